What follows belongs to an exercise in optimizing a design on an open flow for small area, a short achievable clock period and few clock cycles per item; a production flow would make more cautious choices.
Where RTL was checked, it was by simulation tests only, not by an equivalence proof against the original.
Runs are listed by start time; runs that overlapped did not see each other's results, and the first one shown may already differ from the original design.
The series may have gaps, and a smaller design here may also do less where the tests do not look.
Function not checked in runs 4 to 10, 16, 17 and 20: the RTL went through the layout flow alone.
Power figures rest on the tool's default switching activity, not on a simulated workload.

**flow/config.mk**
```make
export PLATFORM = sky130hd
export DESIGN_NAME = lp_div
export DESIGN_NICKNAME = lp_div
export VERILOG_FILES = /design/flow/design.v
export SDC_FILE = /design/flow/constraint.sdc
export NUM_CORES = 4
export LEC_CHECK = 0
export CAP_MARGIN = 20
export CORE_MARGIN = 2
export CORE_UTILIZATION = 40
export SLEW_MARGIN = 20
```
**flow/constraint.sdc**
```tcl
create_clock -name core_clock -period 5.0 [get_ports {clk}]
set_input_delay 1.0000 -clock core_clock [delete_from_list [all_inputs] [get_ports {clk}]]
set_output_delay 1.0000 -clock core_clock [all_outputs]
set_load 0.01 [all_outputs]
```
**flow/design.v**
```verilog
module lp_div (
    input  wire        clk,
    input  wire        rst,         
    input  wire        start,       
    input  wire        signed_op,   
    input  wire [31:0] dividend,    
    input  wire [31:0] divisor,     
    output wire        in_ready,
    output reg         done,
    output reg  [31:0] quotient,
    output reg  [31:0] remainder,
    output reg         dz,          
    output reg         ov           
);
    localparam S_IDLE = 1'b0;
    localparam S_RUN  = 1'b1;
    reg        state;
    reg [5:0]  count;
    reg [31:0] rem_r;       
    reg [31:0] quo_r;       
    reg [31:0] dsr_r;       
    reg        neg_q;       
    reg        neg_r;       
    reg        dz_r;
    reg        ov_r;
    assign in_ready = (state == S_IDLE);
    wire        dvd_neg = signed_op & dividend[31];
    wire        dsr_neg = signed_op & divisor[31];
    wire [31:0] dvd_mag = dvd_neg ? (32'd0 - dividend) : dividend;
    wire [31:0] dsr_mag = dsr_neg ? (32'd0 - divisor)  : divisor;
    wire [32:0] shifted = {rem_r, quo_r[31]};
    wire [32:0] diff    = shifted - {1'b0, dsr_r};
    wire        fits    = ~diff[32];
    wire [31:0] rem_nx  = fits ? diff[31:0] : shifted[31:0];
    wire [31:0] quo_nx  = {quo_r[30:0], fits};
    always @(posedge clk) begin
        if (rst) begin
            state <= S_IDLE;
            done  <= 1'b0;
        end else begin
            done <= 1'b0;
            case (state)
                S_IDLE: begin
                    if (start) begin
                        state <= S_RUN;
                        count <= 6'd0;
                        rem_r <= 32'd0;
                        quo_r <= dvd_mag;
                        dsr_r <= dsr_mag;
                        neg_q <= dvd_neg ^ dsr_neg;
                        neg_r <= dvd_neg;
                        dz_r  <= (divisor == 32'd0);
                        ov_r  <= signed_op & (dividend == 32'h8000_0000)
                                           & (divisor == 32'hFFFF_FFFF);
                    end
                end
                S_RUN: begin
                    rem_r <= rem_nx;
                    quo_r <= quo_nx;
                    count <= count + 6'd1;
                    if (count == 6'd31) begin
                        state     <= S_IDLE;
                        done      <= 1'b1;
                        quotient  <= neg_q ? (32'd0 - quo_nx) : quo_nx;
                        remainder <= neg_r ? (32'd0 - rem_nx) : rem_nx;
                        dz        <= dz_r;
                        ov        <= ov_r;
                    end
                end
            endcase
        end
    end
endmodule
```
**flow/run.sh**
```bash
#!/bin/bash
# synth_recipe.tcl (not shown) runs the flow's synth.tcl, then flattens the netlist and writes it again
# the make line also repeats each setting of config.mk as NAME=value (left out here)
make -C /OpenROAD-flow-scripts/flow DESIGN_CONFIG=/design/flow/config.mk WORK_HOME=/design/flow/orfs CLKGATE_MAP_FILE= SYNTH_SCRIPT=/design/flow/synth_recipe.tcl finish
```
==> results_dict.tcl, run 1 <==
set metrics [dict create \
    hp-class "reg2reg" \
    reg2reg_depth 18 \
    path_class "reg2reg" \
    period_minus_slack_ns 4.69 \
    rows 62 \
    syn_avg_cell_area_um2 10.0 \
    yosys_warnings 1 \
    synthFlopType "edfxtp_1" \
    fin_cells 1689 \
    final_net_count 1399 \
    synth_area_um2 11600 \
    cap_violations 0 \
    placed_cells 1656 \
    clkLatencyLatePin_ns 0.45 \
    fin_util 0.491 \
    seq_area_um2 5210 \
    routabilityCongestion 0.927 \
    ys_ff_latch 174 \
    cts_root_buffer "clkbuf_16" \
    power.leakage_nw 4.99 \
    synthTopCellsByArea "edfxtp_1, xnor2_1, xor2_1, o21ai_0, ha_1" \
    gr-total-overflow 0 \
    route.detailed.drc 0 \
    hp-start "ov_r" \
    hold_viol_final 0 \
    dieArea_um2 30400 \
    tightest_slew_ns 1.04 \
    cp-end-kind "register" \
    wl_per_cell_um 18.2 \
    syn-num-nets 1265 \
    cp_slowest_stage_delay_ns 0.54 \
    syn_inst 1158 \
    clock_path_buffers 2 \
    critPathMaxFanout 12 \
    cts_inserted_buffers 17 \
    ios 136 \
    regToRegSetupSlack_ns 0.31 \
    cp_data_required_time_ns 5.20 \
    outcome "no timing/DRC/antenna violations" \
    multiInputGateArea_um2 6050 \
    grt_pass1_wl_mm 48.3 \
    start_util 0.405 \
    ir_drop_mv 0.225 \
    ant_nets 0 \
    synth_edf_count 172 \
    yosysTopAreaCell "edfxtp_1" \
    antenna_found_initial 0 \
    portBuffers 135 \
    drive_above_1_share 0.0835 \
    antennaDiodeCount 0 \
    vias 9236 \
    crit_arrival_ns 4.89 \
    core_um2 28600 \
    r2r_start "quo_r[31]" \
    ys_types 88 \
    crit_top_cell "nand2b_1" \
    synth_top_area_frac 0.445 \
    fp.dieW_um 174 \
    grt_max_degree 71 \
    clkSlewWorstSetupHoldPaths_ns 0.08 \
    async_reset_ff_frac 0 \
    skew_ns 0.0222 \
    h-tree-depth 4 \
    clock-sinks 174 \
    hold_depth 0 \
    crit_chain "inv_1 -> ha_1 -> fa_1 -> nand2b_1 -> a21oi_4 -> o21ai_4 -> o211ai_4 -> a31o_4 -> nor2_8 -> inv_4 -> ha_1 -> nand2b_1 -> or3_1 -> nand2b_1 -> or4_4 -> or4_4 -> o31ai_2 -> xnor2_1" \
    detail_route.first_pass.iterations 5 \
    setup_viol 0 \
    relSlewSlack 0.306 \
    holdPathEnd "ov" \
    ys_seq_area_frac 0.449 \
    die_y_um 174 \
    fill_cells 2624 \
    syn2layout_area_growth_pct 21.2 \
    wl_mm 30.7 \
    first_iter_violations 776 \
    cts_tree "done" \
    maxSlewViolCount 0 \
    tns_ns 0 \
    grt_use_total 0.203 \
    grt_pass1_vias 8820 \
    start_kind "register" \
    dp_hpwl_mm 23.0 \
    post_drt_via_cell_ratio 5.47 \
    reg2reg_to "quotient[28]" \
    max_freq_mhz 213 \
    slowest_stage "or4_4" \
    power_density_nw_per_um2 312 \
    post-route-period-util 0.939 \
]
-- metal layers --
layer  vias up  global-route usage  routed length (µm)
met5         -                   0                   0
met4         0              0.0557                 443
met3        31              0.0363                2080
met2       304               0.312               13700
met1      4371               0.292               14500
li1       4530                   -                   -
-- synth_stat cells, drive strengths merged, types with 7 or more instances --
| master | instances |
|---|---|
| edfxtp | 172 |
| nand2 | 111 |
| nor2 | 110 |
| o21ai | 102 |
| xnor2 | 94 |
| a21oi | 80 |
| xor2 | 61 |
| inv | 57 |
| ha | 38 |
| nor3 | 29 |
| o31ai | 29 |
| buf | 21 |
| clkbuf | 20 |
| mux2i | 20 |
| or4 | 18 |
| nand4 | 17 |
| nand2b | 16 |
| o41ai | 16 |
| or3 | 16 |
| nand3 | 15 |
| nor4 | 15 |
| and2 | 10 |
| o211ai | 10 |
| a21o | 8 |
| a31oi | 7 |
-- placed cells by master, fill, tap and decap left out, types with 4 or more instances in the layout --
cell type and n:
nor3_1 25, or4_1 13, xnor2_1 94, nor4_1 13
clkbuf_16 17, buf_4 21, a21oi_4 4, o31ai_2 4
or4_4 5, clkdlybuf4s50_1 135, o31ai_1 25, ha_1 38
o211ai_1 8, nor2_1 108, a21o_1 8, xor2_1 61
mux2i_1 20, nand2b_1 14, inv_1 55, o21ai_1 4
and2_1 10, inv_8 4, edfxtp_1 172, nand2_1 109
nand4_1 14, o41ai_2 4, o21ai_0 96, a31oi_1 7
o21a_1 5, clkinv_8 4, or3_1 16, a21oi_1 73
nand3_1 13, nor2b_1 5, o41ai_1 11, a211oi_1 5
and3_1 5
-- kinds of logic after synthesis --
logic type               Yosys count  synth area share
buffers and inverters             98            0.0348
flip-flops                       174             0.449
AO/OA/AOI/OAI                    291             0.169
adder cells (fa/ha/maj)           39            0.0427
multiplexers                      20            0.0173
XOR/XNOR                         155             0.117
AND/OR/NAND/NOR                  381             0.170
-- stage by stage --
stage	worst slack, ns	total power, mW	hold slack [ns]	area, µm²
after global placement	0.336	3.03	0.435	13400
after detailed placement	0.221	3.04	0.405	13400
after floorplan	0.0316	2.69	0.400	11600
final	0.306	4.38	0.450	14100
after global routing	-0.0134	4.59	0.464	14100
after CTS	0.213	4.39	0.453	14000
-- layout make-up --
type	instances	share of cell area
Sequential cell	174	0.370
Inverter	57	0.0154
Timing Repair Buffer	156	0.107
Multi-Input combinational cell	886	0.430
Clock buffer	17	0.0303
Tap cell	384	0.0342
Clock inverter	15	0.0119
-- registers in the layout, indices dropped and copies added, names as in the netlist, 6 cells and up --
register	cells
quo_r	32
quotient	32
count	6
rem_r	32
dsr_r	32
remainder	32
-- how the worst max path moves through the flow --
stage | start | endpoint | slack [ns] | cells after the start
final | quo_r[31] | quotient[28] | 0.31 | 18
after global routing | quo_r[31] | remainder[28] | -0.01 | 21
after CTS | quo_r[31] | quotient[28] | 0.21 | 18
after detailed placement | quo_r[31] | quotient[28] | 0.22 | 18
after global placement | quo_r[31] | quotient[30] | 0.34 | 18
after floorplan | quo_r[31] | quotient[30] | 0.03 | 21
-- critical path, delay by kind of cell, from the launching register on --
kind                       cells  cell delay [ns]
and+or+nand+nor                7             2.06
buffers and inverters          2             0.18
adders and majority gates      3             0.78
AOI/OAI and AO/OA              5             0.92
xor gates and xnor gates       1             0.09
DFF                            1             0.40
-- power by group --
part	switching [mW]	internal (mW)	leakage (nW)
Sequential	0.0739	1.74	1.63
Clock	0.684	0.672	0.279
Combinational	0.745	0.464	3.08
Total	1.50	2.88	4.99
-- timing repair --
| action | CTS | global route |
|---|---|---|
| setup buffers | 0 | 1 |
| hold buffers | 0 | 0 |
| endpoints found under the setup margin | 0 | 7 |
| resized for setup | 0 | 5 |
Testbench counts, summed over its fixed seeds: cycles 105,608, divs 3,200.
==> run 2: changes to the inputs <==
==> flow/design.v (replaced) <==
module lp_div (
    input  wire        clk,
    input  wire        rst,         
    input  wire        start,       
    input  wire        signed_op,   
    input  wire [31:0] dividend,    
    input  wire [31:0] divisor,     
    output wire        in_ready,
    output reg         done,
    output wire [31:0] quotient,
    output wire [31:0] remainder,
    output wire        dz,          
    output wire        ov           
);
    reg        a_vld;
    reg [31:0] a_dvd;       
    reg [31:0] a_dsr;       
    reg        a_nq, a_nr, a_dz, a_ov;
    reg        b_busy;      
    reg [4:0]  b_cnt;       
    reg [31:0] b_rem;       
    reg [31:0] b_d;         
    reg [31:0] b_q;         
    reg        b_nq, b_nr, b_dz, b_ov;
    wire load = a_vld & ~b_busy;
    assign in_ready = ~a_vld | ~b_busy;
    wire        dvd_neg = signed_op & dividend[31];
    wire        dsr_neg = signed_op & divisor[31];
    function [5:0] lzc(input [31:0] x);
        integer i;
        begin
            lzc = 6'd32;
            for (i = 0; i < 32; i = i + 1)
                if (x[i]) lzc = 6'd31 - i[5:0];
        end
    endfunction
    wire [5:0] lz_a = lzc(a_dvd);
    wire [5:0] lz_d = lzc(a_dsr);
    wire [5:0] sh   = lz_d - lz_a;           
    wire       qz   = (lz_d < lz_a);          
    wire [31:0] d_al = a_dsr << sh[4:0];
    wire [32:0] diff = {1'b0, b_rem} - {1'b0, b_d};
    wire        fits = ~diff[32];
    always @(posedge clk) begin
        if (rst) begin
            a_vld  <= 1'b0;
            b_busy <= 1'b0;
            done   <= 1'b0;
        end else begin
            if (start & in_ready) begin
                a_vld <= 1'b1;
            end else if (load) begin
                a_vld <= 1'b0;
            end
            if (load) begin
                b_busy <= ~(qz | a_dz);
                done   <= qz | a_dz;
            end else if (b_busy) begin
                b_busy <= (b_cnt != 5'd0);
                done   <= (b_cnt == 5'd0);
            end else begin
                done   <= 1'b0;
            end
        end
        if (start & in_ready) begin
            a_dvd <= dvd_neg ? (32'd0 - dividend) : dividend;
            a_dsr <= dsr_neg ? (32'd0 - divisor)  : divisor;
            a_nq  <= dvd_neg ^ dsr_neg;
            a_nr  <= dvd_neg;
            a_dz  <= (divisor == 32'd0);
            a_ov  <= signed_op & (dividend == 32'h8000_0000) & (divisor == 32'hFFFF_FFFF);
        end
        if (load) begin
            b_rem <= a_dvd;
            b_d   <= d_al;
            b_q   <= {32{a_dz}};
            b_cnt <= sh[4:0];
            b_nq  <= a_nq;
            b_nr  <= a_nr;
            b_dz  <= a_dz;
            b_ov  <= a_ov;
        end else if (b_busy) begin
            if (fits) b_rem <= diff[31:0];
            b_d   <= {1'b0, b_d[31:1]};
            b_q   <= {b_q[30:0], fits};
            b_cnt <= b_cnt - 5'd1;
        end
    end
    assign quotient  = b_nq ? (32'd0 - b_q)   : b_q;
    assign remainder = b_nr ? (32'd0 - b_rem) : b_rem;
    assign dz = b_dz;
    assign ov = b_ov;
endmodule
==> run 2 against run 1 <==
First-iteration DRC count is 30% higher. Register-to-register slack better by 0.12 ns. Die area is 13% higher. Sequential power is 16% higher. Largest power group is now combinational logic. Power is 36% higher. Non-clock buffer count is 1 higher. Critical path type is now reg2out.
==> results_dict.tcl, run 2 <==
set metrics [dict create \
    outcome "no timing/DRC/antenna violations" \
    crit_arrival_ns 3.82 \
    period_minus_slack_ns 4.82 \
    cap_violations 0 \
    detail_route.first_pass.iterations 5 \
    grt_pass1_vias 10413 \
    syn_avg_cell_area_um2 9.19 \
    path_class "reg2out" \
    critPathMaxFanout 5 \
    setup_viol 0 \
    synthFlopType "edfxtp_1" \
    final_net_count 1661 \
    rows 66 \
    antenna_found_initial 0 \
    clkSlewWorstSetupHoldPaths_ns 0.07 \
    post-route-period-util 0.964 \
    async_reset_ff_frac 0 \
    maxSlewViolCount 0 \
    clock_path_buffers 2 \
    gr-total-overflow 0 \
    antennaDiodeCount 0 \
    cp_slowest_stage_delay_ns 0.56 \
    first_iter_violations 1007 \
    slowest_stage "clkdlybuf4s50_1" \
    grt_use_total 0.210 \
    ios 136 \
    h-tree-depth 4 \
    syn_inst 1425 \
    ant_nets 0 \
    dieArea_um2 34200 \
    die_y_um 185 \
    yosysMostFrequentCell "nand2_1" \
    crit_chain "nor4_2 -> nand3b_1 -> or3_4 -> or4_4 -> or2_4 -> or3_4 -> o41ai_4 -> xnor2_1 -> clkdlybuf4s50_1" \
    wl_per_cell_um 17.7 \
    dp_hpwl_mm 27.2 \
    ys_ff_latch 176 \
    max_freq_mhz 207 \
    core_um2 32400 \
    clock-sinks 176 \
    yosys_warnings 1 \
    cp-end-kind "output pin" \
    start_util 0.404 \
    rsz0062_at_grt "false" \
    ir_drop_mv 0.268 \
    portBuffers 135 \
    cts_root_buffer "clkbuf_16" \
    route.detailed.drc 0 \
    synthTopCellsByArea "edfxtp_1, xnor2_1, nand2_1, a21oi_1, ha_1" \
    ys_types 77 \
    cts_setup_buffers 0 \
    cts_inserted_buffers 17 \
    yosysTopAreaCell "edfxtp_1" \
    finalPower_mw 5.96 \
    power.leakage_nw 5.78 \
    start_kind "register" \
    post_drt_via_cell_ratio 5.52 \
    wl_mm 35.3 \
    hp-class "reg2reg" \
    tightest_slew_ns 0.973 \
    synth_top_area_frac 0.397 \
    fill_cells 3149 \
    crit_top_cell "or3_4" \
    syn2layout_area_growth_pct 19.2 \
    ys_seq_area_frac 0.401 \
    ys_top_cells_by_count "nand2_1, edfxtp_1, a21oi_1, nor2_1, xnor2_1" \
    final_common_cell "nand2_1" \
    clkLatencyLatePin_ns 0.44 \
    stdcell_area_um2 15600 \
    routabilityCongestion 0.988 \
    syn-num-nets 1540 \
    grt_max_degree 88 \
    cp_data_required_time_ns 4.00 \
    relSlewSlack 0.350 \
    fp.dieW_um 185 \
    drive_above_1_share 0.0648 \
    vias 11048 \
    final_cell_mix "nand2_1, edfxtp_1, clkdlybuf4s50_1, a21oi_1, nor2_1" \
    synth_edf_count 173 \
    power_density_nw_per_um2 382 \
    hold_viol_final 0 \
    post_dp_cell_area_um2 15000 \
    synth_area_um2 13100 \
    cts_tree "done" \
    grt_pass1_wl_mm 56.2 \
    tns_ns 0 \
    skew_ns 0.0134 \
]
## run 2: cell types whose count changed after synthesis, moves of 8 or more
cell,delta
mux2i_1,+14
a211oi_1,+29
inv_1,+29
buf_2,-8
clkbuf_1,+24
o31ai_1,+10
a21oi_1,+40
mux4_2,+16
nand2_1,+88
nor4_1,+13
o21bai_1,+8
xnor2_1,+8
xor2_1,-18
## run 2: path summary, 6_finish.rpt
| path | endpoint | slack (ns) | cells past startpoint | start |
|---|---|---|---|---|
| max | remainder[29] | 0.18 | 9 | b_rem[4] |
| min | b_nq | 0.42 | 0 | a_nq |
| max reg2reg | b_d[24] | 0.43 | 17 | a_dvd[1] |
| min reg2reg | b_nq | 0.42 | 0 | a_nq |
## run 2: power breakdown
group          switching (mW)  leakage [nW]  internal, mW  total, mW
Combinational            1.33          3.79          1.11       2.44
Clock                   0.594         0.291         0.797       1.39
Sequential              0.216          1.69          1.91       2.12
Total                    2.14          5.78          3.81       5.96
## run 2: metrics by stage
stage | utilization | hold slack (ns) | setup WS (ns) | cells
global route | 0.482 | 0.440 | 0.00597 | 2001
detailed placement | 0.463 | 0.405 | 0.461 | 1968
floorplan | - | 0.400 | 0.159 | 1425
finish | 0.482 | 0.421 | 0.178 | 2001
global placement | 0.463 | 0.404 | 0.534 | 1968
CTS | 0.481 | 0.422 | 0.142 | 2000
## run 2: cell families after synthesis
| group | synth area share |
|---|---|
| adder cells (fa/ha/maj) | 0.0461 |
| buffers and inverters | 0.0411 |
| flip-flops | 0.401 |
| AND/OR/NAND/NOR | 0.174 |
| XOR/XNOR | 0.0970 |
| multiplexers | 0.0570 |
| AO/OA/AOI/OAI | 0.183 |
## run 2: timing repair
item | CTS | global route
endpoints found under the hold margin | 0 | 0
gates resized for setup | 0 | 1
endpoints found under the setup margin | 0 | 1
hold buffers | 0 | 0
## run 2: worst max-delay path: cells and delay by family (launching register included)
family / cells / cell delay (ns)
simple gates: 6 / 1.97
buf+inv: 1 / 0.56
flops: 1 / 0.47
compound gates: 1 / 0.23
xor+xnor: 1 / 0.16
## run 2: cell type report
| type | instances | area, µm² | share of cell area |
|---|---|---|---|
| clock buffer | 19 | 433 | 0.0277 |
| clock inverter | 13 | 174 | 0.0111 |
| inverter | 85 | 319 | 0.0205 |
| multi-input combinational | 1109 | 7340 | 0.471 |
| sequential | 176 | 5260 | 0.337 |
| tap | 442 | 553 | 0.0354 |
| timing repair buffer | 157 | 1520 | 0.0977 |
## run 2: routing by layer
metal / vias to the layer above / share of wire / track usage
met5: - / 0 / 0
met3: 26 / 0.065 / 0.0399
met4: 0 / 0.013 / 0.0473
met2: 336 / 0.46 / 0.332
li1: 5483 / - / -
met1: 5203 / 0.47 / 0.297
Testbench counts for the RTL of run 2, summed over its fixed seeds: cycles 21,145, divs 3,200.
==> run 3: changes to the inputs <==
--- a/flow/config.mk
+++ b/flow/config.mk
@@ -6,6 +6,8 @@
 export NUM_CORES = 4
 export LEC_CHECK = 0
+export ABC_CLOCK_PERIOD_IN_PS = 2000
 export CAP_MARGIN = 20
 export CORE_MARGIN = 2
 export CORE_UTILIZATION = 40
+export SETUP_SLACK_MARGIN = 2.8
 export SLEW_MARGIN = 20
==> run 3 against run 2 <==
Die area stayed put. Cell area rose by 34%. Via count grew 17%. Global-route usage up 4.1 points. Final cell count increased by 13%. Synthesized area is the same. Fmax rose by 11%. Sequential cell count stayed put. Sequential share of layout area down 8.6 points. Routed wire length rose by 27%. Hold slack about the same. Non-clock buffer count increased by 251. Critical endpoint unchanged. Largest cell class unchanged. Largest power group unchanged.
==> results_dict.tcl, run 3 <==
set metrics [dict create \
    ir_drop_mv 0.291 \
    top_layer "met5" \
    hold_depth 0 \
    setup_viol 0 \
    fill_cells 2451 \
    fp.dieW_um 185 \
    cts_root_buffer "clkbuf_16" \
    grt_use_total 0.250 \
    maxSlewViolCount 0 \
    rsz0062_at_grt "true" \
    regToRegSetupSlack_ns 0.74 \
    post_drt_via_cell_ratio 5.71 \
    syn_avg_cell_area_um2 9.19 \
    cp-end-kind "output pin" \
    drive_above_1_share 0.462 \
    wl_mm 44.9 \
    finalPower_mw 7.71 \
    synth_area_um2 13100 \
    syn_inst 1425 \
    grt_pass1_wl_mm 66.8 \
    dp_hpwl_mm 27.3 \
    pwr-share-seq 0.278 \
    post-route-period-util 0.868 \
    die_y_um 185 \
    grt_pass1_vias 12211 \
    yosys_warnings 1 \
    power.leakage_nw 8.12 \
    grt_max_degree 88 \
    cts_inserted_buffers 17 \
    hp-class "reg2reg" \
    path_class "reg2out" \
    core_um2 32400 \
    critPathMaxFanout 3 \
    outcome "no timing/DRC/antenna violations" \
    p_comb_frac 0.534 \
    ys_seq_area_frac 0.401 \
    gr-total-overflow 0 \
    reg2reg_depth 20 \
    met3_wirelength_mm 2.56 \
    syn-num-nets 1540 \
    tightest_slew_ns 1.11 \
    synthFlopType "edfxtp_1" \
    async_reset_ff_frac 0 \
    wl_per_cell_um 19.9 \
    clock-sinks 176 \
    skew_ns 0.0131 \
    rows 66 \
    cts_tree "done" \
    yosysTopAreaCell "edfxtp_1" \
    synth_top_area_frac 0.397 \
    final_common_cell "edfxtp_1" \
    start_util 0.404 \
    clkLatencyLatePin_ns 0.45 \
    r2r_start "a_dvd[1]" \
    postCtsHoldBufs 0 \
    clock_path_buffers 2 \
    ant_nets 0 \
    final_net_count 1917 \
    max_freq_mhz 230 \
    hp-start "a_nq" \
    synthTopCellsByArea "edfxtp_1, xnor2_1, nand2_1, a21oi_1, ha_1" \
    pwr-share-clk 0.189 \
    routabilityCongestion 0.929 \
    wl_met2_mm 21.3 \
    dp_slack_ns 0.612 \
    ios 136 \
    route.detailed.drc 0 \
    first_iter_violations 1047 \
    detail_route.first_pass.iterations 5 \
    swShare 0.383 \
    ys_types 77 \
    hold_viol_final 0 \
    yosysMostFrequentCell "nand2_1" \
    power_density_nw_per_um2 367 \
    antenna_found_initial 1 \
    cap_violations 0 \
    wl_met1_mm 19.3 \
    syn2layout_area_growth_pct 60.2 \
    ys_top_cells_by_count "nand2_1, edfxtp_1, a21oi_1, nor2_1, xnor2_1" \
    worst_slack_ns 0.660 \
    ys_ff_latch 176 \
    vias 12891 \
    final_cell_mix "edfxtp_1, nand2_1, buf_4, buf_6, nor2_1" \
    dieArea_um2 34200 \
    tns_ns 0 \
    antennaDiodeCount 0 \
    period_minus_slack_ns 4.34 \
    start_kind "register" \
    clkSlewWorstSetupHoldPaths_ns 0.08 \
    reg2reg_to "b_d[28]" \
    holdPathEnd "b_nq" \
    portBuffers 135 \
    cp_data_required_time_ns 4.00 \
    h-tree-depth 4 \
    crit_arrival_ns 3.34 \
    synth_edf_count 173 \
    relSlewSlack 0.257 \
    p_switching_mw 2.95 \
    p_int_mw 4.76 \
]
[run 3: cell counts after synthesis]
No cell type changed its count.
[run 3: cell type report]
| cell class | count | area, µm² | share of cell area |
|---|---|---|---|
| Clock buffer | 17 | 425 | 0.0203 |
| Multi-Input combinational cell | 1114 | 10400 | 0.497 |
| Timing Repair Buffer | 408 | 3790 | 0.181 |
| Tap cell | 442 | 553 | 0.0264 |
| Clock inverter | 15 | 205 | 0.00978 |
| Inverter | 85 | 328 | 0.0156 |
| Sequential cell | 176 | 5260 | 0.251 |
[run 3: worst max-delay path, stage by stage, from the launching register on]
cell,delay [ns]
edfxtp_1,0.43
nor4_2,0.34
nand3b_1,0.16
or3_4,0.37
or4_4,0.43
or2_4,0.26
or3_4,0.38
o41ai_4,0.23
xnor2_1,0.15
buf_2,0.15
[run 3: logic make-up after synthesis]
kind of cell,Yosys count,share of synthesized area
flops,176,0.401
mux,54,0.0570
xor+xnor,145,0.0970
buf+inv,140,0.0411
fa+ha+maj,47,0.0461
compound gates,381,0.183
simple gates,482,0.174
[run 3: how the worst max path moves through the flow]
stage,from,cells past startpoint,endpoint,slack (ns)
6_report,b_rem[3],9,remainder[29],0.66
5_1_grt,a_dvd[1],20,b_d[28],0.48
4_1_cts,b_rem[5],9,remainder[29],0.68
2_1_floorplan,b_rem[4],8,remainder[29],1.34
3_5_place_dp,a_dsr[0],17,b_d[28],0.61
3_3_place_gp,a_dvd[1],17,b_d[18],0.68
[run 3: power groups by stage]
stage / sequential [mW] / combinational (mW) / clock [mW]
after floorplan: 2.10 / 1.82 / 0
after global placement: 2.17 / 2.51 / 0
after detailed placement: 2.18 / 2.52 / 0
after CTS: 2.13 / 3.40 / 1.47
after global routing: 2.16 / 4.35 / 1.52
final: 2.14 / 4.11 / 1.45
[run 3: per-layer routing]
metal,up-vias,global-route usage
met3,119,0.0374
li1,6025,-
met5,-,0
met1,6255,0.340
met2,490,0.405
met4,2,0.0933
[run 3: timing repair]
item	CTS	global route
pin swaps	144	164
gates resized for setup	704	260
gates cloned	13	1
endpoints found under the setup margin	258	301
setup buffers	173	78
[run 3: stage by stage]
stage | util | hold slack [ns] | instances | instance area (µm²)
final | 0.648 | 0.421 | 2257 | 21000
after global routing | 0.648 | 0.426 | 2257 | 21000
after CTS | 0.597 | 0.426 | 2178 | 19300
after detailed placement | 0.489 | 0.412 | 1960 | 15800
after global placement | 0.489 | 0.400 | 1960 | 15800
after floorplan | - | 0.400 | 1425 | 14100
==> run 4: changes to the inputs <==
--- a/flow/design.v
+++ b/flow/design.v
@@ -18,4 +18,5 @@
     reg        a_nq, a_nr, a_dz, a_ov;
     reg        b_busy;      
+    reg        b_fix;       
     reg [4:0]  b_cnt;       
     reg [31:0] b_rem;       
@@ -23,6 +24,7 @@
     reg [31:0] b_q;         
     reg        b_nq, b_nr, b_dz, b_ov;
-    wire load = a_vld & ~b_busy;
-    assign in_ready = ~a_vld | ~b_busy;
+    wire b_free = ~b_busy & ~b_fix;
+    wire load = a_vld & b_free;
+    assign in_ready = ~a_vld | b_free;
     wire        dvd_neg = signed_op & dividend[31];
     wire        dsr_neg = signed_op & divisor[31];
@@ -46,4 +48,5 @@
             a_vld  <= 1'b0;
             b_busy <= 1'b0;
+            b_fix  <= 1'b0;
             done   <= 1'b0;
         end else begin
@@ -55,10 +58,13 @@
             if (load) begin
                 b_busy <= ~(qz | a_dz);
-                done   <= qz | a_dz;
+                b_fix  <= (qz | a_dz) & a_nr;
+                done   <= (qz | a_dz) & ~a_nr;
             end else if (b_busy) begin
                 b_busy <= (b_cnt != 5'd0);
-                done   <= (b_cnt == 5'd0);
+                b_fix  <= (b_cnt == 5'd0) & (b_nq | b_nr);
+                done   <= (b_cnt == 5'd0) & ~(b_nq | b_nr);
             end else begin
-                done   <= 1'b0;
+                b_fix  <= 1'b0;
+                done   <= b_fix;
             end
         end
@@ -74,5 +80,5 @@
             b_rem <= a_dvd;
             b_d   <= d_al;
-            b_q   <= {32{a_dz}};
+            b_q   <= a_dz ? (a_nq ? 32'd1 : 32'hFFFF_FFFF) : 32'd0;
             b_cnt <= sh[4:0];
             b_nq  <= a_nq;
@@ -85,8 +91,11 @@
             b_q   <= {b_q[30:0], fits};
             b_cnt <= b_cnt - 5'd1;
+        end else if (b_fix) begin
+            if (b_nq & ~b_dz) b_q <= 32'd0 - b_q;
+            if (b_nr) b_rem <= 32'd0 - b_rem;
         end
     end
-    assign quotient  = b_nq ? (32'd0 - b_q)   : b_q;
-    assign remainder = b_nr ? (32'd0 - b_rem) : b_rem;
+    assign quotient  = b_q;
+    assign remainder = b_rem;
     assign dz = b_dz;
     assign ov = b_ov;
==> run 4 against run 3 <==
Routed wire length increased by 7.9%. Final cell count increased by 2.4%. Critical path depth increased by 10. Combinational power decreased by 12%. Synthesized area increased by 2.0%. Register-to-register slack got worse by 0.23 ns. Setup slack got worse by 0.15 ns. First-iteration DRC count increased by 32%. Hold slack improved by 0.015 ns. Via count increased by 4.5%. Count of clock-buffer cells in the layout unchanged. Sequential power decreased by 3%. Highest routed layer is now met4.
==> results_dict.tcl, run 4 <==
set metrics [dict create \
    rsz0062_at_grt "true" \
    wl_per_cell_um 21.0 \
    start_util 0.408 \
    portBuffers 135 \
    async_reset_ff_frac 0 \
    drive_above_1_share 0.429 \
    first_iter_violations 1384 \
    synth_edf_count 173 \
    fill_cells 2518 \
    ys_ff_latch 177 \
    syn_avg_cell_area_um2 9.42 \
    hold_depth 0 \
    dp_hpwl_mm 28.6 \
    final_cell_mix "buf_4, edfxtp_1, buf_6, nor2_1, a21oi_1" \
    fin_cells 2312 \
    tightest_slew_ns 1.09 \
    ys_types 66 \
    ios 136 \
    start_kind "register" \
    ys_seq_area_frac 0.395 \
    core_um2 32700 \
    post_drt_via_cell_ratio 5.83 \
    clkSlewWorstSetupHoldPaths_ns 0.07 \
    grt_use_total 0.258 \
    path_class "reg2reg" \
    power_density_nw_per_um2 345 \
    clock-sinks 177 \
    cts_tree "done" \
    critPathMaxFanout 8 \
    max_freq_mhz 223 \
    period_minus_slack_ns 4.49 \
    hp-class "reg2reg" \
    r2r_start "a_dvd[1]" \
    rows 66 \
    dp_slack_ns 0.100 \
    cap_violations 0 \
    regToRegSetupSlack_ns 0.51 \
    skew_ns 0.0133 \
    gr-total-overflow 0 \
    dieArea_um2 34900 \
    yosysMostFrequentCell "edfxtp_1" \
    ys_top_cells_by_count "edfxtp_1, a21oi_1, nor2_1, nand2_1, inv_1" \
    syn2layout_area_growth_pct 56.1 \
    final_net_count 1974 \
    post-route-period-util 0.898 \
    clkLatencyLatePin_ns 0.45 \
    grt_pass1_vias 12891 \
    tns_ns 0 \
    ant_nets 0 \
    antenna_found_initial 1 \
    relSlewSlack 0.271 \
    wl_mm 48.4 \
    fp.dieW_um 187 \
    grt_pass1_wl_mm 71.2 \
    die_y_um 187 \
    reg2reg_to "b_d[24]" \
    worst_slack_ns 0.512 \
    finalPower_mw 7.19 \
    hold_viol_final 0 \
    cts_inserted_buffers 17 \
    hp-start "a_ov" \
    setup_viol 0 \
    synthFlopType "edfxtp_1" \
    synth_area_um2 13400 \
    ir_drop_mv 0.280 \
    vias 13468 \
    yosysTopAreaCell "edfxtp_1" \
    yosys_warnings 1 \
    crit_arrival_ns 4.68 \
    cts_root_buffer "clkbuf_16" \
    final_common_cell "buf_4" \
    synthTopCellsByArea "edfxtp_1, a21oi_1, xor2_1, ha_1, xnor2_1" \
    post_dp_cell_area_um2 15800 \
    power.leakage_nw 8.24 \
    detail_route.first_pass.iterations 5 \
    synth_top_area_frac 0.389 \
    route.detailed.drc 0 \
    grt_max_degree 54 \
    cp-end-kind "register" \
    maxSlewViolCount 0 \
    outcome "no timing/DRC/antenna violations" \
    clock_path_buffers 2 \
    fin_util 0.637 \
    cp_data_required_time_ns 5.19 \
    syn-num-nets 1533 \
    placed_cells 1955 \
    fin_hold_ws_ns 0.436 \
    antennaDiodeCount 0 \
    syn_inst 1418 \
    stdcell_area_um2 20800 \
    reg2reg_depth 19 \
    h-tree-depth 4 \
    routabilityCongestion 0.874 \
    holdPathEnd "b_ov" \
]
==> run 4: cell types whose count changed after synthesis, moves of 18 or more <==
cell / previous run / this run
o21ai_0: 94 / 67
nor2_1: 108 / 131
xnor2_1: 102 / 64
o22ai_1: 1 / 21
nor2b_1: 8 / 28
a221o_1: 1 / 19
o31ai_1: 38 / 18
xor2_1: 43 / 73
nor3_1: 31 / 49
nand2_1: 197 / 95
a21oi_1: 113 / 150
==> run 4: how the worst max path moves through the flow <==
stage | start | end | slack, ns
2_1_floorplan | a_dvd[0] | b_d[28] | 1.02
3_3_place_gp | a_dvd[0] | b_d[17] | 0.15
3_5_place_dp | a_dvd[0] | b_d[17] | 0.10
4_1_cts | a_dvd[0] | b_d[21] | 0.70
5_1_grt | a_dvd[1] | b_d[19] | 0.28
6_report | a_dvd[1] | b_d[24] | 0.51
==> run 4: kinds of logic (layout without fill, tap and decap cells) <==
group | after synthesis | after routing | synth area share
simple gates | 435 | 438 | 0.161
xor+xnor | 137 | 137 | 0.0899
compound gates | 398 | 401 | 0.188
mux | 80 | 80 | 0.0804
fa+ha+maj | 47 | 47 | 0.0452
flops | 177 | 177 | 0.395
buf+inv | 144 | 590 | 0.0408
==> run 4: cell type report <==
type                       count  area, µm²  share of cell area
clock inverter                13        201             0.00967
clock buffer                  17        425              0.0204
sequential                   177       5280               0.254
tap                          442        553              0.0265
multi-input combinational   1103       9630               0.462
inverter                      83        323              0.0155
timing repair buffer         477       4420               0.212
==> run 4: per-layer routing <==
metal | routed length (µm) | vias to the layer above | global-route usage
met5 | 0 | - | 0
met4 | 1940 | 0 | 0.111
li1 | - | 6205 | -
met1 | 19900 | 6495 | 0.336
met2 | 23300 | 643 | 0.426
met3 | 3320 | 125 | 0.0402
==> run 4: critical path, stage by stage, from the launching register on <==
cell       delay [ns]
edfxtp_1         0.39
inv_1            0.08
a21oi_1          0.15
o21bai_1         0.09
a21oi_1          0.17
o21ai_1          0.11
a2111oi_2        0.44
o31ai_2          0.13
a2111oi_2        0.41
nor3_2           0.08
ha_2             0.21
fa_2             0.60
buf_12           0.15
buf_8            0.13
mux4_2           0.33
nor2b_1          0.18
a211oi_4         0.22
a211oi_1         0.09
a211oi_1         0.22
a21oi_1          0.06
==> run 4: report_power, final <==
| part | switching [mW] | total, mW | internal (mW) | leakage (nW) |
|---|---|---|---|---|
| Sequential | 0.182 | 2.08 | 1.90 | 1.70 |
| Clock | 0.648 | 1.49 | 0.845 | 0.300 |
| Combinational | 1.83 | 3.62 | 1.79 | 6.24 |
==> run 4: timing repair <==
| action | CTS | global route |
|---|---|---|
| pin swaps | 112 | 124 |
| setup buffers | 243 | 75 |
| hold buffers | 0 | 0 |
| gates resized for setup | 583 | 241 |
| setup endpoints to repair | 313 | 240 |
| hold endpoints to repair | 0 | 0 |
| cloned | 8 | 1 |
==> run 5: changes to the inputs <==
--- a/flow/design.v
+++ b/flow/design.v
@@ -13,8 +13,47 @@
     output wire        ov           
 );
+    function [5:0] lzc32(input [31:0] x);
+        reg [15:0] z1; reg [15:0] c1;
+        reg [7:0]  z2; reg [15:0] c2;
+        reg [3:0]  z3; reg [11:0] c3;
+        reg [1:0]  z4; reg [7:0]  c4;
+        integer i;
+        begin
+            for (i = 0; i < 16; i = i + 1) begin
+                z1[i] = ~(x[2*i+1] | x[2*i]);
+                c1[i] = ~x[2*i+1];
+            end
+            for (i = 0; i < 8; i = i + 1) begin
+                z2[i] = z1[2*i+1] & z1[2*i];
+                c2[2*i +: 2] = z1[2*i+1] ? {1'b1, c1[2*i]} : {1'b0, c1[2*i+1]};
+            end
+            for (i = 0; i < 4; i = i + 1) begin
+                z3[i] = z2[2*i+1] & z2[2*i];
+                c3[3*i +: 3] = z2[2*i+1] ? {1'b1, c2[4*i +: 2]} : {1'b0, c2[4*i+2 +: 2]};
+            end
+            for (i = 0; i < 2; i = i + 1) begin
+                z4[i] = z3[2*i+1] & z3[2*i];
+                c4[4*i +: 4] = z3[2*i+1] ? {1'b1, c3[6*i +: 3]} : {1'b0, c3[6*i+3 +: 3]};
+            end
+            lzc32 = (z4[1] & z4[0]) ? 6'd32
+                  : (z4[1] ? {2'b01, c4[3:0]} : {2'b00, c4[7:4]});
+        end
+    endfunction
+    function [5:0] lzmag(input [31:0] x, input neg);
+        reg pw;
+        integer i;
+        begin
+            pw = neg;
+            for (i = 1; i < 32; i = i + 1)
+                pw = pw & (x[i] | ~x[i-1]);
+            lzmag = lzc32(x ^ {32{neg}}) - {5'd0, pw};
+        end
+    endfunction
     reg        a_vld;
     reg [31:0] a_dvd;       
     reg [31:0] a_dsr;       
-    reg        a_nq, a_nr, a_dz, a_ov;
+    reg [5:0]  a_lza;       
+    reg [5:0]  a_lzd;       
+    reg        a_nq, a_nr;
     reg        b_busy;      
     reg        b_fix;       
@@ -29,17 +68,10 @@
     wire        dvd_neg = signed_op & dividend[31];
     wire        dsr_neg = signed_op & divisor[31];
-    function [5:0] lzc(input [31:0] x);
-        integer i;
-        begin
-            lzc = 6'd32;
-            for (i = 0; i < 32; i = i + 1)
-                if (x[i]) lzc = 6'd31 - i[5:0];
-        end
-    endfunction
-    wire [5:0] lz_a = lzc(a_dvd);
-    wire [5:0] lz_d = lzc(a_dsr);
-    wire [5:0] sh   = lz_d - lz_a;           
-    wire       qz   = (lz_d < lz_a);          
+    wire       a_dz = a_lzd[5];
+    wire [5:0] sh   = a_lzd - a_lza;          
+    wire       qz   = (a_lzd < a_lza);        
     wire [31:0] d_al = a_dsr << sh[4:0];
+    wire       short = qz | a_dz;
+    wire       a_ov = a_nr & ~a_nq & (a_lza == 6'd0) & (a_lzd == 6'd31);
     wire [32:0] diff = {1'b0, b_rem} - {1'b0, b_d};
     wire        fits = ~diff[32];
@@ -57,7 +89,7 @@
             end
             if (load) begin
-                b_busy <= ~(qz | a_dz);
-                b_fix  <= (qz | a_dz) & a_nr;
-                done   <= (qz | a_dz) & ~a_nr;
+                b_busy <= ~short;
+                b_fix  <= short & a_nr;
+                done   <= short & ~a_nr;
             end else if (b_busy) begin
                 b_busy <= (b_cnt != 5'd0);
@@ -72,8 +104,8 @@
             a_dvd <= dvd_neg ? (32'd0 - dividend) : dividend;
             a_dsr <= dsr_neg ? (32'd0 - divisor)  : divisor;
+            a_lza <= lzmag(dividend, dvd_neg);
+            a_lzd <= lzmag(divisor, dsr_neg);
             a_nq  <= dvd_neg ^ dsr_neg;
             a_nr  <= dvd_neg;
-            a_dz  <= (divisor == 32'd0);
-            a_ov  <= signed_op & (dividend == 32'h8000_0000) & (divisor == 32'hFFFF_FFFF);
         end
         if (load) begin
--- a/flow/config.mk
+++ b/flow/config.mk
@@ -6,8 +6,7 @@
 export NUM_CORES = 4
 export LEC_CHECK = 0
-export ABC_CLOCK_PERIOD_IN_PS = 2000
 export CAP_MARGIN = 20
 export CORE_MARGIN = 2
 export CORE_UTILIZATION = 40
-export SETUP_SLACK_MARGIN = 2.8
+export SETUP_SLACK_MARGIN = 2.0
 export SLEW_MARGIN = 20
==> run 5 against run 4 <==
Synthesized area is 16% higher. Routed wire length up 2.5%. Sequential share of layout area up 4.2 points. Fmax rose by 44%. Still clean on timing, DRC and antenna. Highest routed layer unchanged. Combinational power fell by 41%. Core utilization down 15 points.
==> results_dict.tcl, run 5 <==
set metrics [dict create \
    outcome "no timing/DRC/antenna violations" \
    critPathMaxFanout 9 \
    power_density_nw_per_um2 296 \
    tns_ns 0 \
    crit_chain "clkdlybuf4s15_1 -> nand4_1 -> or2_2 -> a2111oi_4 -> nor3_4 -> a32oi_1 -> ha_2 -> ha_4 -> nand2_2 -> mux2_4" \
    route.detailed.drc 0 \
    gr-total-overflow 0 \
    post-route-period-util 0.622 \
    cap_violations 0 \
    maxSlewViolCount 0 \
    clock-sinks 187 \
    p_switching_mw 2.06 \
    cts_tree "done" \
    final_cell_mix "edfxtp_1, nand2_1, a21oi_1, nor2_1, o21ai_0" \
    async_reset_ff_frac 0 \
    p_int_mw 3.53 \
    antennaDiodeCount 0 \
    yosys_warnings 1 \
    pwr-share-clk 0.248 \
    syn2layout_area_growth_pct 21.6 \
    power.leakage_nw 6.89 \
    ios 136 \
    ys_seq_area_frac 0.359 \
    swShare 0.368 \
    wl_per_cell_um 20.5 \
    postCtsHoldBufs 0 \
    finalPower_mw 5.59 \
    path_class "in2reg" \
    cp_data_required_time_ns 5.21 \
    synth_area_um2 15500 \
    synthFlopType "edfxtp_1" \
    first_iter_violations 1235 \
    slowest_stage "a2111oi_4" \
    yosysMostFrequentCell "edfxtp_1" \
    portBuffers 135 \
    dp_hpwl_mm 36.6 \
    cts_inserted_buffers 17 \
    max_freq_mhz 322 \
    syn_inst 1770 \
    synth_top_area_frac 0.354 \
    final_net_count 2013 \
    p_comb_frac 0.379 \
    syn-num-nets 1890 \
    post_drt_via_cell_ratio 5.90 \
    h-tree-depth 4 \
    routabilityCongestion 0.954 \
    fp.dieW_um 201 \
    wl_mm 49.7 \
    clkSlewWorstSetupHoldPaths_ns 0.07 \
    hold_viol_final 0 \
    antenna_found_initial 0 \
    rsz0062_at_grt "true" \
    start_util 0.403 \
    drive_above_1_share 0.165 \
    relSlewSlack 0.335 \
    grt_max_degree 79 \
    cp_slowest_stage_delay_ns 0.42 \
    ys_ff_latch 187 \
    cp-end-kind "register" \
    yosysTopAreaCell "edfxtp_1" \
    vias 14304 \
    ir_drop_mv 0.267 \
    core_um2 38500 \
    ys_top_cells_by_count "edfxtp_1, nand2_1, a21oi_1, nor2_1, o21ai_0" \
    grt_pass1_vias 13031 \
    ant_nets 0 \
    ys_types 96 \
    skew_ns 0.0152 \
    dieArea_um2 40400 \
    detail_route.first_pass.iterations 5 \
    final_common_cell "edfxtp_1" \
    setup_viol 0 \
    grt_use_total 0.238 \
    syn_avg_cell_area_um2 8.77 \
    clkLatencyLatePin_ns 0.46 \
    period_minus_slack_ns 3.11 \
    cts_root_buffer "clkbuf_16" \
    pwr-share-seq 0.373 \
    crit_arrival_ns 3.32 \
    synth_edf_count 183 \
    tightest_slew_ns 0.997 \
    hp-class "reg2reg" \
    die_y_um 201 \
    clock_path_buffers 2 \
    synthTopCellsByArea "edfxtp_1, a21oi_1, xnor2_1, ha_1, o21ai_0" \
    start_kind "input port" \
    grt_pass1_wl_mm 75.6 \
    rows 72 \
]
-- run 5: changes by cell type in the layout (fill, tap and decap cells not counted), moves of 40 or more --
cell	change
buf_4	-134
buf_6	-147
a21oi_1	+40
nand2_1	+82
clkdlybuf4s50_1	+42
o21ai_0	+92
-- run 5: metal layers --
metal | vias to the layer above | track usage | wire, µm
met5 | - | 0 | 0
met4 | 0 | 0.0770 | 1230
met3 | 70 | 0.0365 | 3150
met2 | 510 | 0.365 | 22400
met1 | 6889 | 0.343 | 22900
li1 | 6835 | - | -
-- run 5: worst paths after layout --
kind	endpoint	cells after the start	start	slack (ns)
worst max-delay path	a_lza[4]	10	dividend[6]	1.89
worst min register to register	b_nr	0	a_nr	0.54
worst max register to register	b_rem[18]	12	b_rem[0]	1.94
worst min-delay path	b_nr	0	a_nr	0.54
-- run 5: kinds of logic after synthesis --
family,after synthesis,synth area share
buffers and inverters,218,0.0557
AO/OA/AOI/OAI,540,0.228
XOR/XNOR,129,0.0728
flip-flops,187,0.359
multiplexers,76,0.0551
AND/OR/NAND/NOR,568,0.187
adder cells (fa/ha/maj),52,0.0429
-- run 5: critical path: cells and delay by family --
family,cells,cell delay [ns]
compound gates,2,0.65
mux,1,0.29
buf+inv,1,0.40
simple gates,4,0.61
fa+ha+maj,2,0.37
-- run 5: area by class of cell --
cell class | instances | area (µm²)
Multi-Input combinational cell | 1366 | 9660
Tap cell | 518 | 648
Inverter | 93 | 369
Timing Repair Buffer | 225 | 2000
Clock inverter | 15 | 166
Sequential cell | 187 | 5580
Fill cell | 3654 | 19600
Timing Repair inverter | 3 | 23.8
Clock buffer | 17 | 425
-- run 5: repair_timing --
item | in CTS | in global routing
cloned | 6 | 1
setup endpoints to repair | 92 | 81
resized for setup | 193 | 89
pin swaps | 16 | 14
setup buffers | 35 | 26
-- run 5: power by group through the flow --
stage	Clock [mW]	Combinational [mW]	Sequential, mW
2_1_floorplan	0	1.32	2.09
5_1_grt	1.46	2.30	2.11
4_1_cts	1.41	1.99	2.09
3_5_place_dp	0	1.90	2.13
3_3_place_gp	0	1.89	2.13
6_report	1.39	2.12	2.09
-- run 5: per-stage QoR --
stage	util	instance area [µm²]	hold slack [ns]	cells	worst slack, ns
final	0.491	18900	0.544	2424	1.89
after global routing	0.491	18900	0.569	2424	1.86
after CTS	0.482	18500	0.559	2397	1.86
after detailed placement	0.451	17300	0.541	2324	0.676
after global placement	0.451	17300	0.537	2324	0.788
after floorplan	-	15700	0.451	1770	1.63
==> run 6: changes to the inputs <==
--- a/flow/config.mk
+++ b/flow/config.mk
@@ -9,4 +9,3 @@
 export CORE_MARGIN = 2
 export CORE_UTILIZATION = 40
-export SETUP_SLACK_MARGIN = 2.0
 export SLEW_MARGIN = 20
==> run 6 against run 5 <==
Global-route usage fell by 0.65 points. Cell area fell by 5.6%. Sequential cell count did not move. Synthesized cell count did not move. Die area did not move. Count of clock-buffer cells in the layout did not move. Largest power group is now sequential cells. Critical path depth did not move. Still clean on timing, DRC and antenna. Power fell by 4.7%. Core utilization fell by 2.7 points.
==> results_dict.tcl, run 6 <==
set metrics [dict create \
    gr-total-overflow 0 \
    clkSlewWorstSetupHoldPaths_ns 0.07 \
    p_int_mw 3.38 \
    slowest_stage "clkdlybuf4s50_1" \
    antennaDiodeCount 0 \
    start_kind "input port" \
    final_net_count 1948 \
    crit_buf_inv 2 \
    fin_hold_ws_ns 0.530 \
    synthFlopType "edfxtp_1" \
    syn_avg_cell_area_um2 8.77 \
    antenna_found_initial 0 \
    cp-end-kind "register" \
    cts_tree "done" \
    swShare 0.365 \
    grt_pass1_vias 12902 \
    ys_ff_latch 187 \
    critPathMaxFanout 18 \
    detail_route.first_pass.iterations 6 \
    crit_arrival_ns 4.26 \
    routabilityCongestion 0.952 \
    ios 136 \
    clock_path_buffers 2 \
    post-route-period-util 0.813 \
    wl_per_cell_um 20.3 \
    grt_use_total 0.232 \
    rsz0062_at_grt "false" \
    power_density_nw_per_um2 299 \
    pwr-share-clk 0.246 \
    grt_pass1_wl_mm 74.2 \
    yosysMostFrequentCell "edfxtp_1" \
    route.detailed.drc 0 \
    post_drt_via_cell_ratio 5.92 \
    cp_data_required_time_ns 5.20 \
    start_util 0.403 \
    syn_inst 1770 \
    cp_slowest_stage_delay_ns 0.81 \
    final_cell_mix "edfxtp_1, nand2_1, a21oi_1, nor2_1, clkdlybuf4s50_1" \
    synth_area_um2 15500 \
    drive_above_1_share 0.0728 \
    ys_types 96 \
    postCtsHoldBufs 0 \
    wl_mm 47.9 \
    tightest_slew_ns 0.989 \
    power.leakage_nw 6.43 \
    synthTopCellsByArea "edfxtp_1, a21oi_1, xnor2_1, ha_1, o21ai_0" \
    setup_viol 0 \
    max_freq_mhz 246 \
    dieArea_um2 40400 \
    async_reset_ff_frac 0 \
    cts_setup_buffers 0 \
    final_common_cell "edfxtp_1" \
    cap_violations 0 \
    clock-sinks 187 \
    dp_slack_ns 0.540 \
    regToRegSetupSlack_ns 1.24 \
    h-tree-depth 4 \
    synth_top_area_frac 0.354 \
    worst_slack_ns 0.936 \
    hold_viol_final 0 \
    ys_top_cells_by_count "edfxtp_1, nand2_1, a21oi_1, nor2_1, o21ai_0" \
    path_delay_family "buffers and inverters" \
    grt_max_degree 79 \
    rows 72 \
    maxSlewViolCount 0 \
    hp-class "reg2reg" \
    syn-num-nets 1890 \
    pwr-share-seq 0.394 \
    p_switching_mw 1.95 \
    core_um2 38500 \
    clkLatencyLatePin_ns 0.44 \
    ir_drop_mv 0.250 \
    skew_ns 0.0107 \
    outcome "no timing/DRC/antenna violations" \
    period_minus_slack_ns 4.06 \
    path_class "in2reg" \
    ctsResizeCount 0 \
    tns_ns 0 \
    synth_edf_count 183 \
    cts_inserted_buffers 17 \
    ys_seq_area_frac 0.359 \
    syn2layout_area_growth_pct 14.8 \
    vias 13974 \
    portBuffers 135 \
    dp_hpwl_mm 36.6 \
    p_comb_frac 0.361 \
    yosys_warnings 1 \
    yosysTopAreaCell "edfxtp_1" \
    ant_nets 0 \
    crit_chain "clkdlybuf4s50_1 -> and2_1 -> buf_4 -> or3_1 -> a21oi_1 -> a2111oi_0 -> o32a_1 -> ha_1 -> and3_4 -> mux2_4" \
    die_y_um 201 \
    relSlewSlack 0.341 \
    first_iter_violations 1294 \
    cts_root_buffer "clkbuf_16" \
    fp.dieW_um 201 \
]
run 6: cell counts after synthesis:
Identical to the previous run, type by type.
run 6: cells by family after synthesis:
group,Yosys count,synth area share
adder cells (fa/ha/maj),52,0.0429
AO/OA/AOI/OAI,540,0.228
buffers and inverters,218,0.0557
XOR/XNOR,129,0.0728
multiplexers,76,0.0551
AND/OR/NAND/NOR,568,0.187
flip-flops,187,0.359
run 6: worst reg2reg max path, stage by stage, from the launching register on:
cell       delay (ns)
edfxtp_1         0.53
inv_1            0.12
ha_1             0.24
fa_1             0.40
nor2b_1          0.19
o2111ai_1        0.22
a31o_2           0.33
a311oi_1         0.33
nor3_1           0.18
o31a_1           0.34
o21ai_2          0.08
buf_4            0.39
run 6: layer usage:
metal / GRT usage / share of wire
met5: 0 / 0
met4: 0.0630 / 0.018
met3: 0.0299 / 0.065
met2: 0.352 / 0.44
met1: 0.345 / 0.47
run 6: final cells by class:
class                   count  area, µm²
inverters                  93        349
fillers                  3762      20700
multi-input cells        1365       9120
flip-flops and latches    187       5580
clock buffers              17        425
clock inverters            15        130
repair buffers            164       1570
well taps                 518        648
run 6: path summary, 6_finish.rpt:
kind	end	cells past startpoint	start
hold reg to reg	b_rem[0]	2	a_dvd[0]
hold / removal	b_rem[0]	2	a_dvd[0]
setup reg to reg	b_rem[1]	11	b_rem[0]
setup / recovery	a_lzd[5]	10	divisor[31]
run 6: through the flow:
stage / utilization / cell area (µm²) / std cells / power, mW
finish: 0.463 / 17800 / 2359 / 5.33
global route: 0.463 / 17800 / 2359 / 5.61
CTS: 0.463 / 17800 / 2359 / 5.33
detailed placement: 0.449 / 17300 / 2327 / 4.02
global placement: 0.449 / 17300 / 2327 / 4.01
floorplan: - / 15500 / 1770 / 3.40
run 6: power by group through the flow:
stage	clock network, mW	logic (mW)	registers, mW
after global routing	1.39	2.10	2.12
after floorplan	0	1.31	2.09
after CTS	1.33	1.90	2.10
after global placement	0	1.89	2.13
final	1.31	1.92	2.10
after detailed placement	0	1.89	2.13
==> run 7: changes to the inputs <==
--- a/flow/design.v
+++ b/flow/design.v
@@ -13,4 +13,41 @@
     output wire        ov           
 );
+    function [31:0] below_or(input [31:0] x);
+        reg [31:0] p;
+        integer l, i, j;
+        begin
+            p = {x[30:0], 1'b0};
+            for (l = 0; l < 5; l = l + 1)
+                for (i = 0; i < 32; i = i + 1)
+                    if ((i >> l) & 1) begin
+                        j = ((i >> l) << l) - 1;
+                        p[i] = p[i] | p[j];
+                    end
+            below_or = p;
+        end
+    endfunction
+    function [31:0] cneg(input [31:0] x, input s);
+        cneg = x ^ ({32{s}} & below_or(x));
+    endfunction
+    function [32:0] sub32(input [31:0] x, input [31:0] y);
+        reg [31:0] g, p, t;
+        integer l, i, j;
+        begin
+            t = x ^ ~y;
+            g = x & ~y;
+            p = t;
+            for (l = 0; l < 5; l = l + 1)
+                for (i = 0; i < 32; i = i + 1)
+                    if ((i >> l) & 1) begin
+                        j = ((i >> l) << l) - 1;
+                        g[i] = g[i] | (p[i] & g[j]);
+                        p[i] = p[i] & p[j];
+                    end
+            sub32[32] = g[31] | p[31];
+            sub32[0]  = ~t[0];
+            for (i = 1; i < 32; i = i + 1)
+                sub32[i] = t[i] ^ (g[i-1] | p[i-1]);
+        end
+    endfunction
     function [5:0] lzc32(input [31:0] x);
         reg [15:0] z1; reg [15:0] c1;
@@ -66,14 +103,20 @@
     wire load = a_vld & b_free;
     assign in_ready = ~a_vld | b_free;
-    wire        dvd_neg = signed_op & dividend[31];
-    wire        dsr_neg = signed_op & divisor[31];
-    wire       a_dz = a_lzd[5];
-    wire [5:0] sh   = a_lzd - a_lza;          
-    wire       qz   = (a_lzd < a_lza);        
-    wire [31:0] d_al = a_dsr << sh[4:0];
-    wire       short = qz | a_dz;
-    wire       a_ov = a_nr & ~a_nq & (a_lza == 6'd0) & (a_lzd == 6'd31);
-    wire [32:0] diff = {1'b0, b_rem} - {1'b0, b_d};
-    wire        fits = ~diff[32];
+    wire take = start & in_ready;
+    wire dvd_neg = signed_op & dividend[31];
+    wire dsr_neg = signed_op & divisor[31];
+    wire [6:0]  shd  = {1'b0, a_lzd} - {1'b0, a_lza};
+    wire [5:0]  sh   = shd[5:0];              
+    wire        qz   = shd[6];                
+    wire        a_dz = a_lzd[5];
+    wire        short = qz | a_dz;
+    wire [31:0] d_s0 = sh[0] ? {a_dsr[30:0], 1'b0}  : a_dsr;
+    wire [31:0] d_s1 = sh[1] ? {d_s0[29:0], 2'b0}   : d_s0;
+    wire [31:0] d_s2 = sh[2] ? {d_s1[27:0], 4'b0}   : d_s1;
+    wire [31:0] d_s3 = sh[3] ? {d_s2[23:0], 8'b0}   : d_s2;
+    wire [31:0] d_al = sh[4] ? {d_s3[15:0], 16'b0}  : d_s3;
+    wire        a_ov = a_nr & ~a_nq & (a_lza == 6'd0) & (a_lzd == 6'd31);
+    wire [32:0] diff = sub32(b_rem, b_d);
+    wire        fits = diff[32];
     always @(posedge clk) begin
         if (rst) begin
@@ -83,5 +126,5 @@
             done   <= 1'b0;
         end else begin
-            if (start & in_ready) begin
+            if (take) begin
                 a_vld <= 1'b1;
             end else if (load) begin
@@ -101,7 +144,7 @@
             end
         end
-        if (start & in_ready) begin
-            a_dvd <= dvd_neg ? (32'd0 - dividend) : dividend;
-            a_dsr <= dsr_neg ? (32'd0 - divisor)  : divisor;
+        if (take) begin
+            a_dvd <= cneg(dividend, dvd_neg);
+            a_dsr <= cneg(divisor, dsr_neg);
             a_lza <= lzmag(dividend, dvd_neg);
             a_lzd <= lzmag(divisor, dsr_neg);
@@ -124,6 +167,6 @@
             b_cnt <= b_cnt - 5'd1;
         end else if (b_fix) begin
-            if (b_nq & ~b_dz) b_q <= 32'd0 - b_q;
-            if (b_nr) b_rem <= 32'd0 - b_rem;
+            b_q   <= cneg(b_q, b_nq & ~b_dz);
+            b_rem <= cneg(b_rem, b_nr);
         end
     end
--- a/flow/config.mk
+++ b/flow/config.mk
@@ -9,3 +9,4 @@
 export CORE_MARGIN = 2
 export CORE_UTILIZATION = 40
+export SETUP_SLACK_MARGIN = 2.5
 export SLEW_MARGIN = 20
==> run 7 against run 6 <==
Still clean on timing, DRC and antenna. Routed wire length up 2.6%. Sequential power hardly changed. Die area down 6.6%. Hold slack better by 0.0062 ns. Power up 15%. Count of clock-buffer cells in the layout rose by 4. Synthesized cell count fell by 9.9%. Critical endpoint unchanged.
==> results_dict.tcl, run 7 <==
set metrics [dict create \
    postCtsHoldBufs 0 \
    post_dp_cell_area_um2 16700 \
    synthTopCellsByArea "edfxtp_1, xnor2_1, o21ai_0, a21oi_1, ha_1" \
    setup_viol 0 \
    ys_top_cells_by_count "edfxtp_1, nand2_1, o21ai_0, nor2_1, a21oi_1" \
    multiInputGateArea_um2 10100 \
    cap_violations 0 \
    maxSlewViolCount 0 \
    antennaDiodeCount 0 \
    regToRegSetupSlack_ns 1.87 \
    final_common_cell "buf_4" \
    synth_top_area_frac 0.380 \
    slowest_stage "a2111oi_2" \
    vias 14199 \
    fp.dieW_um 194 \
    stdcell_area_um2 21000 \
    clock-sinks 187 \
    crit_arrival_ns 3.32 \
    clkLatencyLatePin_ns 0.45 \
    crit_chain "buf_12 -> nand2_8 -> inv_6 -> ha_4 -> and4b_1 -> a32oi_2 -> nor2b_2 -> a211o_1 -> a211oi_2 -> a2111oi_2 -> ha_2 -> and3_4 -> mux2_4" \
    routabilityCongestion 0.904 \
    core_um2 35600 \
    dp_hpwl_mm 31.7 \
    tns_ns 0 \
    clkSlewWorstSetupHoldPaths_ns 0.07 \
    drive_above_1_share 0.346 \
    path_class "in2reg" \
    period_minus_slack_ns 3.13 \
    dieArea_um2 37700 \
    critical_path_depth 13 \
    tightest_slew_ns 0.978 \
    gr-total-overflow 0 \
    syn_avg_cell_area_um2 9.08 \
    critPathMaxFanout 4 \
    hold_viol_final 0 \
    cp_data_required_time_ns 5.19 \
    relSlewSlack 0.342 \
    clock_path_buffers 2 \
    portBuffers 135 \
    path_delay_family "compound AO/OA/AOI/OAI gates" \
    first_iter_violations 989 \
    ys_ff_latch 187 \
    route.detailed.drc 0 \
    die_y_um 194 \
    cp-end-kind "register" \
    startpoint "signed_op" \
    antenna_found_initial 1 \
    rsz0062_at_grt "true" \
    fill_cells 3027 \
    yosysTopAreaCell "edfxtp_1" \
    grt_pass1_wl_mm 74.8 \
    r2r_start "a_lzd[0]" \
    syn2layout_area_growth_pct 44.9 \
    cts_tree "done" \
    ios 136 \
    ir_drop_mv 0.234 \
    wl_per_cell_um 20.4 \
    cts_inserted_buffers 17 \
    outcome "no timing/DRC/antenna violations" \
    hp-start "a_dvd[4]" \
    power.leakage_nw 8.07 \
    synth_edf_count 183 \
    power_density_nw_per_um2 293 \
    start_util 0.407 \
    final_net_count 2052 \
    final_cell_mix "buf_4, edfxtp_1, nand2_1, nor2_1, a21oi_1" \
    grt_max_degree 58 \
    reg2reg_depth 10 \
    h-tree-depth 4 \
    reg2reg_to "b_d[21]" \
    syn-num-nets 1710 \
    cts_root_buffer "clkbuf_16" \
    skew_ns 0.0180 \
    syn_inst 1594 \
    grt_pass1_vias 13483 \
    post_drt_via_cell_ratio 5.89 \
    wl_mm 49.1 \
    cp_slowest_stage_delay_ns 0.39 \
    synth_area_um2 14500 \
    ys_seq_area_frac 0.385 \
    yosysMostFrequentCell "edfxtp_1" \
    hp-class "reg2reg" \
    ys_types 74 \
    crit_buf_inv 2 \
    yosys_warnings 1 \
    seq_area_um2 5580 \
    detail_route.first_pass.iterations 5 \
    start_kind "input port" \
    rows 69 \
    post-route-period-util 0.625 \
    max_freq_mhz 320 \
    ant_nets 0 \
    async_reset_ff_frac 0 \
    crit_path_end "a_lzd[5]" \
    synthFlopType "edfxtp_1" \
    grt_use_total 0.249 \
    finalPower_mw 6.14 \
    fin_hold_ws_ns 0.536 \
]
-- run 7: changes by cell type after synthesis, moves of 12 or more --
cell | before | now
nor2_1 | 144 | 124
a21oi_1 | 148 | 118
nand2_1 | 159 | 138
xnor2_1 | 81 | 96
a211oi_1 | 39 | 6
mux2i_1 | 57 | 43
nand4_1 | 28 | 16
buf_2 | 18 | 3
mux4_2 | 6 | 20
or4_1 | 7 | 19
-- run 7: metal layers --
metal | global-route usage | up-vias | routed length, µm
met4 | 0.0685 | 0 | 1130
met5 | 0 | - | 0
met2 | 0.421 | 579 | 23900
li1 | - | 6648 | -
met1 | 0.338 | 6886 | 20800
met3 | 0.0278 | 86 | 3190
-- run 7: timing repair --
| action | 4_1_cts | 5_1_grt |
|---|---|---|
| gates resized for setup | 531 | 153 |
| gates cloned | 5 | 1 |
| setup buffers | 174 | 79 |
| endpoints found under the setup margin | 287 | 174 |
| pin swaps | 122 | 102 |
| endpoints found under the hold margin | 0 | 0 |
-- run 7: worst min-delay path by stage --
stage / cells after the start / to / slack (ns)
6_report: 2 / b_rem[4] / 0.54
5_1_grt: 2 / b_rem[4] / 0.57
4_1_cts: 2 / b_rem[4] / 0.54
3_5_place_dp: 2 / b_rem[4] / 0.51
3_3_place_gp: 2 / b_rem[4] / 0.51
2_1_floorplan: 0 / b_nq / 0.47
-- run 7: final cells by class --
type | count | area share
inverters | 91 | 0.0166
clock inverters | 11 | 0.00650
multi-input cells | 1222 | 0.479
well taps | 461 | 0.0275
flip-flops and latches | 187 | 0.266
clock buffers | 21 | 0.0220
repair buffers | 417 | 0.182
-- run 7: stage by stage --
step                       util  instances  setup WS [ns]
after CTS                 0.559       2330           1.84
after floorplan               -       1594          0.971
final                     0.590       2410           1.87
after global routing      0.590       2410           1.78
after detailed placement  0.471       2119          0.601
after global placement    0.471       2119          0.690
-- run 7: worst register-to-register path, stage by stage (launching register included) --
cell and delay, ns:
edfxtp_1 0.38, inv_2 0.09, ha_4 0.13, inv_2 0.04
fa_4 0.84, buf_12 0.14, mux4_2 0.53, mux2i_2 0.21
nor3_1 0.09, a311oi_2 0.34, a21oi_1 0.07
-- run 7: cell families after synthesis --
family / synth area share
muxes: 0.0678
and+or+nand+nor: 0.167
buffers and inverters: 0.0490
AOI/OAI and AO/OA: 0.197
xor gates and xnor gates: 0.0913
adders and majority gates: 0.0420
DFF: 0.385
-- run 7: power by group --
part | internal [mW] | switching (mW)
Clock | 0.774 | 0.642
Sequential | 1.95 | 0.125
Combinational | 1.24 | 1.41
Total | 3.97 | 2.18
==> run 8: changes to the inputs <==
--- a/flow/config.mk
+++ b/flow/config.mk
@@ -9,4 +9,4 @@
 export CORE_MARGIN = 2
 export CORE_UTILIZATION = 40
-export SETUP_SLACK_MARGIN = 2.5
+export SETUP_SLACK_MARGIN = 1.5
 export SLEW_MARGIN = 20
==> run 8 against run 7 <==
Critical path type unchanged. Register-to-register slack worse by 0.19 ns. Global-route usage shrank 2.7 points. Count of clock-buffer cells in the layout fell by 4. Core utilization is 10 points lower. Largest cell class unchanged.
==> results_dict.tcl, run 8 <==
set metrics [dict create \
    multiInputGateArea_um2 8460 \
    met3_wirelength_mm 2.23 \
    grt_use_total 0.222 \
    first_iter_violations 998 \
    synthFlopType "edfxtp_1" \
    ys_types 74 \
    maxSlewViolCount 0 \
    slowest_stage "or4_1" \
    cts_tree "done" \
    period_minus_slack_ns 3.41 \
    synth_top_area_frac 0.380 \
    syn_avg_cell_area_um2 9.08 \
    synth_area_um2 14500 \
    setup_viol 0 \
    outcome "no timing/DRC/antenna violations" \
    crit_top_cell "ha_1" \
    route.detailed.drc 0 \
    async_reset_ff_frac 0 \
    detail_route.first_pass.iterations 7 \
    grt_max_degree 68 \
    start_kind "input port" \
    postCtsHoldBufs 0 \
    h-tree-depth 4 \
    grt_pass1_vias 12103 \
    pwr-share-clk 0.254 \
    core_um2 35600 \
    wl_per_cell_um 19.7 \
    ant_nets 0 \
    antennaDiodeCount 0 \
    cts_inserted_buffers 17 \
    ys_seq_area_frac 0.385 \
    crit_buf_inv 1 \
    p_comb_frac 0.354 \
    yosys_warnings 1 \
    yosysMostFrequentCell "edfxtp_1" \
    crit_arrival_ns 3.62 \
    fill_cells 3405 \
    cp_slowest_stage_delay_ns 0.55 \
    start_util 0.407 \
    p_switching_mw 1.96 \
    syn-num-nets 1710 \
    final_common_cell "edfxtp_1" \
    syn_inst 1594 \
    seq_area_um2 5580 \
    ios 136 \
    max_freq_mhz 293 \
    hold_viol_final 0 \
    routabilityCongestion 0.904 \
    antenna_found_initial 0 \
    power_density_nw_per_um2 312 \
    synth_edf_count 183 \
    final_cell_mix "edfxtp_1, nand2_1, o21ai_0, nor2_1, a21oi_1" \
    placed_cells 2121 \
    drive_above_1_share 0.103 \
    ir_drop_mv 0.247 \
    syn2layout_area_growth_pct 20.0 \
    clock-sinks 187 \
    top_layer "met4" \
    vias 12766 \
    final_net_count 1818 \
    ys_top_cells_by_count "edfxtp_1, nand2_1, o21ai_0, nor2_1, a21oi_1" \
    grt_pass1_wl_mm 67.3 \
    gr-total-overflow 0 \
    p_int_mw 3.46 \
    path_class "in2reg" \
    hp-class "reg2reg" \
    power.leakage_nw 6.47 \
    relSlewSlack 0.385 \
    ys_ff_latch 187 \
    post-route-period-util 0.683 \
    clkLatencyLatePin_ns 0.45 \
    fin_cells 2176 \
    wl_met1_mm 19.5 \
    skew_ns 0.0136 \
    cap_violations 0 \
    rows 69 \
    crit_chain "dlygate4sd2_1 -> or4_1 -> o32a_1 -> o21bai_2 -> nor3b_2 -> a32oi_1 -> ha_1 -> ha_1 -> nand2_1 -> mux2_2" \
    tns_ns 0 \
    tightest_slew_ns 0.919 \
    dp_hpwl_mm 31.5 \
    wl_mm 42.9 \
    clkSlewWorstSetupHoldPaths_ns 0.08 \
    post_drt_via_cell_ratio 5.87 \
    yosysTopAreaCell "edfxtp_1" \
    die_y_um 194 \
    clock_path_buffers 2 \
    portBuffers 135 \
    pwr-share-seq 0.391 \
    rsz0062_at_grt "true" \
    wl_met2_mm 20.1 \
    dieArea_um2 37700 \
    fp.dieW_um 194 \
    synthTopCellsByArea "edfxtp_1, xnor2_1, o21ai_0, a21oi_1, ha_1" \
    swShare 0.361 \
    critPathMaxFanout 8 \
    cp-end-kind "register" \
    path_delay_family "simple AND/OR/NAND/NOR gates" \
    cp_data_required_time_ns 5.20 \
    cts_root_buffer "clkbuf_16" \
]
run 8: cell types whose count changed in the layout (fill, tap and decap cells not counted), moves of 23 or more:
cell / delta
a21oi_1: +23
buf_4: -180
buf_6: -48
clkdlybuf4s50_1: +63
o21ai_0: +43
o21ai_1: -26
run 8: worst paths after layout:
path	slack, ns	cells past startpoint	endpoint	startpoint
hold reg to reg	0.56	1	b_rem[5]	a_dvd[5]
hold / removal	0.56	1	b_rem[5]	a_dvd[5]
setup / recovery	1.59	10	a_lza[4]	dividend[22]
setup reg to reg	1.68	7	b_rem[28]	b_rem[0]
run 8: final cells by class:
type | instances | area share
well taps | 461 | 0.0332
clock buffers | 17 | 0.0245
flip-flops and latches | 187 | 0.321
clock inverters | 15 | 0.00979
inverters | 91 | 0.0205
repair buffers | 184 | 0.104
repair inverters | 1 | 0.000432
multi-input cells | 1220 | 0.487
run 8: power groups by stage:
stage	Combinational, mW	Clock (mW)	Sequential [mW]
6_report	1.92	1.38	2.12
5_1_grt	2.10	1.47	2.14
3_3_place_gp	1.81	0	2.15
4_1_cts	1.88	1.41	2.12
3_5_place_dp	1.84	0	2.15
2_1_floorplan	1.24	0	2.13
run 8: stage by stage:
stage	utilization	total power [mW]	worst slack [ns]	area (µm²)	hold WS, ns
floorplan	-	3.37	0.971	14600	0.467
global placement	0.459	3.96	0.477	16300	0.539
detailed placement	0.459	4.00	0.400	16300	0.545
CTS	0.481	5.41	1.39	17100	0.569
global route	0.488	5.71	1.46	17400	0.585
finish	0.488	5.42	1.59	17400	0.564
run 8: worst register-to-register path, stage by stage (launching register included):
cell,delay [ns]
edfxtp_1,0.54
or4_4,0.63
or3_1,0.52
or4_4,0.61
or4_1,0.41
nand3_1,0.10
a21oi_1,0.08
nor4_2,0.26
run 8: kinds of logic (layout without fill, tap and decap cells):
group | Yosys count | in the layout | share of synthesized area
simple gates | 494 | 495 | 0.167
compound gates | 454 | 454 | 0.197
xor+xnor | 151 | 151 | 0.0913
mux | 72 | 72 | 0.0678
fa+ha+maj | 48 | 48 | 0.0420
buf+inv | 188 | 308 | 0.0490
flops | 187 | 187 | 0.385
run 8: repair_timing:
action                                  in CTS  in global routing
setup buffers                                9                 10
endpoints found under the setup margin      57                 52
gates cloned                                 2                  1
resized for setup                           41                 50
pin swaps                                    6                  8
endpoints found under the hold margin        0                  0
run 8: metal layers:
layer	vias up	GRT usage
li1	6179	-
met1	6133	0.309
met2	397	0.359
met3	57	0.0282
met4	0	0.0724
met5	-	0
==> run 9: changes to the inputs <==
--- a/flow/design.v
+++ b/flow/design.v
@@ -50,4 +50,24 @@
         end
     endfunction
+    function [34:0] add35(input [34:0] x, input [34:0] y, input cin);
+        reg [34:0] g, p, t;
+        integer l, i, j;
+        begin
+            t = x ^ y;
+            g = x & y;
+            p = t;
+            g[0] = g[0] | (p[0] & cin);
+            for (l = 0; l < 6; l = l + 1)
+                for (i = 0; i < 35; i = i + 1)
+                    if ((i >> l) & 1) begin
+                        j = ((i >> l) << l) - 1;
+                        g[i] = g[i] | (p[i] & g[j]);
+                        p[i] = p[i] & p[j];
+                    end
+            add35[0] = t[0] ^ cin;
+            for (i = 1; i < 35; i = i + 1)
+                add35[i] = t[i] ^ g[i-1];
+        end
+    endfunction
     function [5:0] lzc32(input [31:0] x);
         reg [15:0] z1; reg [15:0] c1;
@@ -95,5 +115,5 @@
     reg        b_busy;      
     reg        b_fix;       
-    reg [4:0]  b_cnt;       
+    reg [3:0]  b_cnt;       
     reg [31:0] b_rem;       
     reg [31:0] b_d;         
@@ -111,12 +131,21 @@
     wire        a_dz = a_lzd[5];
     wire        short = qz | a_dz;
-    wire [31:0] d_s0 = sh[0] ? {a_dsr[30:0], 1'b0}  : a_dsr;
-    wire [31:0] d_s1 = sh[1] ? {d_s0[29:0], 2'b0}   : d_s0;
+    wire [31:0] d_s1 = sh[1] ? {a_dsr[29:0], 2'b0}  : a_dsr;
     wire [31:0] d_s2 = sh[2] ? {d_s1[27:0], 4'b0}   : d_s1;
     wire [31:0] d_s3 = sh[3] ? {d_s2[23:0], 8'b0}   : d_s2;
     wire [31:0] d_al = sh[4] ? {d_s3[15:0], 16'b0}  : d_s3;
     wire        a_ov = a_nr & ~a_nq & (a_lza == 6'd0) & (a_lzd == 6'd31);
-    wire [32:0] diff = sub32(b_rem, b_d);
-    wire        fits = diff[32];
+    wire [32:0] r1 = sub32(b_rem, b_d);
+    wire [32:0] r2 = sub32(b_rem, {b_d[30:0], 1'b0});
+    wire [34:0] x3 = {3'b000, b_rem};
+    wire [34:0] y3 = ~{3'b000, b_d};
+    wire [34:0] z3 = ~{2'b00, b_d, 1'b0};
+    wire [34:0] cs_s = x3 ^ y3 ^ z3;
+    wire [34:0] cs_c = (x3 & y3) | (x3 & z3) | (y3 & z3);
+    wire [34:0] r3 = add35(cs_s, {cs_c[33:0], 1'b1}, 1'b1);
+    wire        f1 = r1[32];
+    wire        f2 = r2[32] & ~b_d[31];
+    wire        f3 = ~r3[34];
+    wire [31:0] rem_nx = f3 ? r3[31:0] : f2 ? r2[31:0] : f1 ? r1[31:0] : b_rem;
     always @(posedge clk) begin
         if (rst) begin
@@ -136,7 +165,7 @@
                 done   <= short & ~a_nr;
             end else if (b_busy) begin
-                b_busy <= (b_cnt != 5'd0);
-                b_fix  <= (b_cnt == 5'd0) & (b_nq | b_nr);
-                done   <= (b_cnt == 5'd0) & ~(b_nq | b_nr);
+                b_busy <= (b_cnt != 4'd0);
+                b_fix  <= (b_cnt == 4'd0) & (b_nq | b_nr);
+                done   <= (b_cnt == 4'd0) & ~(b_nq | b_nr);
             end else begin
                 b_fix  <= 1'b0;
@@ -156,5 +185,5 @@
             b_d   <= d_al;
             b_q   <= a_dz ? (a_nq ? 32'd1 : 32'hFFFF_FFFF) : 32'd0;
-            b_cnt <= sh[4:0];
+            b_cnt <= sh[4:1];
             b_nq  <= a_nq;
             b_nr  <= a_nr;
@@ -162,8 +191,8 @@
             b_ov  <= a_ov;
         end else if (b_busy) begin
-            if (fits) b_rem <= diff[31:0];
-            b_d   <= {1'b0, b_d[31:1]};
-            b_q   <= {b_q[30:0], fits};
-            b_cnt <= b_cnt - 5'd1;
+            b_rem <= rem_nx;
+            b_d   <= {2'b00, b_d[31:2]};
+            b_q   <= {b_q[29:0], f2, f3 | (f1 & ~f2)};
+            b_cnt <= b_cnt - 4'd1;
         end else if (b_fix) begin
             b_q   <= cneg(b_q, b_nq & ~b_dz);
--- a/flow/config.mk
+++ b/flow/config.mk
@@ -9,4 +9,4 @@
 export CORE_MARGIN = 2
 export CORE_UTILIZATION = 40
-export SETUP_SLACK_MARGIN = 1.5
+export SETUP_SLACK_MARGIN = 1.0
 export SLEW_MARGIN = 20
==> run 9 against run 8 <==
Still clean on timing, DRC and antenna. Power up 29%. Routed wire length grew 25%. Via count grew 22%. Hold slack got worse by 0.042 ns. Critical path type is now reg2reg. Largest power group is now combinational logic.
==> results_dict.tcl, run 9 <==
set metrics [dict create \
    outcome "no timing/DRC/antenna violations" \
    syn_avg_cell_area_um2 8.83 \
    fill_cells 4085 \
    finalPower_mw 6.98 \
    max_freq_mhz 257 \
    crit_path_end "b_q[31]" \
    grt_use_total 0.239 \
    regToRegSetupSlack_ns 1.11 \
    detail_route.first_pass.iterations 7 \
    ios 136 \
    reg2reg_to "b_q[31]" \
    cts_root_buffer "clkbuf_16" \
    hp-class "reg2reg" \
    die_y_um 212 \
    dp_hpwl_mm 40.4 \
    ys_top_cells_by_count "o21ai_0, edfxtp_1, a21oi_1, nand2_1, nor2_1" \
    p_switching_mw 2.83 \
    clkLatencyLatePin_ns 0.46 \
    hold_viol_final 0 \
    antennaDiodeCount 0 \
    vias 15619 \
    maxSlewViolCount 0 \
    yosys_warnings 1 \
    ys_types 78 \
    crit_arrival_ns 4.09 \
    final_net_count 2276 \
    multiInputGateArea_um2 11200 \
    synth_area_um2 17300 \
    grt_pass1_wl_mm 83.4 \
    first_iter_violations 1348 \
    syn-num-nets 2172 \
    gr-total-overflow 0 \
    pwr-share-seq 0.306 \
    rows 76 \
    wl_mm 53.8 \
    tns_ns 0 \
    final_cell_mix "edfxtp_1, o21ai_0, a21oi_1, nand2_1, clkdlybuf4s50_1" \
    syn2layout_area_growth_pct 17.6 \
    ir_drop_mv 0.248 \
    fin_cells 2663 \
    yosysMostFrequentCell "o21ai_0" \
    ant_nets 0 \
    cts_tree "done" \
    clock_path_buffers 2 \
    tightest_slew_ns 1.05 \
    start_kind "register" \
    wl_per_cell_um 20.2 \
    routabilityCongestion 0.919 \
    syn_inst 1961 \
    dieArea_um2 45000 \
    fp.dieW_um 212 \
    critPathMaxFanout 7 \
    placed_cells 2614 \
    cap_violations 0 \
    grt_max_degree 79 \
    reg2reg_depth 9 \
    yosysTopAreaCell "edfxtp_1" \
    synthFlopType "edfxtp_1" \
    power.leakage_nw 7.57 \
    portBuffers 135 \
    seq_area_um2 5550 \
    async_reset_ff_frac 0 \
    antenna_found_initial 0 \
    start_util 0.404 \
    final_common_cell "edfxtp_1" \
    clkSlewWorstSetupHoldPaths_ns 0.07 \
    power_density_nw_per_um2 343 \
    swShare 0.406 \
    synth_edf_count 182 \
    post-route-period-util 0.777 \
    drive_above_1_share 0.0765 \
    r2r_start "b_q[1]" \
    synthTopCellsByArea "edfxtp_1, ha_1, xnor2_1, o21ai_0, xor2_1" \
    cp-end-kind "register" \
    core_um2 42900 \
    post_drt_via_cell_ratio 5.87 \
    cts_inserted_buffers 17 \
    clock-sinks 186 \
    route.detailed.drc 0 \
    p_comb_frac 0.488 \
    cp_data_required_time_ns 5.21 \
    ys_ff_latch 186 \
    startpoint "b_q[1]" \
    relSlewSlack 0.296 \
    pwr-share-clk 0.206 \
    path_class "reg2reg" \
    rsz0062_at_grt "false" \
    setup_viol 0 \
    p_int_mw 4.15 \
    synth_top_area_frac 0.316 \
    period_minus_slack_ns 3.89 \
    grt_pass1_vias 14773 \
    ys_seq_area_frac 0.320 \
    h-tree-depth 4 \
    skew_ns 0.0158 \
]
-- run 9: cell types whose count changed in the layout (fill, tap and decap cells not counted), sizes merged, moves of 16 or more --
cell,delta
mux4,-20
clkdlybuf4s50,+34
nand2,+16
xor2,+35
dlymetal6s2s,-16
o21ai,+60
buf,+17
fa,+35
xnor2,+20
a211oi,+28
a21oi,+39
ha,+60
-- run 9: worst min path at each step --
| stage | end | cells past startpoint | startpoint |
|---|---|---|---|
| finish | b_fix | 2 | b_busy |
| global route | b_fix | 2 | b_busy |
| CTS | b_fix | 2 | b_busy |
| detailed placement | b_fix | 2 | b_busy |
| global placement | b_fix | 2 | b_busy |
| floorplan | b_nq | 0 | a_nq |
-- run 9: layout make-up --
type | count | share of cell area
Clock inverter | 15 | 0.00891
Clock buffer | 17 | 0.0209
Tap cell | 585 | 0.0359
Timing Repair Buffer | 202 | 0.0950
Sequential cell | 186 | 0.272
Multi-Input combinational cell | 1563 | 0.549
Inverter | 95 | 0.0177
-- run 9: cell families (layout without fill, tap and decap cells) --
| family | after synthesis | after routing | share of synthesized area |
|---|---|---|---|
| buf+inv | 213 | 329 | 0.0467 |
| fa+ha+maj | 143 | 143 | 0.119 |
| flops | 186 | 186 | 0.320 |
| mux | 60 | 60 | 0.0350 |
| xor+xnor | 206 | 206 | 0.104 |
| simple gates | 537 | 538 | 0.153 |
| compound gates | 616 | 616 | 0.222 |
-- run 9: through the flow --
stage / hold slack [ns] / area (µm²) / utilization / setup WS (ns)
6_report: 0.523 / 20400 / 0.475 / 1.11
5_1_grt: 0.541 / 20400 / 0.475 / 0.997
4_1_cts: 0.519 / 20100 / 0.470 / 1.01
3_5_place_dp: 0.506 / 19400 / 0.453 / 0.494
3_3_place_gp: 0.497 / 19400 / 0.453 / 0.423
2_1_floorplan: 0.452 / 17300 / - / 1.01
-- run 9: routing by layer --
metal / up-vias / part of all wire / track usage
met4: 0 / 0.029 / 0.0797
met3: 87 / 0.058 / 0.0328
met2: 512 / 0.45 / 0.378
met5: - / 0 / 0
li1: 7498 / - / -
met1: 7522 / 0.46 / 0.336
-- run 9: worst max-delay path, cell delays in order (launching register included) --
cell and delay (ns):
edfxtp_1 0.46, or4_4 0.57, or4_4 0.47, or4_4 0.56
or4_1 0.43, or2_1 0.32, or4_4 0.45, o21ai_2 0.13
xor2_1 0.17, o21ai_1 0.07
-- run 9: power by group through the flow --
| stage | logic [mW] | clock network, mW | registers, mW |
|---|---|---|---|
| 6_report | 3.41 | 1.44 | 2.14 |
| 2_1_floorplan | 2.30 | 0 | 2.15 |
| 5_1_grt | 3.75 | 1.52 | 2.16 |
| 3_5_place_dp | 3.28 | 0 | 2.17 |
| 4_1_cts | 3.33 | 1.46 | 2.14 |
| 3_3_place_gp | 3.23 | 0 | 2.17 |
-- run 9: what timing repair did --
action,4_1_cts,5_1_grt
setup buffers,6,9
cloned,1,1
setup endpoints to repair,67,67
pin swaps,4,1
resized for setup,15,34
hold buffers,0,0
==> run 10: changes to the inputs <==
--- a/flow/config.mk
+++ b/flow/config.mk
@@ -9,4 +9,4 @@
 export CORE_MARGIN = 2
 export CORE_UTILIZATION = 40
-export SETUP_SLACK_MARGIN = 1.0
+export SETUP_SLACK_MARGIN = 1.6
 export SLEW_MARGIN = 20
==> run 10 against run 9 <==
Still clean on timing, DRC and antenna. Setup slack improved by 0.20 ns. Clock power about the same. Routed wire length increased by 7.2%. Combinational power increased by 23%. Critical endpoint is now b_rem[30].
==> results_dict.tcl, run 10 <==
set metrics [dict create \
    outcome "no timing/DRC/antenna violations" \
    power.leakage_nw 8.64 \
    grt_pass1_wl_mm 87.4 \
    max_freq_mhz 271 \
    final_cell_mix "buf_4, edfxtp_1, o21ai_0, nand2_1, a21oi_1" \
    yosysMostFrequentCell "o21ai_0" \
    syn_inst 1961 \
    clock_path_buffers 2 \
    grt_pass1_vias 15670 \
    antenna_found_initial 0 \
    grt_max_degree 79 \
    synthFlopType "edfxtp_1" \
    postCtsHoldBufs 0 \
    path_class "reg2reg" \
    final_common_cell "buf_4" \
    swShare 0.412 \
    tns_ns 0 \
    post_drt_via_cell_ratio 5.87 \
    clkSlewWorstSetupHoldPaths_ns 0.09 \
    cp_data_required_time_ns 5.22 \
    route.detailed.drc 0 \
    vias 16584 \
    ys_ff_latch 186 \
    stdcell_area_um2 22900 \
    fin_cells 2825 \
    regToRegSetupSlack_ns 1.31 \
    seq_area_um2 5550 \
    cts_tree "done" \
    core_um2 42900 \
    post-route-period-util 0.738 \
    r2r_start "b_d[10]" \
    yosys_warnings 1 \
    antennaDiodeCount 0 \
    routabilityCongestion 0.936 \
    fill_cells 3874 \
    skew_ns 0.0210 \
    reg2reg_depth 14 \
    start_kind "register" \
    dieArea_um2 45000 \
    detail_route.first_pass.iterations 9 \
    relSlewSlack 0.341 \
    period_minus_slack_ns 3.69 \
    syn_avg_cell_area_um2 8.83 \
    pwr-share-seq 0.273 \
    syn-num-nets 2172 \
    ir_drop_mv 0.290 \
    ys_types 78 \
    yosysTopAreaCell "edfxtp_1" \
    multiInputGateArea_um2 12400 \
    ios 136 \
    die_y_um 212 \
    final_net_count 2438 \
    synth_area_um2 17300 \
    hold_depth 0 \
    cp-end-kind "register" \
    p_switching_mw 3.19 \
    maxSlewViolCount 0 \
    fp.dieW_um 212 \
    start_util 0.404 \
    cts_root_buffer "clkbuf_16" \
    hold_viol_final 0 \
    wl_per_cell_um 20.4 \
    ys_top_cells_by_count "o21ai_0, edfxtp_1, a21oi_1, nand2_1, nor2_1" \
    portBuffers 135 \
    tightest_slew_ns 0.989 \
    clock-sinks 186 \
    hp-start "a_nr" \
    hp-class "reg2reg" \
    setup_viol 0 \
    syn2layout_area_growth_pct 32.3 \
    grt_use_total 0.248 \
    synthTopCellsByArea "edfxtp_1, ha_1, xnor2_1, o21ai_0, xor2_1" \
    p_int_mw 4.56 \
    async_reset_ff_frac 0 \
    drive_above_1_share 0.224 \
    cts_inserted_buffers 17 \
    synth_top_area_frac 0.316 \
    h-tree-depth 4 \
    critPathMaxFanout 8 \
    p_comb_frac 0.541 \
    wl_mm 57.7 \
    holdPathEnd "b_nr" \
    crit_arrival_ns 3.91 \
    dp_hpwl_mm 39.8 \
    rsz0062_at_grt "true" \
    placed_cells 2591 \
    first_iter_violations 1587 \
    cap_violations 0 \
    rows 76 \
    fin_hold_ws_ns 0.536 \
    clkLatencyLatePin_ns 0.46 \
    reg2reg_to "b_rem[30]" \
    ant_nets 0 \
    pwr-share-clk 0.186 \
    synth_edf_count 182 \
    gr-total-overflow 0 \
    ys_seq_area_frac 0.320 \
    post_dp_cell_area_um2 19500 \
    power_density_nw_per_um2 338 \
]
## run 10: cell counts after synthesis
Identical to the previous run, type by type.
## run 10: worst max path at each step
stage	from	slack [ns]	endpoint
4_1_cts	b_q[3]	1.41	b_q[31]
2_1_floorplan	b_q[3]	1.21	b_q[30]
3_3_place_gp	signed_op	0.61	a_lza[4]
6_report	b_d[10]	1.31	b_rem[30]
3_5_place_dp	dividend[31]	0.51	a_lza[4]
5_1_grt	b_d[10]	1.23	b_rem[30]
## run 10: metal layers
layer,up-vias,GRT usage,wire (µm)
met5,-,0,0
met4,0,0.0631,1580
met3,119,0.0384,3970
met2,604,0.406,26900
met1,8045,0.342,25200
li1,7816,-,-
## run 10: power groups by stage
stage          registers (mW)  clock network [mW]  logic [mW]
2_1_floorplan            2.15                   0        2.37
5_1_grt                  2.13                1.52        4.55
3_5_place_dp             2.19                   0        3.27
3_3_place_gp             2.19                   0        3.21
6_report                 2.11                1.44        4.20
4_1_cts                  2.11                1.46        3.87
## run 10: stage by stage
step / utilization / power [mW] / setup slack (ns)
finish: 0.534 / 7.75 / 1.31
global route: 0.534 / 8.20 / 1.23
CTS: 0.515 / 7.43 / 1.41
detailed placement: 0.455 / 5.46 / 0.505
global placement: 0.455 / 5.40 / 0.614
floorplan: - / 4.52 / 1.21
## run 10: what timing repair did
action,CTS,global route
setup endpoints to repair,101,107
gates cloned,4,6
pin swaps,43,60
setup buffers,137,55
gates resized for setup,215,150
## run 10: logic make-up after synthesis
kind of cell | synth area share
buffers and inverters | 0.0467
DFF | 0.320
muxes | 0.0350
and+or+nand+nor | 0.153
adders and majority gates | 0.119
xor gates and xnor gates | 0.104
AOI/OAI and AO/OA | 0.222
## run 10: cell type report
class                   count  share of cell area
multi-input cells        1569               0.540
repair inverters            1            0.000382
clock buffers              17              0.0186
well taps                 585              0.0320
repair buffers            357               0.139
flip-flops and latches    186               0.242
clock inverters            15             0.00847
inverters                  95              0.0193
## run 10: critical path: stages, from the launching register on
cell	delay, ns
edfxtp_1	0.43
inv_4	0.12
fa_1	0.47
ha_4	0.24
and2_1	0.16
a22o_1	0.24
or2_4	0.24
o21ba_4	0.22
o21ai_4	0.16
a31oi_4	0.14
nand2b_4	0.20
nor4_4	0.38
nor2_4	0.13
buf_6	0.17
buf_16	0.14
==> run 11: changes to the inputs <==
--- a/flow/design.v
+++ b/flow/design.v
@@ -114,5 +114,6 @@
     reg        a_nq, a_nr;
     reg        b_busy;      
-    reg        b_fix;       
+    reg        b_short;     
+    reg        b_first;     
     reg [3:0]  b_cnt;       
     reg [31:0] b_rem;       
@@ -120,8 +121,11 @@
     reg [31:0] b_q;         
     reg        b_nq, b_nr, b_dz, b_ov;
-    wire b_free = ~b_busy & ~b_fix;
-    wire load = a_vld & b_free;
-    assign in_ready = ~a_vld | b_free;
-    wire take = start & in_ready;
+    reg [31:0] o_rem;       
+    reg        o_nq, o_nr, o_dz, o_ov;
+    wire fin_it  = b_busy & (b_cnt == 4'd0);
+    wire b_ready = ~b_busy | fin_it;          
+    wire load    = a_vld & b_ready;
+    assign in_ready = ~a_vld | b_ready;
+    wire take    = start & in_ready;
     wire dvd_neg = signed_op & dividend[31];
     wire dsr_neg = signed_op & divisor[31];
@@ -148,10 +152,11 @@
     wire        f3 = ~r3[34];
     wire [31:0] rem_nx = f3 ? r3[31:0] : f2 ? r2[31:0] : f1 ? r1[31:0] : b_rem;
+    wire [1:0]  dig    = {f2, f3 | (f1 & ~f2)};
     always @(posedge clk) begin
         if (rst) begin
-            a_vld  <= 1'b0;
-            b_busy <= 1'b0;
-            b_fix  <= 1'b0;
-            done   <= 1'b0;
+            a_vld   <= 1'b0;
+            b_busy  <= 1'b0;
+            b_short <= 1'b0;
+            done    <= 1'b0;
         end else begin
             if (take) begin
@@ -160,16 +165,7 @@
                 a_vld <= 1'b0;
             end
-            if (load) begin
-                b_busy <= ~short;
-                b_fix  <= short & a_nr;
-                done   <= short & ~a_nr;
-            end else if (b_busy) begin
-                b_busy <= (b_cnt != 4'd0);
-                b_fix  <= (b_cnt == 4'd0) & (b_nq | b_nr);
-                done   <= (b_cnt == 4'd0) & ~(b_nq | b_nr);
-            end else begin
-                b_fix  <= 1'b0;
-                done   <= b_fix;
-            end
+            b_busy  <= load ? ~short : (b_busy & (b_cnt != 4'd0));
+            b_short <= load & short;
+            done    <= fin_it | b_short;
         end
         if (take) begin
@@ -182,25 +178,24 @@
         end
         if (load) begin
-            b_rem <= a_dvd;
-            b_d   <= d_al;
-            b_q   <= a_dz ? (a_nq ? 32'd1 : 32'hFFFF_FFFF) : 32'd0;
-            b_cnt <= sh[4:1];
             b_nq  <= a_nq;
             b_nr  <= a_nr;
             b_dz  <= a_dz;
             b_ov  <= a_ov;
-        end else if (b_busy) begin
-            b_rem <= rem_nx;
-            b_d   <= {2'b00, b_d[31:2]};
-            b_q   <= {b_q[29:0], f2, f3 | (f1 & ~f2)};
-            b_cnt <= b_cnt - 4'd1;
-        end else if (b_fix) begin
-            b_q   <= cneg(b_q, b_nq & ~b_dz);
-            b_rem <= cneg(b_rem, b_nr);
-        end
+        end
+        b_rem   <= load ? a_dvd : rem_nx;
+        b_d     <= load ? d_al  : {2'b00, b_d[31:2]};
+        b_cnt   <= load ? sh[4:1] : b_cnt - 4'd1;
+        b_first <= load;
+        b_q     <= b_short ? {32{b_dz}}
+                           : {b_q[29:0] & {30{~b_first}}, dig};
+        o_rem   <= b_short ? b_rem : rem_nx;
+        o_nq    <= b_nq;
+        o_nr    <= b_nr;
+        o_dz    <= b_dz;
+        o_ov    <= b_ov;
     end
-    assign quotient  = b_q;
-    assign remainder = b_rem;
-    assign dz = b_dz;
-    assign ov = b_ov;
+    assign quotient  = cneg(b_q, o_nq);
+    assign remainder = cneg(o_rem, o_nr);
+    assign dz = o_dz;
+    assign ov = o_ov;
 endmodule
--- a/flow/config.mk
+++ b/flow/config.mk
@@ -9,4 +9,4 @@
 export CORE_MARGIN = 2
 export CORE_UTILIZATION = 40
-export SETUP_SLACK_MARGIN = 1.6
+export SETUP_SLACK_MARGIN = 1.2
 export SLEW_MARGIN = 20
==> run 11 against run 10 <==
The layout now fails its checks (negative setup slack). Via count down 0.49%. Synthesized area up 3.1%. Core utilization down 4.0 points. Sequential cell count up 37. First-iteration DRC count down 22%. Sequential share of layout area up 0.095 points. Routed wire length down 5.5%. Non-clock buffer count down 119. Critical path type is now reg2out. Critical endpoint is now remainder[31]. Highest routed layer is now met5.
==> results_dict.tcl, run 11 <==
set metrics [dict create \
    outcome "failed layout checks" \
    violatedChecks "negative setup slack" \
    yosys_warnings 1 \
    tightest_slew_ns 1.10 \
    portBuffers 135 \
    h-tree-depth 1 \
    fp.dieW_um 215 \
    regToRegSetupSlack_ns 1.28 \
    cts_root_buffer "clkbuf_16" \
    hp-class "reg2reg" \
    cts_tree "done" \
    path_class "reg2out" \
    cts_inserted_buffers 26 \
    synth_top_area_frac 0.158 \
    routabilityCongestion 0.926 \
    skew_ns 0.0190 \
    rsz0062_at_grt "true" \
    final_net_count 2495 \
    period_minus_slack_ns 5.14 \
    hold_viol_final 0 \
    core_um2 44100 \
    wl_mm 54.5 \
    synthTopCellsByArea "dfxtp_1, edfxtp_1, ha_1, xnor2_1, nand2_1" \
    clock-sinks 223 \
    route.detailed.drc 0 \
    ant_nets 0 \
    start_util 0.405 \
    slowest_stage "or4_4" \
    gr-total-overflow 0 \
    final_cell_mix "nand2_1, nor2_1, a21oi_1, o21ai_0, xnor2_1" \
    fin_util 0.494 \
    syn2layout_area_growth_pct 22.0 \
    ys_top_cells_by_count "nand2_1, o21ai_0, nor2_1, a21oi_1, xnor2_1" \
    gr-usage-met3 0.0361 \
    antennaDiodeCount 0 \
    syn_inst 2135 \
    vias 16503 \
    grt_pass1_vias 15469 \
    grt_pass1_wl_mm 84.4 \
    fill_cells 4230 \
    worst_slack_ns -0.144 \
    use_met1 0.301 \
    synth_area_um2 17900 \
    max_freq_mhz 194 \
    cp_slowest_stage_delay_ns 0.52 \
    ys_types 85 \
    syn_avg_cell_area_um2 8.36 \
    grtUsageMet2 0.378 \
    busiest_layer "met2" \
    clkLatencyLatePin_ns 0.56 \
    syn-num-nets 2347 \
    post-route-period-util 1.03 \
    final_common_cell "nand2_1" \
    cp-end-kind "output pin" \
    async_reset_ff_frac 0 \
    cap_violations 0 \
    post_drt_via_cell_ratio 5.70 \
    dp_hpwl_mm 41.5 \
    maxSlewViolCount 0 \
    relSlewSlack 0.265 \
    setup_viol 4 \
    ios 136 \
    synthFlopType "dfxtp_1" \
    drive_above_1_share 0.149 \
    ys_seq_area_frac 0.296 \
    yosysMostFrequentCell "nand2_1" \
    grt_use_total 0.227 \
    detail_route.first_pass.iterations 5 \
    clock_path_buffers 3 \
    clkSlewWorstSetupHoldPaths_ns 0.06 \
    wl_per_cell_um 18.8 \
    tns_ns -0.496 \
    grt_max_degree 79 \
    start_kind "register" \
    synth_edf_count 82 \
    crit_arrival_ns 4.14 \
    rows 77 \
    yosysTopAreaCell "dfxtp_1" \
    critPathMaxFanout 3 \
    dieArea_um2 46400 \
    first_iter_violations 1244 \
    die_y_um 215 \
    crit_chain "or4_4 -> or3_1 -> or4_4 -> or4_4 -> or3_4 -> or3_4 -> or3_4 -> o31ai_4 -> xnor2_2 -> buf_2" \
    ys_ff_latch 223 \
    antenna_found_initial 5 \
    cp_data_required_time_ns 4.00 \
]
run 11: area by class of cell:
type                            instances  area (µm²)  area share
Multi-Input combinational cell       1692       12300       0.567
Sequential cell                       223        5300       0.243
Timing Repair Buffer                  238        2120      0.0974
Clock buffer                           38         743      0.0341
Tap cell                              592         741      0.0340
Inverter                              101         388      0.0178
Clock inverter                          9         144     0.00660
Timing Repair inverter                  1        5.00    0.000230
run 11: per-layer routing:
| layer | up-vias | share of wire |
|---|---|---|
| met1 | 7861 | 0.43 |
| met3 | 93 | 0.066 |
| met4 | 4 | 0.030 |
| met2 | 501 | 0.47 |
| li1 | 8044 | - |
| met5 | - | 0.00062 |
run 11: stage by stage:
stage	hold slack [ns]	instance area (µm²)	std cells	setup slack, ns
after global routing	0.384	21800	2894	-0.267
final	0.383	21800	2894	-0.144
after detailed placement	0.356	20100	2801	-0.00912
after floorplan	0.323	18000	2135	0.596
after CTS	0.382	21300	2875	-0.209
after global placement	0.363	20100	2801	0.00487
run 11: path summary, 6_finish.rpt:
kind                        end      start  cells after the start
setup / recovery  remainder[31]  o_rem[17]                     10
hold / removal             o_dz       b_dz                      0
setup reg to reg      b_rem[22]    b_d[24]                     13
hold reg to reg            o_dz       b_dz                      0
run 11: kinds of logic (layout without fill, tap and decap cells):
group                    after synthesis  in the layout  synth area share
AO/OA/AOI/OAI                        613            613             0.220
flip-flops                           223            223             0.296
multiplexers                          88             88            0.0519
XOR/XNOR                             195            195            0.0956
adder cells (fa/ha/maj)              144            144             0.116
buffers and inverters                220            387            0.0467
AND/OR/NAND/NOR                      652            652             0.174
run 11: critical path: cells and delay by family (launching register included):
kind                   cells  cell delay [ns]
XOR/XNOR                   1             0.12
AO/OA/AOI/OAI              1             0.21
buffers and inverters      1             0.14
AND/OR/NAND/NOR            7             2.80
flip-flops                 1             0.32
run 11: timing repair:
| item | in CTS | in global routing |
|---|---|---|
| gates resized for setup | 227 | 88 |
| hold buffers | 0 | 0 |
| gates cloned | 0 | 1 |
| setup buffers | 27 | 17 |
| pin swaps | 37 | 32 |
| endpoints found under the setup margin | 119 | 120 |
Testbench counts for the RTL of run 11, summed over its fixed seeds: cycles 11,019, divs 3,200.
Power of run 11 is not shown: the default activity estimate is doubtful for this run.
==> run 12: changes to the inputs <==
--- a/flow/design.v
+++ b/flow/design.v
@@ -8,8 +8,8 @@
     output wire        in_ready,
     output reg         done,
-    output wire [31:0] quotient,
-    output wire [31:0] remainder,
-    output wire        dz,          
-    output wire        ov           
+    output reg  [31:0] quotient,
+    output reg  [31:0] remainder,
+    output reg         dz,          
+    output reg         ov           
 );
     function [31:0] below_or(input [31:0] x);
@@ -30,11 +30,12 @@
         cneg = x ^ ({32{s}} & below_or(x));
     endfunction
-    function [32:0] sub32(input [31:0] x, input [31:0] y);
+    function [32:0] add32c(input [31:0] x, input [31:0] y, input cin);
         reg [31:0] g, p, t;
         integer l, i, j;
         begin
-            t = x ^ ~y;
-            g = x & ~y;
+            t = x ^ y;
+            g = x & y;
             p = t;
+            g[0] = g[0] | (p[0] & cin);
             for (l = 0; l < 5; l = l + 1)
                 for (i = 0; i < 32; i = i + 1)
@@ -44,8 +45,29 @@
                         p[i] = p[i] & p[j];
                     end
-            sub32[32] = g[31] | p[31];
-            sub32[0]  = ~t[0];
+            add32c[32] = g[31];
+            add32c[0]  = t[0] ^ cin;
             for (i = 1; i < 32; i = i + 1)
-                sub32[i] = t[i] ^ (g[i-1] | p[i-1]);
+                add32c[i] = t[i] ^ g[i-1];
+        end
+    endfunction
+    function [33:0] add33c(input [32:0] x, input [32:0] y, input cin);
+        reg [32:0] g, p, t;
+        integer l, i, j;
+        begin
+            t = x ^ y;
+            g = x & y;
+            p = t;
+            g[0] = g[0] | (p[0] & cin);
+            for (l = 0; l < 6; l = l + 1)
+                for (i = 0; i < 33; i = i + 1)
+                    if ((i >> l) & 1) begin
+                        j = ((i >> l) << l) - 1;
+                        g[i] = g[i] | (p[i] & g[j]);
+                        p[i] = p[i] & p[j];
+                    end
+            add33c[33] = g[32];
+            add33c[0]  = t[0] ^ cin;
+            for (i = 1; i < 33; i = i + 1)
+                add33c[i] = t[i] ^ g[i-1];
         end
     endfunction
@@ -109,5 +131,5 @@
     reg        a_vld;
     reg [31:0] a_dvd;       
-    reg [31:0] a_dsr;       
+    reg [31:0] a_dsx;       
     reg [5:0]  a_lza;       
     reg [5:0]  a_lzd;       
@@ -123,4 +145,5 @@
     reg [31:0] o_rem;       
     reg        o_nq, o_nr, o_dz, o_ov;
+    reg        o_done;
     wire fin_it  = b_busy & (b_cnt == 4'd0);
     wire b_ready = ~b_busy | fin_it;          
@@ -135,19 +158,21 @@
     wire        a_dz = a_lzd[5];
     wire        short = qz | a_dz;
-    wire [31:0] d_s1 = sh[1] ? {a_dsr[29:0], 2'b0}  : a_dsr;
-    wire [31:0] d_s2 = sh[2] ? {d_s1[27:0], 4'b0}   : d_s1;
-    wire [31:0] d_s3 = sh[3] ? {d_s2[23:0], 8'b0}   : d_s2;
-    wire [31:0] d_al = sh[4] ? {d_s3[15:0], 16'b0}  : d_s3;
+    wire        a_pos = ~(a_nq ^ a_nr);       
+    wire [31:0] d_s1 = sh[1] ? {a_dsx[29:0], {2{a_pos}}}  : a_dsx;
+    wire [31:0] d_s2 = sh[2] ? {d_s1[27:0],  {4{a_pos}}}  : d_s1;
+    wire [31:0] d_s3 = sh[3] ? {d_s2[23:0],  {8{a_pos}}}  : d_s2;
+    wire [31:0] d_al = sh[4] ? {d_s3[15:0], {16{a_pos}}}  : d_s3;
     wire        a_ov = a_nr & ~a_nq & (a_lza == 6'd0) & (a_lzd == 6'd31);
-    wire [32:0] r1 = sub32(b_rem, b_d);
-    wire [32:0] r2 = sub32(b_rem, {b_d[30:0], 1'b0});
+    wire        b_pos = ~(b_nq ^ b_nr);
     wire [34:0] x3 = {3'b000, b_rem};
-    wire [34:0] y3 = ~{3'b000, b_d};
-    wire [34:0] z3 = ~{2'b00, b_d, 1'b0};
+    wire [34:0] y3 = {3'b111, b_d};
+    wire [34:0] z3 = {2'b11, b_d, b_pos};
+    wire [32:0] r1 = add32c(b_rem, b_d, b_pos);
+    wire [33:0] r2 = add33c({1'b0, b_rem}, {b_d, b_pos}, b_pos);
     wire [34:0] cs_s = x3 ^ y3 ^ z3;
     wire [34:0] cs_c = (x3 & y3) | (x3 & z3) | (y3 & z3);
-    wire [34:0] r3 = add35(cs_s, {cs_c[33:0], 1'b1}, 1'b1);
+    wire [34:0] r3 = add35(cs_s, {cs_c[33:0], b_pos}, b_pos);
     wire        f1 = r1[32];
-    wire        f2 = r2[32] & ~b_d[31];
+    wire        f2 = r2[33];
     wire        f3 = ~r3[34];
     wire [31:0] rem_nx = f3 ? r3[31:0] : f2 ? r2[31:0] : f1 ? r1[31:0] : b_rem;
@@ -158,4 +183,5 @@
             b_busy  <= 1'b0;
             b_short <= 1'b0;
+            o_done  <= 1'b0;
             done    <= 1'b0;
         end else begin
@@ -167,9 +193,10 @@
             b_busy  <= load ? ~short : (b_busy & (b_cnt != 4'd0));
             b_short <= load & short;
-            done    <= fin_it | b_short;
+            o_done  <= fin_it | b_short;
+            done    <= o_done;
         end
         if (take) begin
             a_dvd <= cneg(dividend, dvd_neg);
-            a_dsr <= cneg(divisor, dsr_neg);
+            a_dsx <= divisor ^ {32{~dsr_neg}};
             a_lza <= lzmag(dividend, dvd_neg);
             a_lzd <= lzmag(divisor, dsr_neg);
@@ -184,5 +211,5 @@
         end
         b_rem   <= load ? a_dvd : rem_nx;
-        b_d     <= load ? d_al  : {2'b00, b_d[31:2]};
+        b_d     <= load ? d_al  : {2'b11, b_d[31:2]};
         b_cnt   <= load ? sh[4:1] : b_cnt - 4'd1;
         b_first <= load;
@@ -195,7 +222,9 @@
         o_ov    <= b_ov;
     end
-    assign quotient  = cneg(b_q, o_nq);
-    assign remainder = cneg(o_rem, o_nr);
-    assign dz = o_dz;
-    assign ov = o_ov;
+    always @(posedge clk) begin
+        quotient  <= cneg(b_q, o_nq);
+        remainder <= cneg(o_rem, o_nr);
+        dz        <= o_dz;
+        ov        <= o_ov;
+    end
 endmodule
--- a/flow/config.mk
+++ b/flow/config.mk
@@ -6,7 +6,8 @@
 export NUM_CORES = 4
 export LEC_CHECK = 0
+export ABC_AREA = 1
 export CAP_MARGIN = 20
 export CORE_MARGIN = 2
 export CORE_UTILIZATION = 40
-export SETUP_SLACK_MARGIN = 1.2
+export SETUP_SLACK_MARGIN = 2.0
 export SLEW_MARGIN = 20
==> run 12 against run 11 <==
The run now finishes clean. Core utilization up 2.5 points. Cell area grew 17%. Register-to-register slack improved by 0.43 ns. Fmax rose by 56%. First-iteration DRC count up 13%. Global-route usage up 0.79 points. Sequential cell count increased by 67. Setup slack gained 1.9 ns. Sequential share of layout area grew 1.8 points. Hold slack worse by 0.044 ns. Clock skew down 0.0093 ns. Largest cell class unchanged.
==> results_dict.tcl, run 12 <==
set metrics [dict create \
    crit_arrival_ns 3.76 \
    grt_use_total 0.235 \
    syn_avg_cell_area_um2 7.37 \
    wl_per_cell_um 16.9 \
    clkSlewWorstSetupHoldPaths_ns 0.06 \
    synth_top_area_frac 0.208 \
    crit_buf_inv 4 \
    final_common_cell "nand2_1" \
    syn_inst 2709 \
    cts_inserted_buffers 34 \
    final_cell_mix "nand2_1, inv_1, dfxtp_1, nand3_1, o21ai_0" \
    ys_ff_latch 290 \
    slowest_stage "edfxtp_1" \
    yosys_warnings 1 \
    cp_data_required_time_ns 5.47 \
    relSlewSlack 0.421 \
    crit_top_cell "nand2_4" \
    rows 81 \
    detail_route.first_pass.iterations 5 \
    fp.dieW_um 227 \
    clkLatencyLatePin_ns 0.55 \
    start_kind "register" \
    antenna_found_initial 3 \
    vias 18530 \
    path_class "reg2reg" \
    h-tree-depth 2 \
    ant_nets 0 \
    hold_viol_final 0 \
    grt_pass1_vias 17476 \
    multiInputGateArea_um2 12700 \
    gr-total-overflow 0 \
    cp_slowest_stage_delay_ns 0.44 \
    crit_chain "xnor2_2 -> inv_2 -> fa_2 -> fa_2 -> inv_2 -> nand3_2 -> nand2_4 -> nand2_4 -> nand3_4 -> nand2_2 -> nand2_4 -> buf_8 -> inv_4 -> fa_1 -> or2_4 -> o21ai_2 -> nand2_1 -> nand2_2" \
    tightest_slew_ns 0.867 \
    portBuffers 135 \
    grt_pass1_wl_mm 95.0 \
    post_drt_via_cell_ratio 5.15 \
    ios 136 \
    fin_cells 3598 \
    period_minus_slack_ns 3.29 \
    start_util 0.406 \
    fin_util 0.519 \
    wl_mm 60.9 \
    syn-num-nets 2929 \
    synthTopCellsByArea "dfxtp_1, nand2_1, edfxtp_1, ha_1, inv_1" \
    synthFlopType "dfxtp_1" \
    yosysTopAreaCell "dfxtp_1" \
    die_y_um 227 \
    route.detailed.drc 0 \
    maxSlewViolCount 0 \
    outcome "no timing/DRC/antenna violations" \
    tns_ns 0 \
    yosysMostFrequentCell "nand2_1" \
    routabilityCongestion 0.936 \
    postCtsHoldBufs 0 \
    ys_types 59 \
    cp-end-kind "register" \
    clock_path_buffers 3 \
    fill_cells 4600 \
    post-route-period-util 0.658 \
    critPathMaxFanout 4 \
    async_reset_ff_frac 0 \
    fin_hold_ws_ns 0.339 \
    rsz0062_at_grt "true" \
    clock-sinks 290 \
    skew_ns 0.00974 \
    final_net_count 3130 \
    placed_cells 3454 \
    path_delay_family "adder cells" \
    grt_max_degree 65 \
    dp_hpwl_mm 43.0 \
    dieArea_um2 51700 \
    cts_tree "done" \
    ys_top_cells_by_count "nand2_1, inv_1, dfxtp_1, nand3_1, o21ai_0" \
    syn2layout_area_growth_pct 27.7 \
    synth_area_um2 20000 \
    hp-class "reg2reg" \
    seq_area_um2 6660 \
    ys_seq_area_frac 0.332 \
    cap_violations 0 \
    synth_edf_count 82 \
    core_um2 49200 \
    drive_above_1_share 0.159 \
    first_iter_violations 1411 \
    cts_root_buffer "clkbuf_16" \
    max_freq_mhz 304 \
    setup_viol 0 \
]
[run 12: routing by layer]
metal,up-vias,part of all wire,GRT usage
li1,9188,-,-
met1,8627,0.44,0.317
met2,591,0.46,0.379
met3,124,0.065,0.0398
met4,0,0.037,0.0829
met5,-,0,0
[run 12: final cells by class]
class	instances	share of cell area
Antenna cell	1	0.0000981
Clock buffer	46	0.0372
Clock inverter	13	0.00637
Inverter	345	0.0530
Multi-Input combinational cell	1998	0.499
Sequential cell	290	0.261
Tap cell	664	0.0326
Timing Repair Buffer	239	0.110
Timing Repair inverter	2	0.000490
[run 12: per-stage QoR]
stage | worst slack, ns | instance area [µm²]
after floorplan | 1.95 | 20100
after global placement | 0.762 | 22100
after detailed placement | 0.731 | 22100
after CTS | 1.75 | 24900
after global routing | 1.58 | 25500
final | 1.71 | 25500
[run 12: cells by family after synthesis]
family | count (synthesis) | synth area share
mux | 23 | 0.0115
compound gates | 394 | 0.112
flops | 290 | 0.332
fa+ha+maj | 152 | 0.113
simple gates | 1261 | 0.270
buf+inv | 423 | 0.0834
xor+xnor | 166 | 0.0784
[run 12: path summary, 6_finish.rpt]
check        start  depth (start not counted)  slack [ns]        end
max reg2reg   b_nq                         18        1.71  o_rem[16]
max           b_nq                         18        1.71  o_rem[16]
min reg2reg   o_ov                          0        0.34         ov
min           o_ov                          0        0.34         ov
[run 12: timing repair]
item                       CTS  global route
gates resized for setup    257           122
setup buffers               49            16
gates cloned                17             2
pin swaps                   78            87
hold endpoints to repair     0             0
setup endpoints to repair   87           124
Testbench counts for the RTL of run 12, summed over its fixed seeds: cycles 11,027, divs 3,200.
Power of run 12 is not shown: the default activity estimate is doubtful for this run.
==> run 13: changes to the inputs <==
==> flow/design.v: back to that of run 11 <==
==> run 13 against run 12 <==
Via count is 3.2% higher. Die area is 3.8% lower. Fmax is 7.0% lower. Hold slack better by 0.0037 ns. Sequential share of layout area is 4.3 points lower. Final cell count is 1.2% higher. Largest cell class unchanged.
==> results_dict.tcl, run 13 <==
set metrics [dict create \
    multiInputGateArea_um2 13500 \
    grt_pass1_wl_mm 94.4 \
    vias 19116 \
    synth_adder_area_share 0.108 \
    cts_tree "done" \
    dp_hpwl_mm 44.6 \
    cp-end-kind "output pin" \
    critPathMaxFanout 3 \
    wl_per_cell_um 17.1 \
    yosysTopAreaCell "nand2_1" \
    ys_ff_latch 223 \
    antenna_found_initial 1 \
    seq_area_um2 5370 \
    final_common_cell "nand2_1" \
    syn-num-nets 2989 \
    detail_route.first_pass.iterations 5 \
    setup_viol 0 \
    gr-total-overflow 0 \
    placed_cells 3461 \
    h-tree-depth 1 \
    ys_top_cells_by_count "nand2_1, inv_1, nand3_1, nor2_1, o21ai_0" \
    synth_compound_area_frac 0.129 \
    die_y_um 223 \
    synthTopCellsByArea "nand2_1, dfxtp_1, edfxtp_1, ha_1, inv_1" \
    clkLatencyLatePin_ns 0.57 \
    relSlewSlack 0.450 \
    start_util 0.404 \
    fin_util 0.518 \
    core_um2 47500 \
    routabilityCongestion 0.938 \
    ios 136 \
    clkSlewWorstSetupHoldPaths_ns 0.06 \
    route.detailed.drc 0 \
    post-route-period-util 0.708 \
    clock_path_buffers 3 \
    ant_nets 0 \
    grt_pass1_vias 17641 \
    syn2layout_area_growth_pct 28.2 \
    cp_data_required_time_ns 4.00 \
    cts_inserted_buffers 27 \
    ys_types 63 \
    period_minus_slack_ns 3.54 \
    start_kind "register" \
    wl_met2_mm 28.4 \
    hp-class "reg2reg" \
    drive_above_1_share 0.214 \
    final_cell_mix "nand2_1, inv_1, nand3_1, nor2_1, o21ai_0" \
    synthSimpleGateAreaFrac 0.309 \
    dp_slack_ns 0.828 \
    worst_slack_ns 1.46 \
    clock-sinks 223 \
    syn_avg_cell_area_um2 6.92 \
    rsz0062_at_grt "true" \
    dieArea_um2 49800 \
    async_reset_ff_frac 0 \
    hold_viol_final 0 \
    synth_top_area_frac 0.154 \
    synth_comb_area_leader "simple AND/OR/NAND/NOR gates" \
    outcome "no timing/DRC/antenna violations" \
    skew_ns 0.0315 \
    tightest_slew_ns 0.825 \
    synthMuxAreaShare 0.00886 \
    wl_mm 62.1 \
    synthFlopType "dfxtp_1" \
    met3_wirelength_mm 3.53 \
    path_class "reg2out" \
    yosysMostFrequentCell "nand2_1" \
    max_freq_mhz 283 \
    crit_arrival_ns 2.54 \
    wl_met1_mm 28.8 \
    tns_ns 0 \
    post_drt_via_cell_ratio 5.25 \
    fp.dieW_um 223 \
    fin_cells 3640 \
    ys_seq_area_frac 0.275 \
    yosys_warnings 1 \
    synth_xor_area_frac 0.0731 \
    final_net_count 3215 \
    cts_root_buffer "clkbuf_16" \
    syn_inst 2777 \
    maxSlewViolCount 0 \
    synth_edf_count 82 \
    grt_max_degree 75 \
    first_iter_violations 1400 \
    grt_use_total 0.235 \
    rows 80 \
    synth_area_um2 19200 \
    cap_violations 0 \
    fill_cells 4593 \
    top_layer "met4" \
    portBuffers 135 \
]
-- run 13: final cells by class --
class,instances,share of cell area
multi-input cells,2100,0.550
flip-flops and latches,223,0.218
repair buffers,269,0.101
inverters,379,0.0616
well taps,615,0.0313
clock buffers,30,0.0279
clock inverters,20,0.00940
repair inverters,3,0.00153
diodes,1,0.000102
-- run 13: cells by family (layout without fill, tap and decap cells) --
kind of cell	count (synthesis)	count (layout)
flip-flops	223	223
AND/OR/NAND/NOR	1353	1360
adder cells (fa/ha/maj)	144	144
XOR/XNOR	156	156
AO/OA/AOI/OAI	423	423
multiplexers	17	17
buffers and inverters	461	701
other	0	1
-- run 13: final timing paths --
kind         cells after the start           end  slack (ns)  startpoint
min                              0          o_nq        0.34        b_nq
max                             11  quotient[26]        1.46      b_q[1]
max reg2reg                     17     o_rem[26]        2.06     b_d[18]
min reg2reg                      0          o_nq        0.34        b_nq
-- run 13: critical path, stage by stage (launching register included) --
cell and delay (ns):
dfxtp_4 0.35, nor3_4 0.17, nand4_1 0.17, nor2_4 0.17, buf_6 0.13, nand4_1 0.16
nor2_1 0.20, buf_4 0.14, buf_6 0.08, a21oi_2 0.05, xor2_1 0.17, buf_2 0.17
-- run 13: layer usage --
metal / vias to the layer above / global-route usage
li1: 9579 / -
met1: 8792 / 0.340
met2: 634 / 0.377
met3: 111 / 0.0228
met4: 0 / 0.0574
met5: - / 0
-- run 13: through the flow --
step | instance area (µm²) | hold WS, ns
CTS | 23000 | 0.345
detailed placement | 21100 | 0.332
global placement | 21100 | 0.329
floorplan | 19300 | 0.323
global route | 24600 | 0.351
finish | 24600 | 0.342
-- run 13: timing repair --
action                                  4_1_cts  5_1_grt
resized for setup                           388      318
hold buffers                                  0        0
endpoints found under the setup margin      166      178
pin swaps                                    58       90
cloned                                        8        9
setup buffers                                59       51
Testbench counts for the RTL of run 13, summed over its fixed seeds: cycles 11,019, divs 3,200.
Power of run 13 is not shown: the default activity estimate is doubtful for this run.
==> run 14: changes to the inputs <==
--- a/flow/design.v
+++ b/flow/design.v
@@ -8,8 +8,8 @@
     output wire        in_ready,
     output reg         done,
-    output wire [31:0] quotient,
-    output wire [31:0] remainder,
-    output wire        dz,          
-    output wire        ov           
+    output reg  [31:0] quotient,
+    output reg  [31:0] remainder,
+    output reg         dz,          
+    output reg         ov           
 );
     function [31:0] below_or(input [31:0] x);
@@ -30,11 +30,12 @@
         cneg = x ^ ({32{s}} & below_or(x));
     endfunction
-    function [32:0] sub32(input [31:0] x, input [31:0] y);
+    function [32:0] add32c(input [31:0] x, input [31:0] y, input cin);
         reg [31:0] g, p, t;
         integer l, i, j;
         begin
-            t = x ^ ~y;
-            g = x & ~y;
+            t = x ^ y;
+            g = x & y;
             p = t;
+            g[0] = g[0] | (p[0] & cin);
             for (l = 0; l < 5; l = l + 1)
                 for (i = 0; i < 32; i = i + 1)
@@ -44,8 +45,29 @@
                         p[i] = p[i] & p[j];
                     end
-            sub32[32] = g[31] | p[31];
-            sub32[0]  = ~t[0];
+            add32c[32] = g[31];
+            add32c[0]  = t[0] ^ cin;
             for (i = 1; i < 32; i = i + 1)
-                sub32[i] = t[i] ^ (g[i-1] | p[i-1]);
+                add32c[i] = t[i] ^ g[i-1];
+        end
+    endfunction
+    function [33:0] add33c(input [32:0] x, input [32:0] y, input cin);
+        reg [32:0] g, p, t;
+        integer l, i, j;
+        begin
+            t = x ^ y;
+            g = x & y;
+            p = t;
+            g[0] = g[0] | (p[0] & cin);
+            for (l = 0; l < 6; l = l + 1)
+                for (i = 0; i < 33; i = i + 1)
+                    if ((i >> l) & 1) begin
+                        j = ((i >> l) << l) - 1;
+                        g[i] = g[i] | (p[i] & g[j]);
+                        p[i] = p[i] & p[j];
+                    end
+            add33c[33] = g[32];
+            add33c[0]  = t[0] ^ cin;
+            for (i = 1; i < 33; i = i + 1)
+                add33c[i] = t[i] ^ g[i-1];
         end
     endfunction
@@ -109,8 +131,9 @@
     reg        a_vld;
     reg [31:0] a_dvd;       
-    reg [31:0] a_dsr;       
+    reg [31:0] a_dsx;       
     reg [5:0]  a_lza;       
     reg [5:0]  a_lzd;       
     reg        a_nq, a_nr;
+    reg        a_pos;       
     reg        b_busy;      
     reg        b_short;     
@@ -121,6 +144,8 @@
     reg [31:0] b_q;         
     reg        b_nq, b_nr, b_dz, b_ov;
+    reg        b_pos;       
     reg [31:0] o_rem;       
     reg        o_nq, o_nr, o_dz, o_ov;
+    reg        o_done;
     wire fin_it  = b_busy & (b_cnt == 4'd0);
     wire b_ready = ~b_busy | fin_it;          
@@ -135,19 +160,19 @@
     wire        a_dz = a_lzd[5];
     wire        short = qz | a_dz;
-    wire [31:0] d_s1 = sh[1] ? {a_dsr[29:0], 2'b0}  : a_dsr;
-    wire [31:0] d_s2 = sh[2] ? {d_s1[27:0], 4'b0}   : d_s1;
-    wire [31:0] d_s3 = sh[3] ? {d_s2[23:0], 8'b0}   : d_s2;
-    wire [31:0] d_al = sh[4] ? {d_s3[15:0], 16'b0}  : d_s3;
+    wire [31:0] d_s1 = sh[1] ? {a_dsx[29:0], {2{a_pos}}}  : a_dsx;
+    wire [31:0] d_s2 = sh[2] ? {d_s1[27:0],  {4{a_pos}}}  : d_s1;
+    wire [31:0] d_s3 = sh[3] ? {d_s2[23:0],  {8{a_pos}}}  : d_s2;
+    wire [31:0] d_al = sh[4] ? {d_s3[15:0], {16{a_pos}}}  : d_s3;
     wire        a_ov = a_nr & ~a_nq & (a_lza == 6'd0) & (a_lzd == 6'd31);
-    wire [32:0] r1 = sub32(b_rem, b_d);
-    wire [32:0] r2 = sub32(b_rem, {b_d[30:0], 1'b0});
     wire [34:0] x3 = {3'b000, b_rem};
-    wire [34:0] y3 = ~{3'b000, b_d};
-    wire [34:0] z3 = ~{2'b00, b_d, 1'b0};
+    wire [34:0] y3 = {3'b111, b_d};
+    wire [34:0] z3 = {2'b11, b_d, b_pos};
+    wire [32:0] r1 = add32c(b_rem, b_d, b_pos);
+    wire [33:0] r2 = add33c({1'b0, b_rem}, {b_d, b_pos}, b_pos);
     wire [34:0] cs_s = x3 ^ y3 ^ z3;
     wire [34:0] cs_c = (x3 & y3) | (x3 & z3) | (y3 & z3);
-    wire [34:0] r3 = add35(cs_s, {cs_c[33:0], 1'b1}, 1'b1);
+    wire [34:0] r3 = add35(cs_s, {cs_c[33:0], b_pos}, b_pos);
     wire        f1 = r1[32];
-    wire        f2 = r2[32] & ~b_d[31];
+    wire        f2 = r2[33];
     wire        f3 = ~r3[34];
     wire [31:0] rem_nx = f3 ? r3[31:0] : f2 ? r2[31:0] : f1 ? r1[31:0] : b_rem;
@@ -158,4 +183,5 @@
             b_busy  <= 1'b0;
             b_short <= 1'b0;
+            o_done  <= 1'b0;
             done    <= 1'b0;
         end else begin
@@ -167,13 +193,15 @@
             b_busy  <= load ? ~short : (b_busy & (b_cnt != 4'd0));
             b_short <= load & short;
-            done    <= fin_it | b_short;
+            o_done  <= fin_it | b_short;
+            done    <= o_done;
         end
         if (take) begin
             a_dvd <= cneg(dividend, dvd_neg);
-            a_dsr <= cneg(divisor, dsr_neg);
+            a_dsx <= divisor ^ {32{~dsr_neg}};
             a_lza <= lzmag(dividend, dvd_neg);
             a_lzd <= lzmag(divisor, dsr_neg);
             a_nq  <= dvd_neg ^ dsr_neg;
             a_nr  <= dvd_neg;
+            a_pos <= ~dsr_neg;
         end
         if (load) begin
@@ -182,7 +210,8 @@
             b_dz  <= a_dz;
             b_ov  <= a_ov;
+            b_pos <= a_pos;
         end
         b_rem   <= load ? a_dvd : rem_nx;
-        b_d     <= load ? d_al  : {2'b00, b_d[31:2]};
+        b_d     <= load ? d_al  : {2'b11, b_d[31:2]};
         b_cnt   <= load ? sh[4:1] : b_cnt - 4'd1;
         b_first <= load;
@@ -195,7 +224,9 @@
         o_ov    <= b_ov;
     end
-    assign quotient  = cneg(b_q, o_nq);
-    assign remainder = cneg(o_rem, o_nr);
-    assign dz = o_dz;
-    assign ov = o_ov;
+    always @(posedge clk) begin
+        quotient  <= cneg(b_q, o_nq);
+        remainder <= cneg(o_rem, o_nr);
+        dz        <= o_dz;
+        ov        <= o_ov;
+    end
 endmodule
--- a/flow/config.mk
+++ b/flow/config.mk
@@ -9,5 +9,6 @@
 export CAP_MARGIN = 20
 export CORE_MARGIN = 2
-export CORE_UTILIZATION = 40
+export CORE_UTILIZATION = 55
 export SETUP_SLACK_MARGIN = 2.0
 export SLEW_MARGIN = 20
+export TNS_END_PERCENT = 0
==> run 14 against run 13 <==
Sequential cell count rose by 69. Hold slack got worse by 0.0017 ns. Fmax rose by 16%. Count of clock-buffer cells in the layout is 16 higher. Non-clock buffer count decreased by 77.
==> results_dict.tcl, run 14 <==
set metrics [dict create \
    outcome "no timing/DRC/antenna violations" \
    ant_nets 0 \
    tns_ns 0 \
    wl_per_cell_um 17.5 \
    ios 136 \
    tightest_slew_ns 0.887 \
    detail_route.first_pass.iterations 6 \
    yosysTopAreaCell "dfxtp_1" \
    clkSlewWorstSetupHoldPaths_ns 0.06 \
    route.detailed.drc 0 \
    fp.dieW_um 194 \
    yosysMostFrequentCell "nand2_1" \
    fill_cells 3108 \
    clock-sinks 292 \
    path_class "reg2reg" \
    grt_pass1_wl_mm 90.2 \
    grt_pass1_vias 17269 \
    syn-num-nets 2885 \
    final_common_cell "nand2_1" \
    start_kind "register" \
    synth_area_um2 19900 \
    cts_root_buffer "clkbuf_16" \
    crit_arrival_ns 3.52 \
    ys_ff_latch 292 \
    critPathMaxFanout 5 \
    vias 18372 \
    hold_viol_final 0 \
    grt_max_degree 64 \
    hold_depth 0 \
    slowest_stage "fa_1" \
    yosys_warnings 1 \
    ys_top_cells_by_count "nand2_1, inv_1, nand3_1, dfxtp_1, o21ai_0" \
    first_iter_violations 1584 \
    syn2layout_area_growth_pct 19.4 \
    dieArea_um2 37700 \
    grt_use_total 0.297 \
    async_reset_ff_frac 0 \
    syn_inst 2666 \
    final_net_count 3039 \
    gr-total-overflow 0 \
    setup_viol 0 \
    die_y_um 194 \
    hp-start "o_ov" \
    clock_path_buffers 3 \
    h-tree-depth 2 \
    rows 69 \
    postCtsHoldBufs 0 \
    synthFlopType "dfxtp_1" \
    cp-end-kind "register" \
    synth_edf_count 84 \
    synth_top_area_frac 0.209 \
    post_dp_cell_area_um2 21700 \
    relSlewSlack 0.408 \
    cts_inserted_buffers 34 \
    drive_above_1_share 0.111 \
    routabilityCongestion 0.913 \
    synthTopCellsByArea "dfxtp_1, nand2_1, edfxtp_1, ha_1, inv_1" \
    clkLatencyLatePin_ns 0.54 \
    syn_avg_cell_area_um2 7.47 \
    post-route-period-util 0.608 \
    reg2reg_to "o_rem[16]" \
    maxSlewViolCount 0 \
    start_util 0.560 \
    final_cell_mix "nand2_1, inv_1, nand3_1, dfxtp_1, o21ai_0" \
    r2r_start "b_d[9]" \
    antennaDiodeCount 0 \
    holdPathEnd "ov" \
    reg2reg_depth 13 \
    portBuffers 135 \
    max_freq_mhz 329 \
    ys_seq_area_frac 0.336 \
    post_drt_via_cell_ratio 5.56 \
    hp-class "reg2reg" \
    cp_slowest_stage_delay_ns 0.44 \
    crit_chain "fa_1 -> ha_1 -> a21oi_2 -> o21ai_2 -> a21oi_2 -> nand2_4 -> buf_8 -> inv_1 -> fa_2 -> or2_4 -> o21ai_4 -> nand2_2 -> nand2_2" \
    cts_tree "done" \
    wl_mm 57.8 \
    antenna_found_initial 1 \
    regToRegSetupSlack_ns 1.96 \
    cp_data_required_time_ns 5.47 \
    skew_ns 0.0217 \
    stdcell_area_um2 23800 \
    rsz0062_at_grt "true" \
    core_um2 35600 \
    dp_hpwl_mm 42.3 \
    cap_violations 0 \
    period_minus_slack_ns 3.04 \
    ys_types 61 \
]
## run 14: cell count changes in the layout (fill, tap and decap cells not counted), moves of 24 or more
cell	change
buf_6	-24
buf_2	-49
inv_2	-37
nand2_1	+51
o211ai_1	+25
buf_4	-53
dfxtp_1	+65
nor2_1	-36
clkdlybuf4s50_1	+73
nand2_2	-36
## run 14: worst max-delay path by stage
stage                      start         to  slack [ns]  cells past startpoint
floorplan              signed_op   a_lzd[4]        1.92                     17
global placement    dividend[31]   a_lza[4]        0.86                     11
detailed placement  dividend[31]   a_lza[4]        0.90                     11
CTS                        b_pos  o_rem[29]        1.90                     20
global route             b_d[18]  b_rem[30]        1.83                     17
finish                    b_d[9]  o_rem[16]        1.96                     13
## run 14: through the flow
| step | hold slack, ns | cells | setup slack, ns | utilization |
|---|---|---|---|---|
| floorplan | 0.310 | 2666 | 1.92 | - |
| global placement | 0.318 | 3205 | 0.864 | 0.610 |
| detailed placement | 0.314 | 3205 | 0.896 | 0.610 |
| CTS | 0.336 | 3286 | 1.90 | 0.656 |
| global route | 0.340 | 3304 | 1.83 | 0.669 |
| finish | 0.341 | 3304 | 1.96 | 0.669 |
## run 14: area by class of cell
type,instances,area [µm²],share of cell area
multi-input combinational,1962,12000,0.504
sequential,292,6780,0.285
timing repair buffer,192,2020,0.0850
inverter,336,1300,0.0546
clock buffer,46,1000,0.0420
tap,461,577,0.0243
clock inverter,13,119,0.00500
timing repair inverter,2,13.8,0.000579
## run 14: kinds of logic after synthesis
logic type               synth area share
AND/OR/NAND/NOR                     0.260
adder cells (fa/ha/maj)             0.113
AO/OA/AOI/OAI                       0.115
flip-flops                          0.336
buffers and inverters              0.0850
XOR/XNOR                           0.0803
multiplexers                       0.0111
## run 14: critical path, delay by kind of cell (launching register included)
kind,cells,cell delay [ns]
AOI/OAI and AO/OA,4,0.58
adders and majority gates,3,1.26
DFF,1,0.42
and+or+nand+nor,4,0.53
buffers and inverters,2,0.20
## run 14: timing repair
item | in CTS | in global routing
pin swaps | 11 | 12
cloned | 7 | 5
setup endpoints to repair | 83 | 115
gates resized for setup | 100 | 91
setup buffers | 15 | 13
## run 14: metal layers
layer,part of all wire,vias up,track usage
met1,0.43,8499,0.400
li1,-,8994,-
met3,0.072,130,0.0369
met2,0.46,747,0.495
met4,0.037,2,0.100
met5,0.00022,-,0
Testbench counts for the RTL of run 14, summed over its fixed seeds: cycles 11,027, divs 3,200.
Power of run 14 is not shown: the default activity estimate is doubtful for this run.
==> run 15: changes to the inputs <==
==> flow/flow/run.sh (new file) <==
#!/bin/bash
# Standard layout flow, run whole; keeps its log here.
bash standard.sh > standard.log 2>&1
==> flow/standard.sh (new file) <==
#!/bin/bash
# synth_recipe.tcl (not shown) runs the flow's synth.tcl, then flattens the netlist and writes it again
# the make line also repeats each setting of config.mk as NAME=value (left out here)
make -C /OpenROAD-flow-scripts/flow DESIGN_CONFIG=/design/flow/config.mk WORK_HOME=/design/flow/orfs CLKGATE_MAP_FILE= SYNTH_SCRIPT=/design/flow/synth_recipe.tcl "${@:-finish}"
removed: flow/run.sh
==> run 15 against run 14 <==
Non-clock buffer count stayed put. Via count unchanged. Synthesized area is the same. Routed wire length did not move. Die area did not move. Global-route usage is the same. Critical path depth unchanged. Core utilization unchanged. Count of clock-buffer cells in the layout is the same. Fmax is the same. Hold slack stayed put. Final cell count unchanged. Critical path type unchanged.
==> results_dict.tcl, run 15 <==
set metrics [dict create \
    critical_path_depth 13 \
    drive_above_1_share 0.111 \
    vias 18372 \
    cts_root_buffer "clkbuf_16" \
    critPathMaxFanout 5 \
    clock_path_buffers 3 \
    yosys_warnings 1 \
    wl_per_cell_um 17.5 \
    met3_wirelength_mm 4.14 \
    setup_viol 0 \
    post_drt_via_cell_ratio 5.56 \
    ys_ff_latch 292 \
    ys_seq_area_frac 0.336 \
    post-route-period-util 0.608 \
    yosysTopAreaCell "dfxtp_1" \
    syn2layout_area_growth_pct 19.4 \
    antennaDiodeCount 0 \
    skew_ns 0.0217 \
    start_util 0.560 \
    hold_depth 0 \
    period_minus_slack_ns 3.04 \
    r2r_start "b_d[9]" \
    cap_violations 0 \
    crit_chain "fa_1 -> ha_1 -> a21oi_2 -> o21ai_2 -> a21oi_2 -> nand2_4 -> buf_8 -> inv_1 -> fa_2 -> or2_4 -> o21ai_4 -> nand2_2 -> nand2_2" \
    portBuffers 135 \
    syn_avg_cell_area_um2 7.47 \
    synthTopCellsByArea "dfxtp_1, nand2_1, edfxtp_1, ha_1, inv_1" \
    reg2reg_to "o_rem[16]" \
    hold_viol_final 0 \
    max_freq_mhz 329 \
    path_delay_family "adder cells" \
    ios 136 \
    detail_route.first_pass.iterations 6 \
    fill_cells 3108 \
    synthFlopType "dfxtp_1" \
    die_y_um 194 \
    final_common_cell "nand2_1" \
    rsz0062_at_grt "true" \
    postCtsHoldBufs 0 \
    maxSlewViolCount 0 \
    cp-end-kind "register" \
    first_iter_violations 1584 \
    grt_use_total 0.297 \
    clock-sinks 292 \
    slowest_stage "fa_1" \
    start_kind "register" \
    syn-num-nets 2885 \
    relSlewSlack 0.408 \
    wl_met1_mm 24.7 \
    synth_area_um2 19900 \
    cp_slowest_stage_delay_ns 0.44 \
    tightest_slew_ns 0.887 \
    crit_arrival_ns 3.52 \
    cts_inserted_buffers 34 \
    routabilityCongestion 0.913 \
    crit_buf_inv 2 \
    ys_top_cells_by_count "nand2_1, inv_1, nand3_1, dfxtp_1, o21ai_0" \
    rows 69 \
    top_layer "met5" \
    hp-start "o_ov" \
    path_class "reg2reg" \
    grt_max_degree 64 \
    async_reset_ff_frac 0 \
    gr-total-overflow 0 \
    dieArea_um2 37700 \
    outcome "no timing/DRC/antenna violations" \
    final_cell_mix "nand2_1, inv_1, nand3_1, dfxtp_1, o21ai_0" \
    ant_nets 0 \
    synth_edf_count 84 \
    grt_pass1_wl_mm 90.2 \
    regToRegSetupSlack_ns 1.96 \
    hp-class "reg2reg" \
    cts_tree "done" \
    ys_types 61 \
    clkLatencyLatePin_ns 0.54 \
    h-tree-depth 2 \
    core_um2 35600 \
    tns_ns 0 \
    synth_top_area_frac 0.209 \
    route.detailed.drc 0 \
    wl_met2_mm 26.9 \
    cp_data_required_time_ns 5.47 \
    grt_pass1_vias 17269 \
    final_net_count 3039 \
    yosysMostFrequentCell "nand2_1" \
    dp_hpwl_mm 42.3 \
    antenna_found_initial 1 \
    holdPathEnd "ov" \
    fp.dieW_um 194 \
    syn_inst 2666 \
    reg2reg_depth 13 \
    clkSlewWorstSetupHoldPaths_ns 0.06 \
    wl_mm 57.8 \
]
## run 15: cell counts after synthesis
Identical to the previous run, type by type.
## run 15: worst max path at each step
stage | end | start
after floorplan | a_lzd[4] | signed_op
after global placement | a_lza[4] | dividend[31]
after detailed placement | a_lza[4] | dividend[31]
after CTS | o_rem[29] | b_pos
after global routing | b_rem[30] | b_d[18]
final | o_rem[16] | b_d[9]
## run 15: logic make-up after synthesis
family,synth area share
AO/OA/AOI/OAI,0.115
XOR/XNOR,0.0803
adder cells (fa/ha/maj),0.113
buffers and inverters,0.0850
flip-flops,0.336
multiplexers,0.0111
AND/OR/NAND/NOR,0.260
## run 15: area by class of cell
cell class | instances | area [µm²] | share of cell area
multi-input cells | 1962 | 12000 | 0.504
flip-flops and latches | 292 | 6780 | 0.285
repair buffers | 192 | 2020 | 0.0850
inverters | 336 | 1300 | 0.0546
clock buffers | 46 | 1000 | 0.0420
well taps | 461 | 577 | 0.0243
clock inverters | 13 | 119 | 0.00500
repair inverters | 2 | 13.8 | 0.000579
## run 15: per-stage QoR
stage	instance area (µm²)	hold slack [ns]	std cells	utilization	setup slack, ns
after floorplan	20000	0.310	2666	-	1.92
after global placement	21700	0.318	3205	0.610	0.864
after detailed placement	21700	0.314	3205	0.610	0.896
after CTS	23300	0.336	3286	0.656	1.90
after global routing	23800	0.340	3304	0.669	1.83
final	23800	0.341	3304	0.669	1.96
## run 15: metal layers
metal	GRT usage	up-vias
met4	0.100	2
met3	0.0369	130
met1	0.400	8499
met2	0.495	747
li1	-	8994
met5	0	-
## run 15: repair_timing
action / in CTS / in global routing
setup buffers: 15 / 13
pin swaps: 11 / 12
setup endpoints to repair: 83 / 115
gates cloned: 7 / 5
gates resized for setup: 100 / 91
Power of run 15 is not shown: the default activity estimate is doubtful for this run.
==> run 16: changes to the inputs <==
--- a/flow/design.v
+++ b/flow/design.v
@@ -148,9 +148,10 @@
     reg        o_nq, o_nr, o_dz, o_ov;
     reg        o_done;
+    reg  r_ready;                             
     wire fin_it  = b_busy & (b_cnt == 4'd0);
     wire b_ready = ~b_busy | fin_it;          
     wire load    = a_vld & b_ready;
-    assign in_ready = ~a_vld | b_ready;
-    wire take    = start & in_ready;
+    assign in_ready = r_ready;
+    wire take    = start & r_ready;
     wire dvd_neg = signed_op & dividend[31];
     wire dsr_neg = signed_op & divisor[31];
@@ -181,4 +182,5 @@
         if (rst) begin
             a_vld   <= 1'b0;
+            r_ready <= 1'b1;
             b_busy  <= 1'b0;
             b_short <= 1'b0;
@@ -192,4 +194,7 @@
             end
             b_busy  <= load ? ~short : (b_busy & (b_cnt != 4'd0));
+            r_ready <= ~(take | (a_vld & ~load))
+                     | (load ? (short | (sh[4:1] == 4'd0))
+                             : (~b_busy | (b_cnt == 4'd0) | (b_cnt == 4'd1)));
             b_short <= load & short;
             o_done  <= fin_it | b_short;
==> flow/flow/run.sh (replaced) <==
#!/bin/bash
# The standard layout flow, unchanged except that the port buffers
# are the library's smallest plain buffer instead of a delay buffer.
# Every input and output port still gets its own buffer.
set -euo pipefail
export BUFFER_PORTS_ARGS="-buffer_cell sky130_fd_sc_hd__buf_1"
bash standard.sh > standard.log 2>&1
==> run 16 against run 15 <==
Synthesized cell count up 1.3%. Global-route usage down 0.50 points. Die area up 1.3%. Sequential share of layout area up 0.87 points. Hold slack worse by 0.0058 ns. Clock skew down 0.0040 ns. Core utilization down 3.3 points.
==> results_dict.tcl, run 16 <==
set metrics [dict create \
    ant_nets 0 \
    fp.dieW_um 196 \
    cts_tree "done" \
    synthFlopType "dfxtp_1" \
    relSlewSlack 0.385 \
    grt_pass1_vias 16695 \
    antenna_found_initial 1 \
    async_reset_ff_frac 0 \
    wl_per_cell_um 17.3 \
    slowest_stage "edfxtp_1" \
    synth_edf_count 84 \
    hold_viol_final 0 \
    syn_avg_cell_area_um2 7.48 \
    grt_pass1_wl_mm 88.3 \
    path_delay_family "simple AND/OR/NAND/NOR gates" \
    wl_mm 58.0 \
    ys_seq_area_frac 0.332 \
    cp_data_required_time_ns 5.48 \
    ys_types 62 \
    route.detailed.drc 0 \
    crit_buf_inv 4 \
    cts_root_buffer "clkbuf_16" \
    syn_inst 2700 \
    syn-num-nets 2921 \
    drive_above_1_share 0.120 \
    ys_top_cells_by_count "nand2_1, inv_1, dfxtp_1, nand3_1, o21ai_0" \
    fin_cells 3348 \
    cap_violations 0 \
    dieArea_um2 38200 \
    post-route-period-util 0.626 \
    grt_use_total 0.292 \
    clkLatencyLatePin_ns 0.56 \
    fill_cells 3296 \
    ios 136 \
    cp-end-kind "register" \
    postCtsHoldBufs 0 \
    h-tree-depth 2 \
    detail_route.first_pass.iterations 6 \
    crit_top_cell "nand2_4" \
    synthTopCellsByArea "dfxtp_1, nand2_1, edfxtp_1, ha_1, inv_1" \
    crit_chain "ha_2 -> or2_4 -> fa_2 -> nand3_2 -> nand3_4 -> nand2_4 -> nand2_4 -> nand2_4 -> nand2_4 -> buf_12 -> nand2_2 -> nand2_2 -> nand2_4 -> buf_12 -> buf_12 -> clkbuf_16 -> o211ai_1 -> nand3_1 -> nand3_1 -> nand2_1" \
    routabilityCongestion 0.979 \
    clock-sinks 293 \
    final_common_cell "nand2_1" \
    portBuffers 135 \
    gr-total-overflow 0 \
    setup_viol 0 \
    cts_inserted_buffers 35 \
    core_um2 36300 \
    max_freq_mhz 320 \
    yosys_warnings 1 \
    tns_ns 0 \
    yosysMostFrequentCell "nand2_1" \
    period_minus_slack_ns 3.13 \
    yosysTopAreaCell "dfxtp_1" \
    crit_arrival_ns 3.61 \
    clock_path_buffers 3 \
    dp_hpwl_mm 43.3 \
    rsz0062_at_grt "true" \
    first_iter_violations 1373 \
    cp_slowest_stage_delay_ns 0.45 \
    grt_max_degree 68 \
    syn2layout_area_growth_pct 14.5 \
    placed_cells 3244 \
    hp-class "reg2reg" \
    post_drt_via_cell_ratio 5.49 \
    outcome "no timing/DRC/antenna violations" \
    die_y_um 196 \
    tightest_slew_ns 0.920 \
    start_util 0.555 \
    antennaDiodeCount 0 \
    vias 18386 \
    skew_ns 0.0177 \
    final_net_count 3076 \
    start_kind "register" \
    final_cell_mix "nand2_1, inv_1, nand3_1, dfxtp_1, o21ai_0" \
    clkSlewWorstSetupHoldPaths_ns 0.06 \
    path_class "reg2reg" \
    synth_top_area_frac 0.207 \
    maxSlewViolCount 0 \
    rows 70 \
    synth_area_um2 20200 \
    critPathMaxFanout 7 \
    ys_ff_latch 293 \
]
-- run 16: cell types whose count changed in the layout (fill, tap and decap cells not counted), sizes merged, moves of 6 or more --
cell,change
inv,-6
xor2,-6
nand3,-24
a21oi,+11
nor2,+39
buf,+134
clkdlybuf4s50,-129
o21ai,+12
nand3b,+11
-- run 16: cells by family (layout without fill, tap and decap cells) --
family,Yosys count,after routing,share of synthesized area
fa+ha+maj,153,153,0.113
xor+xnor,157,157,0.0769
buf+inv,414,592,0.0834
mux,24,24,0.0120
compound gates,408,408,0.116
flops,293,293,0.332
simple gates,1251,1253,0.267
-- run 16: path summary, 6_finish.rpt --
path,from,endpoint,slack [ns],cells past startpoint
setup / recovery,b_pos,o_rem[3],1.87,20
hold / removal,o_ov,ov,0.33,0
setup reg to reg,b_pos,o_rem[3],1.87,20
hold reg to reg,o_ov,ov,0.33,0
-- run 16: per-stage QoR --
step | utilization | hold WS [ns] | setup WS (ns) | area [µm²]
floorplan | - | 0.310 | 1.97 | 20300
global placement | 0.580 | 0.314 | 1.22 | 21100
detailed placement | 0.580 | 0.327 | 1.15 | 21100
CTS | 0.616 | 0.342 | 1.75 | 22400
global route | 0.636 | 0.347 | 1.68 | 23100
finish | 0.636 | 0.335 | 1.87 | 23100
-- run 16: repair_timing --
item	4_1_cts	5_1_grt
cloned	0	8
resized for setup	38	140
setup buffers	5	29
endpoints found under the setup margin	81	102
pin swaps	3	22
-- run 16: routing by layer --
| layer | share of wire | global-route usage | vias up |
|---|---|---|---|
| li1 | - | - | 9083 |
| met2 | 0.46 | 0.464 | 634 |
| met1 | 0.45 | 0.405 | 8569 |
| met5 | 0 | 0 | - |
| met4 | 0.030 | 0.0992 | 0 |
| met3 | 0.068 | 0.0482 | 100 |
-- run 16: cell type report --
type,count,area (µm²),area share
clock inverter,18,233,0.0101
clock buffer,44,930,0.0402
tap,468,586,0.0253
sequential,293,6790,0.294
multi-input combinational,1995,12200,0.527
timing repair inverter,3,21.3,0.000920
timing repair buffer,192,1100,0.0475
inverter,335,1280,0.0555
Power of run 16 is not shown: the default activity estimate is doubtful for this run.
==> run 17: changes to the inputs <==
==> flow/run.sh (new file) <==
#!/bin/bash
# synth_recipe.tcl (not shown) runs the flow's synth.tcl, then flattens the netlist and writes it again
# the make line also repeats each setting of config.mk as NAME=value (left out here)
make -C /OpenROAD-flow-scripts/flow DESIGN_CONFIG=/design/flow/config.mk WORK_HOME=/design/flow/orfs CLKGATE_MAP_FILE= SYNTH_SCRIPT=/design/flow/synth_recipe.tcl finish
removed: flow/flow/run.sh
removed: flow/standard.sh
==> run 17 against run 16 <==
Hold slack lost 0.0041 ns. Still clean. Critical path depth down 8. Final cell count grew 0.54%.
==> results_dict.tcl, run 17 <==
set metrics [dict create \
    outcome "no timing/DRC/antenna violations" \
    cts_inserted_buffers 34 \
    cts_tree "done" \
    ys_top_cells_by_count "nand2_1, inv_1, dfxtp_1, nand3_1, o21ai_0" \
    grt_pass1_wl_mm 88.3 \
    synth_area_um2 20200 \
    path_class "reg2reg" \
    fin_hold_ws_ns 0.331 \
    detail_route.first_pass.iterations 6 \
    dieArea_um2 38200 \
    multiInputGateArea_um2 12200 \
    ios 136 \
    period_minus_slack_ns 3.11 \
    final_common_cell "nand2_1" \
    skew_ns 0.0291 \
    die_y_um 196 \
    synth_top_area_frac 0.207 \
    hp-class "reg2reg" \
    yosys_warnings 1 \
    synthFlopType "dfxtp_1" \
    post_drt_via_cell_ratio 5.49 \
    crit_buf_inv 1 \
    yosysMostFrequentCell "nand2_1" \
    startpoint "b_rem[11]" \
    start_util 0.555 \
    clock-sinks 293 \
    fin_cells 3366 \
    clkLatencyLatePin_ns 0.56 \
    synthTopCellsByArea "dfxtp_1, nand2_1, edfxtp_1, ha_1, inv_1" \
    portBuffers 135 \
    synth_edf_count 84 \
    r2r_start "b_rem[11]" \
    syn2layout_area_growth_pct 20.3 \
    clkSlewWorstSetupHoldPaths_ns 0.06 \
    grt_use_total 0.291 \
    crit_arrival_ns 3.60 \
    core_um2 36300 \
    first_iter_violations 1580 \
    final_cell_mix "nand2_1, inv_1, nand3_1, dfxtp_1, o21ai_0" \
    yosysTopAreaCell "dfxtp_1" \
    ys_types 62 \
    rows 70 \
    hold_depth 0 \
    critical_path_depth 12 \
    route.detailed.drc 0 \
    ys_seq_area_frac 0.332 \
    grt_pass1_vias 16933 \
    drive_above_1_share 0.124 \
    syn_inst 2700 \
    reg2reg_depth 12 \
    hold_viol_final 0 \
    tns_ns 0 \
    routabilityCongestion 0.947 \
    fp.dieW_um 196 \
    crit_chain "fa_1 -> ha_1 -> nand2_1 -> o21ai_1 -> a21oi_2 -> nand2_4 -> inv_1 -> fa_1 -> or2_4 -> o21ai_2 -> nand2_1 -> nand2_2" \
    setup_viol 0 \
    gr-total-overflow 0 \
    wl_mm 57.5 \
    rsz0062_at_grt "true" \
    async_reset_ff_frac 0 \
    cp_slowest_stage_delay_ns 0.46 \
    seq_area_um2 6780 \
    wl_per_cell_um 17.1 \
    max_freq_mhz 322 \
    cp_data_required_time_ns 5.49 \
    fill_cells 3111 \
    clock_path_buffers 3 \
    slowest_stage "dfxtp_1" \
    placed_cells 3243 \
    cts_root_buffer "clkbuf_16" \
    syn_avg_cell_area_um2 7.48 \
    vias 18475 \
    tightest_slew_ns 0.837 \
    ant_nets 0 \
    cp-end-kind "register" \
    dp_hpwl_mm 41.8 \
    relSlewSlack 0.441 \
    cap_violations 0 \
    hp-start "o_dz" \
    syn-num-nets 2921 \
    final_net_count 3093 \
    path_delay_family "adder cells" \
    ys_ff_latch 293 \
    maxSlewViolCount 0 \
    post-route-period-util 0.621 \
    critPathMaxFanout 5 \
    start_kind "register" \
    grt_max_degree 62 \
    postCtsHoldBufs 0 \
    h-tree-depth 2 \
    antenna_found_initial 1 \
]
run 17: final cells by class:
type	instances	share of cell area
Timing Repair Buffer	211	0.0918
Tap cell	468	0.0241
Multi-Input combinational cell	1995	0.504
Sequential cell	293	0.279
Timing Repair inverter	2	0.000567
Clock inverter	20	0.00973
Clock buffer	41	0.0378
Inverter	335	0.0529
Antenna cell	1	0.000103
run 17: metrics by stage:
| step | instance area (µm²) | setup slack [ns] | utilization |
|---|---|---|---|
| after detailed placement | 21900 | 0.837 | 0.602 |
| after CTS | 23600 | 1.96 | 0.649 |
| after global routing | 24300 | 1.79 | 0.668 |
| after global placement | 21900 | 0.943 | 0.602 |
| final | 24300 | 1.89 | 0.668 |
| after floorplan | 20300 | 1.97 | - |
run 17: what timing repair did:
item,4_1_cts,5_1_grt
gates cloned,3,8
setup endpoints to repair,84,100
pin swaps,12,26
resized for setup,106,91
setup buffers,22,28
run 17: layer usage:
layer  track usage  share of wire  vias up  routed length (µm)
li1              -              -     9134                   -
met1         0.393           0.43     8476               24900
met2         0.472           0.45      730               26000
met3        0.0577          0.081      135                4650
met4        0.0882          0.033        0                1920
met5             0              0        -                   0
run 17: path summary, 6_finish.rpt:
kind	endpoint	slack [ns]
setup / recovery	o_rem[16]	1.89
hold / removal	dz	0.33
setup reg to reg	o_rem[16]	1.89
hold reg to reg	dz	0.33
run 17: cells by family after synthesis:
logic type,after synthesis,synth area share
muxes,24,0.0120
buffers and inverters,414,0.0834
xor gates and xnor gates,157,0.0769
AOI/OAI and AO/OA,408,0.116
DFF,293,0.332
adders and majority gates,153,0.113
and+or+nand+nor,1251,0.267
Power of run 17 is not shown: the default activity estimate is doubtful for this run.
==> run 18: changes to the inputs <==
--- a/flow/design.v
+++ b/flow/design.v
@@ -148,10 +148,9 @@
     reg        o_nq, o_nr, o_dz, o_ov;
     reg        o_done;
-    reg  r_ready;                             
     wire fin_it  = b_busy & (b_cnt == 4'd0);
     wire b_ready = ~b_busy | fin_it;          
     wire load    = a_vld & b_ready;
-    assign in_ready = r_ready;
-    wire take    = start & r_ready;
+    assign in_ready = ~a_vld | b_ready;
+    wire take    = start & in_ready;
     wire dvd_neg = signed_op & dividend[31];
     wire dsr_neg = signed_op & divisor[31];
@@ -182,5 +181,4 @@
         if (rst) begin
             a_vld   <= 1'b0;
-            r_ready <= 1'b1;
             b_busy  <= 1'b0;
             b_short <= 1'b0;
@@ -194,7 +192,4 @@
             end
             b_busy  <= load ? ~short : (b_busy & (b_cnt != 4'd0));
-            r_ready <= ~(take | (a_vld & ~load))
-                     | (load ? (short | (sh[4:1] == 4'd0))
-                             : (~b_busy | (b_cnt == 4'd0) | (b_cnt == 4'd1)));
             b_short <= load & short;
             o_done  <= fin_it | b_short;
==> flow/flow/run.sh (new file) <==
#!/bin/bash
# The standard layout flow, unchanged except that the port buffers
# are the library's smallest plain buffer instead of a delay buffer.
# Every input and output port still gets its own buffer.
set -euo pipefail
export BUFFER_PORTS_ARGS="-buffer_cell sky130_fd_sc_hd__buf_1"
bash standard.sh > standard.log 2>&1
==> flow/standard.sh (new file) <==
#!/bin/bash
# synth_recipe.tcl (not shown) runs the flow's synth.tcl, then flattens the netlist and writes it again
# the make line also repeats each setting of config.mk as NAME=value (left out here)
make -C /OpenROAD-flow-scripts/flow DESIGN_CONFIG=/design/flow/config.mk WORK_HOME=/design/flow/orfs CLKGATE_MAP_FILE= SYNTH_SCRIPT=/design/flow/synth_recipe.tcl "${@:-finish}"
removed: flow/run.sh
==> run 18 against run 17 <==
Still clean on timing, DRC and antenna. Setup slack gained 0.043 ns. Synthesized area is 1.4% lower. Sequential share of layout area increased by 2.3 points. Critical path depth increased by 8. Clock skew rose by 0.0037 ns. Largest cell class unchanged.
==> results_dict.tcl, run 18 <==
set metrics [dict create \
    route.detailed.drc 0 \
    ys_top_cells_by_count "nand2_1, inv_1, nand3_1, dfxtp_1, o21ai_0" \
    syn_inst 2666 \
    clkLatencyLatePin_ns 0.56 \
    syn_avg_cell_area_um2 7.47 \
    core_um2 35600 \
    start_util 0.560 \
    grtUsageMet2 0.467 \
    tightest_slew_ns 0.872 \
    r2r_start "b_pos" \
    clkSlewWorstSetupHoldPaths_ns 0.06 \
    dp_hpwl_mm 41.1 \
    rsz0062_at_grt "true" \
    wl_mm 55.1 \
    drive_above_1_share 0.0813 \
    post_drt_via_cell_ratio 5.43 \
    grt_pass1_wl_mm 86.2 \
    setup_viol 0 \
    rows 69 \
    cts_tree "done" \
    critPathMaxFanout 8 \
    grt_max_degree 64 \
    max_freq_mhz 327 \
    holdPathEnd "ov" \
    ys_seq_area_frac 0.336 \
    relSlewSlack 0.417 \
    path_class "reg2reg" \
    hp-start "o_ov" \
    hold_viol_final 0 \
    cp_data_required_time_ns 5.40 \
    detail_route.first_pass.iterations 5 \
    grt_pass1_vias 16551 \
    tns_ns 0 \
    first_iter_violations 1317 \
    wl_per_cell_um 16.8 \
    hold_depth 0 \
    synthMuxAreaShare 0.0111 \
    synth_area_um2 19900 \
    outcome "no timing/DRC/antenna violations" \
    clock_path_buffers 3 \
    gr-total-overflow 0 \
    start_kind "register" \
    dieArea_um2 37700 \
    skew_ns 0.0329 \
    cts_root_buffer "clkbuf_16" \
    die_y_um 194 \
    syn2layout_area_growth_pct 11.9 \
    antenna_found_initial 1 \
    synthSimpleGateAreaFrac 0.260 \
    h-tree-depth 2 \
    reg2reg_depth 20 \
    use_met1 0.390 \
    grt_use_total 0.285 \
    routabilityCongestion 0.936 \
    post-route-period-util 0.612 \
    clock-sinks 292 \
    ys_ff_latch 292 \
    vias 17806 \
    ys_types 61 \
    synth_compound_area_frac 0.115 \
    maxSlewViolCount 0 \
    gr-usage-met3 0.0471 \
    ant_nets 0 \
    cap_violations 0 \
    period_minus_slack_ns 3.06 \
    hp-class "reg2reg" \
    synthFlopType "dfxtp_1" \
    yosysTopAreaCell "dfxtp_1" \
    final_net_count 3013 \
    cp-end-kind "register" \
    synth_top_area_frac 0.209 \
    postCtsHoldBufs 0 \
    final_cell_mix "nand2_1, inv_1, nand3_1, dfxtp_1, o21ai_0" \
    synth_edf_count 84 \
    ios 136 \
    synthTopCellsByArea "dfxtp_1, nand2_1, edfxtp_1, ha_1, inv_1" \
    portBuffers 135 \
    synth_adder_area_share 0.113 \
    regToRegSetupSlack_ns 1.94 \
    reg2reg_to "o_rem[22]" \
    cts_inserted_buffers 34 \
    syn-num-nets 2885 \
    antennaDiodeCount 0 \
    async_reset_ff_frac 0 \
    final_common_cell "nand2_1" \
    yosysMostFrequentCell "nand2_1" \
    crit_arrival_ns 3.46 \
    synth_comb_area_leader "simple AND/OR/NAND/NOR gates" \
    synth_xor_area_frac 0.0803 \
    yosys_warnings 1 \
    busiest_layer "met2" \
    fp.dieW_um 194 \
]
[run 18: changes by cell type in the layout (fill, tap and decap cells not counted), moves of 10 or more]
cell and change:
nand3b_1 -11, buf_1 +133, buf_12 -10, nand3_1 +33, o21ai_1 -10, clkdlybuf4s50_1 -132, buf_4 -22, xor2_1 +10
nand2_1 +27, nor2_1 -24, dfxtp_1 +11, nand2_2 -20
[run 18: what timing repair did]
action                                  CTS  global route
pin swaps                                 5             4
endpoints found under the setup margin   86           106
cloned                                    0             5
setup buffers                            10             5
resized for setup                        57            33
[run 18: cell families (layout without fill, tap and decap cells)]
group	Yosys count	in the layout
buffers and inverters	416	566
XOR/XNOR	168	168
AND/OR/NAND/NOR	1222	1224
multiplexers	22	22
adder cells (fa/ha/maj)	151	151
AO/OA/AOI/OAI	395	395
flip-flops	292	292
[run 18: worst max-delay path, stage by stage, from the launching register on]
cell and delay (ns):
edfxtp_1 0.44, ha_1 0.20, or2_2 0.30, fa_2 0.35, nand3_1 0.09, nand3_2 0.11
nand3_2 0.10, nand2_4 0.09, nand2_2 0.10, nand2_4 0.08, nand2_1 0.08, nand2_1 0.09
nand2_4 0.11, clkinvlp_4 0.14, buf_4 0.19, nand3_1 0.08, nand2_1 0.06, nand2_1 0.05
nand2_1 0.07, nand2_1 0.06, nand2_1 0.10
[run 18: metal layers]
| layer | up-vias | share of wire |
|---|---|---|
| met5 | - | 0.00024 |
| met4 | 2 | 0.024 |
| met3 | 85 | 0.070 |
| met2 | 570 | 0.46 |
| met1 | 8221 | 0.45 |
| li1 | 8928 | - |
[run 18: cell type report]
class	count	area [µm²]
Fill cell	3278	13300
Multi-Input combinational cell	1960	11700
Sequential cell	292	6730
Inverter	336	1290
Clock buffer	45	913
Timing Repair Buffer	169	867
Tap cell	461	577
Clock inverter	15	161
Timing Repair inverter	1	5.00
[run 18: stage by stage]
| stage | worst slack [ns] | util | area, µm² | instances | hold WS (ns) |
|---|---|---|---|---|---|
| 6_report | 1.94 | 0.627 | 22300 | 3279 | 0.331 |
| 5_1_grt | 1.74 | 0.627 | 22300 | 3279 | 0.343 |
| 4_1_cts | 1.92 | 0.621 | 22100 | 3269 | 0.333 |
| 3_5_place_dp | 0.871 | 0.584 | 20800 | 3199 | 0.319 |
| 3_3_place_gp | 0.965 | 0.584 | 20800 | 3199 | 0.318 |
| 2_1_floorplan | 1.92 | - | 20000 | 2666 | 0.310 |
[run 18: worst max-delay path by stage]
stage                  from   endpoint
3_5_place_dp      signed_op   a_lza[4]
6_report              b_pos  o_rem[22]
4_1_cts        dividend[31]   a_lza[4]
3_3_place_gp      signed_op   a_lza[4]
5_1_grt            a_lzd[0]    b_d[11]
2_1_floorplan     signed_op   a_lzd[4]
Testbench counts for the RTL of run 18, summed over its fixed seeds: cycles 11,027, divs 3,200.
Power of run 18 is not shown: the default activity estimate is doubtful for this run.
==> run 19: changes to the inputs <==
--- a/flow/flow/run.sh
+++ b/flow/flow/run.sh
@@ -4,4 +4,4 @@
 # Every input and output port still gets its own buffer.
 set -euo pipefail
-export BUFFER_PORTS_ARGS="-buffer_cell sky130_fd_sc_hd__buf_1"
+export BUFFER_PORTS_ARGS="-buffer_cell sky130_fd_sc_hd__buf_2"
 bash standard.sh > standard.log 2>&1
==> run 19 against run 18 <==
Routed wire length grew 2.3%. Fmax increased by 1.2%. Hold slack lost 0.0026 ns. Synthesized area unchanged. Final cell count is essentially flat. Critical path depth is 3 lower. Sequential share of layout area shrank 0.36 points. Sequential cell count stayed put. Synthesized cell count did not move. Critical endpoint is now b_rem[16]. Largest cell class unchanged. Highest routed layer unchanged.
==> results_dict.tcl, run 19 <==
set metrics [dict create \
    yosysTopAreaCell "dfxtp_1" \
    hold_depth 0 \
    antenna_found_initial 1 \
    synth_xor_area_frac 0.0803 \
    wl_mm 56.4 \
    clkLatencyLatePin_ns 0.55 \
    crit_top_cell "nand2_1" \
    vias 17989 \
    syn_inst 2666 \
    reg2reg_to "b_rem[16]" \
    cp_data_required_time_ns 5.48 \
    yosys_warnings 1 \
    clkSlewWorstSetupHoldPaths_ns 0.06 \
    synth_top_area_frac 0.209 \
    crit_arrival_ns 3.51 \
    yosysMostFrequentCell "nand2_1" \
    final_net_count 3015 \
    r2r_start "b_pos" \
    rows 69 \
    final_common_cell "nand2_1" \
    post-route-period-util 0.605 \
    synthMuxAreaShare 0.0111 \
    ios 136 \
    cp-end-kind "register" \
    stdcell_area_um2 22600 \
    top_layer "met5" \
    h-tree-depth 2 \
    met3_wirelength_mm 3.82 \
    hold_viol_final 0 \
    path_delay_family "simple AND/OR/NAND/NOR gates" \
    ant_nets 0 \
    outcome "no timing/DRC/antenna violations" \
    tns_ns 0 \
    synth_comb_area_leader "simple AND/OR/NAND/NOR gates" \
    wl_met1_mm 24.4 \
    postCtsHoldBufs 0 \
    ys_seq_area_frac 0.336 \
    grt_pass1_wl_mm 88.7 \
    dp_hpwl_mm 42.7 \
    fp.dieW_um 194 \
    synthTopCellsByArea "dfxtp_1, nand2_1, edfxtp_1, ha_1, inv_1" \
    reg2reg_depth 17 \
    maxSlewViolCount 0 \
    grt_max_degree 64 \
    drive_above_1_share 0.136 \
    first_iter_violations 1299 \
    syn_avg_cell_area_um2 7.47 \
    clock-sinks 292 \
    crit_buf_inv 2 \
    synth_edf_count 84 \
    tightest_slew_ns 0.934 \
    hp-start "o_ov" \
    gr-total-overflow 0 \
    routabilityCongestion 0.934 \
    cts_tree "done" \
    grt_pass1_vias 16993 \
    synth_area_um2 19900 \
    syn2layout_area_growth_pct 13.6 \
    start_kind "register" \
    rsz0062_at_grt "true" \
    path_class "reg2reg" \
    period_minus_slack_ns 3.03 \
    crit_chain "ha_2 -> or2_4 -> fa_2 -> nand3_2 -> nand3_4 -> nand3_2 -> nand2_4 -> nand2_4 -> nand2_4 -> buf_12 -> clkinv_4 -> fa_1 -> nand2_1 -> nand2_1 -> o21ai_2 -> nand2_1 -> nand2_1" \
    start_util 0.560 \
    cp_slowest_stage_delay_ns 0.46 \
    post_dp_cell_area_um2 21000 \
    synth_adder_area_share 0.113 \
    holdPathEnd "ov" \
    ys_top_cells_by_count "nand2_1, inv_1, nand3_1, dfxtp_1, o21ai_0" \
    antennaDiodeCount 0 \
    synthSimpleGateAreaFrac 0.260 \
    synthFlopType "dfxtp_1" \
    cts_inserted_buffers 34 \
    portBuffers 135 \
    detail_route.first_pass.iterations 6 \
    regToRegSetupSlack_ns 1.97 \
    slowest_stage "edfxtp_1" \
    critPathMaxFanout 6 \
    route.detailed.drc 0 \
    setup_viol 0 \
    hp-class "reg2reg" \
    wl_met2_mm 26.5 \
    max_freq_mhz 330 \
    post_drt_via_cell_ratio 5.48 \
    core_um2 35600 \
    relSlewSlack 0.376 \
    final_cell_mix "nand2_1, inv_1, nand3_1, dfxtp_1, o21ai_0" \
    cap_violations 0 \
    clock_path_buffers 3 \
    dieArea_um2 37700 \
    wl_per_cell_um 17.2 \
    ys_types 61 \
    synth_compound_area_frac 0.115 \
    die_y_um 194 \
    ys_ff_latch 292 \
    grt_use_total 0.292 \
    syn-num-nets 2885 \
    cts_root_buffer "clkbuf_16" \
    fill_cells 3197 \
    skew_ns 0.0175 \
    async_reset_ff_frac 0 \
]
-- run 19: stage by stage --
step | setup WS [ns] | hold WS, ns | std cells | util
2_1_floorplan | 1.92 | 0.310 | 2666 | -
3_3_place_gp | 1.25 | 0.314 | 3201 | 0.590
3_5_place_dp | 1.22 | 0.319 | 3201 | 0.590
4_1_cts | 1.92 | 0.334 | 3267 | 0.627
5_1_grt | 1.81 | 0.342 | 3282 | 0.636
6_report | 1.97 | 0.328 | 3282 | 0.636
-- run 19: how the worst max path moves through the flow --
stage	startpoint	end	depth (start not counted)
3_5_place_dp	signed_op	a_lza[4]	17
2_1_floorplan	signed_op	a_lzd[4]	17
5_1_grt	a_lzd[0]	b_d[26]	11
3_3_place_gp	signed_op	a_lza[4]	17
6_report	b_pos	b_rem[16]	17
4_1_cts	b_pos	b_rem[16]	17
-- run 19: cell families (layout without fill, tap and decap cells) --
kind of cell / count (synthesis) / count (layout)
compound gates: 395 / 395
mux: 22 / 22
xor+xnor: 168 / 168
simple gates: 1222 / 1224
buf+inv: 416 / 569
fa+ha+maj: 151 / 151
flops: 292 / 292
-- run 19: area by class of cell --
class                      count  area [µm²]  share of cell area
clock buffer                  48        1020              0.0449
tap                          461         577              0.0255
clock inverter                13         155             0.00686
timing repair buffer         171        1040              0.0458
timing repair inverter         1        5.00            0.000221
inverter                     336        1290              0.0570
multi-input combinational   1960       11800               0.521
sequential                   292        6750               0.298
-- run 19: layer usage --
metal  up-vias  GRT usage
met2       585      0.490
li1       8927          -
met5         -          0
met3       113     0.0386
met1      8362      0.389
met4         2      0.101
-- run 19: timing repair --
item | in CTS | in global routing
setup endpoints to repair | 76 | 103
cloned | 0 | 4
gates resized for setup | 47 | 65
setup buffers | 5 | 11
pin swaps | 3 | 21
Power of run 19 is not shown: the default activity estimate is doubtful for this run.
==> run 20: changes to the inputs <==
--- a/flow/design.v
+++ b/flow/design.v
@@ -148,9 +148,10 @@
     reg        o_nq, o_nr, o_dz, o_ov;
     reg        o_done;
+    reg  r_ready;                             
     wire fin_it  = b_busy & (b_cnt == 4'd0);
     wire b_ready = ~b_busy | fin_it;          
     wire load    = a_vld & b_ready;
-    assign in_ready = ~a_vld | b_ready;
-    wire take    = start & in_ready;
+    assign in_ready = r_ready;
+    wire take    = start & r_ready;
     wire dvd_neg = signed_op & dividend[31];
     wire dsr_neg = signed_op & divisor[31];
@@ -181,4 +182,5 @@
         if (rst) begin
             a_vld   <= 1'b0;
+            r_ready <= 1'b1;
             b_busy  <= 1'b0;
             b_short <= 1'b0;
@@ -192,4 +194,7 @@
             end
             b_busy  <= load ? ~short : (b_busy & (b_cnt != 4'd0));
+            r_ready <= ~(take | (a_vld & ~load))
+                     | (load ? (short | (sh[4:1] == 4'd0))
+                             : (~b_busy | (b_cnt == 4'd0) | (b_cnt == 4'd1)));
             b_short <= load & short;
             o_done  <= fin_it | b_short;
@@ -210,13 +215,13 @@
             b_dz  <= a_dz;
             b_ov  <= a_ov;
-            b_pos <= a_pos;
+            b_pos <= a_pos & ~short;             
         end
         b_rem   <= load ? a_dvd : rem_nx;
-        b_d     <= load ? d_al  : {2'b11, b_d[31:2]};
+        b_d     <= load ? (d_al & {32{~short}}) : {2'b11, b_d[31:2]};
         b_cnt   <= load ? sh[4:1] : b_cnt - 4'd1;
         b_first <= load;
         b_q     <= b_short ? {32{b_dz}}
                            : {b_q[29:0] & {30{~b_first}}, dig};
-        o_rem   <= b_short ? b_rem : rem_nx;
+        o_rem   <= rem_nx;                   
         o_nq    <= b_nq;
         o_nr    <= b_nr;
==> run 20 against run 19 <==
Setup slack got worse by 0.037 ns. Largest cell class unchanged. Core utilization increased by 1.0 points. Non-clock buffer count increased by 12. Sequential share of layout area decreased by 0.27 points.
==> results_dict.tcl, run 20 <==
set metrics [dict create \
    r2r_start "b_pos" \
    cts_inserted_buffers 35 \
    fp.dieW_um 194 \
    core_um2 35600 \
    synth_compound_area_frac 0.118 \
    clock_path_buffers 3 \
    grt_use_total 0.287 \
    yosys_warnings 1 \
    finalPower_mw 15.7 \
    grt_max_degree 68 \
    ys_types 55 \
    synth_adder_area_share 0.114 \
    detail_route.first_pass.iterations 6 \
    syn-num-nets 2934 \
    tightest_slew_ns 0.822 \
    power_density_nw_per_um2 685 \
    reg2reg_depth 18 \
    first_iter_violations 1192 \
    hold_viol_final 0 \
    final_common_cell "nand2_1" \
    post_drt_via_cell_ratio 5.49 \
    synthFlopType "dfxtp_1" \
    clock-sinks 293 \
    max_freq_mhz 326 \
    post_dp_cell_area_um2 21000 \
    synthMuxAreaShare 0.000503 \
    ant_nets 0 \
    clkSlewWorstSetupHoldPaths_ns 0.06 \
    gr-total-overflow 0 \
    synth_top_area_frac 0.210 \
    antennaDiodeCount 0 \
    grt_pass1_wl_mm 87.0 \
    power.leakage_nw 11.4 \
    syn_avg_cell_area_um2 7.33 \
    critPathMaxFanout 13 \
    syn2layout_area_growth_pct 15.6 \
    synthSimpleGateAreaFrac 0.269 \
    final_cell_mix "nand2_1, inv_1, o21ai_0, nand3_1, dfxtp_1" \
    dp_hpwl_mm 42.6 \
    synth_area_um2 19900 \
    reg2reg_to "b_rem[0]" \
    routabilityCongestion 0.947 \
    hp-class "reg2reg" \
    tns_ns 0 \
    start_util 0.559 \
    cp-end-kind "register" \
    maxSlewViolCount 0 \
    ys_ff_latch 293 \
    drive_above_1_share 0.148 \
    regToRegSetupSlack_ns 1.94 \
    route.detailed.drc 0 \
    start_kind "register" \
    postCtsHoldBufs 0 \
    vias 18366 \
    cp_data_required_time_ns 5.44 \
    dieArea_um2 37700 \
    synth_xor_area_frac 0.0725 \
    ir_drop_mv 0.650 \
    ys_seq_area_frac 0.337 \
    yosysTopAreaCell "dfxtp_1" \
    fin_hold_ws_ns 0.329 \
    setup_viol 0 \
    cts_tree "done" \
    wl_mm 58.1 \
    antenna_found_initial 0 \
    rows 69 \
    outcome "no timing/DRC/antenna violations" \
    ys_top_cells_by_count "nand2_1, inv_1, dfxtp_1, nand3_1, o21ai_0" \
    synth_edf_count 84 \
    clkLatencyLatePin_ns 0.57 \
    crit_arrival_ns 3.50 \
    h-tree-depth 2 \
    stdcell_area_um2 23000 \
    period_minus_slack_ns 3.06 \
    async_reset_ff_frac 0 \
    holdPathEnd "ov" \
    synthTopCellsByArea "dfxtp_1, nand2_1, edfxtp_1, inv_1, ha_1" \
    portBuffers 135 \
    path_class "reg2reg" \
    wl_per_cell_um 17.4 \
    relSlewSlack 0.451 \
    ios 136 \
    cts_root_buffer "clkbuf_16" \
    hold_depth 0 \
    synth_comb_area_leader "simple AND/OR/NAND/NOR gates" \
    rsz0062_at_grt "true" \
    grt_pass1_vias 16840 \
    syn_inst 2713 \
    skew_ns 0.0289 \
    final_net_count 3083 \
    cap_violations 0 \
    post-route-period-util 0.613 \
    yosysMostFrequentCell "nand2_1" \
    hp-start "o_ov" \
    die_y_um 194 \
]
[run 20: cell types whose count changed after synthesis, sizes merged, moves of 7 or more]
cell,previous run,this run
mux2i,22,1
nor2,121,148
nand2,814,785
o211ai,43,29
xor2,126,114
and2,1,9
inv,333,373
nand3,217,207
buf,43,36
nand3b,6,20
a21oi,118,126
o21ai,159,205
[run 20: per-layer routing]
metal | global-route usage | wire, µm | up-vias
met4 | 0.107 | 2100 | 0
met5 | 0 | 0 | -
met3 | 0.0390 | 3640 | 114
met1 | 0.366 | 24400 | 8576
met2 | 0.494 | 27900 | 601
li1 | - | - | 9075
[run 20: worst max path at each step]
stage / cells after the start / slack, ns / startpoint / to
after floorplan: 14 / 1.98 / dividend[31] / a_lza[4]
after global placement: 12 / 1.29 / signed_op / a_lza[4]
after detailed placement: 13 / 1.18 / signed_op / a_lzd[4]
after CTS: 15 / 1.77 / b_d[19] / b_rem[18]
after global routing: 18 / 1.83 / b_pos / b_rem[0]
final: 18 / 1.94 / b_pos / b_rem[0]
[run 20: where the power goes]
| group | leakage, nW | total, mW | switching [mW] | internal [mW] |
|---|---|---|---|---|
| Clock | 0.541 | 2.44 | 1.04 | 1.40 |
| Sequential | 2.59 | 3.92 | 0.671 | 3.25 |
| Combinational | 8.26 | 9.38 | 5.77 | 3.62 |
| Total | 11.4 | 15.7 | 7.48 | 8.26 |
[run 20: stage by stage]
| step | util | cells | setup slack (ns) |
|---|---|---|---|
| finish | 0.646 | 3346 | 1.94 |
| floorplan | - | 2713 | 1.98 |
| CTS | 0.624 | 3318 | 1.77 |
| global placement | 0.590 | 3254 | 1.29 |
| detailed placement | 0.590 | 3254 | 1.18 |
| global route | 0.646 | 3346 | 1.83 |
[run 20: logic make-up after synthesis]
| kind of cell | after synthesis |
|---|---|
| simple gates | 1236 |
| buf+inv | 451 |
| compound gates | 423 |
| flops | 293 |
| xor+xnor | 156 |
| fa+ha+maj | 153 |
| mux | 1 |
[run 20: timing repair]
action,4_1_cts,5_1_grt
setup buffers,4,18
cloned,0,10
pin swaps,1,20
gates resized for setup,38,139
endpoints found under the setup margin,105,106
[run 20: critical path: stages, from the launching register on]
cell and delay (ns):
edfxtp_1 0.47, ha_2 0.22, or2_2 0.31, fa_2 0.41, nand3_2 0.07, nand2_2 0.08
nand2_2 0.09, nand2_4 0.07, nand2_2 0.07, nand2_2 0.07, nand2_1 0.11, nand2_4 0.09
nand2_8 0.14, buf_6 0.17, nand4_1 0.11, o21ai_0 0.17, nand2_1 0.10, nand3_1 0.08
nand2_1 0.08
[run 20: final cells by class]
class,count,area (µm²)
Timing Repair inverter,2,12.5
Timing Repair Buffer,183,1230
Clock inverter,12,101
Clock buffer,48,985
Inverter,375,1430
Multi-Input combinational cell,1972,11900
Fill cell,3161,12600
Sequential cell,293,6790
Tap cell,461,577
==> run 21: changes to the inputs <==
--- a/flow/design.v
+++ b/flow/design.v
@@ -148,10 +148,9 @@
     reg        o_nq, o_nr, o_dz, o_ov;
     reg        o_done;
-    reg  r_ready;                             
     wire fin_it  = b_busy & (b_cnt == 4'd0);
     wire b_ready = ~b_busy | fin_it;          
     wire load    = a_vld & b_ready;
-    assign in_ready = r_ready;
-    wire take    = start & r_ready;
+    assign in_ready = ~a_vld | b_ready;
+    wire take    = start & in_ready;
     wire dvd_neg = signed_op & dividend[31];
     wire dsr_neg = signed_op & divisor[31];
@@ -182,5 +181,4 @@
         if (rst) begin
             a_vld   <= 1'b0;
-            r_ready <= 1'b1;
             b_busy  <= 1'b0;
             b_short <= 1'b0;
@@ -194,7 +192,4 @@
             end
             b_busy  <= load ? ~short : (b_busy & (b_cnt != 4'd0));
-            r_ready <= ~(take | (a_vld & ~load))
-                     | (load ? (short | (sh[4:1] == 4'd0))
-                             : (~b_busy | (b_cnt == 4'd0) | (b_cnt == 4'd1)));
             b_short <= load & short;
             o_done  <= fin_it | b_short;
@@ -215,13 +210,13 @@
             b_dz  <= a_dz;
             b_ov  <= a_ov;
-            b_pos <= a_pos & ~short;             
+            b_pos <= a_pos;
         end
         b_rem   <= load ? a_dvd : rem_nx;
-        b_d     <= load ? (d_al & {32{~short}}) : {2'b11, b_d[31:2]};
+        b_d     <= load ? d_al  : {2'b11, b_d[31:2]};
         b_cnt   <= load ? sh[4:1] : b_cnt - 4'd1;
         b_first <= load;
         b_q     <= b_short ? {32{b_dz}}
                            : {b_q[29:0] & {30{~b_first}}, dig};
-        o_rem   <= rem_nx;                   
+        o_rem   <= b_short ? b_rem : rem_nx;
         o_nq    <= b_nq;
         o_nr    <= b_nr;
--- a/flow/config.mk
+++ b/flow/config.mk
@@ -12,3 +12,3 @@
 export SETUP_SLACK_MARGIN = 2.0
 export SLEW_MARGIN = 20
-export TNS_END_PERCENT = 0
+export TNS_END_PERCENT = 20
==> run 21 against run 20 <==
Still clean on timing, DRC and antenna. Register-to-register slack improved by 0.06 ns. Global-route usage rose by 0.28 points. Routed wire length is 1.8% lower. Synthesized area rose by 0.13%. Sequential share of layout area decreased by 0.43 points. Clock skew fell by 0.011 ns. Core utilization up 0.99 points. Cell area grew 1.5%. First-iteration DRC count up 17%. Critical endpoint is now b_rem[10]. Largest cell class unchanged.
==> results_dict.tcl, run 21 <==
set metrics [dict create \
    max_freq_mhz 333 \
    synthMuxAreaShare 0.0111 \
    ys_top_cells_by_count "nand2_1, inv_1, nand3_1, dfxtp_1, o21ai_0" \
    rows 69 \
    ios 136 \
    post_drt_via_cell_ratio 5.47 \
    hold_viol_final 0 \
    synth_area_um2 19900 \
    synth_top_area_frac 0.209 \
    syn_inst 2666 \
    skew_ns 0.0182 \
    gr-total-overflow 0 \
    dp_hpwl_mm 42.2 \
    antenna_found_initial 0 \
    yosys_warnings 1 \
    cts_inserted_buffers 34 \
    drive_above_1_share 0.167 \
    synth_compound_area_frac 0.115 \
    clkSlewWorstSetupHoldPaths_ns 0.06 \
    antennaDiodeCount 0 \
    tightest_slew_ns 0.860 \
    r2r_start "b_pos" \
    dieArea_um2 37700 \
    clock-sinks 292 \
    synth_edf_count 84 \
    syn-num-nets 2885 \
    critPathMaxFanout 9 \
    setup_viol 0 \
    fin_util 0.656 \
    wl_mm 57.1 \
    yosysMostFrequentCell "nand2_1" \
    startpoint "b_pos" \
    hp-class "reg2reg" \
    relSlewSlack 0.426 \
    die_y_um 194 \
    final_net_count 3041 \
    grt_pass1_vias 16983 \
    post-route-period-util 0.600 \
    fp.dieW_um 194 \
    detail_route.first_pass.iterations 5 \
    maxSlewViolCount 0 \
    cp_data_required_time_ns 5.48 \
    vias 18116 \
    postCtsHoldBufs 0 \
    first_iter_violations 1398 \
    start_util 0.560 \
    h-tree-depth 2 \
    cts_root_buffer "clkbuf_16" \
    route.detailed.drc 0 \
    ys_seq_area_frac 0.336 \
    ys_ff_latch 292 \
    grt_pass1_wl_mm 87.7 \
    cts_tree "done" \
    cap_violations 0 \
    routabilityCongestion 0.919 \
    outcome "no timing/DRC/antenna violations" \
    rsz0062_at_grt "true" \
    hp-start "o_dz" \
    synthTopCellsByArea "dfxtp_1, nand2_1, edfxtp_1, ha_1, inv_1" \
    clock_path_buffers 3 \
    core_um2 35600 \
    final_cell_mix "nand2_1, inv_1, nand3_1, dfxtp_1, o21ai_0" \
    path_class "reg2reg" \
    syn2layout_area_growth_pct 17.2 \
    period_minus_slack_ns 3.00 \
    synth_comb_area_leader "simple AND/OR/NAND/NOR gates" \
    syn_avg_cell_area_um2 7.47 \
    portBuffers 135 \
    grt_use_total 0.290 \
    crit_arrival_ns 3.48 \
    ant_nets 0 \
    wl_per_cell_um 17.2 \
    cp-end-kind "register" \
    synthSimpleGateAreaFrac 0.260 \
    clkLatencyLatePin_ns 0.55 \
    start_kind "register" \
    yosysTopAreaCell "dfxtp_1" \
    synthFlopType "dfxtp_1" \
    tns_ns 0 \
    ys_types 61 \
    grt_max_degree 64 \
    synth_adder_area_share 0.113 \
    synth_xor_area_frac 0.0803 \
    final_common_cell "nand2_1" \
    async_reset_ff_frac 0 \
]
==> run 21: cell count changes in the layout (fill, tap and decap cells not counted), sizes merged, moves of 14 or more <==
cell    before  now
mux2i        1   22
nand3b      20    6
nor2       148  121
o21ai      205  159
inv        376  331
o211ai      29   43
nand2      788  814
buf        177  191
==> run 21: per-layer routing <==
metal  GRT usage  wire [µm]
met1       0.388      24600
met2       0.488      26800
met3      0.0367       4150
met4      0.0901       1590
met5           0          0
==> run 21: logic make-up (layout without fill, tap and decap cells) <==
group,Yosys count,in the layout
compound gates,395,395
xor+xnor,168,168
fa+ha+maj,151,151
buf+inv,416,598
flops,292,292
mux,22,22
simple gates,1222,1222
==> run 21: metrics by stage <==
stage                     area [µm²]  cells  setup slack, ns  hold WS, ns
after floorplan                20000   2666             1.93        0.310
after global placement         21000   3203             1.29        0.313
after global routing           23300   3309             1.81        0.342
final                          23300   3309             2.00        0.331
after CTS                      22500   3275             1.96        0.329
after detailed placement       21000   3203             1.24        0.318
==> run 21: area by class of cell <==
type / instances / area [µm²]
inverter: 336 / 1300
sequential: 292 / 6800
multi-input combinational: 1958 / 12000
timing repair inverter: 2 / 21.3
tap: 461 / 577
timing repair buffer: 198 / 1440
clock inverter: 17 / 248
clock buffer: 45 / 946
fill: 3093 / 12200
==> run 21: repair_timing <==
item,in CTS,in global routing
resized for setup,75,139
setup buffers,10,24
setup endpoints to repair,78,104
pin swaps,6,32
cloned,0,10
==> run 21: critical path, cell delays in order (launching register included) <==
cell,delay (ns)
edfxtp_1,0.45
ha_2,0.21
or2_4,0.25
fa_2,0.38
nand3_2,0.10
nand3_4,0.09
nand3_4,0.08
nand2_4,0.07
nand2_2,0.07
nand2_2,0.06
buf_12,0.14
nand2_4,0.06
nand2_4,0.06
nand2_8,0.17
buf_12,0.14
clkbuf_16,0.15
o211ai_1,0.10
nand3_1,0.12
nand3_1,0.11
nand2_1,0.11
==> run 21: final timing paths <==
check                           cells after the start  slack, ns         to
worst min register to register                      0       0.33         dz
worst min-delay path                                0       0.33         dz
worst max-delay path                               19       2.00  b_rem[10]
worst max register to register                     19       2.00  b_rem[10]
Testbench counts for the RTL of run 21, summed over its fixed seeds: cycles 11,027, divs 3,200.
Power of run 21 is not shown: the default activity estimate is doubtful for this run.
==> run 22: changes to the inputs <==
--- a/flow/config.mk
+++ b/flow/config.mk
@@ -10,5 +10,5 @@
 export CORE_MARGIN = 2
 export CORE_UTILIZATION = 55
-export SETUP_SLACK_MARGIN = 2.0
+export SETUP_SLACK_MARGIN = 1.7
 export SLEW_MARGIN = 20
-export TNS_END_PERCENT = 20
+export TNS_END_PERCENT = 0
==> run 22 against run 21 <==
Still clean. Die area unchanged. Synthesized area unchanged. First-iteration DRC count down 19%. Via count fell by 2.2%. Count of clock-buffer cells in the layout down 5. Global-route usage shrank 0.082 points. Sequential cell count unchanged. Setup slack worse by 0.21 ns. Critical endpoint is now b_rem[30]. Largest cell class unchanged. Highest routed layer unchanged.
==> results_dict.tcl, run 22 <==
set metrics [dict create \
    syn_inst 2666 \
    wl_mm 55.1 \
    clock-sinks 292 \
    drive_above_1_share 0.115 \
    syn_avg_cell_area_um2 7.47 \
    cp-end-kind "register" \
    post_dp_cell_area_um2 20900 \
    grt_pass1_vias 16894 \
    vias 17717 \
    post-route-period-util 0.642 \
    cts_inserted_buffers 34 \
    yosysTopAreaCell "dfxtp_1" \
    stdcell_area_um2 22400 \
    yosys_warnings 1 \
    antennaDiodeCount 0 \
    final_net_count 3003 \
    hp-class "reg2reg" \
    dieArea_um2 37700 \
    path_class "reg2reg" \
    gr-total-overflow 0 \
    detail_route.first_pass.iterations 6 \
    cts_root_buffer "clkbuf_16" \
    clock_path_buffers 3 \
    clkLatencyLatePin_ns 0.55 \
    synth_top_area_frac 0.209 \
    ys_seq_area_frac 0.336 \
    fin_hold_ws_ns 0.334 \
    first_iter_violations 1135 \
    synth_edf_count 84 \
    max_freq_mhz 312 \
    critPathMaxFanout 9 \
    dp_hpwl_mm 42.3 \
    cap_violations 0 \
    final_cell_mix "nand2_1, inv_1, nand3_1, dfxtp_1, o21ai_0" \
    rows 69 \
    start_util 0.560 \
    period_minus_slack_ns 3.21 \
    maxSlewViolCount 0 \
    clkSlewWorstSetupHoldPaths_ns 0.06 \
    cp_data_required_time_ns 5.42 \
    crit_arrival_ns 3.63 \
    core_um2 35600 \
    ys_top_cells_by_count "nand2_1, inv_1, nand3_1, dfxtp_1, o21ai_0" \
    setup_viol 0 \
    ys_types 61 \
    ios 136 \
    antenna_found_initial 0 \
    async_reset_ff_frac 0 \
    placed_cells 3200 \
    syn2layout_area_growth_pct 12.5 \
    relSlewSlack 0.407 \
    tightest_slew_ns 0.888 \
    fp.dieW_um 194 \
    post_drt_via_cell_ratio 5.42 \
    grt_use_total 0.289 \
    wl_per_cell_um 16.8 \
    h-tree-depth 2 \
    grt_max_degree 64 \
    cts_tree "done" \
    synth_area_um2 19900 \
    skew_ns 0.0150 \
    route.detailed.drc 0 \
    ys_ff_latch 292 \
    tns_ns 0 \
    fin_cells 3270 \
    routabilityCongestion 0.913 \
    hold_viol_final 0 \
    final_common_cell "nand2_1" \
    die_y_um 194 \
    start_kind "register" \
    grt_pass1_wl_mm 87.3 \
    synthTopCellsByArea "dfxtp_1, nand2_1, edfxtp_1, ha_1, inv_1" \
    rsz0062_at_grt "true" \
    syn-num-nets 2885 \
    portBuffers 135 \
    yosysMostFrequentCell "nand2_1" \
    outcome "no timing/DRC/antenna violations" \
    ant_nets 0 \
    synthFlopType "dfxtp_1" \
]
## run 22: cell types whose count changed in the layout (fill, tap and decap cells not counted), moves of 6 or more
cell       change
buf_12        -11
buf_4         -22
clkbuf_16      -7
dfxtp_1       +39
dfxtp_2       -22
dfxtp_4       -17
ha_1          +11
ha_4           -9
inv_1          +9
inv_2          -6
nand2_1       +25
nand2_2       -21
nand3_1       +11
nand3_2        -9
## run 22: critical path, stage by stage (launching register included)
cell        delay (ns)
dfxtp_1           0.49
ha_1              0.36
nand2_1           0.14
nand2_1           0.09
nand3_1           0.18
nand2_1           0.15
nand2_1           0.11
nand2_2           0.15
a21oi_1           0.29
nand2_1           0.15
nand2_4           0.15
clkinvlp_4        0.18
buf_12            0.18
nand3_1           0.13
nand2_1           0.07
nand2_1           0.05
nand2_1           0.07
nand2_1           0.08
nand2_1           0.06
## run 22: what timing repair did
item	4_1_cts	5_1_grt
gates resized for setup	15	46
setup buffers	3	5
cloned	1	0
endpoints found under the setup margin	65	73
hold buffers	0	0
pin swaps	0	4
## run 22: path summary, 6_finish.rpt
kind                    end    start  slack [ns]  cells past startpoint
hold / removal           ov     o_ov        0.33                      0
hold reg to reg          ov     o_ov        0.33                      0
setup / recovery  b_rem[30]  b_d[16]        1.79                     18
setup reg to reg  b_rem[30]  b_d[16]        1.79                     18
## run 22: final cells by class
type	count	area (µm²)
Clock buffer	40	915
Clock inverter	21	337
Fill cell	3228	13200
Inverter	336	1280
Multi-Input combinational cell	1958	11600
Sequential cell	292	6710
Tap cell	461	577
Timing Repair Buffer	161	933
Timing Repair inverter	1	7.51
## run 22: cells by family after synthesis
family                     Yosys count  share of synthesized area
adders and majority gates          151                      0.113
DFF                                292                      0.336
xor gates and xnor gates           168                     0.0803
AOI/OAI and AO/OA                  395                      0.115
and+or+nand+nor                   1222                      0.260
buffers and inverters              416                     0.0850
muxes                               22                     0.0111
## run 22: routing by layer
| metal | GRT usage | wire (µm) |
|---|---|---|
| met1 | 0.381 | 23600 |
| met2 | 0.462 | 25000 |
| met3 | 0.0543 | 4330 |
| met4 | 0.129 | 2230 |
| met5 | 0 | 0 |
## run 22: stage by stage
step	worst slack, ns	utilization
finish	1.79	0.630
global route	1.67	0.630
CTS	1.61	0.625
detailed placement	1.09	0.587
global placement	1.14	0.587
floorplan	1.73	-
Power of run 22 is not shown: the default activity estimate is doubtful for this run.
==> run 23: changes to the inputs <==
--- a/flow/config.mk
+++ b/flow/config.mk
@@ -10,5 +10,5 @@
 export CORE_MARGIN = 2
 export CORE_UTILIZATION = 55
-export SETUP_SLACK_MARGIN = 1.7
+export SETUP_SLACK_MARGIN = 2.6
 export SLEW_MARGIN = 20
 export TNS_END_PERCENT = 0
==> run 23 against run 22 <==
Still clean. Non-clock buffer count is 14 higher. Core utilization rose by 0.98 points. Global-route usage is 0.68 points higher. Die area unchanged. Sequential share of layout area fell by 0.14 points. Cell area rose by 1.6%. Register-to-register slack better by 0.27 ns. Critical path depth down 5. Hold slack lost 0.0053 ns. First-iteration DRC count is 11% higher. Synthesized cell count is the same. Critical endpoint is now b_d[23]. Highest routed layer is now met5.
==> results_dict.tcl, run 23 <==
set metrics [dict create \
    outcome "no timing/DRC/antenna violations" \
    wl_per_cell_um 17.2 \
    slowest_stage "fa_1" \
    fin_hold_ws_ns 0.328 \
    synthFlopType "dfxtp_1" \
    reg2reg_to "b_d[23]" \
    regToRegSetupSlack_ns 2.06 \
    syn2layout_area_growth_pct 14.2 \
    crit_top_cell "inv_1" \
    grt_pass1_wl_mm 89.6 \
    synth_top_area_frac 0.209 \
    relSlewSlack 0.368 \
    route.detailed.drc 0 \
    cp_data_required_time_ns 5.44 \
    maxSlewViolCount 0 \
    ys_seq_area_frac 0.336 \
    routabilityCongestion 0.934 \
    clock-sinks 292 \
    syn_inst 2666 \
    antenna_found_initial 2 \
    ios 136 \
    multiInputGateArea_um2 11800 \
    portBuffers 135 \
    final_common_cell "nand2_1" \
    crit_path_end "b_d[23]" \
    crit_arrival_ns 3.38 \
    grt_pass1_vias 17094 \
    setup_viol 0 \
    yosys_warnings 1 \
    seq_area_um2 6780 \
    path_class "reg2reg" \
    ys_ff_latch 292 \
    reg2reg_depth 13 \
    start_util 0.560 \
    wl_mm 56.6 \
    yosysTopAreaCell "dfxtp_1" \
    grt_max_degree 64 \
    r2r_start "a_lzd[0]" \
    postCtsHoldBufs 0 \
    max_freq_mhz 341 \
    tns_ns 0 \
    cp-end-kind "register" \
    final_cell_mix "nand2_1, inv_1, nand3_1, dfxtp_1, o21ai_0" \
    cap_violations 0 \
    start_kind "register" \
    post-route-period-util 0.587 \
    gr-total-overflow 0 \
    yosysMostFrequentCell "nand2_1" \
    rows 69 \
    startpoint "a_lzd[0]" \
    hold_viol_final 0 \
    first_iter_violations 1256 \
    synthTopCellsByArea "dfxtp_1, nand2_1, edfxtp_1, ha_1, inv_1" \
    die_y_um 194 \
    fin_cells 3287 \
    placed_cells 3201 \
    ys_types 61 \
    syn-num-nets 2885 \
    fill_cells 3203 \
    ant_nets 0 \
    grt_use_total 0.296 \
    skew_ns 0.0166 \
    cp_slowest_stage_delay_ns 0.55 \
    clkLatencyLatePin_ns 0.55 \
    synth_area_um2 19900 \
    core_um2 35600 \
    period_minus_slack_ns 2.94 \
    post_drt_via_cell_ratio 5.50 \
    rsz0062_at_grt "true" \
    fp.dieW_um 194 \
    cts_inserted_buffers 34 \
    cts_root_buffer "clkbuf_16" \
    syn_avg_cell_area_um2 7.47 \
    synth_edf_count 84 \
    hp-class "reg2reg" \
    tightest_slew_ns 0.947 \
    ys_top_cells_by_count "nand2_1, inv_1, nand3_1, dfxtp_1, o21ai_0" \
    final_net_count 3020 \
    drive_above_1_share 0.147 \
    clkSlewWorstSetupHoldPaths_ns 0.06 \
    clock_path_buffers 3 \
    cts_tree "done" \
    vias 18076 \
    detail_route.first_pass.iterations 5 \
    crit_chain "inv_1 -> nand2_1 -> fa_1 -> buf_8 -> inv_1 -> or2_2 -> o21ai_0 -> inv_1 -> o21ai_1 -> o21ai_0 -> inv_1 -> o21ai_0 -> a21o_1" \
    async_reset_ff_frac 0 \
    h-tree-depth 2 \
    dp_hpwl_mm 42.7 \
    antennaDiodeCount 0 \
    critPathMaxFanout 33 \
    dieArea_um2 37700 \
]
==> run 23: cell counts after synthesis <==
Identical to the previous run, type by type.
==> run 23: kinds of logic (layout without fill, tap and decap cells) <==
family,after synthesis,count (layout),share of synthesized area
buf+inv,416,574,0.0850
xor+xnor,168,168,0.0803
compound gates,395,395,0.115
fa+ha+maj,151,151,0.113
simple gates,1222,1224,0.260
flops,292,292,0.336
mux,22,22,0.0111
==> run 23: worst max-delay path: cells and delay by family (launching register included) <==
| kind | cells | cell delay [ns] |
|---|---|---|
| fa+ha+maj | 1 | 0.55 |
| buf+inv | 5 | 0.70 |
| flops | 1 | 0.39 |
| simple gates | 2 | 0.38 |
| compound gates | 5 | 0.80 |
==> run 23: layout make-up <==
class / count / share of cell area
timing repair buffer: 175 / 0.0479
sequential: 292 / 0.298
multi-input combinational: 1960 / 0.520
clock buffer: 48 / 0.0447
timing repair inverter: 2 / 0.000440
inverter: 336 / 0.0565
clock inverter: 13 / 0.00682
tap: 461 / 0.0254
==> run 23: worst min-delay path by stage <==
| stage | from | endpoint | slack, ns | cells past startpoint |
|---|---|---|---|---|
| floorplan | o_dz | dz | 0.31 | 0 |
| global placement | o_dz | dz | 0.31 | 0 |
| detailed placement | o_ov | ov | 0.32 | 0 |
| CTS | o_ov | ov | 0.33 | 0 |
| global route | o_ov | ov | 0.34 | 0 |
| finish | o_ov | ov | 0.33 | 0 |
==> run 23: through the flow <==
| step | worst slack (ns) | instance area, µm² | util |
|---|---|---|---|
| global placement | 1.25 | 21000 | 0.590 |
| floorplan | 1.92 | 20000 | - |
| detailed placement | 1.22 | 21000 | 0.590 |
| finish | 2.06 | 22700 | 0.639 |
| global route | 1.90 | 22700 | 0.639 |
| CTS | 2.06 | 22500 | 0.632 |
==> run 23: per-layer routing <==
| metal | part of all wire | up-vias | global-route usage |
|---|---|---|---|
| met5 | 0.00041 | - | 0 |
| met4 | 0.036 | 4 | 0.104 |
| met3 | 0.067 | 129 | 0.0421 |
| met2 | 0.46 | 587 | 0.497 |
| met1 | 0.43 | 8410 | 0.389 |
| li1 | - | 8946 | - |
==> run 23: timing repair <==
item,CTS,global route
pin swaps,14,14
setup endpoints to repair,145,175
cloned,2,3
setup buffers,11,9
resized for setup,93,54
Power of run 23 is not shown: the default activity estimate is doubtful for this run.
==> run 24: changes to the inputs <==
--- a/flow/config.mk
+++ b/flow/config.mk
@@ -10,5 +10,5 @@
 export CORE_MARGIN = 2
 export CORE_UTILIZATION = 55
-export SETUP_SLACK_MARGIN = 2.6
+export SETUP_SLACK_MARGIN = 3.0
 export SLEW_MARGIN = 20
 export TNS_END_PERCENT = 0
==> run 24 against run 23 <==
Still clean on timing, DRC and antenna. Fmax unchanged. Die area unchanged. Synthesized cell count did not move. Register-to-register slack hardly changed. Global-route usage did not move. Hold slack unchanged. Count of clock-buffer cells in the layout did not move. First-iteration DRC count unchanged. Sequential share of layout area is the same. Synthesized area is the same. Highest routed layer unchanged.
==> results_dict.tcl, run 24 <==
set metrics [dict create \
    postCtsHoldBufs 0 \
    dieArea_um2 37700 \
    reg2reg_depth 13 \
    routabilityCongestion 0.934 \
    synth_edf_count 84 \
    final_common_cell "nand2_1" \
    hold_viol_final 0 \
    dp_hpwl_mm 42.7 \
    yosysMostFrequentCell "nand2_1" \
    clock_path_buffers 3 \
    clkLatencyLatePin_ns 0.55 \
    ys_top_cells_by_count "nand2_1, inv_1, nand3_1, dfxtp_1, o21ai_0" \
    critPathMaxFanout 33 \
    skew_ns 0.0166 \
    relSlewSlack 0.368 \
    post-route-period-util 0.587 \
    grt_use_total 0.296 \
    portBuffers 135 \
    r2r_start "a_lzd[0]" \
    drive_above_1_share 0.147 \
    post_dp_cell_area_um2 21000 \
    rsz0062_at_grt "true" \
    h-tree-depth 2 \
    ys_seq_area_frac 0.336 \
    post_drt_via_cell_ratio 5.50 \
    antenna_found_initial 2 \
    synth_top_area_frac 0.209 \
    die_y_um 194 \
    clock-sinks 292 \
    outcome "no timing/DRC/antenna violations" \
    hp-class "reg2reg" \
    holdPathEnd "ov" \
    worst_slack_ns 2.06 \
    ys_types 61 \
    final_net_count 3020 \
    ant_nets 0 \
    synthFlopType "dfxtp_1" \
    max_freq_mhz 341 \
    ios 136 \
    first_iter_violations 1256 \
    clkSlewWorstSetupHoldPaths_ns 0.06 \
    yosys_warnings 1 \
    detail_route.first_pass.iterations 5 \
    final_cell_mix "nand2_1, inv_1, nand3_1, dfxtp_1, o21ai_0" \
    hp-start "o_ov" \
    synth_area_um2 19900 \
    path_class "reg2reg" \
    dp_slack_ns 1.22 \
    crit_arrival_ns 3.38 \
    setup_viol 0 \
    syn_avg_cell_area_um2 7.47 \
    period_minus_slack_ns 2.94 \
    placed_cells 3201 \
    cts_root_buffer "clkbuf_16" \
    start_util 0.560 \
    syn2layout_area_growth_pct 14.2 \
    grt_pass1_vias 17094 \
    fp.dieW_um 194 \
    grt_max_degree 64 \
    synthTopCellsByArea "dfxtp_1, nand2_1, edfxtp_1, ha_1, inv_1" \
    cp_slowest_stage_delay_ns 0.55 \
    tightest_slew_ns 0.947 \
    fin_cells 3287 \
    path_delay_family "compound AO/OA/AOI/OAI gates" \
    vias 18076 \
    wl_per_cell_um 17.2 \
    rows 69 \
    cts_inserted_buffers 34 \
    stdcell_area_um2 22700 \
    crit_chain "inv_1 -> nand2_1 -> fa_1 -> buf_8 -> inv_1 -> or2_2 -> o21ai_0 -> inv_1 -> o21ai_1 -> o21ai_0 -> inv_1 -> o21ai_0 -> a21o_1" \
    core_um2 35600 \
    antennaDiodeCount 0 \
    syn_inst 2666 \
    cp_data_required_time_ns 5.44 \
    tns_ns 0 \
    grt_pass1_wl_mm 89.6 \
    syn-num-nets 2885 \
    cts_tree "done" \
    hold_depth 0 \
    cap_violations 0 \
    async_reset_ff_frac 0 \
    ys_ff_latch 292 \
    route.detailed.drc 0 \
    crit_top_cell "inv_1" \
    yosysTopAreaCell "dfxtp_1" \
    slowest_stage "fa_1" \
    start_kind "register" \
    reg2reg_to "b_d[23]" \
    cp-end-kind "register" \
    regToRegSetupSlack_ns 2.06 \
    crit_buf_inv 5 \
    wl_mm 56.6 \
    gr-total-overflow 0 \
    maxSlewViolCount 0 \
]
run 24: cell counts in the layout (fill, tap and decap cells not counted):
Identical to the previous run, type by type.
run 24: worst register-to-register path: stages, from the launching register on:
cell and delay [ns]:
edfxtp_1 0.39, inv_1 0.07, nand2_1 0.07, fa_1 0.55, buf_8 0.27, inv_1 0.23, or2_2 0.31, o21ai_0 0.13
inv_1 0.07, o21ai_1 0.27, o21ai_0 0.14, inv_1 0.09, o21ai_0 0.09, a21o_1 0.17
run 24: cell type report:
type                            count  area [µm²]
Fill cell                        3203       12800
Tap cell                          461         577
Timing Repair Buffer              175        1090
Sequential cell                   292        6780
Clock buffer                       48        1020
Clock inverter                     13         155
Multi-Input combinational cell   1960       11800
Timing Repair inverter              2        10.0
Inverter                          336        1290
run 24: kinds of logic (layout without fill, tap and decap cells):
group | after synthesis | in the layout | synth area share
flops | 292 | 292 | 0.336
simple gates | 1222 | 1224 | 0.260
compound gates | 395 | 395 | 0.115
mux | 22 | 22 | 0.0111
fa+ha+maj | 151 | 151 | 0.113
xor+xnor | 168 | 168 | 0.0803
buf+inv | 416 | 574 | 0.0850
run 24: worst max path at each step:
stage          slack [ns]         to  startpoint  depth (start not counted)
2_1_floorplan        1.92   a_lzd[4]   signed_op                         17
3_3_place_gp         1.25   a_lza[4]   signed_op                         17
3_5_place_dp         1.22   a_lza[4]   signed_op                         17
4_1_cts              2.06  b_rem[16]       b_pos                         17
5_1_grt              1.90  b_rem[17]       b_pos                         20
6_report             2.06    b_d[23]    a_lzd[0]                         13
run 24: per-stage QoR:
step	hold WS (ns)	utilization
floorplan	0.310	-
global placement	0.314	0.590
detailed placement	0.319	0.590
CTS	0.334	0.632
global route	0.342	0.639
finish	0.328	0.639
run 24: timing repair:
item	in CTS	in global routing
gates resized for setup	93	54
setup buffers	11	9
pin swaps	14	14
gates cloned	2	3
endpoints found under the setup margin	262	287
run 24: per-layer routing:
metal  part of all wire  global-route usage  wire length, µm  up-vias
li1                   -                   -                -     8946
met1               0.43               0.389            24500     8410
met2               0.46               0.497            26200      587
met3              0.067              0.0421             3790      129
met4              0.036               0.104             2040        4
met5            0.00041                   0               23        -
Power of run 24 is not shown: the default activity estimate is doubtful for this run.
==> run 25: changes to the inputs <==
--- a/flow/config.mk
+++ b/flow/config.mk
@@ -10,5 +10,5 @@
 export CORE_MARGIN = 2
 export CORE_UTILIZATION = 55
-export SETUP_SLACK_MARGIN = 3.0
+export SETUP_SLACK_MARGIN = 2.3
 export SLEW_MARGIN = 20
 export TNS_END_PERCENT = 0
==> run 25 against run 24 <==
Critical path type unchanged. Largest cell class unchanged. Hold slack did not move. Critical path depth did not move. Routed wire length did not move. Sequential share of layout area did not move. Cell area did not move. Setup slack did not move. Fmax did not move. Synthesized area did not move. Register-to-register slack barely moved.
==> results_dict.tcl, run 25 <==
set metrics [dict create \
    yosys_warnings 1 \
    synthTopCellsByArea "dfxtp_1, nand2_1, edfxtp_1, ha_1, inv_1" \
    vias 18076 \
    grt_pass1_wl_mm 89.6 \
    h-tree-depth 2 \
    cap_violations 0 \
    portBuffers 135 \
    synth_edf_count 84 \
    hp-class "reg2reg" \
    placed_cells 3201 \
    fp.dieW_um 194 \
    tns_ns 0 \
    ant_nets 0 \
    post-route-period-util 0.587 \
    clkLatencyLatePin_ns 0.55 \
    final_common_cell "nand2_1" \
    path_delay_family "compound AO/OA/AOI/OAI gates" \
    path_class "reg2reg" \
    wl_mm 56.6 \
    cts_inserted_buffers 34 \
    cp_data_required_time_ns 5.44 \
    ys_seq_area_frac 0.336 \
    crit_arrival_ns 3.38 \
    period_minus_slack_ns 2.94 \
    dp_hpwl_mm 42.7 \
    drive_above_1_share 0.147 \
    ios 136 \
    dieArea_um2 37700 \
    grt_max_degree 64 \
    start_kind "register" \
    cp-end-kind "register" \
    final_net_count 3020 \
    skew_ns 0.0166 \
    max_freq_mhz 341 \
    critPathMaxFanout 33 \
    setup_viol 0 \
    routabilityCongestion 0.934 \
    rows 69 \
    fin_util 0.639 \
    yosysTopAreaCell "dfxtp_1" \
    syn-num-nets 2885 \
    crit_top_cell "inv_1" \
    ys_ff_latch 292 \
    crit_chain "inv_1 -> nand2_1 -> fa_1 -> buf_8 -> inv_1 -> or2_2 -> o21ai_0 -> inv_1 -> o21ai_1 -> o21ai_0 -> inv_1 -> o21ai_0 -> a21o_1" \
    start_util 0.560 \
    ys_types 61 \
    tightest_slew_ns 0.947 \
    ys_top_cells_by_count "nand2_1, inv_1, nand3_1, dfxtp_1, o21ai_0" \
    fill_cells 3203 \
    grt_pass1_vias 17094 \
    maxSlewViolCount 0 \
    antennaDiodeCount 0 \
    grt_use_total 0.296 \
    cts_tree "done" \
    synth_top_area_frac 0.209 \
    syn_inst 2666 \
    clock_path_buffers 3 \
    rsz0062_at_grt "true" \
    synthFlopType "dfxtp_1" \
    final_cell_mix "nand2_1, inv_1, nand3_1, dfxtp_1, o21ai_0" \
    antenna_found_initial 2 \
    outcome "no timing/DRC/antenna violations" \
    relSlewSlack 0.368 \
    post_drt_via_cell_ratio 5.50 \
    wl_per_cell_um 17.2 \
    clock-sinks 292 \
    postCtsHoldBufs 0 \
    regToRegSetupSlack_ns 2.06 \
    syn_avg_cell_area_um2 7.47 \
    cts_root_buffer "clkbuf_16" \
    core_um2 35600 \
    yosysMostFrequentCell "nand2_1" \
    gr-total-overflow 0 \
    hold_viol_final 0 \
    synth_area_um2 19900 \
    first_iter_violations 1256 \
    detail_route.first_pass.iterations 5 \
    die_y_um 194 \
    crit_buf_inv 5 \
    syn2layout_area_growth_pct 14.2 \
    clkSlewWorstSetupHoldPaths_ns 0.06 \
    fin_cells 3287 \
    async_reset_ff_frac 0 \
    slowest_stage "fa_1" \
    route.detailed.drc 0 \
    cp_slowest_stage_delay_ns 0.55 \
]
[run 25: cell counts after synthesis]
Identical to the previous run, type by type.
[run 25: cells by family (layout without fill, tap and decap cells)]
family,after synthesis,after routing,share of synthesized area
buffers and inverters,416,574,0.0850
xor gates and xnor gates,168,168,0.0803
adders and majority gates,151,151,0.113
muxes,22,22,0.0111
and+or+nand+nor,1222,1224,0.260
AOI/OAI and AO/OA,395,395,0.115
DFF,292,292,0.336
[run 25: worst reg2reg max path, delay by kind of cell, from the launching register on]
| family | cells | cell delay (ns) |
|---|---|---|
| adder cells (fa/ha/maj) | 1 | 0.55 |
| AND/OR/NAND/NOR | 2 | 0.38 |
| buffers and inverters | 5 | 0.73 |
| flip-flops | 1 | 0.39 |
| AO/OA/AOI/OAI | 5 | 0.80 |
[run 25: final cells by class]
class,count,area (µm²),share of cell area
Inverter,336,1290,0.0565
Tap cell,461,577,0.0254
Sequential cell,292,6780,0.298
Multi-Input combinational cell,1960,11800,0.520
Clock inverter,13,155,0.00682
Clock buffer,48,1020,0.0447
Timing Repair inverter,2,10.0,0.000440
Timing Repair Buffer,175,1090,0.0479
[run 25: worst paths after layout]
kind,cells past startpoint,end,from
max,13,b_d[23],a_lzd[0]
min,0,ov,o_ov
max reg2reg,13,b_d[23],a_lzd[0]
min reg2reg,0,ov,o_ov
[run 25: what timing repair did]
item                                    CTS  global route
endpoints found under the setup margin  110           137
pin swaps                                14            14
gates resized for setup                  93            54
setup buffers                            11             9
gates cloned                              2             3
[run 25: through the flow]
step	hold WS, ns	worst slack (ns)	cell area, µm²
6_report	0.328	2.06	22700
5_1_grt	0.342	1.90	22700
4_1_cts	0.334	2.06	22500
3_5_place_dp	0.319	1.22	21000
3_3_place_gp	0.314	1.25	21000
2_1_floorplan	0.310	1.92	20000
[run 25: per-layer routing]
layer,track usage,vias to the layer above,routed length (µm)
met5,0,-,23
met4,0.104,4,2040
met3,0.0421,129,3790
met2,0.497,587,26200
met1,0.389,8410,24500
li1,-,8946,-
Power of run 25 is not shown: the default activity estimate is doubtful for this run.

## what the ideal ports hide
No port has a modelled driver above. Below, the same layouts with a new extraction and two added sets of constraints. Step 1: set_driving_cell puts a clkbuf_16 on clk and a buf_2 on each other input, an assumption about the parent block. Step 2 also shifts input and output timing later by t, the mid clock arrival at the registers, as if the neighbouring blocks saw the same clock. Slacks: no drivers / after step 1 / after step 2; pairs: no drivers / after step 1.
| run | t (ns) | setup WS [ns] | worst data-port slew with drivers (ns) | pins driven straight from the clock port |
|---|---|---|---|---|
| run 1 | 0.486 | 0.306 / 0.306 / 0.306 | 0.06 | 1 |
| run 2 | 0.479 | 0.178 / 0.130 / 0.426 | 0.05 | 1 |
| run 3 | 0.492 | 0.660 / 0.607 / 0.737 | 0.05 | 1 |
| run 4 | 0.493 | 0.512 / 0.512 / 0.512 | 0.05 | 1 |
| run 5 | 0.506 | 1.892 / 1.907 / 1.401 | 0.05 | 1 |
| run 6 | 0.489 | 0.936 / 0.964 / 0.474 | 0.05 | 1 |
| run 7 | 0.497 | 1.874 / 1.874 / 1.386 | 0.07 | 1 |
| run 8 | 0.489 | 1.586 / 1.618 / 1.129 | 0.07 | 1 |
| run 9 | 0.514 | 1.113 / 1.113 / 0.715 | 0.04 | 1 |
| run 10 | 0.508 | 1.312 / 1.312 / 1.208 | 0.05 | 1 |
| run 11 | 0.607 | -0.144 / -0.205 / 0.402 | 0.05 | 1 |
| run 12 | 0.599 | 1.710 / 1.710 / 1.530 | 0.04 | 1 |
| run 13 | 0.608 | 1.462 / 1.410 / 1.524 | 0.07 | 1 |
| run 14 | 0.585 | 1.958 / 1.940 / 1.476 | 0.04 | 1 |
| run 15 | 0.585 | 1.958 / 1.940 / 1.476 | 0.04 | 1 |
| run 16 | 0.615 | 1.870 / 1.870 / 1.547 | 0.04 | 1 |
| run 17 | 0.606 | 1.895 / 1.895 / 1.387 | 0.04 | 1 |
| run 18 | 0.601 | 1.938 / 1.938 / 1.399 | 0.04 | 1 |
| run 19 | 0.593 | 1.974 / 1.974 / 1.499 | 0.04 | 1 |
| run 20 | 0.604 | 1.937 / 1.937 / 1.510 | 0.03 | 1 |
| run 21 | 0.601 | 1.999 / 1.999 / 1.461 | 0.04 | 1 |
| run 22 | 0.595 | 1.791 / 1.791 / 1.341 | 0.04 | 1 |
| run 23 | 0.593 | 2.063 / 2.063 / 1.544 | 0.04 | 1 |
| run 24 | 0.593 | 2.063 / 2.063 / 1.544 | 0.04 | 1 |
| run 25 | 0.593 | 2.063 / 2.063 / 1.544 | 0.04 | 1 |
The setup slack of run 18, which loses most, moves by 0.000 ns with the drivers and by -0.539 ns with both steps.
